Context: an optimization exercise on an open-source flow, tuned for small area and a short achievable clock period. The choices shown serve that exercise and are no tape-out recipe. RTL that was checked went through simulation tests only; none was proved equivalent to the original. Order is by start time. A run may have started before the one above it ended, and the first run may already hold edits. Some runs may be left out. An edit can pass the tests and still lose a function that they never use. Function not checked in runs 2 and 3: the RTL went through the layout flow alone. Power and IR drop assume default switching activity.

### flow/run.sh
#!/bin/bash
# synth_recipe.tcl (not shown) runs the flow's synth.tcl, then flattens the netlist and writes it again
# the make line also repeats each setting of config.mk as NAME=value (left out here)
make -C /OpenROAD-flow-scripts/flow DESIGN_CONFIG=/design/flow/config.mk WORK_HOME=/design/flow/orfs CLKGATE_MAP_FILE= SYNTH_SCRIPT=/design/flow/synth_recipe.tcl finish
### flow/config.mk
export PLATFORM = sky130hd
export DESIGN_NAME = sab
export DESIGN_NICKNAME = sab
export VERILOG_FILES = /design/flow/design.v
export SDC_FILE = /design/flow/constraint.sdc
export NUM_CORES = 4
export LEC_CHECK = 0
export CAP_MARGIN = 20
export CORE_MARGIN = 2
export CORE_UTILIZATION = 40
export PLACE_DENSITY = 0.6
export SLEW_MARGIN = 20
### flow/constraint.sdc
create_clock -name core_clock -period 16.0 [get_ports {clk}]
set_input_delay 3.2000 -clock core_clock [delete_from_list [all_inputs] [get_ports {clk}]]
set_output_delay 3.2000 -clock core_clock [all_outputs]
set_load 0.01 [all_outputs]
### flow/design.v
module sab (
    input  wire        clk,
    input  wire        rst,         
    input  wire        ce,          
    input  wire        load,        
    input  wire        sub,         
    input  wire [13:0] a,
    input  wire [13:0] d,
    input  wire [13:0] b,
    input  wire [4:0]  ea,
    input  wire [4:0]  eb,
    input  wire        cfg_asign,
    input  wire        cfg_bsign,
    input  wire        cfg_preadd,
    input  wire        cfg_scaled,
    input  wire [5:0]  cfg_accexp,
    input  wire        cfg_accsat,
    input  wire [1:0]  cfg_ofmt,
    input  wire [5:0]  cfg_oshift,
    input  wire [1:0]  cfg_rmode,
    input  wire        cfg_osat,
    input  wire        cfg_osign,
    output reg  [41:0] out,
    output reg  [4:0]  oexp,
    output reg         satf,
    output reg         accov
);
    localparam [1:0] RM_EVEN  = 2'b01;
    localparam [1:0] RM_UP    = 2'b10;
    function automatic signed [127:0] rnd_shr;
        input signed [127:0] x;
        input [6:0]          s;
        input [1:0]          rm;
        reg signed [127:0] fl;
        reg [127:0] rem, half;
        reg up;
        begin
            fl   = x >>> s;
            rem  = x & ~({128{1'b1}} << s);
            half = (s == 7'd0) ? 128'd0 : (128'd1 << (s - 7'd1));
            case (rm)
                RM_EVEN: up = (s != 7'd0) && ((rem > half) || ((rem == half) && fl[0]));
                RM_UP:   up = (s != 7'd0) && (rem >= half);
                default: up = 1'b0;
            endcase
            rnd_shr = fl + {127'd0, up};
        end
    endfunction
    function automatic signed [127:0] scale_to;
        input signed [41:0] acc;
        input [5:0]         e;
        input [5:0]         accexp;
        input [1:0]         rm;
        reg signed [127:0] x;
        begin
            x = {{86{acc[41]}}, acc};
            if (accexp >= e)
                scale_to = x <<< (accexp - e);
            else
                scale_to = rnd_shr(x, {1'b0, e - accexp}, rm);
        end
    endfunction
    function automatic fits14;
        input signed [127:0] m;
        begin
            fits14 = (m >= -128'sd8192) && (m <= 128'sd8191);
        end
    endfunction
    wire a_signed = cfg_scaled | cfg_asign;    
    wire b_signed = cfg_scaled | cfg_bsign;
    reg [13:0] a_q, d_q, b_q;
    reg [4:0]  ea_q, eb_q;
    reg        load_q, sub_q;
    always @(posedge clk) begin
        if (rst) begin
            a_q <= 14'd0; d_q <= 14'd0; b_q <= 14'd0;
            ea_q <= 5'd0; eb_q <= 5'd0; load_q <= 1'b0; sub_q <= 1'b0;
        end else if (ce) begin
            a_q <= a; d_q <= d; b_q <= b;
            ea_q <= ea; eb_q <= eb; load_q <= load; sub_q <= sub;
        end
    end
    wire signed [15:0] a_x = {{2{a_signed & a_q[13]}}, a_q};
    wire signed [15:0] d_x = {{2{a_signed & d_q[13]}}, d_q};
    wire signed [15:0] pre_w = !cfg_preadd ? a_x : (sub_q ? a_x - d_x : a_x + d_x);
    reg signed [15:0] pre_q;
    reg [13:0] b1_q;
    reg [5:0]  ep1_q;
    reg        load1_q;
    always @(posedge clk) begin
        if (rst) begin
            pre_q <= 16'sd0; b1_q <= 14'd0; ep1_q <= 6'd0; load1_q <= 1'b0;
        end else if (ce) begin
            pre_q   <= pre_w;
            b1_q    <= b_q;
            ep1_q   <= {1'b0, ea_q} + {1'b0, eb_q};
            load1_q <= load_q;
        end
    end
    wire signed [15:0] b_x    = {{2{b_signed & b1_q[13]}}, b1_q};
    wire signed [31:0] prod_w = pre_q * b_x;
    reg signed [31:0] prod_q;
    reg [5:0]  ep2_q;
    reg        load2_q;
    always @(posedge clk) begin
        if (rst) begin
            prod_q <= 32'sd0; ep2_q <= 6'd0; load2_q <= 1'b0;
        end else if (ce) begin
            prod_q  <= prod_w;
            ep2_q   <= ep1_q;
            load2_q <= load1_q;
        end
    end
    localparam signed [127:0] ACC_MAX = (128'sd1 <<< 41) - 128'sd1;
    localparam signed [127:0] ACC_MIN = -(128'sd1 <<< 41);
    reg signed [41:0] acc;
    reg               accov_q;
    reg signed [127:0] addend, sum;
    reg [5:0]          kpos, kneg;
    reg                acc_ovf;
    reg signed [41:0]  acc_next;
    always @* begin
        addend = {{96{prod_q[31]}}, prod_q};
        kpos = 6'd0;
        kneg = 6'd0;
        if (cfg_scaled) begin
            if (ep2_q >= cfg_accexp) begin
                kpos   = ep2_q - cfg_accexp;
                addend = addend <<< kpos;
            end else begin
                kneg   = cfg_accexp - ep2_q;
                addend = rnd_shr(addend, {1'b0, kneg}, cfg_rmode);
            end
        end
        sum     = (load2_q ? 128'sd0 : {{86{acc[41]}}, acc}) + addend;
        acc_ovf = (sum > ACC_MAX) || (sum < ACC_MIN);
        if (acc_ovf && cfg_accsat)
            acc_next = sum[127] ? ACC_MIN[41:0] : ACC_MAX[41:0];
        else
            acc_next = sum[41:0];
    end
    always @(posedge clk) begin
        if (rst) begin
            acc <= 42'sd0; accov_q <= 1'b0;
        end else if (ce) begin
            acc     <= acc_next;
            accov_q <= acc_ovf;
        end
    end
    reg [5:0]          wout;
    reg signed [127:0] r, lo, hi;
    reg                r_fits;
    reg [41:0]         res, fx_out;
    integer            i;
    always @* begin
        case (cfg_ofmt)
            2'b01:   wout = 6'd28;
            2'b10:   wout = 6'd42;
            default: wout = 6'd14;
        endcase
        r = rnd_shr({{86{acc[41]}}, acc}, {1'b0, cfg_oshift}, cfg_rmode);
        if (cfg_osign) begin
            lo = -(128'sd1 <<< (wout - 6'd1));
            hi =  (128'sd1 <<< (wout - 6'd1)) - 128'sd1;
        end else begin
            lo = 128'sd0;
            hi = (128'sd1 <<< wout) - 128'sd1;
        end
        r_fits = (r >= lo) && (r <= hi);
        if (r_fits || !cfg_osat)
            res = r[41:0];
        else
            res = (r < lo) ? lo[41:0] : hi[41:0];
        for (i = 0; i < 42; i = i + 1) begin
            if (i < wout)
                fx_out[i] = res[i];
            else
                fx_out[i] = cfg_osign & res[wout - 6'd1];
        end
    end
    reg [5:0]          w;
    reg [6:0]          e_base;
    reg [6:0]          cand;
    reg [4:0]          e_need;
    reg                found;
    integer            j;
    always @* begin
        w = 6'd1;
        for (j = 0; j < 41; j = j + 1)
            if (acc[j] != acc[41])
                w = j[5:0] + 6'd2;
        if (acc == 42'sd0)
            e_base = 7'd0;
        else if ({1'b0, cfg_accexp} + {1'b0, w} > 7'd15)
            e_base = {1'b0, cfg_accexp} + {1'b0, w} - 7'd15;
        else
            e_base = 7'd0;
        e_need = 5'd31;
        found  = 1'b0;
        for (j = 0; j < 3; j = j + 1) begin
            cand = e_base + j[6:0];
            if (!found && cand <= 7'd31 &&
                fits14(scale_to(acc, cand[5:0], cfg_accexp, cfg_rmode))) begin
                e_need = cand[4:0];
                found  = 1'b1;
            end
        end
    end
    reg signed [41:0] acc_d;
    reg               accov_d;
    reg [4:0]         g_q;
    reg signed [127:0] mg;
    reg                mg_fits;
    reg [13:0]         mres;
    always @* begin
        mg      = scale_to(acc_d, {1'b0, g_q}, cfg_accexp, cfg_rmode);
        mg_fits = fits14(mg);
        if (mg_fits || !cfg_osat)
            mres = mg[13:0];
        else
            mres = mg[127] ? 14'h2000 : 14'h1fff;
    end
    always @(posedge clk) begin
        if (rst) begin
            acc_d <= 42'sd0; accov_d <= 1'b0; g_q <= 5'd0;
            out <= 42'd0; oexp <= 5'd0; satf <= 1'b0; accov <= 1'b0;
        end else if (ce) begin
            acc_d   <= acc;
            accov_d <= accov_q;
            g_q     <= e_need;
            if (cfg_scaled) begin
                out   <= {{28{mres[13]}}, mres};
                oexp  <= g_q;
                satf  <= !mg_fits;
                accov <= accov_d;
            end else begin
                out   <= fx_out;
                oexp  <= 5'd0;
                satf  <= !r_fits;
                accov <= accov_q;
            end
        end
    end
endmodule
==> flow_summary.ini, run 1 <==
[detailed_routing]
antenna_left = 0
vias = 119835
topRoutingLayerUsed = met5
finalWirelength_um = 489000
wl_met2_um = 209000
met3_length_um = 47700
met1_length_um = 196000
dr.pass1.iters = 6
drt_iter0_drc = 15488
drcViolationCount = 0
avgRoutedWirePerCell_um = 26.5
via_per_inst = 6.48

[worst_setup_path]
start_kind = input port
reg2reg_from = acc[7]$_SDFFE_PP0P_
rr_endpoint = g_q[0]$_SDFFE_PP0P_
critPathMaxFanout = 18
worstSetupEndpoint = acc[7]$_SDFFE_PP0P_
crit_top_cell = buf_4
cp.arrival_ps = 16010
crit_start = cfg_accexp[1]
slowest_delay_ps = 480
r2r_slack_ps = 590
crit_family = simple AND/OR/NAND/NOR gates
end_kind = flip-flop
rr_worst_depth = 65
critical-path-slowest-cell = clkdlybuf4s50_1
cp.buffers_inverters = 12
cp.required_ps = 16520
crit_cells = 69
critical_path_class = in2reg

[global_route]
grtUsageTotal_pct = 35.5
grt_pass1_wl_um = 722000
grt_max_degree = 128
grt_pass1_vias = 111892
antenna_found_initial = 30
overflow = 0

[logic_synthesis]
syn_avg_cell_area_sq_um = 7.25
ys_seq_area_share_pct = 5.21
synth_top_area_share_pct = 13.4
synth_enable_flop_cells = 0
yosysUniqueCellTypes = 115
yosysTopAreaCell = ha_1
synth_warnings = 1
yosys-top-cells-area = ha_1 (13%), mux4_2 (9.0%), nand2_1 (6.2%)
synthCells = 14267
synth_seq_cells = 269
ys_async_sr_fraction_pct = 0
synthFlopType = dfxtp_1
synth_area_sq_um = 103000

[die]
die_width_um = 512
initial_core_util_pct = 40.2
fp.dieH_um = 512
rows = 186
io_pins = 129
die_area_sq_um = 263000
core_sq_um = 257000

[clock_network]
clockRootBuffer = clkbuf_16
cts_made_buffers = 31
cts_htree_levels = 1
cts_sinks = 269
clk_latency_ps = 670
clkTransAtPathRegs_ps = 60
cts_hold_buf = 0
clockBufferDepth = 3
tritoncts = built

[job]
maxCapViolCount = 0

[outcome]
outcome = complete, no violations

[cells_and_area]
layout_commonest_cell = nand2_1
mostFrequentLayoutCells = nand2_1 (1709), buf_4 (1671), nor2_1 (1356)
utilization_pct = 46.9
fillCellCount = 26496
num-nets-final = 16497
drive_gt1_share_pct = 18.8
synthToLayoutAreaGrowth_pct = 16.5

[sta]
worstMarginPinSlew_ps = 1330
max_freq_mhz = 64.5
finalHoldViolations = 0
slew_violations = 0
rsz0062_at_grt = true
min_period_ps = 15490
slew-limit-headroom_pct = 11.2
fin_crit_sh_pct = 96.8
skew_ps = 47.2
setup_viol = 0

[hold_path]
hp-class = reg2reg

[place]
dp_hpwl_um = 382000
gp_congestion = 1.07
io_buffer_count = 128
per-layer routing:
metal / track usage [%] / vias up
met5: 0 / -
li1: - / 54518
met1: 46.1 / 57017
met3: 6.12 / 1422
met4: 22.4 / 12
met2: 54.2 / 6866
cell usage after synthesis, types with 269 or more instances:
| cell type | count |
|---|---|
| nand3_1 | 406 |
| nor2_1 | 1387 |
| nor3_1 | 359 |
| dfxtp_1 | 269 |
| a21oi_1 | 1062 |
| ha_1 | 1108 |
| a21o_1 | 349 |
| mux4_2 | 414 |
| nand4_1 | 367 |
| nand2_1 | 1718 |
| o21ai_0 | 771 |
| inv_1 | 512 |
| mux2i_1 | 590 |
| clkbuf_1 | 888 |
through the flow:
step | setup TNS (ps) | cells | instance area, sq um | worst slack [ps] | hold slack (ps)
finish | 0 | 18486 | 120000 | 506 | 477
global route | -200 | 18479 | 120000 | -87.5 | 510
CTS | 0 | 18437 | 119000 | 28.4 | 479
detailed placement | -48310 | 18383 | 118000 | -1160 | 470
global placement | -45220 | 18382 | 118000 | -1080 | 465
floorplan | -30.0 | 14338 | 104000 | -30.0 | 453
registers in the layout, indices dropped and copies added, names as in the netlist, 16 cells and up:
register,flops
acc,42
prod_q,31
acc_d,42
pre_q,16
out,42
worst register-to-register path: cells and delay by family (launching register included):
kind / cells / cell delay (ps)
buf+inv: 5 / 700
xor+xnor: 1 / 150
simple gates: 26 / 6330
fa+ha+maj: 8 / 2230
flops: 1 / 350
compound gates: 25 / 5560
worst min path at each step:
stage	start	endpoint	slack, ps	depth (start not counted)
2_1_floorplan	accov_q$_SDFFE_PP0P_	accov_q$_SDFFE_PP0P_	450	2
3_3_place_gp	out[36]$_SDFFE_PP0P_	out[36]$_SDFFE_PP0P_	460	2
3_5_place_dp	accov_q$_SDFFE_PP0P_	accov_q$_SDFFE_PP0P_	470	2
4_1_cts	out[34]$_SDFFE_PP0P_	out[34]$_SDFFE_PP0P_	480	2
5_1_grt	accov_q$_SDFFE_PP0P_	accov_q$_SDFFE_PP0P_	510	2
6_report	out[34]$_SDFFE_PP0P_	out[34]$_SDFFE_PP0P_	480	2
layout make-up:
| cell class | instances | area (sq um) | share of cell area [%] |
|---|---|---|---|
| multi-input combinational | 12392 | 93300 | 77.4 |
| timing repair buffer | 1837 | 14500 | 12.0 |
| sequential | 269 | 5450 | 4.52 |
| tap | 3384 | 4230 | 3.51 |
| inverter | 528 | 2000 | 1.66 |
| clock buffer | 38 | 843 | 0.700 |
| clock inverter | 16 | 168 | 0.139 |
| antenna | 22 | 55.1 | 0.0457 |
kinds of logic (layout without fill, tap and decap cells):
group           after synthesis  after routing  share of synthesized area, %
compound gates             3847           3847                          24.3
xor+xnor                    314            314                          2.67
fa+ha+maj                  1358           1358                          18.2
buf+inv                    1677           2419                          6.58
flops                       269            269                          5.21
mux                        1175           1175                          16.8
other cells                   2             95                       0.00726
simple gates               5625           5625                          26.2
repair_timing:
| action | CTS | global route |
|---|---|---|
| gates cloned | 0 | 1 |
| endpoints found under the setup margin | 47 | 48 |
| hold endpoints to repair | 0 | 0 |
| gates resized for setup | 17 | 220 |
| pin swaps | 1 | 68 |
| setup buffers | 0 | 25 |
Power of run 1 is not shown: the default activity estimate is doubtful for this run.
==> run 2, diff against run 1 <==
==> flow/design.v (replaced) <==
module sab (
    input  wire        clk,
    input  wire        rst,         
    input  wire        ce,          
    input  wire        load,        
    input  wire        sub,         
    input  wire [13:0] a,
    input  wire [13:0] d,
    input  wire [13:0] b,
    input  wire [4:0]  ea,
    input  wire [4:0]  eb,
    input  wire        cfg_asign,
    input  wire        cfg_bsign,
    input  wire        cfg_preadd,
    input  wire        cfg_scaled,
    input  wire [5:0]  cfg_accexp,
    input  wire        cfg_accsat,
    input  wire [1:0]  cfg_ofmt,
    input  wire [5:0]  cfg_oshift,
    input  wire [1:0]  cfg_rmode,
    input  wire        cfg_osat,
    input  wire        cfg_osign,
    output reg  [41:0] out,
    output reg  [4:0]  oexp,
    output reg         satf,
    output reg         accov
);
    wire a_signed = cfg_scaled | cfg_asign;    
    wire b_signed = cfg_scaled | cfg_bsign;
    wire rm_even  = (cfg_rmode == 2'b01);
    wire rm_up    = (cfg_rmode == 2'b10);
    wire [15:0] a_x = {{2{a_signed & a[13]}}, a};
    wire [15:0] d_x = {{2{a_signed & d[13]}}, d};
    wire [15:0] d_t = cfg_preadd ? (d_x ^ {16{sub}}) : 16'd0;
    wire [15:0] pre_w = a_x + d_t + {15'd0, cfg_preadd & sub};
    reg  [15:0] pre_q;
    reg  [13:0] b_q;
    reg  [5:0]  ep_q;
    reg         load_q;
    always @(posedge clk) begin
        if (rst) begin
            pre_q <= 16'd0; b_q <= 14'd0; ep_q <= 6'd0; load_q <= 1'b0;
        end else if (ce) begin
            pre_q  <= pre_w;
            b_q    <= b;
            ep_q   <= {1'b0, ea} + {1'b0, eb};
            load_q <= load;
        end
    end
    wire signed [15:0] b_x    = {{2{b_signed & b_q[13]}}, b_q};
    wire signed [31:0] prod_f = $signed(pre_q) * b_x;
    wire        [29:0] prod_w = prod_f[29:0];
    wire signed [7:0] k_w  = $signed({2'b00, ep_q}) - $signed({2'b00, cfg_accexp});
    wire        [6:0] sa_w = (k_w > 8'sd43)  ? 7'd0 :
                             (k_w < -8'sd31) ? 7'd74 :
                             7'd43 - k_w[6:0];
    reg  [29:0] prod_q;
    reg  [6:0]  sa_q;
    reg         load1_q;
    always @(posedge clk) begin
        if (rst) begin
            prod_q <= 30'd0; sa_q <= 7'd0; load1_q <= 1'b0;
        end else if (ce) begin
            prod_q  <= prod_w;
            sa_q    <= sa_w;
            load1_q <= load_q;
        end
    end
    wire signed [73:0] z_al  = {prod_q, 44'd0};
    wire        [73:0] z_sh  = z_al >>> sa_q;
    wire        [42:0] al_fl = z_sh[43:1];
    wire               al_hf = z_sh[0];
    wire        [29:0] p_xs  = prod_q ^ {30{prod_q[29]}};
    reg                al_st, al_big;
    integer            i;
    always @* begin
        al_st  = 1'b0;
        for (i = 0; i < 30; i = i + 1)
            if ({1'b0, sa_q} >= i + 45) al_st = al_st | prod_q[i];
        al_big = (sa_q == 7'd0) & prod_q[29];
        for (i = 0; i < 29; i = i + 1)
            if ({1'b0, sa_q} <= i + 1) al_big = al_big | p_xs[i];
    end
    wire al_up = al_hf & (rm_up | (rm_even & (al_st | al_fl[0])));
    reg  [42:0] al_q;
    reg         alup_q, albig_q, alneg_q, load2_q;
    always @(posedge clk) begin
        if (rst) begin
            al_q <= 43'd0; alup_q <= 1'b0; albig_q <= 1'b0; alneg_q <= 1'b0; load2_q <= 1'b0;
        end else if (ce) begin
            al_q    <= al_fl;
            alup_q  <= al_up;
            albig_q <= al_big;
            alneg_q <= prod_q[29];
            load2_q <= load1_q;
        end
    end
    reg  [41:0] acc;
    reg         accov_q;
    wire [42:0] addend = cfg_scaled ? al_q : {{13{prod_q[29]}}, prod_q};
    wire        add_up = cfg_scaled & alup_q;
    wire        big    = cfg_scaled & albig_q;
    wire        ld     = cfg_scaled ? load2_q : load1_q;
    wire [43:0] base   = ld ? 44'd0 : {{2{acc[41]}}, acc};
    wire [43:0] sum    = base + {addend[42], addend} + {43'd0, add_up};
    wire        s_neg  = big ? alneg_q : sum[43];
    wire        ovf    = big | (sum[43:41] != 3'b000 && sum[43:41] != 3'b111);
    wire [41:0] acc_w  = (ovf & cfg_accsat) ? {s_neg, {41{~s_neg}}} : sum[41:0];
    always @(posedge clk) begin
        if (rst) begin
            acc <= 42'd0; accov_q <= 1'b0;
        end else if (ce) begin
            acc     <= acc_w;
            accov_q <= ovf;
        end
    end
    reg  [5:0] w;
    integer    j;
    always @* begin
        w = 6'd1;
        for (j = 0; j < 41; j = j + 1)
            if (acc[j] != acc[41]) w = j[5:0] + 6'd2;
    end
    wire       acc_zero = (acc == 42'd0);
    wire [6:0] aw       = {1'b0, cfg_accexp} + {1'b0, w};      
    wire       c0_w     = acc_zero | (aw < 7'd14);
    wire       c31_w    = !c0_w & (aw > 7'd45);
    wire [4:0] g0_w     = c0_w ? 5'd0 : c31_w ? 5'd31 : aw[4:0] - 5'd14;
    wire [5:0] r_sc     = c0_w  ? ((cfg_accexp > 6'd14) ? 6'd0 : 6'd14 - cfg_accexp) :
                          c31_w ? ((cfg_accexp > 6'd45) ? 6'd0 : 6'd45 - cfg_accexp) :
                          w;
    wire [5:0] r_w      = cfg_scaled ? r_sc : 6'd14 + cfg_oshift;
    reg  [41:0] acc_d;
    reg         accov_d;
    reg  [5:0]  r_q;
    reg  [4:0]  g0_q;
    reg         c0_q, c31_q;
    always @(posedge clk) begin
        if (rst) begin
            acc_d <= 42'd0; accov_d <= 1'b0; r_q <= 6'd0; g0_q <= 5'd0;
            c0_q <= 1'b0; c31_q <= 1'b0;
        end else if (ce) begin
            acc_d   <= acc;
            accov_d <= accov_q;
            r_q     <= r_w;
            g0_q    <= g0_w;
            c0_q    <= c0_w;
            c31_q   <= c31_w;
        end
    end
    wire signed [57:0] y_o  = {acc_d, 16'd0};
    wire        [57:0] y_sh = y_o >>> r_q;
    wire        [41:0] q    = y_sh[43:2];
    wire               hf   = y_sh[1];
    wire               qt   = y_sh[0];
    reg                st;
    integer            m;
    always @* begin
        st = 1'b0;
        for (m = 0; m < 42; m = m + 1)
            if ({1'b0, r_q} >= m + 17) st = st | acc_d[m];
    end
    wire        up = hf & (rm_up | (rm_even & (qt | st | q[0])));
    wire [41:0] r  = q + {41'd0, up};
    reg  [41:0] fx_out;
    reg         fx_fit;
    reg  [41:0] fx_res;
    reg  [41:0] fx_hi;
    integer     n;
    always @* begin
        case (cfg_ofmt)
            2'b01: begin
                fx_fit = cfg_osign ? (r[41:27] == {15{r[27]}}) : (r[41:28] == 14'd0);
            end
            2'b10: begin
                fx_fit = cfg_osign | ~r[41];
            end
            default: begin
                fx_fit = cfg_osign ? (r[41:13] == {29{r[13]}}) : (r[41:14] == 28'd0);
            end
        endcase
        case (cfg_ofmt)
            2'b01:   fx_hi = cfg_osign ? {15'd0, {27{1'b1}}} : {14'd0, {28{1'b1}}};
            2'b10:   fx_hi = cfg_osign ? {1'd0, {41{1'b1}}}  : {42{1'b1}};
            default: fx_hi = cfg_osign ? {29'd0, {13{1'b1}}} : {28'd0, {14{1'b1}}};
        endcase
        if (fx_fit | ~cfg_osat)
            fx_res = r;
        else if (r[41])    
            fx_res = cfg_osign ? ~fx_hi : 42'd0;
        else
            fx_res = fx_hi;
        for (n = 0; n < 42; n = n + 1) fx_out[n] = fx_res[n];
        case (cfg_ofmt)
            2'b01: begin
                for (n = 28; n < 42; n = n + 1) fx_out[n] = cfg_osign & fx_res[27];
            end
            2'b10: ;
            default: begin
                for (n = 14; n < 42; n = n + 1) fx_out[n] = cfg_osign & fx_res[13];
            end
        endcase
    end
    wire        uncl   = !c0_q & !c31_q;
    wire        adj_p  = uncl & (q == 42'd8191) & up;            
    wire        r_fit  = (r[41:13] == {29{r[13]}});
    wire        q_m4097 = (q == 42'h3ffffffefff);
    wire        adj_mm = uncl & (g0_q != 5'd0) & q_m4097 & hf & qt & (rm_even | rm_up);
    wire        g31    = (g0_q == 5'd31);
    wire        sc_fit = c0_q | (uncl & !(adj_p & g31)) | (c31_q & r_fit & (r_q >= 6'd14));
    wire [4:0]  sc_exp = (adj_p & !g31) ? g0_q + 5'd1 : adj_mm ? g0_q - 5'd1 : g0_q;
    wire [13:0] sc_m   = (adj_p & !g31) ? 14'd4096 : adj_mm ? 14'h2000 : r[13:0];
    wire [13:0] sc_res = (sc_fit | ~cfg_osat) ? sc_m : (acc_d[41] ? 14'h2000 : 14'h1fff);
    always @(posedge clk) begin
        if (rst) begin
            out <= 42'd0; oexp <= 5'd0; satf <= 1'b0; accov <= 1'b0;
        end else if (ce) begin
            if (cfg_scaled) begin
                out  <= {{28{sc_res[13]}}, sc_res};
                oexp <= sc_exp;
                satf <= !sc_fit;
            end else begin
                out  <= fx_out;
                oexp <= 5'd0;
                satf <= !fx_fit;
            end
            accov <= accov_d;
        end
    end
endmodule
==> flow_summary.ini, run 2 <==
[logic_synthesis]
synth_enable_flop_cells = 0
ys_async_sr_fraction_pct = 0
synth_warnings = 1
synth_top_area_share_pct = 15.4
synth_common_cells = nand2_1 (484), nor2_1 (455), inv_1 (310)
synth_comb_area_leader = simple AND/OR/NAND/NOR gates
synth-xor-area-share_pct = 4.09
synthMuxAreaShare_pct = 11.4
synthCells = 4482
ys_seq_area_share_pct = 15.4
yosysUniqueCellTypes = 108
synthFlopType = dfxtp_1
synth_seq_cells = 270
yosys.area_share.simple_pct = 21.5
yosysTopAreaCell = dfxtp_1
synth_compound_area_share_pct = 20.4
post-synth-top-count-cell = nand2_1
yosys-top-cells-area = dfxtp_1 (15%), fa_1 (14%), ha_1 (6.2%)
synth_fa_ha_area_share_pct = 19.8
syn_avg_cell_area_sq_um = 7.83
synth_area_sq_um = 35100

[die]
fp.dieH_um = 300
die_width_um = 300
core_sq_um = 86900
die_area_sq_um = 90200
io_pins = 129
initial_core_util_pct = 40.4
rows = 108

[global_route]
grt_pass1_vias = 32162
grtUsageTotal_pct = 27.2
overflow = 0
grt_pass1_wl_um = 194000
grt_max_degree = 88
antenna_found_initial = 4

[clock_network]
cts_made_buffers = 36
cts_sinks = 270
cts_htree_levels = 2
tritoncts = built
clk_latency_ps = 560
clkTransAtPathRegs_ps = 60
cts_hold_buf = 0
cts_repair_resize_count = 0
clockRootBuffer = clkbuf_16
clockBufferDepth = 3
cts_setup_buffers = 0

[worst_setup_path]
cp.required_ps = 16480
cp.arrival_ps = 10180
critPathMaxFanout = 49
end_kind = flip-flop
rr_worst_depth = 25
start_kind = input port
critical_path_class = in2reg

[sta]
slew_violations = 0
slew-limit-headroom_pct = 21.6
fin_crit_sh_pct = 60.6
rsz0062_at_grt = false
finalHoldViolations = 0
skew_ps = 28.7
max_freq_mhz = 103
setup_viol = 0
worstMarginPinSlew_ps = 1180
min_period_ps = 9700
setup-tns-final_ps = 0

[power_and_ir_drop]
peakVddDrop_mv = 0.0732
power_mw = 3.92
power_density_nw_per_um2 = 103
leakagePower_nw = 16.2

[place]
io_buffer_count = 128
dp_hpwl_um = 94500
gp_congestion = 1.00

[hold_path]
min_path_cells = 2
hp-class = reg2reg

[detailed_routing]
drcViolationCount = 0
drt_iter0_drc = 3690
antenna_left = 0
avgRoutedWirePerCell_um = 22.5
dr.pass1.iters = 9
finalWirelength_um = 125000
via_per_inst = 6.03
vias = 33424

[cells_and_area]
layout_commonest_cell = nand2_1
utilization_pct = 43.8
drive_gt1_share_pct = 7.82
num-nets-final = 4853
synthToLayoutAreaGrowth_pct = 8.49
mostFrequentLayoutCells = nand2_1 (484), nor2_1 (455), inv_1 (309)
top_register = al_q
largest_reg_flops = 43

[outcome]
outcome = complete, no violations

[job]
maxCapViolCount = 0
## run 2: worst max-delay path, stage by stage
cell and delay (ps):
buf_4 440, buf_4 580, mux2_2 430, ha_1 290, nor2b_1 120, o21ai_0 210, a21boi_0 190, o31ai_1 390
a21oi_1 230, o31ai_1 390, o21ai_0 290, o211ai_1 370, a21oi_1 190, o31a_1 320, o311ai_0 750, a2111oi_0 190
o21ai_2 560, buf_4 430, o21bai_2 110, buf_4 260, nor2_1 130
## run 2: layout make-up
class / instances / area [sq um]
antenna: 1 / 2.50
clock buffer: 44 / 982
clock inverter: 18 / 223
fill: 8757 / 48800
inverter: 317 / 1190
multi-input combinational: 3555 / 27100
sequential: 270 / 5420
tap: 1155 / 1450
timing repair buffer: 182 / 1690
## run 2: cell families (layout without fill, tap and decap cells)
family	Yosys count	count (layout)
buffers and inverters	657	561
adders and majority gates	413	413
other	0	1
xor gates and xnor gates	163	163
and+or+nand+nor	1584	1584
muxes	313	313
AOI/OAI and AO/OA	1082	1082
DFF	270	270
## run 2: path summary, 6_finish.rpt
kind	from	end	slack (ps)
max	cfg_scaled	acc[36]$_SDFFE_PP0P_	6300
max reg2reg	r_q[1]$_SDFFE_PP0P_	out[33]$_SDFFE_PP0P_	6620
min reg2reg	al_q[19]$_SDFFE_PP0P_	al_q[19]$_SDFFE_PP0P_	460
min	al_q[19]$_SDFFE_PP0P_	al_q[19]$_SDFFE_PP0P_	460
## run 2: routing by layer
layer	track usage [%]	vias to the layer above	share of wire (%)
met2	41.4	1534	43
li1	-	15551	-
met4	9.30	6	3.6
met3	4.37	266	8.8
met1	39.0	16067	44
met5	0	-	0.040
## run 2: stage by stage
stage          std cells  hold WS [ps]  cell area, sq um  setup WS [ps]
3_5_place_dp        5479           451             36900           5780
5_1_grt             5541           476             38100           5640
6_report            5542           463             38100           6300
3_3_place_gp        5479           448             36900           5750
2_1_floorplan       4482           438             35100           6430
4_1_cts             5541           461             38100           6340
## run 2: where the power goes
part | total [mW] | internal, mW | switching, mW
clock | 0.846 | 0.504 | 0.341
combinational | 2.10 | 0.814 | 1.28
sequential | 0.982 | 0.759 | 0.222
==> run 3, diff against run 2 <==
==> flow/design.v (replaced) <==
module sab (
    input  wire        clk,
    input  wire        rst,         
    input  wire        ce,          
    input  wire        load,        
    input  wire        sub,         
    input  wire [13:0] a,
    input  wire [13:0] d,
    input  wire [13:0] b,
    input  wire [4:0]  ea,
    input  wire [4:0]  eb,
    input  wire        cfg_asign,
    input  wire        cfg_bsign,
    input  wire        cfg_preadd,
    input  wire        cfg_scaled,
    input  wire [5:0]  cfg_accexp,
    input  wire        cfg_accsat,
    input  wire [1:0]  cfg_ofmt,
    input  wire [5:0]  cfg_oshift,
    input  wire [1:0]  cfg_rmode,
    input  wire        cfg_osat,
    input  wire        cfg_osign,
    output reg  [41:0] out,
    output reg  [4:0]  oexp,
    output reg         satf,
    output reg         accov
);
    reg        c_as, c_bs, c_pre, c_sc, c_accsat, c_even, c_up, c_osat, c_osign;
    reg        c_f14, c_f28, c_f42;
    reg  [5:0] c_accexp, c_oshift, c_rfx, c_v;
    always @(posedge clk) begin
        c_as     <= cfg_scaled | cfg_asign;      
        c_bs     <= cfg_scaled | cfg_bsign;
        c_pre    <= cfg_preadd;
        c_sc     <= cfg_scaled;
        c_accsat <= cfg_accsat;
        c_even   <= (cfg_rmode == 2'b01);
        c_up     <= (cfg_rmode == 2'b10);
        c_osat   <= cfg_osat;
        c_osign  <= cfg_osign;
        c_f14    <= (cfg_ofmt == 2'b00);
        c_f28    <= (cfg_ofmt == 2'b01);
        c_f42    <= (cfg_ofmt == 2'b10);
        c_accexp <= cfg_accexp;
        c_oshift <= cfg_oshift;
        c_rfx    <= 6'd14 + cfg_oshift;                                   
        c_v      <= ((cfg_ofmt == 2'b01) ? 6'd28 : (cfg_ofmt == 2'b10) ? 6'd42 : 6'd14)
                    + cfg_oshift;                                         
    end
    wire c_near = c_even | c_up;
    wire [15:0] a_x   = {{2{c_as & a[13]}}, a};
    wire [15:0] d_x   = {{2{c_as & d[13]}}, d};
    wire [15:0] d_t   = c_pre ? (d_x ^ {16{sub}}) : 16'd0;
    wire [16:0] pre_c = {a_x, 1'b1} + {d_t, c_pre & sub};    
    wire [15:0] pre_w = pre_c[16:1];
    reg  [15:0] pre_q;
    reg  [13:0] b_q;
    reg  [5:0]  ep_q;
    reg         load_q;
    always @(posedge clk) begin
        if (rst) begin
            pre_q <= 16'd0; b_q <= 14'd0; ep_q <= 6'd0; load_q <= 1'b0;
        end else if (ce) begin
            pre_q  <= pre_w;
            b_q    <= b;
            ep_q   <= {1'b0, ea} + {1'b0, eb};
            load_q <= load;
        end
    end
    wire [14:0] b_y = {c_bs & b_q[13], b_q};
    wire m_s1 = (pre_q[0] & b_y[13]) ^ (pre_q[1] & b_y[12]);
    wire m_c2 = (pre_q[0] & b_y[13]) & (pre_q[1] & b_y[12]);
    wire m_s3 = ~(pre_q[0] & b_y[14]) ^ (pre_q[1] & b_y[13]) ^ (pre_q[2] & b_y[12]);
    wire m_c4 = (~(pre_q[0] & b_y[14]) & (pre_q[1] & b_y[13])) | (~(pre_q[0] & b_y[14]) & (pre_q[2] & b_y[12])) | ((pre_q[1] & b_y[13]) & (pre_q[2] & b_y[12]));
    wire m_s5 = (pre_q[3] & b_y[11]) ^ (pre_q[4] & b_y[10]) ^ (pre_q[5] & b_y[9]);
    wire m_c6 = ((pre_q[3] & b_y[11]) & (pre_q[4] & b_y[10])) | ((pre_q[3] & b_y[11]) & (pre_q[5] & b_y[9])) | ((pre_q[4] & b_y[10]) & (pre_q[5] & b_y[9]));
    wire m_s7 = ~(pre_q[1] & b_y[14]) ^ (pre_q[2] & b_y[13]) ^ (pre_q[3] & b_y[12]);
    wire m_c8 = (~(pre_q[1] & b_y[14]) & (pre_q[2] & b_y[13])) | (~(pre_q[1] & b_y[14]) & (pre_q[3] & b_y[12])) | ((pre_q[2] & b_y[13]) & (pre_q[3] & b_y[12]));
    wire m_s9 = (pre_q[4] & b_y[11]) ^ (pre_q[5] & b_y[10]) ^ (pre_q[6] & b_y[9]);
    wire m_c10 = ((pre_q[4] & b_y[11]) & (pre_q[5] & b_y[10])) | ((pre_q[4] & b_y[11]) & (pre_q[6] & b_y[9])) | ((pre_q[5] & b_y[10]) & (pre_q[6] & b_y[9]));
    wire m_s11 = (pre_q[7] & b_y[8]) ^ (pre_q[8] & b_y[7]);
    wire m_c12 = (pre_q[7] & b_y[8]) & (pre_q[8] & b_y[7]);
    wire m_s13 = ~(pre_q[2] & b_y[14]) ^ (pre_q[3] & b_y[13]) ^ (pre_q[4] & b_y[12]);
    wire m_c14 = (~(pre_q[2] & b_y[14]) & (pre_q[3] & b_y[13])) | (~(pre_q[2] & b_y[14]) & (pre_q[4] & b_y[12])) | ((pre_q[3] & b_y[13]) & (pre_q[4] & b_y[12]));
    wire m_s15 = (pre_q[5] & b_y[11]) ^ (pre_q[6] & b_y[10]) ^ (pre_q[7] & b_y[9]);
    wire m_c16 = ((pre_q[5] & b_y[11]) & (pre_q[6] & b_y[10])) | ((pre_q[5] & b_y[11]) & (pre_q[7] & b_y[9])) | ((pre_q[6] & b_y[10]) & (pre_q[7] & b_y[9]));
    wire m_s17 = ~(pre_q[3] & b_y[14]) ^ (pre_q[4] & b_y[13]) ^ (pre_q[5] & b_y[12]);
    wire m_c18 = (~(pre_q[3] & b_y[14]) & (pre_q[4] & b_y[13])) | (~(pre_q[3] & b_y[14]) & (pre_q[5] & b_y[12])) | ((pre_q[4] & b_y[13]) & (pre_q[5] & b_y[12]));
    wire m_s19 = (pre_q[0] & b_y[9]) ^ (pre_q[1] & b_y[8]);
    wire m_c20 = (pre_q[0] & b_y[9]) & (pre_q[1] & b_y[8]);
    wire m_s21 = (pre_q[0] & b_y[10]) ^ (pre_q[1] & b_y[9]) ^ (pre_q[2] & b_y[8]);
    wire m_c22 = ((pre_q[0] & b_y[10]) & (pre_q[1] & b_y[9])) | ((pre_q[0] & b_y[10]) & (pre_q[2] & b_y[8])) | ((pre_q[1] & b_y[9]) & (pre_q[2] & b_y[8]));
    wire m_s23 = (pre_q[3] & b_y[7]) ^ (pre_q[4] & b_y[6]);
    wire m_c24 = (pre_q[3] & b_y[7]) & (pre_q[4] & b_y[6]);
    wire m_s25 = (pre_q[0] & b_y[11]) ^ (pre_q[1] & b_y[10]) ^ (pre_q[2] & b_y[9]);
    wire m_c26 = ((pre_q[0] & b_y[11]) & (pre_q[1] & b_y[10])) | ((pre_q[0] & b_y[11]) & (pre_q[2] & b_y[9])) | ((pre_q[1] & b_y[10]) & (pre_q[2] & b_y[9]));
    wire m_s27 = (pre_q[3] & b_y[8]) ^ (pre_q[4] & b_y[7]) ^ (pre_q[5] & b_y[6]);
    wire m_c28 = ((pre_q[3] & b_y[8]) & (pre_q[4] & b_y[7])) | ((pre_q[3] & b_y[8]) & (pre_q[5] & b_y[6])) | ((pre_q[4] & b_y[7]) & (pre_q[5] & b_y[6]));
    wire m_s29 = (pre_q[6] & b_y[5]) ^ (pre_q[7] & b_y[4]);
    wire m_c30 = (pre_q[6] & b_y[5]) & (pre_q[7] & b_y[4]);
    wire m_s31 = (pre_q[0] & b_y[12]) ^ (pre_q[1] & b_y[11]) ^ (pre_q[2] & b_y[10]);
    wire m_c32 = ((pre_q[0] & b_y[12]) & (pre_q[1] & b_y[11])) | ((pre_q[0] & b_y[12]) & (pre_q[2] & b_y[10])) | ((pre_q[1] & b_y[11]) & (pre_q[2] & b_y[10]));
    wire m_s33 = (pre_q[3] & b_y[9]) ^ (pre_q[4] & b_y[8]) ^ (pre_q[5] & b_y[7]);
    wire m_c34 = ((pre_q[3] & b_y[9]) & (pre_q[4] & b_y[8])) | ((pre_q[3] & b_y[9]) & (pre_q[5] & b_y[7])) | ((pre_q[4] & b_y[8]) & (pre_q[5] & b_y[7]));
    wire m_s35 = (pre_q[6] & b_y[6]) ^ (pre_q[7] & b_y[5]) ^ (pre_q[8] & b_y[4]);
    wire m_c36 = ((pre_q[6] & b_y[6]) & (pre_q[7] & b_y[5])) | ((pre_q[6] & b_y[6]) & (pre_q[8] & b_y[4])) | ((pre_q[7] & b_y[5]) & (pre_q[8] & b_y[4]));
    wire m_s37 = (pre_q[9] & b_y[3]) ^ (pre_q[10] & b_y[2]);
    wire m_c38 = (pre_q[9] & b_y[3]) & (pre_q[10] & b_y[2]);
    wire m_s39 = m_s1 ^ (pre_q[2] & b_y[11]) ^ (pre_q[3] & b_y[10]);
    wire m_c40 = (m_s1 & (pre_q[2] & b_y[11])) | (m_s1 & (pre_q[3] & b_y[10])) | ((pre_q[2] & b_y[11]) & (pre_q[3] & b_y[10]));
    wire m_s41 = (pre_q[4] & b_y[9]) ^ (pre_q[5] & b_y[8]) ^ (pre_q[6] & b_y[7]);
    wire m_c42 = ((pre_q[4] & b_y[9]) & (pre_q[5] & b_y[8])) | ((pre_q[4] & b_y[9]) & (pre_q[6] & b_y[7])) | ((pre_q[5] & b_y[8]) & (pre_q[6] & b_y[7]));
    wire m_s43 = (pre_q[7] & b_y[6]) ^ (pre_q[8] & b_y[5]) ^ (pre_q[9] & b_y[4]);
    wire m_c44 = ((pre_q[7] & b_y[6]) & (pre_q[8] & b_y[5])) | ((pre_q[7] & b_y[6]) & (pre_q[9] & b_y[4])) | ((pre_q[8] & b_y[5]) & (pre_q[9] & b_y[4]));
    wire m_s45 = (pre_q[10] & b_y[3]) ^ (pre_q[11] & b_y[2]) ^ (pre_q[12] & b_y[1]);
    wire m_c46 = ((pre_q[10] & b_y[3]) & (pre_q[11] & b_y[2])) | ((pre_q[10] & b_y[3]) & (pre_q[12] & b_y[1])) | ((pre_q[11] & b_y[2]) & (pre_q[12] & b_y[1]));
    wire m_s47 = m_c2 ^ m_s3 ^ m_s5;
    wire m_c48 = (m_c2 & m_s3) | (m_c2 & m_s5) | (m_s3 & m_s5);
    wire m_s49 = (pre_q[6] & b_y[8]) ^ (pre_q[7] & b_y[7]) ^ (pre_q[8] & b_y[6]);
    wire m_c50 = ((pre_q[6] & b_y[8]) & (pre_q[7] & b_y[7])) | ((pre_q[6] & b_y[8]) & (pre_q[8] & b_y[6])) | ((pre_q[7] & b_y[7]) & (pre_q[8] & b_y[6]));
    wire m_s51 = (pre_q[9] & b_y[5]) ^ (pre_q[10] & b_y[4]) ^ (pre_q[11] & b_y[3]);
    wire m_c52 = ((pre_q[9] & b_y[5]) & (pre_q[10] & b_y[4])) | ((pre_q[9] & b_y[5]) & (pre_q[11] & b_y[3])) | ((pre_q[10] & b_y[4]) & (pre_q[11] & b_y[3]));
    wire m_s53 = (pre_q[12] & b_y[2]) ^ (pre_q[13] & b_y[1]) ^ (pre_q[14] & b_y[0]);
    wire m_c54 = ((pre_q[12] & b_y[2]) & (pre_q[13] & b_y[1])) | ((pre_q[12] & b_y[2]) & (pre_q[14] & b_y[0])) | ((pre_q[13] & b_y[1]) & (pre_q[14] & b_y[0]));
    wire m_s55 = m_c4 ^ m_c6 ^ m_s7;
    wire m_c56 = (m_c4 & m_c6) | (m_c4 & m_s7) | (m_c6 & m_s7);
    wire m_s57 = m_s9 ^ m_s11 ^ (pre_q[9] & b_y[6]);
    wire m_c58 = (m_s9 & m_s11) | (m_s9 & (pre_q[9] & b_y[6])) | (m_s11 & (pre_q[9] & b_y[6]));
    wire m_s59 = (pre_q[10] & b_y[5]) ^ (pre_q[11] & b_y[4]) ^ (pre_q[12] & b_y[3]);
    wire m_c60 = ((pre_q[10] & b_y[5]) & (pre_q[11] & b_y[4])) | ((pre_q[10] & b_y[5]) & (pre_q[12] & b_y[3])) | ((pre_q[11] & b_y[4]) & (pre_q[12] & b_y[3]));
    wire m_s61 = (pre_q[13] & b_y[2]) ^ (pre_q[14] & b_y[1]) ^ ~(pre_q[15] & b_y[0]);
    wire m_c62 = ((pre_q[13] & b_y[2]) & (pre_q[14] & b_y[1])) | ((pre_q[13] & b_y[2]) & ~(pre_q[15] & b_y[0])) | ((pre_q[14] & b_y[1]) & ~(pre_q[15] & b_y[0]));
    wire m_s63 = m_c8 ^ m_c10 ^ m_c12;
    wire m_c64 = (m_c8 & m_c10) | (m_c8 & m_c12) | (m_c10 & m_c12);
    wire m_s65 = m_s13 ^ m_s15 ^ (pre_q[8] & b_y[8]);
    wire m_c66 = (m_s13 & m_s15) | (m_s13 & (pre_q[8] & b_y[8])) | (m_s15 & (pre_q[8] & b_y[8]));
    wire m_s67 = (pre_q[9] & b_y[7]) ^ (pre_q[10] & b_y[6]) ^ (pre_q[11] & b_y[5]);
    wire m_c68 = ((pre_q[9] & b_y[7]) & (pre_q[10] & b_y[6])) | ((pre_q[9] & b_y[7]) & (pre_q[11] & b_y[5])) | ((pre_q[10] & b_y[6]) & (pre_q[11] & b_y[5]));
    wire m_s69 = (pre_q[12] & b_y[4]) ^ (pre_q[13] & b_y[3]) ^ (pre_q[14] & b_y[2]);
    wire m_c70 = ((pre_q[12] & b_y[4]) & (pre_q[13] & b_y[3])) | ((pre_q[12] & b_y[4]) & (pre_q[14] & b_y[2])) | ((pre_q[13] & b_y[3]) & (pre_q[14] & b_y[2]));
    wire m_s71 = m_c14 ^ m_c16 ^ m_s17;
    wire m_c72 = (m_c14 & m_c16) | (m_c14 & m_s17) | (m_c16 & m_s17);
    wire m_s73 = (pre_q[6] & b_y[11]) ^ (pre_q[7] & b_y[10]) ^ (pre_q[8] & b_y[9]);
    wire m_c74 = ((pre_q[6] & b_y[11]) & (pre_q[7] & b_y[10])) | ((pre_q[6] & b_y[11]) & (pre_q[8] & b_y[9])) | ((pre_q[7] & b_y[10]) & (pre_q[8] & b_y[9]));
    wire m_s75 = (pre_q[9] & b_y[8]) ^ (pre_q[10] & b_y[7]) ^ (pre_q[11] & b_y[6]);
    wire m_c76 = ((pre_q[9] & b_y[8]) & (pre_q[10] & b_y[7])) | ((pre_q[9] & b_y[8]) & (pre_q[11] & b_y[6])) | ((pre_q[10] & b_y[7]) & (pre_q[11] & b_y[6]));
    wire m_s77 = (pre_q[12] & b_y[5]) ^ (pre_q[13] & b_y[4]) ^ (pre_q[14] & b_y[3]);
    wire m_c78 = ((pre_q[12] & b_y[5]) & (pre_q[13] & b_y[4])) | ((pre_q[12] & b_y[5]) & (pre_q[14] & b_y[3])) | ((pre_q[13] & b_y[4]) & (pre_q[14] & b_y[3]));
    wire m_s79 = m_c18 ^ ~(pre_q[4] & b_y[14]) ^ (pre_q[5] & b_y[13]);
    wire m_c80 = (m_c18 & ~(pre_q[4] & b_y[14])) | (m_c18 & (pre_q[5] & b_y[13])) | (~(pre_q[4] & b_y[14]) & (pre_q[5] & b_y[13]));
    wire m_s81 = (pre_q[6] & b_y[12]) ^ (pre_q[7] & b_y[11]) ^ (pre_q[8] & b_y[10]);
    wire m_c82 = ((pre_q[6] & b_y[12]) & (pre_q[7] & b_y[11])) | ((pre_q[6] & b_y[12]) & (pre_q[8] & b_y[10])) | ((pre_q[7] & b_y[11]) & (pre_q[8] & b_y[10]));
    wire m_s83 = (pre_q[9] & b_y[9]) ^ (pre_q[10] & b_y[8]) ^ (pre_q[11] & b_y[7]);
    wire m_c84 = ((pre_q[9] & b_y[9]) & (pre_q[10] & b_y[8])) | ((pre_q[9] & b_y[9]) & (pre_q[11] & b_y[7])) | ((pre_q[10] & b_y[8]) & (pre_q[11] & b_y[7]));
    wire m_s85 = (pre_q[12] & b_y[6]) ^ (pre_q[13] & b_y[5]) ^ (pre_q[14] & b_y[4]);
    wire m_c86 = ((pre_q[12] & b_y[6]) & (pre_q[13] & b_y[5])) | ((pre_q[12] & b_y[6]) & (pre_q[14] & b_y[4])) | ((pre_q[13] & b_y[5]) & (pre_q[14] & b_y[4]));
    wire m_s87 = ~(pre_q[5] & b_y[14]) ^ (pre_q[6] & b_y[13]) ^ (pre_q[7] & b_y[12]);
    wire m_c88 = (~(pre_q[5] & b_y[14]) & (pre_q[6] & b_y[13])) | (~(pre_q[5] & b_y[14]) & (pre_q[7] & b_y[12])) | ((pre_q[6] & b_y[13]) & (pre_q[7] & b_y[12]));
    wire m_s89 = (pre_q[8] & b_y[11]) ^ (pre_q[9] & b_y[10]) ^ (pre_q[10] & b_y[9]);
    wire m_c90 = ((pre_q[8] & b_y[11]) & (pre_q[9] & b_y[10])) | ((pre_q[8] & b_y[11]) & (pre_q[10] & b_y[9])) | ((pre_q[9] & b_y[10]) & (pre_q[10] & b_y[9]));
    wire m_s91 = (pre_q[11] & b_y[8]) ^ (pre_q[12] & b_y[7]) ^ (pre_q[13] & b_y[6]);
    wire m_c92 = ((pre_q[11] & b_y[8]) & (pre_q[12] & b_y[7])) | ((pre_q[11] & b_y[8]) & (pre_q[13] & b_y[6])) | ((pre_q[12] & b_y[7]) & (pre_q[13] & b_y[6]));
    wire m_s93 = ~(pre_q[6] & b_y[14]) ^ (pre_q[7] & b_y[13]) ^ (pre_q[8] & b_y[12]);
    wire m_c94 = (~(pre_q[6] & b_y[14]) & (pre_q[7] & b_y[13])) | (~(pre_q[6] & b_y[14]) & (pre_q[8] & b_y[12])) | ((pre_q[7] & b_y[13]) & (pre_q[8] & b_y[12]));
    wire m_s95 = (pre_q[9] & b_y[11]) ^ (pre_q[10] & b_y[10]) ^ (pre_q[11] & b_y[9]);
    wire m_c96 = ((pre_q[9] & b_y[11]) & (pre_q[10] & b_y[10])) | ((pre_q[9] & b_y[11]) & (pre_q[11] & b_y[9])) | ((pre_q[10] & b_y[10]) & (pre_q[11] & b_y[9]));
    wire m_s97 = ~(pre_q[7] & b_y[14]) ^ (pre_q[8] & b_y[13]) ^ (pre_q[9] & b_y[12]);
    wire m_c98 = (~(pre_q[7] & b_y[14]) & (pre_q[8] & b_y[13])) | (~(pre_q[7] & b_y[14]) & (pre_q[9] & b_y[12])) | ((pre_q[8] & b_y[13]) & (pre_q[9] & b_y[12]));
    wire m_s99 = (pre_q[0] & b_y[6]) ^ (pre_q[1] & b_y[5]);
    wire m_c100 = (pre_q[0] & b_y[6]) & (pre_q[1] & b_y[5]);
    wire m_s101 = (pre_q[0] & b_y[7]) ^ (pre_q[1] & b_y[6]) ^ (pre_q[2] & b_y[5]);
    wire m_c102 = ((pre_q[0] & b_y[7]) & (pre_q[1] & b_y[6])) | ((pre_q[0] & b_y[7]) & (pre_q[2] & b_y[5])) | ((pre_q[1] & b_y[6]) & (pre_q[2] & b_y[5]));
    wire m_s103 = (pre_q[3] & b_y[4]) ^ (pre_q[4] & b_y[3]);
    wire m_c104 = (pre_q[3] & b_y[4]) & (pre_q[4] & b_y[3]);
    wire m_s105 = (pre_q[0] & b_y[8]) ^ (pre_q[1] & b_y[7]) ^ (pre_q[2] & b_y[6]);
    wire m_c106 = ((pre_q[0] & b_y[8]) & (pre_q[1] & b_y[7])) | ((pre_q[0] & b_y[8]) & (pre_q[2] & b_y[6])) | ((pre_q[1] & b_y[7]) & (pre_q[2] & b_y[6]));
    wire m_s107 = (pre_q[3] & b_y[5]) ^ (pre_q[4] & b_y[4]) ^ (pre_q[5] & b_y[3]);
    wire m_c108 = ((pre_q[3] & b_y[5]) & (pre_q[4] & b_y[4])) | ((pre_q[3] & b_y[5]) & (pre_q[5] & b_y[3])) | ((pre_q[4] & b_y[4]) & (pre_q[5] & b_y[3]));
    wire m_s109 = (pre_q[6] & b_y[2]) ^ (pre_q[7] & b_y[1]);
    wire m_c110 = (pre_q[6] & b_y[2]) & (pre_q[7] & b_y[1]);
    wire m_s111 = m_s19 ^ (pre_q[2] & b_y[7]) ^ (pre_q[3] & b_y[6]);
    wire m_c112 = (m_s19 & (pre_q[2] & b_y[7])) | (m_s19 & (pre_q[3] & b_y[6])) | ((pre_q[2] & b_y[7]) & (pre_q[3] & b_y[6]));
    wire m_s113 = (pre_q[4] & b_y[5]) ^ (pre_q[5] & b_y[4]) ^ (pre_q[6] & b_y[3]);
    wire m_c114 = ((pre_q[4] & b_y[5]) & (pre_q[5] & b_y[4])) | ((pre_q[4] & b_y[5]) & (pre_q[6] & b_y[3])) | ((pre_q[5] & b_y[4]) & (pre_q[6] & b_y[3]));
    wire m_s115 = (pre_q[7] & b_y[2]) ^ (pre_q[8] & b_y[1]) ^ (pre_q[9] & b_y[0]);
    wire m_c116 = ((pre_q[7] & b_y[2]) & (pre_q[8] & b_y[1])) | ((pre_q[7] & b_y[2]) & (pre_q[9] & b_y[0])) | ((pre_q[8] & b_y[1]) & (pre_q[9] & b_y[0]));
    wire m_s117 = m_c20 ^ m_s21 ^ m_s23;
    wire m_c118 = (m_c20 & m_s21) | (m_c20 & m_s23) | (m_s21 & m_s23);
    wire m_s119 = (pre_q[5] & b_y[5]) ^ (pre_q[6] & b_y[4]) ^ (pre_q[7] & b_y[3]);
    wire m_c120 = ((pre_q[5] & b_y[5]) & (pre_q[6] & b_y[4])) | ((pre_q[5] & b_y[5]) & (pre_q[7] & b_y[3])) | ((pre_q[6] & b_y[4]) & (pre_q[7] & b_y[3]));
    wire m_s121 = (pre_q[8] & b_y[2]) ^ (pre_q[9] & b_y[1]) ^ (pre_q[10] & b_y[0]);
    wire m_c122 = ((pre_q[8] & b_y[2]) & (pre_q[9] & b_y[1])) | ((pre_q[8] & b_y[2]) & (pre_q[10] & b_y[0])) | ((pre_q[9] & b_y[1]) & (pre_q[10] & b_y[0]));
    wire m_s123 = m_c22 ^ m_c24 ^ m_s25;
    wire m_c124 = (m_c22 & m_c24) | (m_c22 & m_s25) | (m_c24 & m_s25);
    wire m_s125 = m_s27 ^ m_s29 ^ (pre_q[8] & b_y[3]);
    wire m_c126 = (m_s27 & m_s29) | (m_s27 & (pre_q[8] & b_y[3])) | (m_s29 & (pre_q[8] & b_y[3]));
    wire m_s127 = (pre_q[9] & b_y[2]) ^ (pre_q[10] & b_y[1]) ^ (pre_q[11] & b_y[0]);
    wire m_c128 = ((pre_q[9] & b_y[2]) & (pre_q[10] & b_y[1])) | ((pre_q[9] & b_y[2]) & (pre_q[11] & b_y[0])) | ((pre_q[10] & b_y[1]) & (pre_q[11] & b_y[0]));
    wire m_s129 = m_c26 ^ m_c28 ^ m_c30;
    wire m_c130 = (m_c26 & m_c28) | (m_c26 & m_c30) | (m_c28 & m_c30);
    wire m_s131 = m_s31 ^ m_s33 ^ m_s35;
    wire m_c132 = (m_s31 & m_s33) | (m_s31 & m_s35) | (m_s33 & m_s35);
    wire m_s133 = m_s37 ^ (pre_q[11] & b_y[1]) ^ (pre_q[12] & b_y[0]);
    wire m_c134 = (m_s37 & (pre_q[11] & b_y[1])) | (m_s37 & (pre_q[12] & b_y[0])) | ((pre_q[11] & b_y[1]) & (pre_q[12] & b_y[0]));
    wire m_s135 = m_c32 ^ m_c34 ^ m_c36;
    wire m_c136 = (m_c32 & m_c34) | (m_c32 & m_c36) | (m_c34 & m_c36);
    wire m_s137 = m_c38 ^ m_s39 ^ m_s41;
    wire m_c138 = (m_c38 & m_s39) | (m_c38 & m_s41) | (m_s39 & m_s41);
    wire m_s139 = m_s43 ^ m_s45 ^ (pre_q[13] & b_y[0]);
    wire m_c140 = (m_s43 & m_s45) | (m_s43 & (pre_q[13] & b_y[0])) | (m_s45 & (pre_q[13] & b_y[0]));
    wire m_s141 = m_c40 ^ m_c42 ^ m_c44;
    wire m_c142 = (m_c40 & m_c42) | (m_c40 & m_c44) | (m_c42 & m_c44);
    wire m_s143 = m_c46 ^ m_s47 ^ m_s49;
    wire m_c144 = (m_c46 & m_s47) | (m_c46 & m_s49) | (m_s47 & m_s49);
    wire m_s145 = m_s51 ^ m_s53 ^ 1'b1;
    wire m_c146 = (m_s51 & m_s53) | (m_s51 & 1'b1) | (m_s53 & 1'b1);
    wire m_s147 = m_c48 ^ m_c50 ^ m_c52;
    wire m_c148 = (m_c48 & m_c50) | (m_c48 & m_c52) | (m_c50 & m_c52);
    wire m_s149 = m_c54 ^ m_s55 ^ m_s57;
    wire m_c150 = (m_c54 & m_s55) | (m_c54 & m_s57) | (m_s55 & m_s57);
    wire m_s151 = m_s59 ^ m_s61 ^ 1'b1;
    wire m_c152 = (m_s59 & m_s61) | (m_s59 & 1'b1) | (m_s61 & 1'b1);
    wire m_s153 = m_c56 ^ m_c58 ^ m_c60;
    wire m_c154 = (m_c56 & m_c58) | (m_c56 & m_c60) | (m_c58 & m_c60);
    wire m_s155 = m_c62 ^ m_s63 ^ m_s65;
    wire m_c156 = (m_c62 & m_s63) | (m_c62 & m_s65) | (m_s63 & m_s65);
    wire m_s157 = m_s67 ^ m_s69 ^ ~(pre_q[15] & b_y[1]);
    wire m_c158 = (m_s67 & m_s69) | (m_s67 & ~(pre_q[15] & b_y[1])) | (m_s69 & ~(pre_q[15] & b_y[1]));
    wire m_s159 = m_c64 ^ m_c66 ^ m_c68;
    wire m_c160 = (m_c64 & m_c66) | (m_c64 & m_c68) | (m_c66 & m_c68);
    wire m_s161 = m_c70 ^ m_s71 ^ m_s73;
    wire m_c162 = (m_c70 & m_s71) | (m_c70 & m_s73) | (m_s71 & m_s73);
    wire m_s163 = m_s75 ^ m_s77 ^ ~(pre_q[15] & b_y[2]);
    wire m_c164 = (m_s75 & m_s77) | (m_s75 & ~(pre_q[15] & b_y[2])) | (m_s77 & ~(pre_q[15] & b_y[2]));
    wire m_s165 = m_c72 ^ m_c74 ^ m_c76;
    wire m_c166 = (m_c72 & m_c74) | (m_c72 & m_c76) | (m_c74 & m_c76);
    wire m_s167 = m_c78 ^ m_s79 ^ m_s81;
    wire m_c168 = (m_c78 & m_s79) | (m_c78 & m_s81) | (m_s79 & m_s81);
    wire m_s169 = m_s83 ^ m_s85 ^ ~(pre_q[15] & b_y[3]);
    wire m_c170 = (m_s83 & m_s85) | (m_s83 & ~(pre_q[15] & b_y[3])) | (m_s85 & ~(pre_q[15] & b_y[3]));
    wire m_s171 = m_c80 ^ m_c82 ^ m_c84;
    wire m_c172 = (m_c80 & m_c82) | (m_c80 & m_c84) | (m_c82 & m_c84);
    wire m_s173 = m_c86 ^ m_s87 ^ m_s89;
    wire m_c174 = (m_c86 & m_s87) | (m_c86 & m_s89) | (m_s87 & m_s89);
    wire m_s175 = m_s91 ^ (pre_q[14] & b_y[5]) ^ ~(pre_q[15] & b_y[4]);
    wire m_c176 = (m_s91 & (pre_q[14] & b_y[5])) | (m_s91 & ~(pre_q[15] & b_y[4])) | ((pre_q[14] & b_y[5]) & ~(pre_q[15] & b_y[4]));
    wire m_s177 = m_c88 ^ m_c90 ^ m_c92;
    wire m_c178 = (m_c88 & m_c90) | (m_c88 & m_c92) | (m_c90 & m_c92);
    wire m_s179 = m_s93 ^ m_s95 ^ (pre_q[12] & b_y[8]);
    wire m_c180 = (m_s93 & m_s95) | (m_s93 & (pre_q[12] & b_y[8])) | (m_s95 & (pre_q[12] & b_y[8]));
    wire m_s181 = (pre_q[13] & b_y[7]) ^ (pre_q[14] & b_y[6]) ^ ~(pre_q[15] & b_y[5]);
    wire m_c182 = ((pre_q[13] & b_y[7]) & (pre_q[14] & b_y[6])) | ((pre_q[13] & b_y[7]) & ~(pre_q[15] & b_y[5])) | ((pre_q[14] & b_y[6]) & ~(pre_q[15] & b_y[5]));
    wire m_s183 = m_c94 ^ m_c96 ^ m_s97;
    wire m_c184 = (m_c94 & m_c96) | (m_c94 & m_s97) | (m_c96 & m_s97);
    wire m_s185 = (pre_q[10] & b_y[11]) ^ (pre_q[11] & b_y[10]) ^ (pre_q[12] & b_y[9]);
    wire m_c186 = ((pre_q[10] & b_y[11]) & (pre_q[11] & b_y[10])) | ((pre_q[10] & b_y[11]) & (pre_q[12] & b_y[9])) | ((pre_q[11] & b_y[10]) & (pre_q[12] & b_y[9]));
    wire m_s187 = (pre_q[13] & b_y[8]) ^ (pre_q[14] & b_y[7]) ^ ~(pre_q[15] & b_y[6]);
    wire m_c188 = ((pre_q[13] & b_y[8]) & (pre_q[14] & b_y[7])) | ((pre_q[13] & b_y[8]) & ~(pre_q[15] & b_y[6])) | ((pre_q[14] & b_y[7]) & ~(pre_q[15] & b_y[6]));
    wire m_s189 = m_c98 ^ ~(pre_q[8] & b_y[14]) ^ (pre_q[9] & b_y[13]);
    wire m_c190 = (m_c98 & ~(pre_q[8] & b_y[14])) | (m_c98 & (pre_q[9] & b_y[13])) | (~(pre_q[8] & b_y[14]) & (pre_q[9] & b_y[13]));
    wire m_s191 = (pre_q[10] & b_y[12]) ^ (pre_q[11] & b_y[11]) ^ (pre_q[12] & b_y[10]);
    wire m_c192 = ((pre_q[10] & b_y[12]) & (pre_q[11] & b_y[11])) | ((pre_q[10] & b_y[12]) & (pre_q[12] & b_y[10])) | ((pre_q[11] & b_y[11]) & (pre_q[12] & b_y[10]));
    wire m_s193 = (pre_q[13] & b_y[9]) ^ (pre_q[14] & b_y[8]) ^ ~(pre_q[15] & b_y[7]);
    wire m_c194 = ((pre_q[13] & b_y[9]) & (pre_q[14] & b_y[8])) | ((pre_q[13] & b_y[9]) & ~(pre_q[15] & b_y[7])) | ((pre_q[14] & b_y[8]) & ~(pre_q[15] & b_y[7]));
    wire m_s195 = ~(pre_q[9] & b_y[14]) ^ (pre_q[10] & b_y[13]) ^ (pre_q[11] & b_y[12]);
    wire m_c196 = (~(pre_q[9] & b_y[14]) & (pre_q[10] & b_y[13])) | (~(pre_q[9] & b_y[14]) & (pre_q[11] & b_y[12])) | ((pre_q[10] & b_y[13]) & (pre_q[11] & b_y[12]));
    wire m_s197 = (pre_q[12] & b_y[11]) ^ (pre_q[13] & b_y[10]) ^ (pre_q[14] & b_y[9]);
    wire m_c198 = ((pre_q[12] & b_y[11]) & (pre_q[13] & b_y[10])) | ((pre_q[12] & b_y[11]) & (pre_q[14] & b_y[9])) | ((pre_q[13] & b_y[10]) & (pre_q[14] & b_y[9]));
    wire m_s199 = ~(pre_q[10] & b_y[14]) ^ (pre_q[11] & b_y[13]) ^ (pre_q[12] & b_y[12]);
    wire m_c200 = (~(pre_q[10] & b_y[14]) & (pre_q[11] & b_y[13])) | (~(pre_q[10] & b_y[14]) & (pre_q[12] & b_y[12])) | ((pre_q[11] & b_y[13]) & (pre_q[12] & b_y[12]));
    wire m_s201 = (pre_q[0] & b_y[4]) ^ (pre_q[1] & b_y[3]);
    wire m_c202 = (pre_q[0] & b_y[4]) & (pre_q[1] & b_y[3]);
    wire m_s203 = (pre_q[0] & b_y[5]) ^ (pre_q[1] & b_y[4]) ^ (pre_q[2] & b_y[3]);
    wire m_c204 = ((pre_q[0] & b_y[5]) & (pre_q[1] & b_y[4])) | ((pre_q[0] & b_y[5]) & (pre_q[2] & b_y[3])) | ((pre_q[1] & b_y[4]) & (pre_q[2] & b_y[3]));
    wire m_s205 = (pre_q[3] & b_y[2]) ^ (pre_q[4] & b_y[1]);
    wire m_c206 = (pre_q[3] & b_y[2]) & (pre_q[4] & b_y[1]);
    wire m_s207 = m_s99 ^ (pre_q[2] & b_y[4]) ^ (pre_q[3] & b_y[3]);
    wire m_c208 = (m_s99 & (pre_q[2] & b_y[4])) | (m_s99 & (pre_q[3] & b_y[3])) | ((pre_q[2] & b_y[4]) & (pre_q[3] & b_y[3]));
    wire m_s209 = (pre_q[4] & b_y[2]) ^ (pre_q[5] & b_y[1]) ^ (pre_q[6] & b_y[0]);
    wire m_c210 = ((pre_q[4] & b_y[2]) & (pre_q[5] & b_y[1])) | ((pre_q[4] & b_y[2]) & (pre_q[6] & b_y[0])) | ((pre_q[5] & b_y[1]) & (pre_q[6] & b_y[0]));
    wire m_s211 = m_c100 ^ m_s101 ^ m_s103;
    wire m_c212 = (m_c100 & m_s101) | (m_c100 & m_s103) | (m_s101 & m_s103);
    wire m_s213 = (pre_q[5] & b_y[2]) ^ (pre_q[6] & b_y[1]) ^ (pre_q[7] & b_y[0]);
    wire m_c214 = ((pre_q[5] & b_y[2]) & (pre_q[6] & b_y[1])) | ((pre_q[5] & b_y[2]) & (pre_q[7] & b_y[0])) | ((pre_q[6] & b_y[1]) & (pre_q[7] & b_y[0]));
    wire m_s215 = m_c102 ^ m_c104 ^ m_s105;
    wire m_c216 = (m_c102 & m_c104) | (m_c102 & m_s105) | (m_c104 & m_s105);
    wire m_s217 = m_s107 ^ m_s109 ^ (pre_q[8] & b_y[0]);
    wire m_c218 = (m_s107 & m_s109) | (m_s107 & (pre_q[8] & b_y[0])) | (m_s109 & (pre_q[8] & b_y[0]));
    wire m_s219 = m_c106 ^ m_c108 ^ m_c110;
    wire m_c220 = (m_c106 & m_c108) | (m_c106 & m_c110) | (m_c108 & m_c110);
    wire m_s221 = m_s111 ^ m_s113 ^ m_s115;
    wire m_c222 = (m_s111 & m_s113) | (m_s111 & m_s115) | (m_s113 & m_s115);
    wire m_s223 = m_c112 ^ m_c114 ^ m_c116;
    wire m_c224 = (m_c112 & m_c114) | (m_c112 & m_c116) | (m_c114 & m_c116);
    wire m_s225 = m_s117 ^ m_s119 ^ m_s121;
    wire m_c226 = (m_s117 & m_s119) | (m_s117 & m_s121) | (m_s119 & m_s121);
    wire m_s227 = m_c118 ^ m_c120 ^ m_c122;
    wire m_c228 = (m_c118 & m_c120) | (m_c118 & m_c122) | (m_c120 & m_c122);
    wire m_s229 = m_s123 ^ m_s125 ^ m_s127;
    wire m_c230 = (m_s123 & m_s125) | (m_s123 & m_s127) | (m_s125 & m_s127);
    wire m_s231 = m_c124 ^ m_c126 ^ m_c128;
    wire m_c232 = (m_c124 & m_c126) | (m_c124 & m_c128) | (m_c126 & m_c128);
    wire m_s233 = m_s129 ^ m_s131 ^ m_s133;
    wire m_c234 = (m_s129 & m_s131) | (m_s129 & m_s133) | (m_s131 & m_s133);
    wire m_s235 = m_c130 ^ m_c132 ^ m_c134;
    wire m_c236 = (m_c130 & m_c132) | (m_c130 & m_c134) | (m_c132 & m_c134);
    wire m_s237 = m_s135 ^ m_s137 ^ m_s139;
    wire m_c238 = (m_s135 & m_s137) | (m_s135 & m_s139) | (m_s137 & m_s139);
    wire m_s239 = m_c136 ^ m_c138 ^ m_c140;
    wire m_c240 = (m_c136 & m_c138) | (m_c136 & m_c140) | (m_c138 & m_c140);
    wire m_s241 = m_s141 ^ m_s143 ^ m_s145;
    wire m_c242 = (m_s141 & m_s143) | (m_s141 & m_s145) | (m_s143 & m_s145);
    wire m_s243 = m_c142 ^ m_c144 ^ m_c146;
    wire m_c244 = (m_c142 & m_c144) | (m_c142 & m_c146) | (m_c144 & m_c146);
    wire m_s245 = m_s147 ^ m_s149 ^ m_s151;
    wire m_c246 = (m_s147 & m_s149) | (m_s147 & m_s151) | (m_s149 & m_s151);
    wire m_s247 = m_c148 ^ m_c150 ^ m_c152;
    wire m_c248 = (m_c148 & m_c150) | (m_c148 & m_c152) | (m_c150 & m_c152);
    wire m_s249 = m_s153 ^ m_s155 ^ m_s157;
    wire m_c250 = (m_s153 & m_s155) | (m_s153 & m_s157) | (m_s155 & m_s157);
    wire m_s251 = m_c154 ^ m_c156 ^ m_c158;
    wire m_c252 = (m_c154 & m_c156) | (m_c154 & m_c158) | (m_c156 & m_c158);
    wire m_s253 = m_s159 ^ m_s161 ^ m_s163;
    wire m_c254 = (m_s159 & m_s161) | (m_s159 & m_s163) | (m_s161 & m_s163);
    wire m_s255 = m_c160 ^ m_c162 ^ m_c164;
    wire m_c256 = (m_c160 & m_c162) | (m_c160 & m_c164) | (m_c162 & m_c164);
    wire m_s257 = m_s165 ^ m_s167 ^ m_s169;
    wire m_c258 = (m_s165 & m_s167) | (m_s165 & m_s169) | (m_s167 & m_s169);
    wire m_s259 = m_c166 ^ m_c168 ^ m_c170;
    wire m_c260 = (m_c166 & m_c168) | (m_c166 & m_c170) | (m_c168 & m_c170);
    wire m_s261 = m_s171 ^ m_s173 ^ m_s175;
    wire m_c262 = (m_s171 & m_s173) | (m_s171 & m_s175) | (m_s173 & m_s175);
    wire m_s263 = m_c172 ^ m_c174 ^ m_c176;
    wire m_c264 = (m_c172 & m_c174) | (m_c172 & m_c176) | (m_c174 & m_c176);
    wire m_s265 = m_s177 ^ m_s179 ^ m_s181;
    wire m_c266 = (m_s177 & m_s179) | (m_s177 & m_s181) | (m_s179 & m_s181);
    wire m_s267 = m_c178 ^ m_c180 ^ m_c182;
    wire m_c268 = (m_c178 & m_c180) | (m_c178 & m_c182) | (m_c180 & m_c182);
    wire m_s269 = m_s183 ^ m_s185 ^ m_s187;
    wire m_c270 = (m_s183 & m_s185) | (m_s183 & m_s187) | (m_s185 & m_s187);
    wire m_s271 = m_c184 ^ m_c186 ^ m_c188;
    wire m_c272 = (m_c184 & m_c186) | (m_c184 & m_c188) | (m_c186 & m_c188);
    wire m_s273 = m_s189 ^ m_s191 ^ m_s193;
    wire m_c274 = (m_s189 & m_s191) | (m_s189 & m_s193) | (m_s191 & m_s193);
    wire m_s275 = m_c190 ^ m_c192 ^ m_c194;
    wire m_c276 = (m_c190 & m_c192) | (m_c190 & m_c194) | (m_c192 & m_c194);
    wire m_s277 = m_s195 ^ m_s197 ^ ~(pre_q[15] & b_y[8]);
    wire m_c278 = (m_s195 & m_s197) | (m_s195 & ~(pre_q[15] & b_y[8])) | (m_s197 & ~(pre_q[15] & b_y[8]));
    wire m_s279 = m_c196 ^ m_c198 ^ m_s199;
    wire m_c280 = (m_c196 & m_c198) | (m_c196 & m_s199) | (m_c198 & m_s199);
    wire m_s281 = (pre_q[13] & b_y[11]) ^ (pre_q[14] & b_y[10]) ^ ~(pre_q[15] & b_y[9]);
    wire m_c282 = ((pre_q[13] & b_y[11]) & (pre_q[14] & b_y[10])) | ((pre_q[13] & b_y[11]) & ~(pre_q[15] & b_y[9])) | ((pre_q[14] & b_y[10]) & ~(pre_q[15] & b_y[9]));
    wire m_s283 = m_c200 ^ ~(pre_q[11] & b_y[14]) ^ (pre_q[12] & b_y[13]);
    wire m_c284 = (m_c200 & ~(pre_q[11] & b_y[14])) | (m_c200 & (pre_q[12] & b_y[13])) | (~(pre_q[11] & b_y[14]) & (pre_q[12] & b_y[13]));
    wire m_s285 = (pre_q[13] & b_y[12]) ^ (pre_q[14] & b_y[11]) ^ ~(pre_q[15] & b_y[10]);
    wire m_c286 = ((pre_q[13] & b_y[12]) & (pre_q[14] & b_y[11])) | ((pre_q[13] & b_y[12]) & ~(pre_q[15] & b_y[10])) | ((pre_q[14] & b_y[11]) & ~(pre_q[15] & b_y[10]));
    wire m_s287 = ~(pre_q[12] & b_y[14]) ^ (pre_q[13] & b_y[13]) ^ (pre_q[14] & b_y[12]);
    wire m_c288 = (~(pre_q[12] & b_y[14]) & (pre_q[13] & b_y[13])) | (~(pre_q[12] & b_y[14]) & (pre_q[14] & b_y[12])) | ((pre_q[13] & b_y[13]) & (pre_q[14] & b_y[12]));
    wire m_s289 = (pre_q[0] & b_y[3]) ^ (pre_q[1] & b_y[2]);
    wire m_c290 = (pre_q[0] & b_y[3]) & (pre_q[1] & b_y[2]);
    wire m_s291 = m_s201 ^ (pre_q[2] & b_y[2]) ^ (pre_q[3] & b_y[1]);
    wire m_c292 = (m_s201 & (pre_q[2] & b_y[2])) | (m_s201 & (pre_q[3] & b_y[1])) | ((pre_q[2] & b_y[2]) & (pre_q[3] & b_y[1]));
    wire m_s293 = m_c202 ^ m_s203 ^ m_s205;
    wire m_c294 = (m_c202 & m_s203) | (m_c202 & m_s205) | (m_s203 & m_s205);
    wire m_s295 = m_c204 ^ m_c206 ^ m_s207;
    wire m_c296 = (m_c204 & m_c206) | (m_c204 & m_s207) | (m_c206 & m_s207);
    wire m_s297 = m_c208 ^ m_c210 ^ m_s211;
    wire m_c298 = (m_c208 & m_c210) | (m_c208 & m_s211) | (m_c210 & m_s211);
    wire m_s299 = m_c212 ^ m_c214 ^ m_s215;
    wire m_c300 = (m_c212 & m_c214) | (m_c212 & m_s215) | (m_c214 & m_s215);
    wire m_s301 = m_c216 ^ m_c218 ^ m_s219;
    wire m_c302 = (m_c216 & m_c218) | (m_c216 & m_s219) | (m_c218 & m_s219);
    wire m_s303 = m_c220 ^ m_c222 ^ m_s223;
    wire m_c304 = (m_c220 & m_c222) | (m_c220 & m_s223) | (m_c222 & m_s223);
    wire m_s305 = m_c224 ^ m_c226 ^ m_s227;
    wire m_c306 = (m_c224 & m_c226) | (m_c224 & m_s227) | (m_c226 & m_s227);
    wire m_s307 = m_c228 ^ m_c230 ^ m_s231;
    wire m_c308 = (m_c228 & m_c230) | (m_c228 & m_s231) | (m_c230 & m_s231);
    wire m_s309 = m_c232 ^ m_c234 ^ m_s235;
    wire m_c310 = (m_c232 & m_c234) | (m_c232 & m_s235) | (m_c234 & m_s235);
    wire m_s311 = m_c236 ^ m_c238 ^ m_s239;
    wire m_c312 = (m_c236 & m_c238) | (m_c236 & m_s239) | (m_c238 & m_s239);
    wire m_s313 = m_c240 ^ m_c242 ^ m_s243;
    wire m_c314 = (m_c240 & m_c242) | (m_c240 & m_s243) | (m_c242 & m_s243);
    wire m_s315 = m_c244 ^ m_c246 ^ m_s247;
    wire m_c316 = (m_c244 & m_c246) | (m_c244 & m_s247) | (m_c246 & m_s247);
    wire m_s317 = m_c248 ^ m_c250 ^ m_s251;
    wire m_c318 = (m_c248 & m_c250) | (m_c248 & m_s251) | (m_c250 & m_s251);
    wire m_s319 = m_c252 ^ m_c254 ^ m_s255;
    wire m_c320 = (m_c252 & m_c254) | (m_c252 & m_s255) | (m_c254 & m_s255);
    wire m_s321 = m_c256 ^ m_c258 ^ m_s259;
    wire m_c322 = (m_c256 & m_c258) | (m_c256 & m_s259) | (m_c258 & m_s259);
    wire m_s323 = m_c260 ^ m_c262 ^ m_s263;
    wire m_c324 = (m_c260 & m_c262) | (m_c260 & m_s263) | (m_c262 & m_s263);
    wire m_s325 = m_c264 ^ m_c266 ^ m_s267;
    wire m_c326 = (m_c264 & m_c266) | (m_c264 & m_s267) | (m_c266 & m_s267);
    wire m_s327 = m_c268 ^ m_c270 ^ m_s271;
    wire m_c328 = (m_c268 & m_c270) | (m_c268 & m_s271) | (m_c270 & m_s271);
    wire m_s329 = m_c272 ^ m_c274 ^ m_s275;
    wire m_c330 = (m_c272 & m_c274) | (m_c272 & m_s275) | (m_c274 & m_s275);
    wire m_s331 = m_c276 ^ m_c278 ^ m_s279;
    wire m_c332 = (m_c276 & m_c278) | (m_c276 & m_s279) | (m_c278 & m_s279);
    wire m_s333 = m_c280 ^ m_c282 ^ m_s283;
    wire m_c334 = (m_c280 & m_c282) | (m_c280 & m_s283) | (m_c282 & m_s283);
    wire m_s335 = m_c284 ^ m_c286 ^ m_s287;
    wire m_c336 = (m_c284 & m_c286) | (m_c284 & m_s287) | (m_c286 & m_s287);
    wire m_s337 = m_c288 ^ ~(pre_q[13] & b_y[14]) ^ (pre_q[14] & b_y[13]);
    wire m_c338 = (m_c288 & ~(pre_q[13] & b_y[14])) | (m_c288 & (pre_q[14] & b_y[13])) | (~(pre_q[13] & b_y[14]) & (pre_q[14] & b_y[13]));
    wire m_s339 = (pre_q[0] & b_y[2]) ^ (pre_q[1] & b_y[1]);
    wire m_c340 = (pre_q[0] & b_y[2]) & (pre_q[1] & b_y[1]);
    wire m_s341 = m_s289 ^ (pre_q[2] & b_y[1]) ^ (pre_q[3] & b_y[0]);
    wire m_c342 = (m_s289 & (pre_q[2] & b_y[1])) | (m_s289 & (pre_q[3] & b_y[0])) | ((pre_q[2] & b_y[1]) & (pre_q[3] & b_y[0]));
    wire m_s343 = m_c290 ^ m_s291 ^ (pre_q[4] & b_y[0]);
    wire m_c344 = (m_c290 & m_s291) | (m_c290 & (pre_q[4] & b_y[0])) | (m_s291 & (pre_q[4] & b_y[0]));
    wire m_s345 = m_c292 ^ m_s293 ^ (pre_q[5] & b_y[0]);
    wire m_c346 = (m_c292 & m_s293) | (m_c292 & (pre_q[5] & b_y[0])) | (m_s293 & (pre_q[5] & b_y[0]));
    wire m_s347 = m_c294 ^ m_s295 ^ m_s209;
    wire m_c348 = (m_c294 & m_s295) | (m_c294 & m_s209) | (m_s295 & m_s209);
    wire m_s349 = m_c296 ^ m_s297 ^ m_s213;
    wire m_c350 = (m_c296 & m_s297) | (m_c296 & m_s213) | (m_s297 & m_s213);
    wire m_s351 = m_c298 ^ m_s299 ^ m_s217;
    wire m_c352 = (m_c298 & m_s299) | (m_c298 & m_s217) | (m_s299 & m_s217);
    wire m_s353 = m_c300 ^ m_s301 ^ m_s221;
    wire m_c354 = (m_c300 & m_s301) | (m_c300 & m_s221) | (m_s301 & m_s221);
    wire m_s355 = m_c302 ^ m_s303 ^ m_s225;
    wire m_c356 = (m_c302 & m_s303) | (m_c302 & m_s225) | (m_s303 & m_s225);
    wire m_s357 = m_c304 ^ m_s305 ^ m_s229;
    wire m_c358 = (m_c304 & m_s305) | (m_c304 & m_s229) | (m_s305 & m_s229);
    wire m_s359 = m_c306 ^ m_s307 ^ m_s233;
    wire m_c360 = (m_c306 & m_s307) | (m_c306 & m_s233) | (m_s307 & m_s233);
    wire m_s361 = m_c308 ^ m_s309 ^ m_s237;
    wire m_c362 = (m_c308 & m_s309) | (m_c308 & m_s237) | (m_s309 & m_s237);
    wire m_s363 = m_c310 ^ m_s311 ^ m_s241;
    wire m_c364 = (m_c310 & m_s311) | (m_c310 & m_s241) | (m_s311 & m_s241);
    wire m_s365 = m_c312 ^ m_s313 ^ m_s245;
    wire m_c366 = (m_c312 & m_s313) | (m_c312 & m_s245) | (m_s313 & m_s245);
    wire m_s367 = m_c314 ^ m_s315 ^ m_s249;
    wire m_c368 = (m_c314 & m_s315) | (m_c314 & m_s249) | (m_s315 & m_s249);
    wire m_s369 = m_c316 ^ m_s317 ^ m_s253;
    wire m_c370 = (m_c316 & m_s317) | (m_c316 & m_s253) | (m_s317 & m_s253);
    wire m_s371 = m_c318 ^ m_s319 ^ m_s257;
    wire m_c372 = (m_c318 & m_s319) | (m_c318 & m_s257) | (m_s319 & m_s257);
    wire m_s373 = m_c320 ^ m_s321 ^ m_s261;
    wire m_c374 = (m_c320 & m_s321) | (m_c320 & m_s261) | (m_s321 & m_s261);
    wire m_s375 = m_c322 ^ m_s323 ^ m_s265;
    wire m_c376 = (m_c322 & m_s323) | (m_c322 & m_s265) | (m_s323 & m_s265);
    wire m_s377 = m_c324 ^ m_s325 ^ m_s269;
    wire m_c378 = (m_c324 & m_s325) | (m_c324 & m_s269) | (m_s325 & m_s269);
    wire m_s379 = m_c326 ^ m_s327 ^ m_s273;
    wire m_c380 = (m_c326 & m_s327) | (m_c326 & m_s273) | (m_s327 & m_s273);
    wire m_s381 = m_c328 ^ m_s329 ^ m_s277;
    wire m_c382 = (m_c328 & m_s329) | (m_c328 & m_s277) | (m_s329 & m_s277);
    wire m_s383 = m_c330 ^ m_s331 ^ m_s281;
    wire m_c384 = (m_c330 & m_s331) | (m_c330 & m_s281) | (m_s331 & m_s281);
    wire m_s385 = m_c332 ^ m_s333 ^ m_s285;
    wire m_c386 = (m_c332 & m_s333) | (m_c332 & m_s285) | (m_s333 & m_s285);
    wire m_s387 = m_c334 ^ m_s335 ^ ~(pre_q[15] & b_y[11]);
    wire m_c388 = (m_c334 & m_s335) | (m_c334 & ~(pre_q[15] & b_y[11])) | (m_s335 & ~(pre_q[15] & b_y[11]));
    wire m_s389 = m_c336 ^ m_s337 ^ ~(pre_q[15] & b_y[12]);
    wire m_c390 = (m_c336 & m_s337) | (m_c336 & ~(pre_q[15] & b_y[12])) | (m_s337 & ~(pre_q[15] & b_y[12]));
    wire m_s391 = m_c338 ^ ~(pre_q[14] & b_y[14]) ^ ~(pre_q[15] & b_y[13]);
    wire m_c392 = (m_c338 & ~(pre_q[14] & b_y[14])) | (m_c338 & ~(pre_q[15] & b_y[13])) | (~(pre_q[14] & b_y[14]) & ~(pre_q[15] & b_y[13]));
    wire [29:0] m_ra = {m_c392, m_c390, m_c388, m_c386, m_c384, m_c382, m_c380, m_c378, m_c376, m_c374, m_c372, m_c370, m_c368, m_c366, m_c364, m_c362, m_c360, m_c358, m_c356, m_c354, m_c352, m_c350, m_c348, m_c346, m_c344, m_c342, m_c340, m_s339, (pre_q[0] & b_y[1]), (pre_q[0] & b_y[0])};
    wire [29:0] m_rb = {(pre_q[15] & b_y[14]), m_s391, m_s389, m_s387, m_s385, m_s383, m_s381, m_s379, m_s377, m_s375, m_s373, m_s371, m_s369, m_s367, m_s365, m_s363, m_s361, m_s359, m_s357, m_s355, m_s353, m_s351, m_s349, m_s347, m_s345, m_s343, m_s341, (pre_q[2] & b_y[0]), (pre_q[1] & b_y[0]), 1'b0};
    wire [29:0] prod_w = m_ra + m_rb;
    wire signed [7:0] k_w  = $signed({2'b00, ep_q}) - $signed({2'b00, c_accexp});
    wire        [6:0] sa_w = (k_w > 8'sd43)  ? 7'd0 :
                             (k_w < -8'sd31) ? 7'd74 :
                             7'd43 - k_w[6:0];
    reg  [29:0] prod_q;
    reg  [6:0]  sa_q;
    reg         load1_q;
    always @(posedge clk) begin
        if (rst) begin
            prod_q <= 30'd0; sa_q <= 7'd0; load1_q <= 1'b0;
        end else if (ce) begin
            prod_q  <= prod_w;
            sa_q    <= sa_w;
            load1_q <= load_q;
        end
    end
    wire signed [73:0] z_al  = {prod_q, 44'd0};
    wire        [73:0] z_sh  = z_al >>> sa_q;
    wire        [42:0] al_fl = z_sh[43:1];
    wire               al_hf = z_sh[0];
    wire        [29:0] p_xs  = prod_q ^ {30{prod_q[29]}};
    reg                al_st, al_big;
    integer            i;
    always @* begin
        al_st  = 1'b0;
        for (i = 0; i < 30; i = i + 1)
            if ({1'b0, sa_q} >= i + 45) al_st = al_st | prod_q[i];
        al_big = (sa_q == 7'd0) & prod_q[29];
        for (i = 0; i < 29; i = i + 1)
            if ({1'b0, sa_q} <= i + 1) al_big = al_big | p_xs[i];
    end
    wire al_up = al_hf & (c_up | (c_even & (al_st | al_fl[0])));
    reg  [42:0] al_q;
    reg         alup_q, albig_q, alneg_q, load2_q;
    always @(posedge clk) begin
        if (rst) begin
            al_q <= 43'd0; alup_q <= 1'b0; albig_q <= 1'b0; alneg_q <= 1'b0; load2_q <= 1'b0;
        end else if (ce) begin
            al_q    <= al_fl;
            alup_q  <= al_up;
            albig_q <= al_big;
            alneg_q <= prod_q[29];
            load2_q <= load1_q;
        end
    end
    reg  [41:0] acc;
    reg         accov_q;
    wire [42:0] addend = c_sc ? al_q : {{13{prod_q[29]}}, prod_q};
    wire        add_up = c_sc & alup_q;
    wire        big    = c_sc & albig_q;
    wire        ld     = c_sc ? load2_q : load1_q;
    wire [43:0] base   = ld ? 44'd0 : {{2{acc[41]}}, acc};
    wire [44:0] sum_c  = {base, 1'b1} + {addend[42], addend, add_up};    
    wire [43:0] sum    = sum_c[44:1];
    wire        s_neg  = big ? alneg_q : sum[43];
    wire        ovf    = big | (sum[43:41] != 3'b000 && sum[43:41] != 3'b111);
    wire [41:0] acc_w  = (ovf & c_accsat) ? {s_neg, {41{~s_neg}}} : sum[41:0];
    always @(posedge clk) begin
        if (rst) begin
            acc <= 42'd0; accov_q <= 1'b0;
        end else if (ce) begin
            acc     <= acc_w;
            accov_q <= ovf;
        end
    end
    reg  [5:0] w;
    integer    j;
    always @* begin
        w = 6'd1;
        for (j = 0; j < 41; j = j + 1)
            if (acc[j] != acc[41]) w = j[5:0] + 6'd2;
    end
    wire       acc_zero = (acc == 42'd0);
    wire       acc_neg  = acc[41];
    wire [6:0] aw       = {1'b0, c_accexp} + {1'b0, w};      
    wire       c0_w     = acc_zero | (aw < 7'd14);
    wire       c31_w    = !c0_w & (aw > 7'd45);
    wire       f32_w    = !c0_w & (aw == 7'd46);
    wire [4:0] g0_w     = c0_w ? 5'd0 : c31_w ? 5'd31 : aw[4:0] - 5'd14;
    wire [5:0] r_sc     = c0_w  ? ((c_accexp > 6'd14) ? 6'd0 : 6'd14 - c_accexp) :
                          c31_w ? ((c_accexp > 6'd45) ? 6'd0 : 6'd45 - c_accexp) :
                          w;
    wire [5:0] r_w      = c_sc ? r_sc : c_rfx;
    wire       fx_fit_w = c_osign ? (w <= c_v) : (!acc_neg & ({1'b0, w} <= {1'b0, c_v} + 7'd1));
    wire       fx_alt_w = acc_neg & (c_osign ? ({1'b0, w} == {1'b0, c_v} + 7'd1)
                                             : ({1'b0, w} <= {1'b0, c_oshift} + 7'd1));
    reg  [41:0] acc_d;
    reg         accov_d;
    reg  [5:0]  r_q;
    reg  [4:0]  g0_q;
    reg         c0_q, uncl_q, f32_q, fxfit_q, fxalt_q;
    always @(posedge clk) begin
        if (rst) begin
            acc_d <= 42'd0; accov_d <= 1'b0; r_q <= 6'd0; g0_q <= 5'd0;
            c0_q <= 1'b1; uncl_q <= 1'b0; f32_q <= 1'b0; fxfit_q <= 1'b1; fxalt_q <= 1'b0;    
        end else if (ce) begin
            acc_d   <= acc;
            accov_d <= accov_q;
            r_q     <= r_w;
            g0_q    <= g0_w;
            c0_q    <= c0_w;
            uncl_q  <= !c0_w & !c31_w;
            f32_q   <= f32_w;
            fxfit_q <= fx_fit_w;
            fxalt_q <= fx_alt_w;
        end
    end
    wire signed [57:0] y_o  = {acc_d, 16'd0};
    wire        [57:0] y_sh = y_o >>> r_q;
    wire        [27:0] q    = y_sh[29:2];
    wire               hf   = y_sh[1];
    wire               qt   = y_sh[0];
    reg                st;
    integer            m;
    always @* begin
        st = 1'b0;
        for (m = 0; m < 42; m = m + 1)
            if ({1'b0, r_q} >= m + 17) st = st | acc_d[m];
    end
    wire        up   = hf & (c_up | (c_even & (qt | st | q[0])));
    wire [27:0] r    = q + {27'd0, up};
    wire        c13  = up & (&q[12:0]);     
    wire        c14  = c13 & q[13];
    wire        c27  = up & (&q[26:0]);
    wire        c28  = c27 & q[27];
    wire        cw1  = c_f14 ? c13 : c27;           
    wire        cw   = c_f14 ? c14 : c28;           
    wire        qw1  = c_f14 ? q[13] : q[27];       
    wire        fx_fit = c_f42 ? (c_osign | ~acc_d[41]) :
                         c_osign ? (fxfit_q ? !(cw1 & !qw1) : (fxalt_q & cw1 & !qw1))
                                 : (fxfit_q ? !cw : (fxalt_q & cw));
    wire [41:0] fx_r   = {acc_d[41:28], r};
    reg  [41:0] fx_hi, fx_res, fx_out;
    integer     n;
    always @* begin
        fx_hi = c_f14 ? {28'd0, ~c_osign, {13{1'b1}}} :
                c_f28 ? {14'd0, ~c_osign, {27{1'b1}}} :
                        {~c_osign, {41{1'b1}}};
        if (fx_fit | ~c_osat)
            fx_res = fx_r;
        else if (acc_d[41])    
            fx_res = c_osign ? ~fx_hi : 42'd0;
        else
            fx_res = fx_hi;
        fx_out = fx_res;
        if (c_f14)
            for (n = 14; n < 42; n = n + 1) fx_out[n] = c_osign & fx_res[13];
        if (c_f28)
            for (n = 28; n < 42; n = n + 1) fx_out[n] = c_osign & fx_res[27];
    end
    wire        adj_p  = uncl_q & up & (q[13:0] == 14'h1fff);          
    wire        adj_m  = uncl_q & (g0_q != 5'd0) & c_near & hf & qt &
                         (q[13:0] == 14'h2fff);                         
    wire        f31    = f32_q & c_near & hf & (q[14:0] == 15'h5fff);   
    wire        g31    = (g0_q == 5'd31);
    wire        sc_fit = c0_q | (uncl_q & !(adj_p & g31)) | f31;
    wire [4:0]  sc_exp = (adj_p & !g31) ? g0_q + 5'd1 : adj_m ? g0_q - 5'd1 : g0_q;
    wire [13:0] sc_m   = (adj_p & !g31) ? 14'd4096 : adj_m ? 14'h2000 : r[13:0];
    wire [13:0] sc_res = (sc_fit | ~c_osat) ? sc_m : (acc_d[41] ? 14'h2000 : 14'h1fff);
    always @(posedge clk) begin
        if (rst) begin
            out <= 42'd0; oexp <= 5'd0; satf <= 1'b0; accov <= 1'b0;
        end else if (ce) begin
            if (c_sc) begin
                out  <= {{28{sc_res[13]}}, sc_res};
                oexp <= sc_exp;
                satf <= !sc_fit;
            end else begin
                out  <= fx_out;
                oexp <= 5'd0;
                satf <= !fx_fit;
            end
            accov <= accov_d;
        end
    end
endmodule
==> flow_summary.ini, run 3 <==
[outcome]
outcome = complete, no violations

[global_route]
grt_pass1_vias = 29063
grtUsageTotal_pct = 25.1
overflow = 0
grt_pass1_wl_um = 172000
grt_max_degree = 110
antenna_found_initial = 1

[clock_network]
cts_made_buffers = 39
clockBufferDepth = 3
cts_htree_levels = 2
clk_latency_ps = 600
clockRootBuffer = clkbuf_16
cts_hold_buf = 0
tritoncts = built
clkTransAtPathRegs_ps = 60
cts_repair_resize_count = 0
cts_sinks = 307
cts_setup_buffers = 0

[worst_setup_path]
start_kind = flip-flop
critPathMaxFanout = 20
critical_path_class = reg2reg
end_kind = flip-flop
cp.required_ps = 16440
cp.arrival_ps = 8050

[die]
fp.dieH_um = 293
rows = 105
die_area_sq_um = 85700
io_pins = 129
die_width_um = 293
core_sq_um = 82400
initial_core_util_pct = 40.5

[job]
maxCapViolCount = 0

[cells_and_area]
mostFrequentLayoutCells = nand2_1 (435), nor2_1 (392), dfxtp_1 (297)
fillCellCount = 8290
diodes = 0
largest_reg_flops = 43
utilization_pct = 44.0
synthToLayoutAreaGrowth_pct = 8.79
fin_cells = 5161
layout_commonest_cell = nand2_1
num-nets-final = 4483
drive_gt1_share_pct = 7.75
top_register = al_q

[detailed_routing]
vias = 30229
antenna_left = 0
dr.pass1.iters = 8
drt_iter0_drc = 2816
avgRoutedWirePerCell_um = 21.2
via_per_inst = 5.86
finalWirelength_um = 109000
drcViolationCount = 0

[logic_synthesis]
synth_top_area_share_pct = 18.4
synth_enable_flop_cells = 0
synth_seq_cells = 307
ys_async_sr_fraction_pct = 0
synth_area_sq_um = 33300
yosysTopAreaCell = dfxtp_1
syn_avg_cell_area_sq_um = 8.00
synth_common_cells = nand2_1 (435), nor2_1 (393), dfxtp_1 (307)
synth_warnings = 1
yosys-top-cells-area = dfxtp_1 (18%), fa_1 (11%), mux2i_1 (6.3%)
synthFlopType = dfxtp_1
ys_seq_area_share_pct = 18.4
yosysUniqueCellTypes = 102
synthCells = 4170
post-synth-top-count-cell = nand2_1

[sta]
max_freq_mhz = 131
min_period_ps = 7620
finalHoldViolations = 0
slew-limit-headroom_pct = 30.9
rsz0062_at_grt = false
setup-tns-final_ps = 0
slew_violations = 0
fin_crit_sh_pct = 47.6
setup_viol = 0
worstMarginPinSlew_ps = 1030
skew_ps = 26.4

[power_and_ir_drop]
leakagePower_nw = 15.2
power_mw = 4.14
peakVddDrop_mv = 0.0794
power_density_nw_per_um2 = 114

[place]
dp_cells = 5088
gp_congestion = 0.971
dp_hpwl_um = 79600
io_buffer_count = 128

[hold_path]
hp-class = reg2reg
## run 3: path summary, 6_finish.rpt
check / from / endpoint / slack, ps / cells after the start
worst min register to register: out[4]$_SDFFE_PP0P_ / out[4]$_SDFFE_PP0P_ / 450 / 2
worst max register to register: b_q[13]$_SDFFE_PP0P_ / prod_q[28]$_SDFFE_PP0P_ / 8380 / 24
worst max-delay path: b_q[13]$_SDFFE_PP0P_ / prod_q[28]$_SDFFE_PP0P_ / 8380 / 24
worst min-delay path: out[4]$_SDFFE_PP0P_ / out[4]$_SDFFE_PP0P_ / 450 / 2
## run 3: per-stage QoR
step	setup WS (ps)	cell area, sq um	hold slack [ps]
floorplan	9360	33300	437
detailed placement	8430	34900	443
finish	8380	36300	448
global route	7860	36300	466
global placement	8510	34800	439
CTS	8360	36300	452
## run 3: area by class of cell
| type | count | area, sq um | area share [%] |
|---|---|---|---|
| Clock buffer | 52 | 1100 | 3.02 |
| Clock inverter | 20 | 322 | 0.886 |
| Inverter | 279 | 1050 | 2.89 |
| Multi-Input combinational cell | 3259 | 24700 | 68.0 |
| Sequential cell | 307 | 6160 | 17.0 |
| Tap cell | 1070 | 1340 | 3.69 |
| Timing Repair Buffer | 174 | 1640 | 4.53 |
## run 3: cells by family after synthesis
kind of cell,share of synthesized area (%)
AND/OR/NAND/NOR,20.5
AO/OA/AOI/OAI,18.8
buffers and inverters,7.63
multiplexers,13.5
adder cells (fa/ha/maj),17.1
flip-flops,18.4
XOR/XNOR,4.07
## run 3: power by group
part / switching [mW] / total, mW / internal (mW) / leakage, nW
Clock: 0.392 / 0.992 / 0.600 / 0.691
Combinational: 1.19 / 2.05 / 0.856 / 12.0
Sequential: 0.228 / 1.09 / 0.865 / 2.53
Total: 1.81 / 4.14 / 2.32 / 15.2
## run 3: layer usage
metal,vias up,global-route usage (%),share of wire (%)
met1,14510,33.5,44
met2,1188,41.3,46
met3,223,3.07,6.4
met5,-,0,0
met4,0,10.2,4.2
li1,14308,-,-
## run 3: critical path, stage by stage, from the launching register on
cell and delay (ps):
dfxtp_1 650, and2_0 700, nand2_1 180, fa_1 580, inv_1 60, fa_1 490, inv_1 50, fa_1 470
fa_1 430, fa_1 540, fa_1 420, ha_1 350, and3_1 230, a221o_1 300, a21oi_1 270, o21bai_1 120
a41o_1 240, nor4_1 300, o31ai_1 170, o21a_1 200, o21ai_0 140, nand2b_1 100, a31oi_1 210, xor2_1 160
o21ai_0 90
==> run 4, diff against run 3 <==
--- a/flow/design.v
+++ b/flow/design.v
@@ -465,6 +465,6 @@
     wire [29:0] prod_w = m_ra + m_rb;
-    wire signed [7:0] k_w  = $signed({2'b00, ep_q}) - $signed({2'b00, c_accexp});
-    wire        [6:0] sa_w = (k_w > 8'sd43)  ? 7'd0 :
-                             (k_w < -8'sd31) ? 7'd74 :
-                             7'd43 - k_w[6:0];
+    wire [6:0] ax43 = {1'b0, c_accexp} + 7'd43;
+    wire [6:0] sa_w = ({1'b0, ep_q} > ax43)             ? 7'd0 :
+                      ({1'b0, ep_q} + 7'd31 < {1'b0, c_accexp}) ? 7'd74 :
+                      ax43 - {1'b0, ep_q};
     reg  [29:0] prod_q;
==> flow_summary.ini, run 4 <==
[cells_and_area]
drive_gt1_share_pct = 8.00
mostFrequentLayoutCells = nand2_1 (425), nor2_1 (341), dfxtp_1 (296)
synthToLayoutAreaGrowth_pct = 8.96
top_register = al_q
utilization_pct = 43.9
layout_commonest_cell = nand2_1
fin_cells = 5355
diodes = 0
num-nets-final = 4608
largest_reg_flops = 43

[power_and_ir_drop]
power_mw = 4.46
power.internal_mw = 2.42
comb_power_share_pct = 53.7
p_sw_share_pct = 45.7
leakagePower_nw = 15.5
p_sw_mw = 2.04
power.share.clock_pct = 20.6
peakVddDrop_mv = 0.0792
power_density_nw_per_um2 = 119
pwr-share-seq_pct = 25.7

[clock_network]
cts_setup_buffers = 0
clkTransAtPathRegs_ps = 60
tritoncts = built
cts_sinks = 307
clockRootBuffer = clkbuf_16
cts_htree_levels = 2
cts_repair_resize_count = 0
clk_latency_ps = 580
clockBufferDepth = 3
cts_hold_buf = 0
cts_made_buffers = 39

[logic_synthesis]
post-synth-top-count-cell = nand2_1
syn_avg_cell_area_sq_um = 8.02
yosys-top-cells-area = dfxtp_1 (18%), fa_1 (11%), mux2i_1 (6.1%)
synth_area_sq_um = 34300
yosysUniqueCellTypes = 101
synth_top_area_share_pct = 17.9
ys_seq_area_share_pct = 17.9
synth_seq_cells = 307
synthFlopType = dfxtp_1
yosysTopAreaCell = dfxtp_1
synthCells = 4282
ys_async_sr_fraction_pct = 0
synth_common_cells = nand2_1 (425), nor2_1 (343), dfxtp_1 (307)
synth_enable_flop_cells = 0
synth_warnings = 1

[global_route]
grt_pass1_wl_um = 185000
grtUsageTotal_pct = 26.4
grt_pass1_vias = 30703
grt_max_degree = 89
overflow = 0
antenna_found_initial = 2

[die]
core_sq_um = 85100
rows = 107
fp.dieH_um = 297
die_area_sq_um = 88200
die_width_um = 297
io_pins = 129
initial_core_util_pct = 40.3

[worst_setup_path]
critical_path_class = reg2reg
r2r_slack_ps = 8930
end_kind = flip-flop
reg2reg_from = c_sc$_DFF_P_
rr_endpoint = acc[19]$_SDFFE_PP0P_
cp.arrival_ps = 7510
rr_worst_depth = 17
cp.required_ps = 16440
critPathMaxFanout = 44
start_kind = flip-flop

[detailed_routing]
via_per_inst = 6.01
drt_iter0_drc = 3090
avgRoutedWirePerCell_um = 22.4
antenna_left = 0
finalWirelength_um = 120000
drcViolationCount = 0
vias = 32157
dr.pass1.iters = 6

[job]
maxCapViolCount = 0

[hold_path]
hp-start = out[4]$_SDFFE_PP0P_
min_path_cells = 2
hp-class = reg2reg
hold_end = out[4]$_SDFFE_PP0P_

[sta]
fin_crit_sh_pct = 44.2
worstMarginPinSlew_ps = 1090
rsz0062_at_grt = false
setup-tns-final_ps = 0
max_freq_mhz = 141
slew-limit-headroom_pct = 27.3
setup_viol = 0
slew_violations = 0
min_period_ps = 7070
finalHoldViolations = 0
skew_ps = 25.0

[place]
io_buffer_count = 128
dp_hpwl_um = 88700
dp_cells = 5284
gp_congestion = 1.00

[outcome]
outcome = complete, no violations
run 4: kinds of logic (layout without fill, tap and decap cells):
logic type | Yosys count | in the layout | synth area share (%)
and+or+nand+nor | 1453 | 1453 | 20.7
AOI/OAI and AO/OA | 1056 | 1056 | 20.7
buffers and inverters | 605 | 534 | 7.14
adders and majority gates | 355 | 355 | 17.0
muxes | 349 | 349 | 12.6
DFF | 307 | 307 | 17.9
xor gates and xnor gates | 157 | 157 | 4.00
run 4: metrics by stage:
step | hold slack (ps) | setup WS, ps | cell area (sq um)
floorplan | 441 | 9270 | 34300
global placement | 435 | 8600 | 36100
detailed placement | 441 | 8470 | 36100
CTS | 448 | 9050 | 37400
global route | 465 | 8430 | 37400
finish | 443 | 8930 | 37400
run 4: worst max-delay path, cell delays in order (launching register included):
cell	delay [ps]
dfxtp_2	680
buf_4	550
mux2i_2	120
buf_4	270
and2_1	240
fa_1	470
a211oi_1	330
o21ai_0	210
a221oi_1	530
a21oi_1	260
o21ai_0	430
a21oi_1	160
a2111oi_0	600
nand2b_1	250
o21ai_0	200
a41oi_1	840
nor2_4	350
a221o_1	360
run 4: how the worst max path moves through the flow:
stage / from / endpoint / slack [ps] / cells after the start
2_1_floorplan: sub / pre_q[13]$_SDFFE_PP0P_ / 9270 / 17
3_3_place_gp: sub / pre_q[13]$_SDFFE_PP0P_ / 8600 / 16
3_5_place_dp: sub / pre_q[13]$_SDFFE_PP0P_ / 8470 / 16
4_1_cts: b_q[13]$_SDFFE_PP0P_ / prod_q[28]$_SDFFE_PP0P_ / 9050 / 19
5_1_grt: sub / pre_q[13]$_SDFFE_PP0P_ / 8430 / 16
6_report: c_sc$_DFF_P_ / acc[19]$_SDFFE_PP0P_ / 8930 / 17
run 4: layout make-up:
cell class | count | area, sq um
Clock buffer | 57 | 1180
Tap cell | 1144 | 1430
Clock inverter | 14 | 146
Sequential cell | 307 | 6170
Fill cell | 8585 | 47700
Multi-Input combinational cell | 3370 | 25800
Inverter | 285 | 1070
Timing Repair Buffer | 178 | 1660
run 4: metal layers:
layer  track usage [%]  wire, um
met1              36.0     51700
met2              42.7     54700
met3              3.67      9110
met4              9.49      4700
met5                 0         0
run 4: power by group through the flow:
| stage | combinational [mW] | sequential, mW | clock [mW] |
|---|---|---|---|
| 6_report | 2.39 | 1.15 | 0.917 |
| 5_1_grt | 2.64 | 1.16 | 0.966 |
| 4_1_cts | 2.37 | 1.14 | 0.939 |
| 3_5_place_dp | 2.36 | 1.15 | 0 |
| 3_3_place_gp | 2.35 | 1.15 | 0 |
| 2_1_floorplan | 1.87 | 0.964 | 0 |
==> run 5, diff against run 4 <==
--- a/flow/design.v
+++ b/flow/design.v
@@ -55,4 +55,12 @@
     wire [15:0] pre_w = pre_c[16:1];
+    reg         v0, v1, v2;
+    always @(posedge clk) begin
+        if (rst) begin
+            v0 <= 1'b0; v1 <= 1'b0; v2 <= 1'b0;
+        end else if (ce) begin
+            v0 <= 1'b1; v1 <= v0; v2 <= v1;
+        end
+    end
     reg  [15:0] pre_q;
-    reg  [13:0] b_q;
+    reg  [14:0] b_q;      
     reg  [5:0]  ep_q;
@@ -60,7 +68,5 @@
     always @(posedge clk) begin
-        if (rst) begin
-            pre_q <= 16'd0; b_q <= 14'd0; ep_q <= 6'd0; load_q <= 1'b0;
-        end else if (ce) begin
+        if (ce) begin
             pre_q  <= pre_w;
-            b_q    <= b;
+            b_q    <= {c_bs & b[13], b};
             ep_q   <= {1'b0, ea} + {1'b0, eb};
@@ -69,3 +75,3 @@
     end
-    wire [14:0] b_y = {c_bs & b_q[13], b_q};
+    wire [14:0] b_y = b_q;
     wire m_s1 = (pre_q[0] & b_y[13]) ^ (pre_q[1] & b_y[12]);
@@ -473,5 +479,3 @@
     always @(posedge clk) begin
-        if (rst) begin
-            prod_q <= 30'd0; sa_q <= 7'd0; load1_q <= 1'b0;
-        end else if (ce) begin
+        if (ce) begin
             prod_q  <= prod_w;
@@ -500,5 +504,3 @@
     always @(posedge clk) begin
-        if (rst) begin
-            al_q <= 43'd0; alup_q <= 1'b0; albig_q <= 1'b0; alneg_q <= 1'b0; load2_q <= 1'b0;
-        end else if (ce) begin
+        if (ce) begin
             al_q    <= al_fl;
@@ -522,4 +524,5 @@
     wire [41:0] acc_w  = (ovf & c_accsat) ? {s_neg, {41{~s_neg}}} : sum[41:0];
+    wire        v_in   = c_sc ? v2 : v1;     
     always @(posedge clk) begin
-        if (rst) begin
+        if (rst | (ce & !v_in)) begin
             acc <= 42'd0; accov_q <= 1'b0;
@@ -557,6 +560,3 @@
     always @(posedge clk) begin
-        if (rst) begin
-            acc_d <= 42'd0; accov_d <= 1'b0; r_q <= 6'd0; g0_q <= 5'd0;
-            c0_q <= 1'b1; uncl_q <= 1'b0; f32_q <= 1'b0; fxfit_q <= 1'b1; fxalt_q <= 1'b0;    
-        end else if (ce) begin
+        if (ce) begin
             acc_d   <= acc;
@@ -625,3 +625,3 @@
     always @(posedge clk) begin
-        if (rst) begin
+        if (rst | (ce & !v0)) begin
             out <= 42'd0; oexp <= 5'd0; satf <= 1'b0; accov <= 1'b0;
==> flow/flow/run.sh (new file) <==
#!/bin/bash
set -euo pipefail
cd "$(dirname "$0")/.."
export SETUP_SLACK_MARGIN=${SETUP_SLACK_MARGIN_OVERRIDE:-11}
bash standard.sh > flow_make.log 2>&1
==> flow/standard.sh (new file) <==
#!/bin/bash
# synth_recipe.tcl (not shown) runs the flow's synth.tcl, then flattens the netlist and writes it again
# the make line also repeats each setting of config.mk as NAME=value (left out here)
make -C /OpenROAD-flow-scripts/flow DESIGN_CONFIG=/design/flow/config.mk WORK_HOME=/design/flow/orfs CLKGATE_MAP_FILE= SYNTH_SCRIPT=/design/flow/synth_recipe.tcl "${@:-finish}"
--- a/flow/config.mk
+++ b/flow/config.mk
@@ -7,2 +7,3 @@
 export LEC_CHECK = 0
+export ABC_AREA = 1
 export CAP_MARGIN = 20
removed: flow/run.sh
==> flow_summary.ini, run 5 <==
[clock_network]
clk_latency_ps = 600
clkTransAtPathRegs_ps = 60
cts_htree_levels = 2
clockRootBuffer = clkbuf_16
cts_made_buffers = 41
cts_sinks = 311
clockBufferDepth = 3
tritoncts = built

[detailed_routing]
antenna_left = 0
dr.pass1.iters = 6
drt_iter0_drc = 2224
via_per_inst = 5.34
avgRoutedWirePerCell_um = 19.3
finalWirelength_um = 113000
vias = 31158
drcViolationCount = 0

[hold_path]
hp-class = reg2reg
min_path_cells = 0
hold_end = load1_q$_DFFE_PP_
hp-start = load_q$_DFFE_PP_

[cells_and_area]
layout_commonest_cell = nand2_1
utilization_pct = 48.9
diodes = 0
drive_gt1_share_pct = 14.8
largest_reg_flops = 43
synthToLayoutAreaGrowth_pct = 21.2
multi_input_area_sq_um = 21300
num-nets-final = 5167
mostFrequentLayoutCells = nand2_1 (1080), inv_1 (671), o21ai_0 (319)
top_register = al_q
regArea_sq_um = 8060
fillCellCount = 7962

[worst_setup_path]
reg2reg_from = pre_q[6]$_DFFE_PP_
end_kind = flip-flop
critical-path-slowest-cell = fa_1
crit_family = adder cells
start_kind = flip-flop
cp.arrival_ps = 6210
path_cells = buf_6 -> buf_8 -> nand2_4 -> inv_2 -> fa_1 -> fa_1 -> inv_2 -> fa_2 -> inv_2 -> fa_2 -> fa_1 -> fa_1 -> ha_4 -> a21boi_2 -> o21ai_1 -> nand2_1 -> a21oi_2 -> o21bai_2 -> a31oi_2 -> o21ai_2 -> a31oi_2 -> o21ai_1 -> xor2_1
slowest_delay_ps = 590
cp.buffers_inverters = 5
rr_worst_depth = 23
critical_path_class = reg2reg
r2r_slack_ps = 10140
crit_top_cell = fa_1
critPathMaxFanout = 6
rr_endpoint = prod_q[28]$_DFFE_PP_
cp.required_ps = 16350

[logic_synthesis]
synth_area_sq_um = 32400
synth_seq_cells = 311
synthFlopType = edfxtp_1
yosys-top-cells-area = edfxtp_1 (17%), nand2_1 (13%), fa_1 (12%)
yosysTopAreaCell = edfxtp_1
ys_async_sr_fraction_pct = 0
syn_avg_cell_area_sq_um = 7.22
synth_warnings = 1
synth_common_cells = nand2_1 (1110), inv_1 (705), o21ai_0 (348)
synth_top_area_share_pct = 16.9
synthCells = 4490
yosysUniqueCellTypes = 85
ys_seq_area_share_pct = 24.8
post-synth-top-count-cell = nand2_1
synth_enable_flop_cells = 182

[die]
rows = 104
fp.dieH_um = 289
die_area_sq_um = 83300
core_sq_um = 80400
die_width_um = 289
initial_core_util_pct = 40.3
io_pins = 129

[place]
post-place-ws_ps = 8810
dp_hpwl_um = 79600
gp_congestion = 0.995
io_buffer_count = 128

[sta]
skew_ps = 16.6
worstMarginPinSlew_ps = 936
worst_slack_ps = 10140
setup_viol = 0
min_period_ps = 5860
setup-tns-final_ps = 0
slew_violations = 0
max_freq_mhz = 171
finalHoldViolations = 0
slew-limit-headroom_pct = 37.5
fin_crit_sh_pct = 36.7
rsz0062_at_grt = true
hold_ws_ps = 444

[job]
maxCapViolCount = 0

[global_route]
grt_pass1_vias = 30685
overflow = 0
grt_max_degree = 78
grt_pass1_wl_um = 172000
grtUsageTotal_pct = 26.5
antenna_found_initial = 2

[outcome]
outcome = complete, no violations
[run 5: cell count changes in the layout (fill, tap and decap cells not counted), moves of 80 or more]
cell / change
buf_6: +96
mux2_2: -80
dfxtp_1: -170
inv_1: +393
buf_4: +121
edfxtp_1: +182
and2_1: -250
o21ai_0: +82
o21ai_1: +110
nand2_1: +655
mux2i_1: -168
[run 5: worst max-delay path by stage]
stage                            start              endpoint  slack [ps]  cells after the start
finish              pre_q[6]$_DFFE_PP_  prod_q[28]$_DFFE_PP_       10140                     23
global route        pre_q[6]$_DFFE_PP_  prod_q[29]$_DFFE_PP_        9920                     29
CTS                 pre_q[3]$_DFFE_PP_  prod_q[29]$_DFFE_PP_       10360                     31
detailed placement                 sub   pre_q[14]$_DFFE_PP_        8810                     23
global placement                   sub   pre_q[14]$_DFFE_PP_        8810                     23
floorplan                          sub   pre_q[14]$_DFFE_PP_        9980                     23
[run 5: per-stage QoR]
stage | instances | instance area, sq um
finish | 5831 | 39300
global route | 5831 | 39300
CTS | 5772 | 38100
detailed placement | 5500 | 34200
global placement | 5500 | 34200
floorplan | 4490 | 32700
[run 5: timing repair]
item	CTS	global route
setup endpoints to repair	212	129
setup buffers	188	57
gates resized for setup	231	177
hold buffers	0	0
cloned	9	2
pin swaps	101	104
[run 5: layout make-up]
class                           instances  area share [%]
Clock buffer                           50            2.80
Clock inverter                         25           0.940
Inverter                              728            7.16
Multi-Input combinational cell       3229            54.1
Sequential cell                       311            20.5
Tap cell                             1060            3.38
Timing Repair Buffer                  425            11.0
Timing Repair inverter                  3          0.0541
[run 5: routing by layer]
metal  up-vias  GRT usage, %  share of wire, %
li1      15043             -                 -
met1     14662          31.0                39
met2      1129          48.1                50
met3       320          2.86               5.6
met4         4          13.4               5.8
met5         -             0             0.026
[run 5: logic make-up after synthesis]
kind of cell,after synthesis,synth area share (%)
AOI/OAI and AO/OA,979,17.3
xor gates and xnor gates,174,4.70
adders and majority gates,348,17.8
buffers and inverters,950,12.3
DFF,311,24.8
muxes,41,1.27
and+or+nand+nor,1687,21.8
Power of run 5 is not shown: the default activity estimate is doubtful for this run.
==> run 6, diff against run 5 <==
==> flow/design.v (replaced) <==
module sab (
    input  wire        clk,
    input  wire        rst,         
    input  wire        ce,          
    input  wire        load,        
    input  wire        sub,         
    input  wire [13:0] a,
    input  wire [13:0] d,
    input  wire [13:0] b,
    input  wire [4:0]  ea,
    input  wire [4:0]  eb,
    input  wire        cfg_asign,
    input  wire        cfg_bsign,
    input  wire        cfg_preadd,
    input  wire        cfg_scaled,
    input  wire [5:0]  cfg_accexp,
    input  wire        cfg_accsat,
    input  wire [1:0]  cfg_ofmt,
    input  wire [5:0]  cfg_oshift,
    input  wire [1:0]  cfg_rmode,
    input  wire        cfg_osat,
    input  wire        cfg_osign,
    output reg  [41:0] out,
    output reg  [4:0]  oexp,
    output reg         satf,
    output reg         accov
);
    reg        c_as, c_bs, c_pre, c_sc, c_accsat, c_even, c_up, c_osat, c_osign;
    reg        c_f14, c_f28, c_f42;
    reg  [5:0] c_accexp, c_oshift;
    always @(posedge clk) begin
        c_as     <= cfg_scaled | cfg_asign;      
        c_bs     <= cfg_scaled | cfg_bsign;
        c_pre    <= cfg_preadd;
        c_sc     <= cfg_scaled;
        c_accsat <= cfg_accsat;
        c_even   <= (cfg_rmode == 2'b01);
        c_up     <= (cfg_rmode == 2'b10);
        c_osat   <= cfg_osat;
        c_osign  <= cfg_osign;
        c_f14    <= (cfg_ofmt == 2'b00);
        c_f28    <= (cfg_ofmt == 2'b01);
        c_f42    <= (cfg_ofmt == 2'b10);
        c_accexp <= cfg_accexp;
        c_oshift <= cfg_oshift;
    end
    wire [5:0] c_vw  = (c_f28 ? 6'd28 : c_f42 ? 6'd42 : 6'd14) + c_oshift;   
    wire [5:0] c_rfx = 6'd14 + c_oshift;                                     
    wire [5:0] c_r0  = (c_accexp > 6'd14) ? 6'd0 : 6'd14 - c_accexp;         
    wire [5:0] c_r31 = (c_accexp > 6'd45) ? 6'd0 : 6'd45 - c_accexp;         
    wire [5:0] c_l0  = (c_accexp > 6'd14) ? 6'd42 : 6'd28 + c_accexp;        
    wire [5:0] c_l31 = (c_accexp > 6'd45) ? 6'd42 :
                       (c_accexp < 6'd3)  ? 6'd0 : c_accexp - 6'd3;          
    wire [5:0] c_l32 = (c_accexp >= 6'd4 && c_accexp <= 6'd45) ? c_accexp - 6'd4 : 6'd63;   
    wire [6:0] c_g   = {1'b0, c_accexp} + 7'd28;                             
    wire [5:0] c_ft  = c_osign ? 6'd42 - c_vw : ((c_vw > 6'd41) ? 6'd0 : 6'd41 - c_vw);
    wire [5:0] c_fas = (c_vw > 6'd41) ? 6'd63 : 6'd41 - c_vw;
    wire [5:0] c_au  = 6'd41 - c_oshift;
    wire c_near = c_even | c_up;
    wire [15:0] a_x   = {{2{c_as & a[13]}}, a};
    wire [15:0] d_x   = {{2{c_as & d[13]}}, d};
    wire [15:0] d_t   = c_pre ? (d_x ^ {16{sub}}) : 16'd0;
    wire [16:0] pre_c = {a_x, 1'b1} + {d_t, c_pre & sub};    
    wire [15:0] pre_w = pre_c[16:1];
    reg         v0, v1, v2;
    always @(posedge clk) begin
        if (rst) begin
            v0 <= 1'b0; v1 <= 1'b0; v2 <= 1'b0;
        end else if (ce) begin
            v0 <= 1'b1; v1 <= v0; v2 <= v1;
        end
    end
    reg  [15:0] pre_q;
    reg  [14:0] b_q;      
    reg  [5:0]  ep_q;
    reg         load_q;
    always @(posedge clk) begin
        if (ce) begin
            pre_q  <= pre_w;
            b_q    <= {c_bs & b[13], b};
            ep_q   <= {1'b0, ea} + {1'b0, eb};
            load_q <= load;
        end
    end
    wire [15:0] b_y = {b_q[14], b_q};
    wire bo0 = b_y[0] ^ 1'b0;
    wire bt0 = (b_y[1] & ~b_y[0] & ~1'b0) | (~b_y[1] & b_y[0] & 1'b0);
    wire bn0 = b_y[1];
    wire pp0_0 = ((bo0 & pre_q[0]) | (bt0 & 1'b0)) ^ bn0;
    wire pp0_1 = ((bo0 & pre_q[1]) | (bt0 & pre_q[0])) ^ bn0;
    wire pp0_2 = ((bo0 & pre_q[2]) | (bt0 & pre_q[1])) ^ bn0;
    wire pp0_3 = ((bo0 & pre_q[3]) | (bt0 & pre_q[2])) ^ bn0;
    wire pp0_4 = ((bo0 & pre_q[4]) | (bt0 & pre_q[3])) ^ bn0;
    wire pp0_5 = ((bo0 & pre_q[5]) | (bt0 & pre_q[4])) ^ bn0;
    wire pp0_6 = ((bo0 & pre_q[6]) | (bt0 & pre_q[5])) ^ bn0;
    wire pp0_7 = ((bo0 & pre_q[7]) | (bt0 & pre_q[6])) ^ bn0;
    wire pp0_8 = ((bo0 & pre_q[8]) | (bt0 & pre_q[7])) ^ bn0;
    wire pp0_9 = ((bo0 & pre_q[9]) | (bt0 & pre_q[8])) ^ bn0;
    wire pp0_10 = ((bo0 & pre_q[10]) | (bt0 & pre_q[9])) ^ bn0;
    wire pp0_11 = ((bo0 & pre_q[11]) | (bt0 & pre_q[10])) ^ bn0;
    wire pp0_12 = ((bo0 & pre_q[12]) | (bt0 & pre_q[11])) ^ bn0;
    wire pp0_13 = ((bo0 & pre_q[13]) | (bt0 & pre_q[12])) ^ bn0;
    wire pp0_14 = ((bo0 & pre_q[14]) | (bt0 & pre_q[13])) ^ bn0;
    wire pp0_15 = ((bo0 & pre_q[15]) | (bt0 & pre_q[14])) ^ bn0;
    wire pp0_16 = ((bo0 & pre_q[15]) | (bt0 & pre_q[15])) ^ bn0;
    wire bo1 = b_y[2] ^ b_y[1];
    wire bt1 = (b_y[3] & ~b_y[2] & ~b_y[1]) | (~b_y[3] & b_y[2] & b_y[1]);
    wire bn1 = b_y[3];
    wire pp1_0 = ((bo1 & pre_q[0]) | (bt1 & 1'b0)) ^ bn1;
    wire pp1_1 = ((bo1 & pre_q[1]) | (bt1 & pre_q[0])) ^ bn1;
    wire pp1_2 = ((bo1 & pre_q[2]) | (bt1 & pre_q[1])) ^ bn1;
    wire pp1_3 = ((bo1 & pre_q[3]) | (bt1 & pre_q[2])) ^ bn1;
    wire pp1_4 = ((bo1 & pre_q[4]) | (bt1 & pre_q[3])) ^ bn1;
    wire pp1_5 = ((bo1 & pre_q[5]) | (bt1 & pre_q[4])) ^ bn1;
    wire pp1_6 = ((bo1 & pre_q[6]) | (bt1 & pre_q[5])) ^ bn1;
    wire pp1_7 = ((bo1 & pre_q[7]) | (bt1 & pre_q[6])) ^ bn1;
    wire pp1_8 = ((bo1 & pre_q[8]) | (bt1 & pre_q[7])) ^ bn1;
    wire pp1_9 = ((bo1 & pre_q[9]) | (bt1 & pre_q[8])) ^ bn1;
    wire pp1_10 = ((bo1 & pre_q[10]) | (bt1 & pre_q[9])) ^ bn1;
    wire pp1_11 = ((bo1 & pre_q[11]) | (bt1 & pre_q[10])) ^ bn1;
    wire pp1_12 = ((bo1 & pre_q[12]) | (bt1 & pre_q[11])) ^ bn1;
    wire pp1_13 = ((bo1 & pre_q[13]) | (bt1 & pre_q[12])) ^ bn1;
    wire pp1_14 = ((bo1 & pre_q[14]) | (bt1 & pre_q[13])) ^ bn1;
    wire pp1_15 = ((bo1 & pre_q[15]) | (bt1 & pre_q[14])) ^ bn1;
    wire pp1_16 = ((bo1 & pre_q[15]) | (bt1 & pre_q[15])) ^ bn1;
    wire bo2 = b_y[4] ^ b_y[3];
    wire bt2 = (b_y[5] & ~b_y[4] & ~b_y[3]) | (~b_y[5] & b_y[4] & b_y[3]);
    wire bn2 = b_y[5];
    wire pp2_0 = ((bo2 & pre_q[0]) | (bt2 & 1'b0)) ^ bn2;
    wire pp2_1 = ((bo2 & pre_q[1]) | (bt2 & pre_q[0])) ^ bn2;
    wire pp2_2 = ((bo2 & pre_q[2]) | (bt2 & pre_q[1])) ^ bn2;
    wire pp2_3 = ((bo2 & pre_q[3]) | (bt2 & pre_q[2])) ^ bn2;
    wire pp2_4 = ((bo2 & pre_q[4]) | (bt2 & pre_q[3])) ^ bn2;
    wire pp2_5 = ((bo2 & pre_q[5]) | (bt2 & pre_q[4])) ^ bn2;
    wire pp2_6 = ((bo2 & pre_q[6]) | (bt2 & pre_q[5])) ^ bn2;
    wire pp2_7 = ((bo2 & pre_q[7]) | (bt2 & pre_q[6])) ^ bn2;
    wire pp2_8 = ((bo2 & pre_q[8]) | (bt2 & pre_q[7])) ^ bn2;
    wire pp2_9 = ((bo2 & pre_q[9]) | (bt2 & pre_q[8])) ^ bn2;
    wire pp2_10 = ((bo2 & pre_q[10]) | (bt2 & pre_q[9])) ^ bn2;
    wire pp2_11 = ((bo2 & pre_q[11]) | (bt2 & pre_q[10])) ^ bn2;
    wire pp2_12 = ((bo2 & pre_q[12]) | (bt2 & pre_q[11])) ^ bn2;
    wire pp2_13 = ((bo2 & pre_q[13]) | (bt2 & pre_q[12])) ^ bn2;
    wire pp2_14 = ((bo2 & pre_q[14]) | (bt2 & pre_q[13])) ^ bn2;
    wire pp2_15 = ((bo2 & pre_q[15]) | (bt2 & pre_q[14])) ^ bn2;
    wire pp2_16 = ((bo2 & pre_q[15]) | (bt2 & pre_q[15])) ^ bn2;
    wire bo3 = b_y[6] ^ b_y[5];
    wire bt3 = (b_y[7] & ~b_y[6] & ~b_y[5]) | (~b_y[7] & b_y[6] & b_y[5]);
    wire bn3 = b_y[7];
    wire pp3_0 = ((bo3 & pre_q[0]) | (bt3 & 1'b0)) ^ bn3;
    wire pp3_1 = ((bo3 & pre_q[1]) | (bt3 & pre_q[0])) ^ bn3;
    wire pp3_2 = ((bo3 & pre_q[2]) | (bt3 & pre_q[1])) ^ bn3;
    wire pp3_3 = ((bo3 & pre_q[3]) | (bt3 & pre_q[2])) ^ bn3;
    wire pp3_4 = ((bo3 & pre_q[4]) | (bt3 & pre_q[3])) ^ bn3;
    wire pp3_5 = ((bo3 & pre_q[5]) | (bt3 & pre_q[4])) ^ bn3;
    wire pp3_6 = ((bo3 & pre_q[6]) | (bt3 & pre_q[5])) ^ bn3;
    wire pp3_7 = ((bo3 & pre_q[7]) | (bt3 & pre_q[6])) ^ bn3;
    wire pp3_8 = ((bo3 & pre_q[8]) | (bt3 & pre_q[7])) ^ bn3;
    wire pp3_9 = ((bo3 & pre_q[9]) | (bt3 & pre_q[8])) ^ bn3;
    wire pp3_10 = ((bo3 & pre_q[10]) | (bt3 & pre_q[9])) ^ bn3;
    wire pp3_11 = ((bo3 & pre_q[11]) | (bt3 & pre_q[10])) ^ bn3;
    wire pp3_12 = ((bo3 & pre_q[12]) | (bt3 & pre_q[11])) ^ bn3;
    wire pp3_13 = ((bo3 & pre_q[13]) | (bt3 & pre_q[12])) ^ bn3;
    wire pp3_14 = ((bo3 & pre_q[14]) | (bt3 & pre_q[13])) ^ bn3;
    wire pp3_15 = ((bo3 & pre_q[15]) | (bt3 & pre_q[14])) ^ bn3;
    wire pp3_16 = ((bo3 & pre_q[15]) | (bt3 & pre_q[15])) ^ bn3;
    wire bo4 = b_y[8] ^ b_y[7];
    wire bt4 = (b_y[9] & ~b_y[8] & ~b_y[7]) | (~b_y[9] & b_y[8] & b_y[7]);
    wire bn4 = b_y[9];
    wire pp4_0 = ((bo4 & pre_q[0]) | (bt4 & 1'b0)) ^ bn4;
    wire pp4_1 = ((bo4 & pre_q[1]) | (bt4 & pre_q[0])) ^ bn4;
    wire pp4_2 = ((bo4 & pre_q[2]) | (bt4 & pre_q[1])) ^ bn4;
    wire pp4_3 = ((bo4 & pre_q[3]) | (bt4 & pre_q[2])) ^ bn4;
    wire pp4_4 = ((bo4 & pre_q[4]) | (bt4 & pre_q[3])) ^ bn4;
    wire pp4_5 = ((bo4 & pre_q[5]) | (bt4 & pre_q[4])) ^ bn4;
    wire pp4_6 = ((bo4 & pre_q[6]) | (bt4 & pre_q[5])) ^ bn4;
    wire pp4_7 = ((bo4 & pre_q[7]) | (bt4 & pre_q[6])) ^ bn4;
    wire pp4_8 = ((bo4 & pre_q[8]) | (bt4 & pre_q[7])) ^ bn4;
    wire pp4_9 = ((bo4 & pre_q[9]) | (bt4 & pre_q[8])) ^ bn4;
    wire pp4_10 = ((bo4 & pre_q[10]) | (bt4 & pre_q[9])) ^ bn4;
    wire pp4_11 = ((bo4 & pre_q[11]) | (bt4 & pre_q[10])) ^ bn4;
    wire pp4_12 = ((bo4 & pre_q[12]) | (bt4 & pre_q[11])) ^ bn4;
    wire pp4_13 = ((bo4 & pre_q[13]) | (bt4 & pre_q[12])) ^ bn4;
    wire pp4_14 = ((bo4 & pre_q[14]) | (bt4 & pre_q[13])) ^ bn4;
    wire pp4_15 = ((bo4 & pre_q[15]) | (bt4 & pre_q[14])) ^ bn4;
    wire pp4_16 = ((bo4 & pre_q[15]) | (bt4 & pre_q[15])) ^ bn4;
    wire bo5 = b_y[10] ^ b_y[9];
    wire bt5 = (b_y[11] & ~b_y[10] & ~b_y[9]) | (~b_y[11] & b_y[10] & b_y[9]);
    wire bn5 = b_y[11];
    wire pp5_0 = ((bo5 & pre_q[0]) | (bt5 & 1'b0)) ^ bn5;
    wire pp5_1 = ((bo5 & pre_q[1]) | (bt5 & pre_q[0])) ^ bn5;
    wire pp5_2 = ((bo5 & pre_q[2]) | (bt5 & pre_q[1])) ^ bn5;
    wire pp5_3 = ((bo5 & pre_q[3]) | (bt5 & pre_q[2])) ^ bn5;
    wire pp5_4 = ((bo5 & pre_q[4]) | (bt5 & pre_q[3])) ^ bn5;
    wire pp5_5 = ((bo5 & pre_q[5]) | (bt5 & pre_q[4])) ^ bn5;
    wire pp5_6 = ((bo5 & pre_q[6]) | (bt5 & pre_q[5])) ^ bn5;
    wire pp5_7 = ((bo5 & pre_q[7]) | (bt5 & pre_q[6])) ^ bn5;
    wire pp5_8 = ((bo5 & pre_q[8]) | (bt5 & pre_q[7])) ^ bn5;
    wire pp5_9 = ((bo5 & pre_q[9]) | (bt5 & pre_q[8])) ^ bn5;
    wire pp5_10 = ((bo5 & pre_q[10]) | (bt5 & pre_q[9])) ^ bn5;
    wire pp5_11 = ((bo5 & pre_q[11]) | (bt5 & pre_q[10])) ^ bn5;
    wire pp5_12 = ((bo5 & pre_q[12]) | (bt5 & pre_q[11])) ^ bn5;
    wire pp5_13 = ((bo5 & pre_q[13]) | (bt5 & pre_q[12])) ^ bn5;
    wire pp5_14 = ((bo5 & pre_q[14]) | (bt5 & pre_q[13])) ^ bn5;
    wire pp5_15 = ((bo5 & pre_q[15]) | (bt5 & pre_q[14])) ^ bn5;
    wire pp5_16 = ((bo5 & pre_q[15]) | (bt5 & pre_q[15])) ^ bn5;
    wire bo6 = b_y[12] ^ b_y[11];
    wire bt6 = (b_y[13] & ~b_y[12] & ~b_y[11]) | (~b_y[13] & b_y[12] & b_y[11]);
    wire bn6 = b_y[13];
    wire pp6_0 = ((bo6 & pre_q[0]) | (bt6 & 1'b0)) ^ bn6;
    wire pp6_1 = ((bo6 & pre_q[1]) | (bt6 & pre_q[0])) ^ bn6;
    wire pp6_2 = ((bo6 & pre_q[2]) | (bt6 & pre_q[1])) ^ bn6;
    wire pp6_3 = ((bo6 & pre_q[3]) | (bt6 & pre_q[2])) ^ bn6;
    wire pp6_4 = ((bo6 & pre_q[4]) | (bt6 & pre_q[3])) ^ bn6;
    wire pp6_5 = ((bo6 & pre_q[5]) | (bt6 & pre_q[4])) ^ bn6;
    wire pp6_6 = ((bo6 & pre_q[6]) | (bt6 & pre_q[5])) ^ bn6;
    wire pp6_7 = ((bo6 & pre_q[7]) | (bt6 & pre_q[6])) ^ bn6;
    wire pp6_8 = ((bo6 & pre_q[8]) | (bt6 & pre_q[7])) ^ bn6;
    wire pp6_9 = ((bo6 & pre_q[9]) | (bt6 & pre_q[8])) ^ bn6;
    wire pp6_10 = ((bo6 & pre_q[10]) | (bt6 & pre_q[9])) ^ bn6;
    wire pp6_11 = ((bo6 & pre_q[11]) | (bt6 & pre_q[10])) ^ bn6;
    wire pp6_12 = ((bo6 & pre_q[12]) | (bt6 & pre_q[11])) ^ bn6;
    wire pp6_13 = ((bo6 & pre_q[13]) | (bt6 & pre_q[12])) ^ bn6;
    wire pp6_14 = ((bo6 & pre_q[14]) | (bt6 & pre_q[13])) ^ bn6;
    wire pp6_15 = ((bo6 & pre_q[15]) | (bt6 & pre_q[14])) ^ bn6;
    wire pp6_16 = ((bo6 & pre_q[15]) | (bt6 & pre_q[15])) ^ bn6;
    wire bo7 = b_y[14] ^ b_y[13];
    wire bt7 = (b_y[15] & ~b_y[14] & ~b_y[13]) | (~b_y[15] & b_y[14] & b_y[13]);
    wire bn7 = b_y[15];
    wire pp7_0 = ((bo7 & pre_q[0]) | (bt7 & 1'b0)) ^ bn7;
    wire pp7_1 = ((bo7 & pre_q[1]) | (bt7 & pre_q[0])) ^ bn7;
    wire pp7_2 = ((bo7 & pre_q[2]) | (bt7 & pre_q[1])) ^ bn7;
    wire pp7_3 = ((bo7 & pre_q[3]) | (bt7 & pre_q[2])) ^ bn7;
    wire pp7_4 = ((bo7 & pre_q[4]) | (bt7 & pre_q[3])) ^ bn7;
    wire pp7_5 = ((bo7 & pre_q[5]) | (bt7 & pre_q[4])) ^ bn7;
    wire pp7_6 = ((bo7 & pre_q[6]) | (bt7 & pre_q[5])) ^ bn7;
    wire pp7_7 = ((bo7 & pre_q[7]) | (bt7 & pre_q[6])) ^ bn7;
    wire pp7_8 = ((bo7 & pre_q[8]) | (bt7 & pre_q[7])) ^ bn7;
    wire pp7_9 = ((bo7 & pre_q[9]) | (bt7 & pre_q[8])) ^ bn7;
    wire pp7_10 = ((bo7 & pre_q[10]) | (bt7 & pre_q[9])) ^ bn7;
    wire pp7_11 = ((bo7 & pre_q[11]) | (bt7 & pre_q[10])) ^ bn7;
    wire pp7_12 = ((bo7 & pre_q[12]) | (bt7 & pre_q[11])) ^ bn7;
    wire pp7_13 = ((bo7 & pre_q[13]) | (bt7 & pre_q[12])) ^ bn7;
    wire pp7_14 = ((bo7 & pre_q[14]) | (bt7 & pre_q[13])) ^ bn7;
    wire pp7_15 = ((bo7 & pre_q[15]) | (bt7 & pre_q[14])) ^ bn7;
    wire pp7_16 = ((bo7 & pre_q[15]) | (bt7 & pre_q[15])) ^ bn7;
    wire m_s1 = pp0_10 ^ pp1_8;
    wire m_c2 = pp0_10 & pp1_8;
    wire m_s3 = pp0_11 ^ pp1_9;
    wire m_c4 = pp0_11 & pp1_9;
    wire m_s5 = pp0_12 ^ pp1_10 ^ pp2_8;
    wire m_c6 = (pp0_12 & pp1_10) | (pp0_12 & pp2_8) | (pp1_10 & pp2_8);
    wire m_s7 = pp3_6 ^ pp4_4;
    wire m_c8 = pp3_6 & pp4_4;
    wire m_s9 = pp0_13 ^ pp1_11 ^ pp2_9;
    wire m_c10 = (pp0_13 & pp1_11) | (pp0_13 & pp2_9) | (pp1_11 & pp2_9);
    wire m_s11 = pp3_7 ^ pp4_5;
    wire m_c12 = pp3_7 & pp4_5;
    wire m_s13 = pp0_14 ^ pp1_12 ^ pp2_10;
    wire m_c14 = (pp0_14 & pp1_12) | (pp0_14 & pp2_10) | (pp1_12 & pp2_10);
    wire m_s15 = pp3_8 ^ pp4_6 ^ pp5_4;
    wire m_c16 = (pp3_8 & pp4_6) | (pp3_8 & pp5_4) | (pp4_6 & pp5_4);
    wire m_s17 = pp6_2 ^ pp7_0;
    wire m_c18 = pp6_2 & pp7_0;
    wire m_s19 = pp0_15 ^ pp1_13 ^ pp2_11;
    wire m_c20 = (pp0_15 & pp1_13) | (pp0_15 & pp2_11) | (pp1_13 & pp2_11);
    wire m_s21 = pp3_9 ^ pp4_7 ^ pp5_5;
    wire m_c22 = (pp3_9 & pp4_7) | (pp3_9 & pp5_5) | (pp4_7 & pp5_5);
    wire m_s23 = pp6_3 ^ pp7_1;
    wire m_c24 = pp6_3 & pp7_1;
    wire m_s25 = ~pp0_16 ^ pp1_14 ^ pp2_12;
    wire m_c26 = (~pp0_16 & pp1_14) | (~pp0_16 & pp2_12) | (pp1_14 & pp2_12);
    wire m_s27 = pp3_10 ^ pp4_8 ^ pp5_6;
    wire m_c28 = (pp3_10 & pp4_8) | (pp3_10 & pp5_6) | (pp4_8 & pp5_6);
    wire m_s29 = pp6_4 ^ pp7_2 ^ 1'b1;
    wire m_c30 = (pp6_4 & pp7_2) | (pp6_4 & 1'b1) | (pp7_2 & 1'b1);
    wire m_s31 = pp1_15 ^ pp2_13 ^ pp3_11;
    wire m_c32 = (pp1_15 & pp2_13) | (pp1_15 & pp3_11) | (pp2_13 & pp3_11);
    wire m_s33 = pp4_9 ^ pp5_7 ^ pp6_5;
    wire m_c34 = (pp4_9 & pp5_7) | (pp4_9 & pp6_5) | (pp5_7 & pp6_5);
    wire m_s35 = pp7_3 ^ 1'b1;
    wire m_c36 = pp7_3 & 1'b1;
    wire m_s37 = ~pp1_16 ^ pp2_14 ^ pp3_12;
    wire m_c38 = (~pp1_16 & pp2_14) | (~pp1_16 & pp3_12) | (pp2_14 & pp3_12);
    wire m_s39 = pp4_10 ^ pp5_8 ^ pp6_6;
    wire m_c40 = (pp4_10 & pp5_8) | (pp4_10 & pp6_6) | (pp5_8 & pp6_6);
    wire m_s41 = pp2_15 ^ pp3_13 ^ pp4_11;
    wire m_c42 = (pp2_15 & pp3_13) | (pp2_15 & pp4_11) | (pp3_13 & pp4_11);
    wire m_s43 = pp5_9 ^ pp6_7;
    wire m_c44 = pp5_9 & pp6_7;
    wire m_s45 = ~pp2_16 ^ pp3_14 ^ pp4_12;
    wire m_c46 = (~pp2_16 & pp3_14) | (~pp2_16 & pp4_12) | (pp3_14 & pp4_12);
    wire m_s47 = pp3_15 ^ pp4_13;
    wire m_c48 = pp3_15 & pp4_13;
    wire m_s49 = pp0_6 ^ pp1_4;
    wire m_c50 = pp0_6 & pp1_4;
    wire m_s51 = pp0_7 ^ pp1_5;
    wire m_c52 = pp0_7 & pp1_5;
    wire m_s53 = pp0_8 ^ pp1_6 ^ pp2_4;
    wire m_c54 = (pp0_8 & pp1_6) | (pp0_8 & pp2_4) | (pp1_6 & pp2_4);
    wire m_s55 = pp3_2 ^ pp4_0;
    wire m_c56 = pp3_2 & pp4_0;
    wire m_s57 = pp0_9 ^ pp1_7 ^ pp2_5;
    wire m_c58 = (pp0_9 & pp1_7) | (pp0_9 & pp2_5) | (pp1_7 & pp2_5);
    wire m_s59 = pp3_3 ^ pp4_1;
    wire m_c60 = pp3_3 & pp4_1;
    wire m_s61 = m_s1 ^ pp2_6 ^ pp3_4;
    wire m_c62 = (m_s1 & pp2_6) | (m_s1 & pp3_4) | (pp2_6 & pp3_4);
    wire m_s63 = pp4_2 ^ pp5_0 ^ bn5;
    wire m_c64 = (pp4_2 & pp5_0) | (pp4_2 & bn5) | (pp5_0 & bn5);
    wire m_s65 = m_c2 ^ m_s3 ^ pp2_7;
    wire m_c66 = (m_c2 & m_s3) | (m_c2 & pp2_7) | (m_s3 & pp2_7);
    wire m_s67 = pp3_5 ^ pp4_3 ^ pp5_1;
    wire m_c68 = (pp3_5 & pp4_3) | (pp3_5 & pp5_1) | (pp4_3 & pp5_1);
    wire m_s69 = m_c4 ^ m_s5 ^ m_s7;
    wire m_c70 = (m_c4 & m_s5) | (m_c4 & m_s7) | (m_s5 & m_s7);
    wire m_s71 = pp5_2 ^ pp6_0 ^ bn6;
    wire m_c72 = (pp5_2 & pp6_0) | (pp5_2 & bn6) | (pp6_0 & bn6);
    wire m_s73 = m_c6 ^ m_c8 ^ m_s9;
    wire m_c74 = (m_c6 & m_c8) | (m_c6 & m_s9) | (m_c8 & m_s9);
    wire m_s75 = m_s11 ^ pp5_3 ^ pp6_1;
    wire m_c76 = (m_s11 & pp5_3) | (m_s11 & pp6_1) | (pp5_3 & pp6_1);
    wire m_s77 = m_c10 ^ m_c12 ^ m_s13;
    wire m_c78 = (m_c10 & m_c12) | (m_c10 & m_s13) | (m_c12 & m_s13);
    wire m_s79 = m_s15 ^ m_s17 ^ bn7;
    wire m_c80 = (m_s15 & m_s17) | (m_s15 & bn7) | (m_s17 & bn7);
    wire m_s81 = m_c14 ^ m_c16 ^ m_c18;
    wire m_c82 = (m_c14 & m_c16) | (m_c14 & m_c18) | (m_c16 & m_c18);
    wire m_s83 = m_s19 ^ m_s21 ^ m_s23;
    wire m_c84 = (m_s19 & m_s21) | (m_s19 & m_s23) | (m_s21 & m_s23);
    wire m_s85 = m_c20 ^ m_c22 ^ m_c24;
    wire m_c86 = (m_c20 & m_c22) | (m_c20 & m_c24) | (m_c22 & m_c24);
    wire m_s87 = m_s25 ^ m_s27 ^ m_s29;
    wire m_c88 = (m_s25 & m_s27) | (m_s25 & m_s29) | (m_s27 & m_s29);
    wire m_s89 = m_c26 ^ m_c28 ^ m_c30;
    wire m_c90 = (m_c26 & m_c28) | (m_c26 & m_c30) | (m_c28 & m_c30);
    wire m_s91 = m_s31 ^ m_s33 ^ m_s35;
    wire m_c92 = (m_s31 & m_s33) | (m_s31 & m_s35) | (m_s33 & m_s35);
    wire m_s93 = m_c32 ^ m_c34 ^ m_c36;
    wire m_c94 = (m_c32 & m_c34) | (m_c32 & m_c36) | (m_c34 & m_c36);
    wire m_s95 = m_s37 ^ m_s39 ^ pp7_4;
    wire m_c96 = (m_s37 & m_s39) | (m_s37 & pp7_4) | (m_s39 & pp7_4);
    wire m_s97 = m_c38 ^ m_c40 ^ m_s41;
    wire m_c98 = (m_c38 & m_c40) | (m_c38 & m_s41) | (m_c40 & m_s41);
    wire m_s99 = m_s43 ^ pp7_5 ^ 1'b1;
    wire m_c100 = (m_s43 & pp7_5) | (m_s43 & 1'b1) | (pp7_5 & 1'b1);
    wire m_s101 = m_c42 ^ m_c44 ^ m_s45;
    wire m_c102 = (m_c42 & m_c44) | (m_c42 & m_s45) | (m_c44 & m_s45);
    wire m_s103 = pp5_10 ^ pp6_8 ^ pp7_6;
    wire m_c104 = (pp5_10 & pp6_8) | (pp5_10 & pp7_6) | (pp6_8 & pp7_6);
    wire m_s105 = m_c46 ^ m_s47 ^ pp5_11;
    wire m_c106 = (m_c46 & m_s47) | (m_c46 & pp5_11) | (m_s47 & pp5_11);
    wire m_s107 = pp6_9 ^ pp7_7 ^ 1'b1;
    wire m_c108 = (pp6_9 & pp7_7) | (pp6_9 & 1'b1) | (pp7_7 & 1'b1);
    wire m_s109 = m_c48 ^ ~pp3_16 ^ pp4_14;
    wire m_c110 = (m_c48 & ~pp3_16) | (m_c48 & pp4_14) | (~pp3_16 & pp4_14);
    wire m_s111 = pp5_12 ^ pp6_10 ^ pp7_8;
    wire m_c112 = (pp5_12 & pp6_10) | (pp5_12 & pp7_8) | (pp6_10 & pp7_8);
    wire m_s113 = pp4_15 ^ pp5_13 ^ pp6_11;
    wire m_c114 = (pp4_15 & pp5_13) | (pp4_15 & pp6_11) | (pp5_13 & pp6_11);
    wire m_s115 = pp7_9 ^ 1'b1;
    wire m_c116 = pp7_9 & 1'b1;
    wire m_s117 = ~pp4_16 ^ pp5_14 ^ pp6_12;
    wire m_c118 = (~pp4_16 & pp5_14) | (~pp4_16 & pp6_12) | (pp5_14 & pp6_12);
    wire m_s119 = pp5_15 ^ pp6_13;
    wire m_c120 = pp5_15 & pp6_13;
    wire m_s121 = pp0_4 ^ pp1_2;
    wire m_c122 = pp0_4 & pp1_2;
    wire m_s123 = pp0_5 ^ pp1_3;
    wire m_c124 = pp0_5 & pp1_3;
    wire m_s125 = m_s49 ^ pp2_2 ^ pp3_0;
    wire m_c126 = (m_s49 & pp2_2) | (m_s49 & pp3_0) | (pp2_2 & pp3_0);
    wire m_s127 = m_c50 ^ m_s51 ^ pp2_3;
    wire m_c128 = (m_c50 & m_s51) | (m_c50 & pp2_3) | (m_s51 & pp2_3);
    wire m_s129 = m_c52 ^ m_s53 ^ m_s55;
    wire m_c130 = (m_c52 & m_s53) | (m_c52 & m_s55) | (m_s53 & m_s55);
    wire m_s131 = m_c54 ^ m_c56 ^ m_s57;
    wire m_c132 = (m_c54 & m_c56) | (m_c54 & m_s57) | (m_c56 & m_s57);
    wire m_s133 = m_c58 ^ m_c60 ^ m_s61;
    wire m_c134 = (m_c58 & m_c60) | (m_c58 & m_s61) | (m_c60 & m_s61);
    wire m_s135 = m_c62 ^ m_c64 ^ m_s65;
    wire m_c136 = (m_c62 & m_c64) | (m_c62 & m_s65) | (m_c64 & m_s65);
    wire m_s137 = m_c66 ^ m_c68 ^ m_s69;
    wire m_c138 = (m_c66 & m_c68) | (m_c66 & m_s69) | (m_c68 & m_s69);
    wire m_s139 = m_c70 ^ m_c72 ^ m_s73;
    wire m_c140 = (m_c70 & m_c72) | (m_c70 & m_s73) | (m_c72 & m_s73);
    wire m_s141 = m_c74 ^ m_c76 ^ m_s77;
    wire m_c142 = (m_c74 & m_c76) | (m_c74 & m_s77) | (m_c76 & m_s77);
    wire m_s143 = m_c78 ^ m_c80 ^ m_s81;
    wire m_c144 = (m_c78 & m_c80) | (m_c78 & m_s81) | (m_c80 & m_s81);
    wire m_s145 = m_c82 ^ m_c84 ^ m_s85;
    wire m_c146 = (m_c82 & m_c84) | (m_c82 & m_s85) | (m_c84 & m_s85);
    wire m_s147 = m_c86 ^ m_c88 ^ m_s89;
    wire m_c148 = (m_c86 & m_c88) | (m_c86 & m_s89) | (m_c88 & m_s89);
    wire m_s149 = m_c90 ^ m_c92 ^ m_s93;
    wire m_c150 = (m_c90 & m_c92) | (m_c90 & m_s93) | (m_c92 & m_s93);
    wire m_s151 = m_c94 ^ m_c96 ^ m_s97;
    wire m_c152 = (m_c94 & m_c96) | (m_c94 & m_s97) | (m_c96 & m_s97);
    wire m_s153 = m_c98 ^ m_c100 ^ m_s101;
    wire m_c154 = (m_c98 & m_c100) | (m_c98 & m_s101) | (m_c100 & m_s101);
    wire m_s155 = m_c102 ^ m_c104 ^ m_s105;
    wire m_c156 = (m_c102 & m_c104) | (m_c102 & m_s105) | (m_c104 & m_s105);
    wire m_s157 = m_c106 ^ m_c108 ^ m_s109;
    wire m_c158 = (m_c106 & m_c108) | (m_c106 & m_s109) | (m_c108 & m_s109);
    wire m_s159 = m_c110 ^ m_c112 ^ m_s113;
    wire m_c160 = (m_c110 & m_c112) | (m_c110 & m_s113) | (m_c112 & m_s113);
    wire m_s161 = m_c114 ^ m_c116 ^ m_s117;
    wire m_c162 = (m_c114 & m_c116) | (m_c114 & m_s117) | (m_c116 & m_s117);
    wire m_s163 = m_c118 ^ m_s119 ^ pp7_11;
    wire m_c164 = (m_c118 & m_s119) | (m_c118 & pp7_11) | (m_s119 & pp7_11);
    wire m_s165 = m_c120 ^ ~pp5_16 ^ pp6_14;
    wire m_c166 = (m_c120 & ~pp5_16) | (m_c120 & pp6_14) | (~pp5_16 & pp6_14);
    wire m_s167 = pp6_15 ^ pp7_13;
    wire m_c168 = pp6_15 & pp7_13;
    wire m_s169 = pp0_2 ^ pp1_0;
    wire m_c170 = pp0_2 & pp1_0;
    wire m_s171 = pp0_3 ^ pp1_1;
    wire m_c172 = pp0_3 & pp1_1;
    wire m_s173 = m_s121 ^ pp2_0 ^ bn2;
    wire m_c174 = (m_s121 & pp2_0) | (m_s121 & bn2) | (pp2_0 & bn2);
    wire m_s175 = m_c122 ^ m_s123 ^ pp2_1;
    wire m_c176 = (m_c122 & m_s123) | (m_c122 & pp2_1) | (m_s123 & pp2_1);
    wire m_s177 = m_c124 ^ m_s125 ^ bn3;
    wire m_c178 = (m_c124 & m_s125) | (m_c124 & bn3) | (m_s125 & bn3);
    wire m_s179 = m_c126 ^ m_s127 ^ pp3_1;
    wire m_c180 = (m_c126 & m_s127) | (m_c126 & pp3_1) | (m_s127 & pp3_1);
    wire m_s181 = m_c128 ^ m_s129 ^ bn4;
    wire m_c182 = (m_c128 & m_s129) | (m_c128 & bn4) | (m_s129 & bn4);
    wire m_s183 = m_c130 ^ m_s131 ^ m_s59;
    wire m_c184 = (m_c130 & m_s131) | (m_c130 & m_s59) | (m_s131 & m_s59);
    wire m_s185 = m_c132 ^ m_s133 ^ m_s63;
    wire m_c186 = (m_c132 & m_s133) | (m_c132 & m_s63) | (m_s133 & m_s63);
    wire m_s187 = m_c134 ^ m_s135 ^ m_s67;
    wire m_c188 = (m_c134 & m_s135) | (m_c134 & m_s67) | (m_s135 & m_s67);
    wire m_s189 = m_c136 ^ m_s137 ^ m_s71;
    wire m_c190 = (m_c136 & m_s137) | (m_c136 & m_s71) | (m_s137 & m_s71);
    wire m_s191 = m_c138 ^ m_s139 ^ m_s75;
    wire m_c192 = (m_c138 & m_s139) | (m_c138 & m_s75) | (m_s139 & m_s75);
    wire m_s193 = m_c140 ^ m_s141 ^ m_s79;
    wire m_c194 = (m_c140 & m_s141) | (m_c140 & m_s79) | (m_s141 & m_s79);
    wire m_s195 = m_c142 ^ m_s143 ^ m_s83;
    wire m_c196 = (m_c142 & m_s143) | (m_c142 & m_s83) | (m_s143 & m_s83);
    wire m_s197 = m_c144 ^ m_s145 ^ m_s87;
    wire m_c198 = (m_c144 & m_s145) | (m_c144 & m_s87) | (m_s145 & m_s87);
    wire m_s199 = m_c146 ^ m_s147 ^ m_s91;
    wire m_c200 = (m_c146 & m_s147) | (m_c146 & m_s91) | (m_s147 & m_s91);
    wire m_s201 = m_c148 ^ m_s149 ^ m_s95;
    wire m_c202 = (m_c148 & m_s149) | (m_c148 & m_s95) | (m_s149 & m_s95);
    wire m_s203 = m_c150 ^ m_s151 ^ m_s99;
    wire m_c204 = (m_c150 & m_s151) | (m_c150 & m_s99) | (m_s151 & m_s99);
    wire m_s205 = m_c152 ^ m_s153 ^ m_s103;
    wire m_c206 = (m_c152 & m_s153) | (m_c152 & m_s103) | (m_s153 & m_s103);
    wire m_s207 = m_c154 ^ m_s155 ^ m_s107;
    wire m_c208 = (m_c154 & m_s155) | (m_c154 & m_s107) | (m_s155 & m_s107);
    wire m_s209 = m_c156 ^ m_s157 ^ m_s111;
    wire m_c210 = (m_c156 & m_s157) | (m_c156 & m_s111) | (m_s157 & m_s111);
    wire m_s211 = m_c158 ^ m_s159 ^ m_s115;
    wire m_c212 = (m_c158 & m_s159) | (m_c158 & m_s115) | (m_s159 & m_s115);
    wire m_s213 = m_c160 ^ m_s161 ^ pp7_10;
    wire m_c214 = (m_c160 & m_s161) | (m_c160 & pp7_10) | (m_s161 & pp7_10);
    wire m_s215 = m_c162 ^ m_s163 ^ 1'b1;
    wire m_c216 = (m_c162 & m_s163) | (m_c162 & 1'b1) | (m_s163 & 1'b1);
    wire m_s217 = m_c164 ^ m_s165 ^ pp7_12;
    wire m_c218 = (m_c164 & m_s165) | (m_c164 & pp7_12) | (m_s165 & pp7_12);
    wire m_s219 = m_c166 ^ m_s167 ^ 1'b1;
    wire m_c220 = (m_c166 & m_s167) | (m_c166 & 1'b1) | (m_s167 & 1'b1);
    wire m_s221 = m_c168 ^ ~pp6_16 ^ pp7_14;
    wire m_c222 = (m_c168 & ~pp6_16) | (m_c168 & pp7_14) | (~pp6_16 & pp7_14);
    wire m_s223 = pp7_15 ^ 1'b1;
    wire m_c224 = pp7_15 & 1'b1;
    wire [29:0] m_ra = {m_c222, m_c220, m_c218, m_c216, m_c214, m_c212, m_c210, m_c208, m_c206, m_c204, m_c202, m_c200, m_c198, m_c196, m_c194, m_c192, m_c190, m_c188, m_c186, m_c184, m_c182, m_c180, m_c178, m_c176, m_c174, m_c172, m_c170, m_s169, pp0_1, pp0_0};
    wire [29:0] m_rb = {m_s223, m_s221, m_s219, m_s217, m_s215, m_s213, m_s211, m_s209, m_s207, m_s205, m_s203, m_s201, m_s199, m_s197, m_s195, m_s193, m_s191, m_s189, m_s187, m_s185, m_s183, m_s181, m_s179, m_s177, m_s175, m_s173, m_s171, bn1, 1'b0, bn0};
    wire [29:0] prod_w = m_ra + m_rb;
    wire [6:0] ax43 = {1'b0, c_accexp} + 7'd43;
    wire [6:0] sa_w = ({1'b0, ep_q} > ax43)             ? 7'd0 :
                      ({1'b0, ep_q} + 7'd31 < {1'b0, c_accexp}) ? 7'd74 :
                      ax43 - {1'b0, ep_q};
    reg  [29:0] prod_q;
    reg  [6:0]  sa_q;
    reg         load1_q;
    always @(posedge clk) begin
        if (ce) begin
            prod_q  <= prod_w;
            sa_q    <= sa_w;
            load1_q <= load_q;
        end
    end
    wire signed [73:0] z_al  = {prod_q, 44'd0};
    wire        [73:0] z_sh  = z_al >>> sa_q;
    wire        [42:0] al_fl = z_sh[43:1];
    wire               al_hf = z_sh[0];
    wire        [29:0] p_xs  = prod_q ^ {30{prod_q[29]}};
    reg                al_st, al_big;
    integer            i;
    always @* begin
        al_st  = 1'b0;
        for (i = 0; i < 30; i = i + 1)
            if ({1'b0, sa_q} >= i + 45) al_st = al_st | prod_q[i];
        al_big = (sa_q == 7'd0) & prod_q[29];
        for (i = 0; i < 29; i = i + 1)
            if ({1'b0, sa_q} <= i + 1) al_big = al_big | p_xs[i];
    end
    wire al_up = al_hf & (c_up | (c_even & (al_st | al_fl[0])));
    reg  [42:0] al_q;
    reg         alup_q, albig_q, alneg_q, load2_q;
    always @(posedge clk) begin
        if (ce) begin
            al_q    <= al_fl;
            alup_q  <= al_up;
            albig_q <= al_big;
            alneg_q <= prod_q[29];
            load2_q <= load1_q;
        end
    end
    reg  [41:0] acc;
    reg         accov_q;
    wire [42:0] addend = c_sc ? al_q : {{13{prod_q[29]}}, prod_q};
    wire        add_up = c_sc & alup_q;
    wire        big    = c_sc & albig_q;
    wire        ld     = c_sc ? load2_q : load1_q;
    wire [43:0] base   = ld ? 44'd0 : {{2{acc[41]}}, acc};
    wire [44:0] sum_c  = {base, 1'b1} + {addend[42], addend, add_up};    
    wire [43:0] sum    = sum_c[44:1];
    wire        s_neg  = big ? alneg_q : sum[43];
    wire        ovf    = big | (sum[43:41] != 3'b000 && sum[43:41] != 3'b111);
    wire [41:0] acc_w  = (ovf & c_accsat) ? {s_neg, {41{~s_neg}}} : sum[41:0];
    wire        v_in   = c_sc ? v2 : v1;     
    always @(posedge clk) begin
        if (rst | (ce & !v_in)) begin
            acc <= 42'd0; accov_q <= 1'b0;
        end else if (ce) begin
            acc     <= acc_w;
            accov_q <= ovf;
        end
    end
    wire [63:0] lz_y = {acc[40:0] ^ {41{acc[41]}}, 1'b1, 22'd0};
    wire lz_v0_0 = lz_y[63] | lz_y[62];
    wire lz_c0_0 = ~lz_y[63];
    wire lz_v0_1 = lz_y[61] | lz_y[60];
    wire lz_c0_1 = ~lz_y[61];
    wire lz_v0_2 = lz_y[59] | lz_y[58];
    wire lz_c0_2 = ~lz_y[59];
    wire lz_v0_3 = lz_y[57] | lz_y[56];
    wire lz_c0_3 = ~lz_y[57];
    wire lz_v0_4 = lz_y[55] | lz_y[54];
    wire lz_c0_4 = ~lz_y[55];
    wire lz_v0_5 = lz_y[53] | lz_y[52];
    wire lz_c0_5 = ~lz_y[53];
    wire lz_v0_6 = lz_y[51] | lz_y[50];
    wire lz_c0_6 = ~lz_y[51];
    wire lz_v0_7 = lz_y[49] | lz_y[48];
    wire lz_c0_7 = ~lz_y[49];
    wire lz_v0_8 = lz_y[47] | lz_y[46];
    wire lz_c0_8 = ~lz_y[47];
    wire lz_v0_9 = lz_y[45] | lz_y[44];
    wire lz_c0_9 = ~lz_y[45];
    wire lz_v0_10 = lz_y[43] | lz_y[42];
    wire lz_c0_10 = ~lz_y[43];
    wire lz_v0_11 = lz_y[41] | lz_y[40];
    wire lz_c0_11 = ~lz_y[41];
    wire lz_v0_12 = lz_y[39] | lz_y[38];
    wire lz_c0_12 = ~lz_y[39];
    wire lz_v0_13 = lz_y[37] | lz_y[36];
    wire lz_c0_13 = ~lz_y[37];
    wire lz_v0_14 = lz_y[35] | lz_y[34];
    wire lz_c0_14 = ~lz_y[35];
    wire lz_v0_15 = lz_y[33] | lz_y[32];
    wire lz_c0_15 = ~lz_y[33];
    wire lz_v0_16 = lz_y[31] | lz_y[30];
    wire lz_c0_16 = ~lz_y[31];
    wire lz_v0_17 = lz_y[29] | lz_y[28];
    wire lz_c0_17 = ~lz_y[29];
    wire lz_v0_18 = lz_y[27] | lz_y[26];
    wire lz_c0_18 = ~lz_y[27];
    wire lz_v0_19 = lz_y[25] | lz_y[24];
    wire lz_c0_19 = ~lz_y[25];
    wire lz_v0_20 = lz_y[23] | lz_y[22];
    wire lz_c0_20 = ~lz_y[23];
    wire lz_v0_21 = lz_y[21] | lz_y[20];
    wire lz_c0_21 = ~lz_y[21];
    wire lz_v0_22 = lz_y[19] | lz_y[18];
    wire lz_c0_22 = ~lz_y[19];
    wire lz_v0_23 = lz_y[17] | lz_y[16];
    wire lz_c0_23 = ~lz_y[17];
    wire lz_v0_24 = lz_y[15] | lz_y[14];
    wire lz_c0_24 = ~lz_y[15];
    wire lz_v0_25 = lz_y[13] | lz_y[12];
    wire lz_c0_25 = ~lz_y[13];
    wire lz_v0_26 = lz_y[11] | lz_y[10];
    wire lz_c0_26 = ~lz_y[11];
    wire lz_v0_27 = lz_y[9] | lz_y[8];
    wire lz_c0_27 = ~lz_y[9];
    wire lz_v0_28 = lz_y[7] | lz_y[6];
    wire lz_c0_28 = ~lz_y[7];
    wire lz_v0_29 = lz_y[5] | lz_y[4];
    wire lz_c0_29 = ~lz_y[5];
    wire lz_v0_30 = lz_y[3] | lz_y[2];
    wire lz_c0_30 = ~lz_y[3];
    wire lz_v0_31 = lz_y[1] | lz_y[0];
    wire lz_c0_31 = ~lz_y[1];
    wire lz_v1_0 = lz_v0_0 | lz_v0_1;
    wire [1:0] lz_c1_0 = lz_v0_0 ? {1'b0, lz_c0_0} : {1'b1, lz_c0_1};
    wire lz_v1_1 = lz_v0_2 | lz_v0_3;
    wire [1:0] lz_c1_1 = lz_v0_2 ? {1'b0, lz_c0_2} : {1'b1, lz_c0_3};
    wire lz_v1_2 = lz_v0_4 | lz_v0_5;
    wire [1:0] lz_c1_2 = lz_v0_4 ? {1'b0, lz_c0_4} : {1'b1, lz_c0_5};
    wire lz_v1_3 = lz_v0_6 | lz_v0_7;
    wire [1:0] lz_c1_3 = lz_v0_6 ? {1'b0, lz_c0_6} : {1'b1, lz_c0_7};
    wire lz_v1_4 = lz_v0_8 | lz_v0_9;
    wire [1:0] lz_c1_4 = lz_v0_8 ? {1'b0, lz_c0_8} : {1'b1, lz_c0_9};
    wire lz_v1_5 = lz_v0_10 | lz_v0_11;
    wire [1:0] lz_c1_5 = lz_v0_10 ? {1'b0, lz_c0_10} : {1'b1, lz_c0_11};
    wire lz_v1_6 = lz_v0_12 | lz_v0_13;
    wire [1:0] lz_c1_6 = lz_v0_12 ? {1'b0, lz_c0_12} : {1'b1, lz_c0_13};
    wire lz_v1_7 = lz_v0_14 | lz_v0_15;
    wire [1:0] lz_c1_7 = lz_v0_14 ? {1'b0, lz_c0_14} : {1'b1, lz_c0_15};
    wire lz_v1_8 = lz_v0_16 | lz_v0_17;
    wire [1:0] lz_c1_8 = lz_v0_16 ? {1'b0, lz_c0_16} : {1'b1, lz_c0_17};
    wire lz_v1_9 = lz_v0_18 | lz_v0_19;
    wire [1:0] lz_c1_9 = lz_v0_18 ? {1'b0, lz_c0_18} : {1'b1, lz_c0_19};
    wire lz_v1_10 = lz_v0_20 | lz_v0_21;
    wire [1:0] lz_c1_10 = lz_v0_20 ? {1'b0, lz_c0_20} : {1'b1, lz_c0_21};
    wire lz_v1_11 = lz_v0_22 | lz_v0_23;
    wire [1:0] lz_c1_11 = lz_v0_22 ? {1'b0, lz_c0_22} : {1'b1, lz_c0_23};
    wire lz_v1_12 = lz_v0_24 | lz_v0_25;
    wire [1:0] lz_c1_12 = lz_v0_24 ? {1'b0, lz_c0_24} : {1'b1, lz_c0_25};
    wire lz_v1_13 = lz_v0_26 | lz_v0_27;
    wire [1:0] lz_c1_13 = lz_v0_26 ? {1'b0, lz_c0_26} : {1'b1, lz_c0_27};
    wire lz_v1_14 = lz_v0_28 | lz_v0_29;
    wire [1:0] lz_c1_14 = lz_v0_28 ? {1'b0, lz_c0_28} : {1'b1, lz_c0_29};
    wire lz_v1_15 = lz_v0_30 | lz_v0_31;
    wire [1:0] lz_c1_15 = lz_v0_30 ? {1'b0, lz_c0_30} : {1'b1, lz_c0_31};
    wire lz_v2_0 = lz_v1_0 | lz_v1_1;
    wire [2:0] lz_c2_0 = lz_v1_0 ? {1'b0, lz_c1_0} : {1'b1, lz_c1_1};
    wire lz_v2_1 = lz_v1_2 | lz_v1_3;
    wire [2:0] lz_c2_1 = lz_v1_2 ? {1'b0, lz_c1_2} : {1'b1, lz_c1_3};
    wire lz_v2_2 = lz_v1_4 | lz_v1_5;
    wire [2:0] lz_c2_2 = lz_v1_4 ? {1'b0, lz_c1_4} : {1'b1, lz_c1_5};
    wire lz_v2_3 = lz_v1_6 | lz_v1_7;
    wire [2:0] lz_c2_3 = lz_v1_6 ? {1'b0, lz_c1_6} : {1'b1, lz_c1_7};
    wire lz_v2_4 = lz_v1_8 | lz_v1_9;
    wire [2:0] lz_c2_4 = lz_v1_8 ? {1'b0, lz_c1_8} : {1'b1, lz_c1_9};
    wire lz_v2_5 = lz_v1_10 | lz_v1_11;
    wire [2:0] lz_c2_5 = lz_v1_10 ? {1'b0, lz_c1_10} : {1'b1, lz_c1_11};
    wire lz_v2_6 = lz_v1_12 | lz_v1_13;
    wire [2:0] lz_c2_6 = lz_v1_12 ? {1'b0, lz_c1_12} : {1'b1, lz_c1_13};
    wire lz_v2_7 = lz_v1_14 | lz_v1_15;
    wire [2:0] lz_c2_7 = lz_v1_14 ? {1'b0, lz_c1_14} : {1'b1, lz_c1_15};
    wire lz_v3_0 = lz_v2_0 | lz_v2_1;
    wire [3:0] lz_c3_0 = lz_v2_0 ? {1'b0, lz_c2_0} : {1'b1, lz_c2_1};
    wire lz_v3_1 = lz_v2_2 | lz_v2_3;
    wire [3:0] lz_c3_1 = lz_v2_2 ? {1'b0, lz_c2_2} : {1'b1, lz_c2_3};
    wire lz_v3_2 = lz_v2_4 | lz_v2_5;
    wire [3:0] lz_c3_2 = lz_v2_4 ? {1'b0, lz_c2_4} : {1'b1, lz_c2_5};
    wire lz_v3_3 = lz_v2_6 | lz_v2_7;
    wire [3:0] lz_c3_3 = lz_v2_6 ? {1'b0, lz_c2_6} : {1'b1, lz_c2_7};
    wire lz_v4_0 = lz_v3_0 | lz_v3_1;
    wire [4:0] lz_c4_0 = lz_v3_0 ? {1'b0, lz_c3_0} : {1'b1, lz_c3_1};
    wire lz_v4_1 = lz_v3_2 | lz_v3_3;
    wire [4:0] lz_c4_1 = lz_v3_2 ? {1'b0, lz_c3_2} : {1'b1, lz_c3_3};
    wire lz_v5_0 = lz_v4_0 | lz_v4_1;
    wire [5:0] lz_c5_0 = lz_v4_0 ? {1'b0, lz_c4_0} : {1'b1, lz_c4_1};
    wire [5:0] lz_c = lz_c5_0;
    wire [5:0] lz       = lz_c[5:0];
    wire       acc_zero = (acc == 42'd0);
    wire       acc_neg  = acc[41];
    wire       c0_w     = acc_zero | (lz > c_l0);
    wire       c31_w    = !c0_w & (lz < c_l31);
    wire       f32_w    = !c0_w & (lz == c_l32);
    wire [4:0] g0_e     = c_g[4:0] - lz[4:0];
    wire [4:0] g0_w     = c0_w ? 5'd0 : c31_w ? 5'd31 : g0_e;
    wire [5:0] r_sc     = c0_w ? c_r0 : c31_w ? c_r31 : 6'd42 - lz;
    wire [5:0] r_w      = c_sc ? r_sc : c_rfx;
    wire       fx_fit_w = (lz >= c_ft) & (c_osign | !acc_neg);
    wire       fx_alt_w = acc_neg & (c_osign ? (lz == c_fas) : (lz >= c_au));
    reg  [41:0] acc_d;
    reg         accov_d;
    reg  [5:0]  r_q;
    reg  [4:0]  g0_q;
    reg         c0_q, uncl_q, f32_q, fxfit_q, fxalt_q;
    always @(posedge clk) begin
        if (ce) begin
            acc_d   <= acc;
            accov_d <= accov_q;
            r_q     <= r_w;
            g0_q    <= g0_w;
            c0_q    <= c0_w;
            uncl_q  <= !c0_w & !c31_w;
            f32_q   <= f32_w;
            fxfit_q <= fx_fit_w;
            fxalt_q <= fx_alt_w;
        end
    end
    wire signed [57:0] y_o  = {acc_d, 16'd0};
    wire        [57:0] y_sh = y_o >>> r_q;
    wire        [27:0] q    = y_sh[29:2];
    wire               hf   = y_sh[1];
    wire               qt   = y_sh[0];
    reg                st;
    integer            m;
    always @* begin
        st = 1'b0;
        for (m = 0; m < 42; m = m + 1)
            if ({1'b0, r_q} >= m + 17) st = st | acc_d[m];
    end
    wire        up   = hf & (c_up | (c_even & (qt | st | q[0])));
    wire [27:0] r    = q + {27'd0, up};
    wire        c13  = up & (&q[12:0]);     
    wire        c14  = c13 & q[13];
    wire        c27  = up & (&q[26:0]);
    wire        c28  = c27 & q[27];
    wire        cw1  = c_f14 ? c13 : c27;           
    wire        cw   = c_f14 ? c14 : c28;           
    wire        qw1  = c_f14 ? q[13] : q[27];       
    wire        fx_fit = c_f42 ? (c_osign | ~acc_d[41]) :
                         c_osign ? (fxfit_q ? !(cw1 & !qw1) : (fxalt_q & cw1 & !qw1))
                                 : (fxfit_q ? !cw : (fxalt_q & cw));
    wire [41:0] fx_r   = {acc_d[41:28], r};
    reg  [41:0] fx_hi, fx_res, fx_out;
    integer     n;
    always @* begin
        fx_hi = c_f14 ? {28'd0, ~c_osign, {13{1'b1}}} :
                c_f28 ? {14'd0, ~c_osign, {27{1'b1}}} :
                        {~c_osign, {41{1'b1}}};
        if (fx_fit | ~c_osat)
            fx_res = fx_r;
        else if (acc_d[41])    
            fx_res = c_osign ? ~fx_hi : 42'd0;
        else
            fx_res = fx_hi;
        fx_out = fx_res;
        if (c_f14)
            for (n = 14; n < 42; n = n + 1) fx_out[n] = c_osign & fx_res[13];
        if (c_f28)
            for (n = 28; n < 42; n = n + 1) fx_out[n] = c_osign & fx_res[27];
    end
    wire        adj_p  = uncl_q & up & (q[13:0] == 14'h1fff);          
    wire        adj_m  = uncl_q & (g0_q != 5'd0) & c_near & hf & qt &
                         (q[13:0] == 14'h2fff);                         
    wire        f31    = f32_q & c_near & hf & (q[14:0] == 15'h5fff);   
    wire        g31    = (g0_q == 5'd31);
    wire        sc_fit = c0_q | (uncl_q & !(adj_p & g31)) | f31;
    wire [4:0]  sc_exp = (adj_p & !g31) ? g0_q + 5'd1 : adj_m ? g0_q - 5'd1 : g0_q;
    wire [13:0] sc_m   = (adj_p & !g31) ? 14'd4096 : adj_m ? 14'h2000 : r[13:0];
    wire [13:0] sc_res = (sc_fit | ~c_osat) ? sc_m : (acc_d[41] ? 14'h2000 : 14'h1fff);
    always @(posedge clk) begin
        if (rst | (ce & !v0)) begin
            out <= 42'd0; oexp <= 5'd0; satf <= 1'b0; accov <= 1'b0;
        end else if (ce) begin
            if (c_sc) begin
                out  <= {{28{sc_res[13]}}, sc_res};
                oexp <= sc_exp;
                satf <= !sc_fit;
            end else begin
                out  <= fx_out;
                oexp <= 5'd0;
                satf <= !fx_fit;
            end
            accov <= accov_d;
        end
    end
endmodule
==> flow_summary.ini, run 6 <==
[outcome]
outcome = complete, no violations

[cells_and_area]
finalInstanceArea_sq_um = 37200
top_register = al_q
fillCellCount = 7984
drive_gt1_share_pct = 11.0
layout_commonest_cell = nand2_1
mostFrequentLayoutCells = nand2_1 (908), inv_1 (455), nand3_1 (451)
diodes = 0
largest_reg_flops = 43
fin_cells = 5749
num-nets-final = 5026
synthToLayoutAreaGrowth_pct = 18.4

[worst_setup_path]
critical_path_class = in2reg
start_kind = input port
cp.buffers_inverters = 3
slowest_delay_ps = 240
rr_endpoint = prod_q[28]$_DFFE_PP_
crit_top_cell = a21oi_2
critical-path-slowest-cell = ha_4
cp.required_ps = 16330
r2r_slack_ps = 10750
critPathMaxFanout = 8
path_cells = buf_16 -> o21ai_4 -> a21oi_2 -> ha_4 -> buf_4 -> a221oi_4 -> nor2_1 -> o21ai_2 -> a21oi_2 -> o21ai_1 -> nand2_1 -> a21oi_2 -> o21bai_2 -> a21oi_2 -> o21bai_2 -> nand3_1 -> nand2_1 -> buf_4 -> xor2_1
rr_worst_depth = 24
reg2reg_from = b_q[1]$_DFFE_PP_
cp.arrival_ps = 5660
crit_family = compound AO/OA/AOI/OAI gates
end_kind = flip-flop

[logic_synthesis]
synth_enable_flop_cells = 182
yosysUniqueCellTypes = 70
synth_top_area_share_pct = 17.4
synth_warnings = 1
synth_seq_cells = 301
synth_common_cells = nand2_1 (934), inv_1 (486), nand3_1 (455)
synth_area_sq_um = 31500
synth_compound_area_share_pct = 18.8
synthCells = 4541
ys_seq_area_share_pct = 25.0
yosys.area_share.simple_pct = 26.0
yosysTopAreaCell = edfxtp_1
synth-xor-area-share_pct = 7.10
synth_fa_ha_area_share_pct = 12.8
ys_async_sr_fraction_pct = 0
synth_comb_area_leader = simple AND/OR/NAND/NOR gates
syn_avg_cell_area_sq_um = 6.93
yosys-top-cells-area = edfxtp_1 (17%), nand2_1 (11%), dfxtp_1 (7.6%)
synthFlopType = edfxtp_1
synthMuxAreaShare_pct = 0.827
post-synth-top-count-cell = nand2_1

[detailed_routing]
vias = 32320
via_per_inst = 5.62
finalWirelength_um = 113000
antenna_left = 0
drcViolationCount = 0
avgRoutedWirePerCell_um = 19.7
drt_iter0_drc = 3185
dr.pass1.iters = 7

[place]
post-place-ws_ps = 8970
gp_congestion = 1.01
io_buffer_count = 128
placed_cell_area_sq_um = 33400
dp_hpwl_um = 84100
dp_cells = 5517

[sta]
worst_slack_ps = 10670
setup_viol = 0
fin_crit_sh_pct = 33.3
slew-limit-headroom_pct = 34.6
finalHoldViolations = 0
rsz0062_at_grt = true
worstMarginPinSlew_ps = 971
skew_ps = 33.8
setup-tns-final_ps = 0
slew_violations = 0
min_period_ps = 5330
max_freq_mhz = 187

[clock_network]
cts_made_buffers = 40
clk_latency_ps = 590
cts_htree_levels = 2
clkTransAtPathRegs_ps = 60
cts_sinks = 301
clockRootBuffer = clkbuf_16
clockBufferDepth = 3
tritoncts = built

[die]
core_sq_um = 77600
die_area_sq_um = 80900
io_pins = 129
rows = 102
fp.dieH_um = 284
initial_core_util_pct = 40.5
die_width_um = 284

[hold_path]
hold_end = load1_q$_DFFE_PP_
hp-class = reg2reg
min_path_cells = 0
hp-start = load_q$_DFFE_PP_

[global_route]
grt_pass1_wl_um = 175000
overflow = 0
grt_pass1_vias = 30680
grtUsageTotal_pct = 27.2
antenna_found_initial = 2
grt_max_degree = 64

[job]
maxCapViolCount = 0
[run 6: how the worst max path moves through the flow]
stage               from                  end  slack (ps)  cells past startpoint
finish               sub  pre_q[13]$_DFFE_PP_       10670                     19
detailed placement   sub  pre_q[14]$_DFFE_PP_        8970                     20
global route         sub  pre_q[14]$_DFFE_PP_       10500                     21
CTS                  sub  pre_q[15]$_DFFE_PP_       10750                     22
global placement     sub  pre_q[13]$_DFFE_PP_        8990                     19
floorplan            sub  pre_q[15]$_DFFE_PP_       10200                     22
[run 6: logic make-up (layout without fill, tap and decap cells)]
kind of cell	Yosys count	in the layout
AO/OA/AOI/OAI	1032	1033
buffers and inverters	747	913
flip-flops	301	301
adder cells (fa/ha/maj)	269	269
AND/OR/NAND/NOR	1911	1912
XOR/XNOR	255	255
multiplexers	26	26
[run 6: layout make-up]
class | instances | area [sq um] | area share (%)
timing repair buffer | 321 | 3130 | 8.41
tap | 1040 | 1300 | 3.49
clock inverter | 21 | 274 | 0.736
clock buffer | 53 | 1080 | 2.90
sequential | 301 | 7860 | 21.1
inverter | 518 | 2060 | 5.53
multi-input combinational | 3495 | 21500 | 57.8
[run 6: what timing repair did]
| action | 4_1_cts | 5_1_grt |
|---|---|---|
| resized for setup | 175 | 111 |
| setup buffers | 110 | 40 |
| hold buffers | 0 | 0 |
| pin swaps | 78 | 63 |
| cloned | 3 | 5 |
| endpoints found under the setup margin | 139 | 115 |
[run 6: per-stage QoR]
step / hold slack, ps / util [%]
after floorplan: 400 / -
after global placement: 406 / 43.1
after detailed placement: 412 / 43.1
after CTS: 426 / 46.8
after global routing: 440 / 48.0
final: 424 / 48.0
[run 6: layer usage]
layer / part of all wire [%] / vias to the layer above / wire (um) / GRT usage (%)
met1: 41 / 15055 / 46900 / 35.3
met3: 7.5 / 274 / 8470 / 4.38
li1: - / 15649 / - / -
met2: 47 / 1338 / 53200 / 45.1
met5: 0.024 / - / 27 / 0
met4: 4.4 / 4 / 4960 / 10.6
[run 6: worst register-to-register path, delay by kind of cell (launching register included)]
| kind | cells | cell delay [ps] |
|---|---|---|
| buffers and inverters | 7 | 790 |
| xor gates and xnor gates | 2 | 290 |
| DFF | 1 | 500 |
| adders and majority gates | 5 | 2150 |
| AOI/OAI and AO/OA | 10 | 1250 |
Power of run 6 is not shown: the default activity estimate is doubtful for this run.
==> run 7, diff against run 6 <==
--- a/flow/config.mk
+++ b/flow/config.mk
@@ -10,4 +10,4 @@
 export CORE_MARGIN = 2
-export CORE_UTILIZATION = 40
-export PLACE_DENSITY = 0.6
+export CORE_UTILIZATION = 55
+export PLACE_DENSITY = 0.72
 export SLEW_MARGIN = 20
==> flow_summary.ini, run 7 <==
[outcome]
outcome = complete, no violations

[clock_network]
tritoncts = built
clkTransAtPathRegs_ps = 60
cts_htree_levels = 2
cts_made_buffers = 37
cts_sinks = 301
cts_hold_buf = 0
clk_latency_ps = 590
clockRootBuffer = clkbuf_16
clockBufferDepth = 3

[worst_setup_path]
critical_path_class = in2reg
end_kind = flip-flop
start_kind = input port
critPathMaxFanout = 7
cp.arrival_ps = 5820
cp.required_ps = 16340
rr_worst_depth = 19

[detailed_routing]
met3_length_um = 9680
topRoutingLayerUsed = met4
met1_length_um = 44400
vias = 33367
dr.pass1.iters = 9
finalWirelength_um = 115000
wl_met2_um = 53000
via_per_inst = 6.12
drcViolationCount = 0
avgRoutedWirePerCell_um = 21.2
antenna_left = 0
drt_iter0_drc = 3599

[cells_and_area]
layout_commonest_cell = nand2_1
fin_cells = 5449
fillCellCount = 4973
largest_reg_flops = 43
diodes = 0
mostFrequentLayoutCells = nand2_1 (910), inv_1 (458), nand3_1 (450)
drive_gt1_share_pct = 10.6
synthToLayoutAreaGrowth_pct = 16.5
num-nets-final = 5015
top_register = al_q

[job]
maxCapViolCount = 0

[sta]
slew-limit-headroom_pct = 33.2
rsz0062_at_grt = true
setup_viol = 0
max_freq_mhz = 182
finalHoldViolations = 0
skew_ps = 32.5
fin_crit_sh_pct = 34.3
setup-tns-final_ps = 0
min_period_ps = 5490
slew_violations = 0
worstMarginPinSlew_ps = 1000

[place]
gp_congestion = 1.05
dp_cells = 5228
dp_hpwl_um = 82700
io_buffer_count = 128

[hold_path]
min_path_cells = 0
hp-class = reg2reg

[logic_synthesis]
yosys-top-cells-area = edfxtp_1 (17%), nand2_1 (11%), dfxtp_1 (7.6%)
synth_common_cells = nand2_1 (934), inv_1 (486), nand3_1 (455)
post-synth-top-count-cell = nand2_1
synthCells = 4541
synth_top_area_share_pct = 17.4
synth_seq_cells = 301
syn_avg_cell_area_sq_um = 6.93
yosysUniqueCellTypes = 70
ys_async_sr_fraction_pct = 0
synthFlopType = edfxtp_1
synth_enable_flop_cells = 182
yosysTopAreaCell = edfxtp_1
synth_warnings = 1
ys_seq_area_share_pct = 25.0
synth_area_sq_um = 31500

[die]
initial_core_util_pct = 55.7
die_width_um = 243
die_area_sq_um = 59100
fp.dieH_um = 243
core_sq_um = 56500
io_pins = 129
rows = 87

[global_route]
grt_pass1_vias = 31503
grtUsageTotal_pct = 37.4
grt_pass1_wl_um = 175000
grt_max_degree = 77
antenna_found_initial = 0
overflow = 0
## run 7: path summary, 6_finish.rpt
kind                                            from              endpoint  slack (ps)
worst max register to register   pre_q[11]$_DFFE_PP_  prod_q[28]$_DFFE_PP_       10640
worst min register to register  accov_q$_SDFFE_PP0P_     accov_d$_DFFE_PP_         420
worst min-delay path            accov_q$_SDFFE_PP0P_     accov_d$_DFFE_PP_         420
worst max-delay path                             sub   pre_q[14]$_DFFE_PP_       10510
## run 7: kinds of logic (layout without fill, tap and decap cells)
family / after synthesis / in the layout / synth area share (%)
flops: 301 / 301 / 25.0
fa+ha+maj: 269 / 269 / 12.8
mux: 26 / 26 / 0.827
simple gates: 1911 / 1912 / 26.0
buf+inv: 747 / 897 / 9.47
xor+xnor: 255 / 255 / 7.10
compound gates: 1032 / 1033 / 18.8
## run 7: final cells by class
cell class              count  area (sq um)  share of cell area, %
multi-input cells        3495         21600                   58.9
flip-flops and latches    301          7850                   21.4
repair buffers            313          3060                   8.36
inverters                 518          2070                   5.66
clock buffers              47           973                   2.66
well taps                 756           946                   2.58
clock inverters            19           165                  0.451
## run 7: timing repair
item	4_1_cts	5_1_grt
endpoints found under the setup margin	141	120
setup buffers	92	56
pin swaps	79	66
resized for setup	156	136
cloned	3	3
## run 7: routing by layer
layer | GRT usage [%] | vias to the layer above
met5 | 0 | -
met4 | 22.6 | 0
met3 | 5.44 | 514
met2 | 61.6 | 1827
met1 | 46.4 | 15393
li1 | - | 15633
## run 7: stage by stage
stage          hold WS [ps]  setup WS (ps)  instance area (sq um)  util (%)
6_report                420          10510                  36600      64.9
5_1_grt                 431          10340                  36600      64.9
4_1_cts                 419          10720                  35500      62.9
3_5_place_dp            406           8950                  33000      58.4
3_3_place_gp            406           9010                  33000      58.4
2_1_floorplan           400          10200                  31700         -
## run 7: worst max-delay path, stage by stage
cell and delay (ps):
buf_16 120, buf_4 130, a21oi_2 160, ha_4 230, a21oi_2 140, o21a_1 170
nor2_1 60, nor2_1 100, o21bai_1 90, a21oi_1 190, o21bai_1 110, a21oi_1 270
o21ai_2 110, a21oi_1 150, o21bai_1 110, nand3_1 100, nand2_1 80, nand3_1 80
nand2_1 60, xor2_1 140
Power of run 7 is not shown: the default activity estimate is doubtful for this run.
==> run 8, diff against run 7 <==
--- a/flow/design.v
+++ b/flow/design.v
@@ -62,4 +62,14 @@
     wire [15:0] d_t   = c_pre ? (d_x ^ {16{sub}}) : 16'd0;
-    wire [16:0] pre_c = {a_x, 1'b1} + {d_t, c_pre & sub};    
-    wire [15:0] pre_w = pre_c[16:1];
+    wire        pre_ci = c_pre & sub;
+    wire [4:0] pre_w_b0 = {1'b0, a_x[3:0]} + {1'b0, d_t[3:0]} + {4'd0, pre_ci};
+    wire [4:0] pre_w_z1 = {1'b0, a_x[7:4]} + {1'b0, d_t[7:4]};
+    wire [4:0] pre_w_o1 = {1'b0, a_x[7:4]} + {1'b0, d_t[7:4]} + 5'd1;
+    wire [4:0] pre_w_b1 = pre_w_b0[4] ? pre_w_o1 : pre_w_z1;
+    wire [4:0] pre_w_z2 = {1'b0, a_x[11:8]} + {1'b0, d_t[11:8]};
+    wire [4:0] pre_w_o2 = {1'b0, a_x[11:8]} + {1'b0, d_t[11:8]} + 5'd1;
+    wire [4:0] pre_w_b2 = pre_w_b1[4] ? pre_w_o2 : pre_w_z2;
+    wire [4:0] pre_w_z3 = {1'b0, a_x[15:12]} + {1'b0, d_t[15:12]};
+    wire [4:0] pre_w_o3 = {1'b0, a_x[15:12]} + {1'b0, d_t[15:12]} + 5'd1;
+    wire [4:0] pre_w_b3 = pre_w_b2[4] ? pre_w_o3 : pre_w_z3;
+    wire [15:0] pre_w = {pre_w_b3[3:0], pre_w_b2[3:0], pre_w_b1[3:0], pre_w_b0[3:0]};
     reg         v0, v1, v2;
@@ -471,3 +481,22 @@
     wire [29:0] m_rb = {m_s223, m_s221, m_s219, m_s217, m_s215, m_s213, m_s211, m_s209, m_s207, m_s205, m_s203, m_s201, m_s199, m_s197, m_s195, m_s193, m_s191, m_s189, m_s187, m_s185, m_s183, m_s181, m_s179, m_s177, m_s175, m_s173, m_s171, bn1, 1'b0, bn0};
-    wire [29:0] prod_w = m_ra + m_rb;
+    wire [4:0] prod_w_b0 = {1'b0, m_ra[3:0]} + {1'b0, m_rb[3:0]} + {4'd0, 1'b0};
+    wire [4:0] prod_w_z1 = {1'b0, m_ra[7:4]} + {1'b0, m_rb[7:4]};
+    wire [4:0] prod_w_o1 = {1'b0, m_ra[7:4]} + {1'b0, m_rb[7:4]} + 5'd1;
+    wire [4:0] prod_w_b1 = prod_w_b0[4] ? prod_w_o1 : prod_w_z1;
+    wire [4:0] prod_w_z2 = {1'b0, m_ra[11:8]} + {1'b0, m_rb[11:8]};
+    wire [4:0] prod_w_o2 = {1'b0, m_ra[11:8]} + {1'b0, m_rb[11:8]} + 5'd1;
+    wire [4:0] prod_w_b2 = prod_w_b1[4] ? prod_w_o2 : prod_w_z2;
+    wire [4:0] prod_w_z3 = {1'b0, m_ra[15:12]} + {1'b0, m_rb[15:12]};
+    wire [4:0] prod_w_o3 = {1'b0, m_ra[15:12]} + {1'b0, m_rb[15:12]} + 5'd1;
+    wire [4:0] prod_w_b3 = prod_w_b2[4] ? prod_w_o3 : prod_w_z3;
+    wire [4:0] prod_w_z4 = {1'b0, m_ra[19:16]} + {1'b0, m_rb[19:16]};
+    wire [4:0] prod_w_o4 = {1'b0, m_ra[19:16]} + {1'b0, m_rb[19:16]} + 5'd1;
+    wire [4:0] prod_w_b4 = prod_w_b3[4] ? prod_w_o4 : prod_w_z4;
+    wire [5:0] prod_w_z5 = {1'b0, m_ra[24:20]} + {1'b0, m_rb[24:20]};
+    wire [5:0] prod_w_o5 = {1'b0, m_ra[24:20]} + {1'b0, m_rb[24:20]} + 6'd1;
+    wire [5:0] prod_w_b5 = prod_w_b4[4] ? prod_w_o5 : prod_w_z5;
+    wire [5:0] prod_w_z6 = {1'b0, m_ra[29:25]} + {1'b0, m_rb[29:25]};
+    wire [5:0] prod_w_o6 = {1'b0, m_ra[29:25]} + {1'b0, m_rb[29:25]} + 6'd1;
+    wire [5:0] prod_w_b6 = prod_w_b5[5] ? prod_w_o6 : prod_w_z6;
+    wire [29:0] prod_w = {prod_w_b6[4:0], prod_w_b5[4:0], prod_w_b4[3:0], prod_w_b3[3:0], prod_w_b2[3:0], prod_w_b1[3:0], prod_w_b0[3:0]};
     wire [6:0] ax43 = {1'b0, c_accexp} + 7'd43;
--- a/flow/config.mk
+++ b/flow/config.mk
@@ -10,4 +10,4 @@
 export CORE_MARGIN = 2
-export CORE_UTILIZATION = 55
-export PLACE_DENSITY = 0.72
+export CORE_UTILIZATION = 40
+export PLACE_DENSITY = 0.6
 export SLEW_MARGIN = 20
==> flow_summary.ini, run 8 <==
[sta]
fin_crit_sh_pct = 35.4
min_period_ps = 5670
setup-tns-final_ps = 0
finalHoldViolations = 0
slew_violations = 0
worstMarginPinSlew_ps = 925
setup_viol = 0
max_freq_mhz = 176
skew_ps = 25.2
rsz0062_at_grt = true
slew-limit-headroom_pct = 38.3

[logic_synthesis]
syn_avg_cell_area_sq_um = 6.88
yosysTopAreaCell = edfxtp_1
synthFlopType = edfxtp_1
synthCells = 4675
synth_enable_flop_cells = 182
yosys-top-cells-area = edfxtp_1 (17%), nand2_1 (12%), dfxtp_1 (7.4%)
synth_common_cells = nand2_1 (1057), inv_1 (515), nand3_1 (449)
yosysUniqueCellTypes = 66
post-synth-top-count-cell = nand2_1
ys_async_sr_fraction_pct = 0
ys_seq_area_share_pct = 24.4
synth_warnings = 1
synth_seq_cells = 301
synth_top_area_share_pct = 17.0
synth_area_sq_um = 32200

[cells_and_area]
multi_input_area_sq_um = 22000
num-nets-final = 5148
fillCellCount = 8236
layout_commonest_cell = nand2_1
largest_reg_flops = 43
top_register = al_q
regArea_sq_um = 7850
synthToLayoutAreaGrowth_pct = 16.3
drive_gt1_share_pct = 10.6
mostFrequentLayoutCells = nand2_1 (1021), inv_1 (494), nand3_1 (444)

[detailed_routing]
antenna_left = 0
drt_iter0_drc = 3584
finalWirelength_um = 117000
avgRoutedWirePerCell_um = 19.9
drcViolationCount = 0
dr.pass1.iters = 7
via_per_inst = 5.65
vias = 33176

[global_route]
antenna_found_initial = 1
grt_pass1_vias = 31093
grt_max_degree = 75
grtUsageTotal_pct = 27.2
overflow = 0
grt_pass1_wl_um = 177000

[worst_setup_path]
end_kind = flip-flop
start_kind = flip-flop
critical_path_class = reg2reg
cp.arrival_ps = 6040
cp.required_ps = 16370
critPathMaxFanout = 3

[clock_network]
cts_made_buffers = 38
tritoncts = built
clkTransAtPathRegs_ps = 60
clockBufferDepth = 3
cts_hold_buf = 0
cts_sinks = 301
clk_latency_ps = 570
cts_htree_levels = 2
clockRootBuffer = clkbuf_16

[outcome]
outcome = complete, no violations

[die]
rows = 104
core_sq_um = 80200
fp.dieH_um = 288
initial_core_util_pct = 40.2
io_pins = 129
die_area_sq_um = 82700
die_width_um = 288

[hold_path]
hp-class = reg2reg

[place]
gp_congestion = 0.980
io_buffer_count = 128
dp_hpwl_um = 86200

[job]
maxCapViolCount = 0
-- run 8: cells by family after synthesis --
| family | count (synthesis) | synth area share, % |
|---|---|---|
| and+or+nand+nor | 2089 | 27.9 |
| AOI/OAI and AO/OA | 941 | 16.7 |
| buffers and inverters | 766 | 9.49 |
| DFF | 301 | 24.4 |
| adders and majority gates | 287 | 13.5 |
| xor gates and xnor gates | 265 | 7.21 |
| muxes | 26 | 0.824 |
-- run 8: final timing paths --
path / slack (ps) / endpoint / cells past startpoint / start
worst max-delay path: 10330 / prod_q[24]$_DFFE_PP_ / 27 / b_q[3]$_DFFE_PP_
worst min-delay path: 420 / load1_q$_DFFE_PP_ / 0 / load_q$_DFFE_PP_
worst max register to register: 10330 / prod_q[24]$_DFFE_PP_ / 27 / b_q[3]$_DFFE_PP_
worst min register to register: 420 / load1_q$_DFFE_PP_ / 0 / load_q$_DFFE_PP_
-- run 8: critical path, cell delays in order, from the launching register on --
cell	delay, ps
edfxtp_1	480
buf_6	180
buf_6	110
nand2_4	60
nand2_2	60
o21ai_4	100
buf_6	130
o22ai_2	50
xor2_1	170
fa_1	560
fa_1	430
fa_1	490
inv_1	50
fa_1	460
ha_2	210
fa_1	500
ha_2	190
nand3_2	80
xnor2_1	130
nand2_1	70
nand2_2	100
inv_2	60
nand2_2	80
nand2_4	60
buf_4	130
buf_6	120
nor4_4	140
xor2_1	260
-- run 8: stage by stage --
stage	cell area, sq um	util [%]	cells	setup slack [ps]	hold slack (ps)
after global placement	34100	42.6	5670	8840	404
after floorplan	32400	-	4675	10050	400
after detailed placement	34100	42.6	5671	8850	409
final	37400	46.7	5872	10330	423
after global routing	37400	46.7	5871	10150	427
after CTS	36600	45.7	5820	10470	423
-- run 8: repair_timing --
| item | 4_1_cts | 5_1_grt |
|---|---|---|
| resized for setup | 153 | 107 |
| endpoints found under the hold margin | 0 | 0 |
| endpoints found under the setup margin | 143 | 123 |
| pin swaps | 59 | 67 |
| cloned | 7 | 5 |
| setup buffers | 72 | 46 |
-- run 8: routing by layer --
layer | part of all wire [%] | routed length [um] | up-vias | GRT usage, %
met4 | 3.8 | 4480 | 0 | 9.65
met1 | 42 | 49400 | 15499 | 35.8
li1 | - | - | 15899 | -
met3 | 7.7 | 9000 | 274 | 4.13
met2 | 46 | 53800 | 1504 | 45.1
met5 | 0 | 0 | - | 0
-- run 8: cell type report --
cell class	count	share of cell area [%]
Antenna cell	1	0.00668
Multi-Input combinational cell	3608	58.9
Inverter	544	5.78
Timing Repair inverter	8	0.184
Clock buffer	46	2.81
Sequential cell	301	21.0
Clock inverter	24	0.648
Tap cell	1060	3.54
Timing Repair Buffer	280	7.19
Power of run 8 is not shown: the default activity estimate is doubtful for this run.
==> run 9, diff against run 8 <==
--- a/flow/design.v
+++ b/flow/design.v
@@ -481,22 +481,3 @@
     wire [29:0] m_rb = {m_s223, m_s221, m_s219, m_s217, m_s215, m_s213, m_s211, m_s209, m_s207, m_s205, m_s203, m_s201, m_s199, m_s197, m_s195, m_s193, m_s191, m_s189, m_s187, m_s185, m_s183, m_s181, m_s179, m_s177, m_s175, m_s173, m_s171, bn1, 1'b0, bn0};
-    wire [4:0] prod_w_b0 = {1'b0, m_ra[3:0]} + {1'b0, m_rb[3:0]} + {4'd0, 1'b0};
-    wire [4:0] prod_w_z1 = {1'b0, m_ra[7:4]} + {1'b0, m_rb[7:4]};
-    wire [4:0] prod_w_o1 = {1'b0, m_ra[7:4]} + {1'b0, m_rb[7:4]} + 5'd1;
-    wire [4:0] prod_w_b1 = prod_w_b0[4] ? prod_w_o1 : prod_w_z1;
-    wire [4:0] prod_w_z2 = {1'b0, m_ra[11:8]} + {1'b0, m_rb[11:8]};
-    wire [4:0] prod_w_o2 = {1'b0, m_ra[11:8]} + {1'b0, m_rb[11:8]} + 5'd1;
-    wire [4:0] prod_w_b2 = prod_w_b1[4] ? prod_w_o2 : prod_w_z2;
-    wire [4:0] prod_w_z3 = {1'b0, m_ra[15:12]} + {1'b0, m_rb[15:12]};
-    wire [4:0] prod_w_o3 = {1'b0, m_ra[15:12]} + {1'b0, m_rb[15:12]} + 5'd1;
-    wire [4:0] prod_w_b3 = prod_w_b2[4] ? prod_w_o3 : prod_w_z3;
-    wire [4:0] prod_w_z4 = {1'b0, m_ra[19:16]} + {1'b0, m_rb[19:16]};
-    wire [4:0] prod_w_o4 = {1'b0, m_ra[19:16]} + {1'b0, m_rb[19:16]} + 5'd1;
-    wire [4:0] prod_w_b4 = prod_w_b3[4] ? prod_w_o4 : prod_w_z4;
-    wire [5:0] prod_w_z5 = {1'b0, m_ra[24:20]} + {1'b0, m_rb[24:20]};
-    wire [5:0] prod_w_o5 = {1'b0, m_ra[24:20]} + {1'b0, m_rb[24:20]} + 6'd1;
-    wire [5:0] prod_w_b5 = prod_w_b4[4] ? prod_w_o5 : prod_w_z5;
-    wire [5:0] prod_w_z6 = {1'b0, m_ra[29:25]} + {1'b0, m_rb[29:25]};
-    wire [5:0] prod_w_o6 = {1'b0, m_ra[29:25]} + {1'b0, m_rb[29:25]} + 6'd1;
-    wire [5:0] prod_w_b6 = prod_w_b5[5] ? prod_w_o6 : prod_w_z6;
-    wire [29:0] prod_w = {prod_w_b6[4:0], prod_w_b5[4:0], prod_w_b4[3:0], prod_w_b3[3:0], prod_w_b2[3:0], prod_w_b1[3:0], prod_w_b0[3:0]};
+    wire [29:0] prod_w = m_ra + m_rb;
     wire [6:0] ax43 = {1'b0, c_accexp} + 7'd43;
@@ -556,3 +537,3 @@
     always @(posedge clk) begin
-        if (rst | (ce & !v_in)) begin
+        if (rst | !v_in) begin           
             acc <= 42'd0; accov_q <= 1'b0;
@@ -774,3 +755,3 @@
     always @(posedge clk) begin
-        if (rst | (ce & !v0)) begin
+        if (rst | !v0) begin             
             out <= 42'd0; oexp <= 5'd0; satf <= 1'b0; accov <= 1'b0;
==> flow_summary.ini, run 9 <==
[worst_setup_path]
cp.arrival_ps = 5400
rr_worst_depth = 20
rr_endpoint = prod_q[25]$_DFFE_PP_
r2r_slack_ps = 10920
start_kind = flip-flop
critPathMaxFanout = 4
reg2reg_from = b_q[1]$_DFFE_PP_
end_kind = flip-flop
crit_start = b_q[1]$_DFFE_PP_
cp.required_ps = 16310
critical_path_class = reg2reg
worstSetupEndpoint = prod_q[25]$_DFFE_PP_

[sta]
finalHoldViolations = 0
fin_crit_sh_pct = 31.8
skew_ps = 32.7
setup-tns-final_ps = 0
worstMarginPinSlew_ps = 1040
rsz0062_at_grt = true
slew_violations = 0
slew-limit-headroom_pct = 30.5
setup_viol = 0
max_freq_mhz = 197
min_period_ps = 5080

[die]
io_pins = 129
die_width_um = 288
fp.dieH_um = 288
rows = 104
initial_core_util_pct = 40.2
die_area_sq_um = 83000
core_sq_um = 80300

[clock_network]
cts_made_buffers = 39
cts_htree_levels = 2
clockBufferDepth = 3
tritoncts = built
cts_sinks = 301
clk_latency_ps = 580
clkTransAtPathRegs_ps = 70
clockRootBuffer = clkbuf_16

[global_route]
grt_pass1_vias = 30672
grt_max_degree = 149
grt_pass1_wl_um = 178000
overflow = 0
antenna_found_initial = 3
grtUsageTotal_pct = 27.5

[cells_and_area]
multi_input_area_sq_um = 22300
fillCellCount = 8133
utilization_pct = 46.9
largest_reg_flops = 43
synthToLayoutAreaGrowth_pct = 16.6
layout_commonest_cell = nand2_1
mostFrequentLayoutCells = nand2_1 (1046), inv_1 (476), nand3_1 (457)
num-nets-final = 5161
top_register = al_q
drive_gt1_share_pct = 11.3
regArea_sq_um = 7850

[detailed_routing]
avgRoutedWirePerCell_um = 20.0
antenna_left = 0
finalWirelength_um = 118000
drt_iter0_drc = 3502
topRoutingLayerUsed = met5
drcViolationCount = 0
met3_length_um = 8670
via_per_inst = 5.66
dr.pass1.iters = 6
wl_met2_um = 54000
vias = 33380
met1_length_um = 50300

[logic_synthesis]
synth_seq_cells = 301
synthFlopType = edfxtp_1
ys_seq_area_share_pct = 24.3
synth_top_area_share_pct = 16.9
synth_area_sq_um = 32300
yosysTopAreaCell = edfxtp_1
syn_avg_cell_area_sq_um = 6.87
yosysUniqueCellTypes = 72
synth_warnings = 1
synth_common_cells = nand2_1 (1072), inv_1 (500), nand3_1 (464)
synth_enable_flop_cells = 182
yosys-top-cells-area = edfxtp_1 (17%), nand2_1 (12%), dfxtp_1 (7.4%)
ys_async_sr_fraction_pct = 0
synthCells = 4700
post-synth-top-count-cell = nand2_1

[job]
maxCapViolCount = 0

[place]
dp_hpwl_um = 88600
gp_congestion = 1.02
io_buffer_count = 128

[hold_path]
hp-start = accov_q$_SDFFE_PP0P_
hp-class = reg2reg

[outcome]
outcome = complete, no violations
[run 9: changes by cell type in the layout (fill, tap and decap cells not counted), sizes merged, moves of 11 or more]
| cell | change |
|---|---|
| nand3 | +20 |
| buf | +11 |
| nand4 | -20 |
| inv | -17 |
| xnor2 | -20 |
| a21oi | +18 |
| nand2 | +27 |
[run 9: how the worst min path moves through the flow]
stage / end / depth (start not counted)
after global placement: accov_d$_DFFE_PP_ / 0
after floorplan: load1_q$_DFFE_PP_ / 0
after detailed placement: accov_d$_DFFE_PP_ / 0
after global routing: accov_d$_DFFE_PP_ / 0
after CTS: accov_d$_DFFE_PP_ / 0
final: accov_d$_DFFE_PP_ / 0
[run 9: cells by family after synthesis]
family	count (synthesis)	share of synthesized area [%]
xor+xnor	255	6.92
compound gates	961	17.1
buf+inv	770	9.66
mux	33	1.03
fa+ha+maj	275	12.8
simple gates	2105	28.2
flops	301	24.3
[run 9: critical path, cell delays in order, from the launching register on]
cell	delay, ps
edfxtp_1	470
nor2_2	160
buf_4	130
o21ai_4	80
buf_6	130
buf_4	140
o22ai_2	120
xor2_1	240
fa_2	490
fa_1	490
inv_1	60
fa_2	540
fa_1	460
ha_4	240
buf_4	140
a21oi_2	110
a21boi_4	260
o21ai_2	100
a21boi_2	240
o21ai_1	100
xor2_1	150
[run 9: final cells by class]
class	count	area share (%)
antenna	2	0.0133
clock buffer	46	2.74
clock inverter	24	0.648
inverter	540	5.71
multi-input combinational	3634	59.1
sequential	301	20.8
tap	1060	3.52
timing repair buffer	289	7.38
timing repair inverter	1	0.0133
[run 9: per-stage QoR]
stage	hold WS (ps)	setup slack [ps]	std cells	instance area, sq um
6_report	448	10920	5897	37700
5_1_grt	464	10700	5895	37700
4_1_cts	452	10910	5849	36900
3_5_place_dp	432	9330	5687	34100
3_3_place_gp	431	9340	5687	34100
2_1_floorplan	400	10580	4700	32500
[run 9: timing repair]
item                                   CTS  global route
gates cloned                             3             5
pin swaps                               83            57
endpoints found under the hold margin    0             0
setup buffers                           89            39
gates resized for setup                187            95
hold buffers                             0             0
setup endpoints to repair              134           105
[run 9: metal layers]
| metal | track usage, % | vias to the layer above |
|---|---|---|
| met5 | 0 | - |
| met4 | 10.5 | 2 |
| met3 | 3.49 | 288 |
| met2 | 44.9 | 1451 |
| met1 | 37.0 | 15634 |
| li1 | - | 16005 |
Power of run 9 is not shown: the default activity estimate is doubtful for this run.
==> run 10, diff against run 9 <==
==> flow/flow/run.sh (replaced) <==
#!/bin/bash
set -euo pipefail
cd "$(dirname "$0")/.."
export SETUP_SLACK_MARGIN=${SETUP_SLACK_MARGIN_OVERRIDE:-12}
bash standard.sh > flow_make.log 2>&1
==> flow_summary.ini, run 10 <==
[outcome]
outcome = complete, no violations

[logic_synthesis]
yosysTopAreaCell = edfxtp_1
synth_seq_cells = 301
synth_area_sq_um = 32300
synth_enable_flop_cells = 182
ys_async_sr_fraction_pct = 0
ys_seq_area_share_pct = 24.3
yosysUniqueCellTypes = 72
synthFlopType = edfxtp_1
post-synth-top-count-cell = nand2_1
synthCells = 4700
synth_common_cells = nand2_1 (1072), inv_1 (500), nand3_1 (464)
yosys-top-cells-area = edfxtp_1 (17%), nand2_1 (12%), dfxtp_1 (7.4%)
syn_avg_cell_area_sq_um = 6.87
synth_top_area_share_pct = 16.9
synth_warnings = 1

[worst_setup_path]
critical_path_class = reg2reg
path_cells = clkinvlp_4 -> nand2_2 -> o21ai_4 -> buf_12 -> buf_4 -> o22ai_1 -> xor2_1 -> fa_2 -> fa_1 -> inv_1 -> fa_1 -> fa_2 -> ha_2 -> a21oi_2 -> o21ai_2 -> a21oi_2 -> o21ai_2 -> nand2_1 -> nand2_1 -> nand2_1 -> nand2_1 -> nand2_1 -> nand2_2
crit_top_cell = nand2_1
slowest_delay_ps = 580
critPathMaxFanout = 10
cp.arrival_ps = 5420
end_kind = flip-flop
crit_family = adder cells
cp.buffers_inverters = 4
start_kind = flip-flop
cp.required_ps = 16300
critical-path-slowest-cell = fa_2
crit_start = b_q[7]$_DFFE_PP_
reg2reg_from = b_q[7]$_DFFE_PP_

[cells_and_area]
synthToLayoutAreaGrowth_pct = 32.4
top_register = al_q
mostFrequentLayoutCells = nand2_1 (991), inv_1 (461), nand3_1 (405)
finalInstanceArea_sq_um = 42800
drive_gt1_share_pct = 23.6
layout_commonest_cell = nand2_1
largest_reg_flops = 43
utilization_pct = 53.3
num-nets-final = 5392

[sta]
slew_violations = 0
setup-tns-final_ps = 0
max_freq_mhz = 195
fin_crit_sh_pct = 32.0
slew-limit-headroom_pct = 25.3
min_period_ps = 5120
rsz0062_at_grt = true
setup_viol = 0
finalHoldViolations = 0
skew_ps = 27.0
worst_slack_ps = 10880
worstMarginPinSlew_ps = 1110

[detailed_routing]
drcViolationCount = 0
drt_iter0_drc = 3998
dr.pass1.iters = 9
finalWirelength_um = 134000
vias = 35644
avgRoutedWirePerCell_um = 21.8
via_per_inst = 5.82
antenna_left = 0

[clock_network]
tritoncts = built
cts_sinks = 301
clockBufferDepth = 3
clk_latency_ps = 570
cts_made_buffers = 38
clockRootBuffer = clkbuf_16
clkTransAtPathRegs_ps = 60
cts_htree_levels = 2
cts_hold_buf = 0

[place]
placed_cell_area_sq_um = 34400
io_buffer_count = 128
dp_hpwl_um = 89200
gp_congestion = 1.02
post-place-ws_ps = 9350

[hold_path]
hp-start = load_q$_DFFE_PP_
hp-class = reg2reg

[die]
die_area_sq_um = 83000
io_pins = 129
rows = 104
initial_core_util_pct = 40.2
core_sq_um = 80300
die_width_um = 288
fp.dieH_um = 288

[global_route]
grt_max_degree = 77
grt_pass1_vias = 32785
antenna_found_initial = 2
grtUsageTotal_pct = 29.7
grt_pass1_wl_um = 192000
overflow = 0

[job]
maxCapViolCount = 0
-- run 10: cell families (layout without fill, tap and decap cells) --
group	Yosys count	after routing	synth area share (%)
xor gates and xnor gates	255	255	6.92
adders and majority gates	275	275	12.8
buffers and inverters	770	1121	9.66
and+or+nand+nor	2105	2117	28.2
DFF	301	301	24.3
AOI/OAI and AO/OA	961	962	17.1
muxes	33	33	1.03
other	0	1	0
-- run 10: cell type report --
class                   instances  area [sq um]
clock inverters                15           221
well taps                    1060          1330
inverters                     540          2290
repair inverters               13           215
multi-input cells            3642         24300
diodes                          1          2.50
clock buffers                  52          1070
repair buffers                501          5380
flip-flops and latches        301          7920
fillers                      7559         37500
-- run 10: path summary, 6_finish.rpt --
check / cells past startpoint / to / slack [ps]
max: 23 / prod_q[28]$_DFFE_PP_ / 10880
min: 0 / load1_q$_DFFE_PP_ / 420
max reg2reg: 23 / prod_q[28]$_DFFE_PP_ / 10880
min reg2reg: 0 / load1_q$_DFFE_PP_ / 420
-- run 10: what timing repair did --
item / in CTS / in global routing
gates cloned: 30 / 28
pin swaps: 104 / 211
setup endpoints to repair: 337 / 193
resized for setup: 660 / 469
setup buffers: 151 / 160
-- run 10: worst reg2reg max path, stage by stage, from the launching register on --
cell and delay (ps):
edfxtp_1 520, clkinvlp_4 250, nand2_2 130, o21ai_4 70, buf_12 140, buf_4 130
o22ai_1 130, xor2_1 260, fa_2 490, fa_1 530, inv_1 70, fa_1 400
fa_2 580, ha_2 330, a21oi_2 170, o21ai_2 80, a21oi_2 160, o21ai_2 80
nand2_1 60, nand2_1 50, nand2_1 70, nand2_1 60, nand2_1 60, nand2_2 70
-- run 10: per-stage QoR --
step | hold slack [ps] | instances
CTS | 422 | 5936
global placement | 408 | 5688
global route | 428 | 6124
floorplan | 400 | 4700
finish | 419 | 6125
detailed placement | 409 | 5688
-- run 10: per-layer routing --
layer  track usage [%]  vias to the layer above  share of wire [%]
met5                 0                        -                  0
met4              13.7                        0                6.0
met3              4.50                      514                9.4
met2              48.2                     1951                 45
met1              38.8                    16719                 40
li1                  -                    16460                  -
Power of run 10 is not shown: the default activity estimate is doubtful for this run.
==> run 11, diff against run 10 <==
--- a/flow/design.v
+++ b/flow/design.v
@@ -83,3 +83,5 @@
     reg  [15:0] pre_q;
-    reg  [14:0] b_q;      
+    wire [16:0] b_e = {{2{c_bs & b[13]}}, b, 1'b0};
+    reg  [7:0]  bo_q, bt_q, bn_q;
+    integer     bk;
     reg  [5:0]  ep_q;
@@ -89,3 +91,7 @@
             pre_q  <= pre_w;
-            b_q    <= {c_bs & b[13], b};
+            for (bk = 0; bk < 8; bk = bk + 1) begin
+                bo_q[bk] <= b_e[2*bk+1] ^ b_e[2*bk];
+                bt_q[bk] <= (b_e[2*bk+2] & ~b_e[2*bk+1] & ~b_e[2*bk]) | (~b_e[2*bk+2] & b_e[2*bk+1] & b_e[2*bk]);
+                bn_q[bk] <= b_e[2*bk+2];
+            end
             ep_q   <= {1'b0, ea} + {1'b0, eb};
@@ -94,163 +100,138 @@
     end
-    wire [15:0] b_y = {b_q[14], b_q};
-    wire bo0 = b_y[0] ^ 1'b0;
-    wire bt0 = (b_y[1] & ~b_y[0] & ~1'b0) | (~b_y[1] & b_y[0] & 1'b0);
-    wire bn0 = b_y[1];
-    wire pp0_0 = ((bo0 & pre_q[0]) | (bt0 & 1'b0)) ^ bn0;
-    wire pp0_1 = ((bo0 & pre_q[1]) | (bt0 & pre_q[0])) ^ bn0;
-    wire pp0_2 = ((bo0 & pre_q[2]) | (bt0 & pre_q[1])) ^ bn0;
-    wire pp0_3 = ((bo0 & pre_q[3]) | (bt0 & pre_q[2])) ^ bn0;
-    wire pp0_4 = ((bo0 & pre_q[4]) | (bt0 & pre_q[3])) ^ bn0;
-    wire pp0_5 = ((bo0 & pre_q[5]) | (bt0 & pre_q[4])) ^ bn0;
-    wire pp0_6 = ((bo0 & pre_q[6]) | (bt0 & pre_q[5])) ^ bn0;
-    wire pp0_7 = ((bo0 & pre_q[7]) | (bt0 & pre_q[6])) ^ bn0;
-    wire pp0_8 = ((bo0 & pre_q[8]) | (bt0 & pre_q[7])) ^ bn0;
-    wire pp0_9 = ((bo0 & pre_q[9]) | (bt0 & pre_q[8])) ^ bn0;
-    wire pp0_10 = ((bo0 & pre_q[10]) | (bt0 & pre_q[9])) ^ bn0;
-    wire pp0_11 = ((bo0 & pre_q[11]) | (bt0 & pre_q[10])) ^ bn0;
-    wire pp0_12 = ((bo0 & pre_q[12]) | (bt0 & pre_q[11])) ^ bn0;
-    wire pp0_13 = ((bo0 & pre_q[13]) | (bt0 & pre_q[12])) ^ bn0;
-    wire pp0_14 = ((bo0 & pre_q[14]) | (bt0 & pre_q[13])) ^ bn0;
-    wire pp0_15 = ((bo0 & pre_q[15]) | (bt0 & pre_q[14])) ^ bn0;
-    wire pp0_16 = ((bo0 & pre_q[15]) | (bt0 & pre_q[15])) ^ bn0;
-    wire bo1 = b_y[2] ^ b_y[1];
-    wire bt1 = (b_y[3] & ~b_y[2] & ~b_y[1]) | (~b_y[3] & b_y[2] & b_y[1]);
-    wire bn1 = b_y[3];
-    wire pp1_0 = ((bo1 & pre_q[0]) | (bt1 & 1'b0)) ^ bn1;
-    wire pp1_1 = ((bo1 & pre_q[1]) | (bt1 & pre_q[0])) ^ bn1;
-    wire pp1_2 = ((bo1 & pre_q[2]) | (bt1 & pre_q[1])) ^ bn1;
-    wire pp1_3 = ((bo1 & pre_q[3]) | (bt1 & pre_q[2])) ^ bn1;
-    wire pp1_4 = ((bo1 & pre_q[4]) | (bt1 & pre_q[3])) ^ bn1;
-    wire pp1_5 = ((bo1 & pre_q[5]) | (bt1 & pre_q[4])) ^ bn1;
-    wire pp1_6 = ((bo1 & pre_q[6]) | (bt1 & pre_q[5])) ^ bn1;
-    wire pp1_7 = ((bo1 & pre_q[7]) | (bt1 & pre_q[6])) ^ bn1;
-    wire pp1_8 = ((bo1 & pre_q[8]) | (bt1 & pre_q[7])) ^ bn1;
-    wire pp1_9 = ((bo1 & pre_q[9]) | (bt1 & pre_q[8])) ^ bn1;
-    wire pp1_10 = ((bo1 & pre_q[10]) | (bt1 & pre_q[9])) ^ bn1;
-    wire pp1_11 = ((bo1 & pre_q[11]) | (bt1 & pre_q[10])) ^ bn1;
-    wire pp1_12 = ((bo1 & pre_q[12]) | (bt1 & pre_q[11])) ^ bn1;
-    wire pp1_13 = ((bo1 & pre_q[13]) | (bt1 & pre_q[12])) ^ bn1;
-    wire pp1_14 = ((bo1 & pre_q[14]) | (bt1 & pre_q[13])) ^ bn1;
-    wire pp1_15 = ((bo1 & pre_q[15]) | (bt1 & pre_q[14])) ^ bn1;
-    wire pp1_16 = ((bo1 & pre_q[15]) | (bt1 & pre_q[15])) ^ bn1;
-    wire bo2 = b_y[4] ^ b_y[3];
-    wire bt2 = (b_y[5] & ~b_y[4] & ~b_y[3]) | (~b_y[5] & b_y[4] & b_y[3]);
-    wire bn2 = b_y[5];
-    wire pp2_0 = ((bo2 & pre_q[0]) | (bt2 & 1'b0)) ^ bn2;
-    wire pp2_1 = ((bo2 & pre_q[1]) | (bt2 & pre_q[0])) ^ bn2;
-    wire pp2_2 = ((bo2 & pre_q[2]) | (bt2 & pre_q[1])) ^ bn2;
-    wire pp2_3 = ((bo2 & pre_q[3]) | (bt2 & pre_q[2])) ^ bn2;
-    wire pp2_4 = ((bo2 & pre_q[4]) | (bt2 & pre_q[3])) ^ bn2;
-    wire pp2_5 = ((bo2 & pre_q[5]) | (bt2 & pre_q[4])) ^ bn2;
-    wire pp2_6 = ((bo2 & pre_q[6]) | (bt2 & pre_q[5])) ^ bn2;
-    wire pp2_7 = ((bo2 & pre_q[7]) | (bt2 & pre_q[6])) ^ bn2;
-    wire pp2_8 = ((bo2 & pre_q[8]) | (bt2 & pre_q[7])) ^ bn2;
-    wire pp2_9 = ((bo2 & pre_q[9]) | (bt2 & pre_q[8])) ^ bn2;
-    wire pp2_10 = ((bo2 & pre_q[10]) | (bt2 & pre_q[9])) ^ bn2;
-    wire pp2_11 = ((bo2 & pre_q[11]) | (bt2 & pre_q[10])) ^ bn2;
-    wire pp2_12 = ((bo2 & pre_q[12]) | (bt2 & pre_q[11])) ^ bn2;
-    wire pp2_13 = ((bo2 & pre_q[13]) | (bt2 & pre_q[12])) ^ bn2;
-    wire pp2_14 = ((bo2 & pre_q[14]) | (bt2 & pre_q[13])) ^ bn2;
-    wire pp2_15 = ((bo2 & pre_q[15]) | (bt2 & pre_q[14])) ^ bn2;
-    wire pp2_16 = ((bo2 & pre_q[15]) | (bt2 & pre_q[15])) ^ bn2;
-    wire bo3 = b_y[6] ^ b_y[5];
-    wire bt3 = (b_y[7] & ~b_y[6] & ~b_y[5]) | (~b_y[7] & b_y[6] & b_y[5]);
-    wire bn3 = b_y[7];
-    wire pp3_0 = ((bo3 & pre_q[0]) | (bt3 & 1'b0)) ^ bn3;
-    wire pp3_1 = ((bo3 & pre_q[1]) | (bt3 & pre_q[0])) ^ bn3;
-    wire pp3_2 = ((bo3 & pre_q[2]) | (bt3 & pre_q[1])) ^ bn3;
-    wire pp3_3 = ((bo3 & pre_q[3]) | (bt3 & pre_q[2])) ^ bn3;
-    wire pp3_4 = ((bo3 & pre_q[4]) | (bt3 & pre_q[3])) ^ bn3;
-    wire pp3_5 = ((bo3 & pre_q[5]) | (bt3 & pre_q[4])) ^ bn3;
-    wire pp3_6 = ((bo3 & pre_q[6]) | (bt3 & pre_q[5])) ^ bn3;
-    wire pp3_7 = ((bo3 & pre_q[7]) | (bt3 & pre_q[6])) ^ bn3;
-    wire pp3_8 = ((bo3 & pre_q[8]) | (bt3 & pre_q[7])) ^ bn3;
-    wire pp3_9 = ((bo3 & pre_q[9]) | (bt3 & pre_q[8])) ^ bn3;
-    wire pp3_10 = ((bo3 & pre_q[10]) | (bt3 & pre_q[9])) ^ bn3;
-    wire pp3_11 = ((bo3 & pre_q[11]) | (bt3 & pre_q[10])) ^ bn3;
-    wire pp3_12 = ((bo3 & pre_q[12]) | (bt3 & pre_q[11])) ^ bn3;
-    wire pp3_13 = ((bo3 & pre_q[13]) | (bt3 & pre_q[12])) ^ bn3;
-    wire pp3_14 = ((bo3 & pre_q[14]) | (bt3 & pre_q[13])) ^ bn3;
-    wire pp3_15 = ((bo3 & pre_q[15]) | (bt3 & pre_q[14])) ^ bn3;
-    wire pp3_16 = ((bo3 & pre_q[15]) | (bt3 & pre_q[15])) ^ bn3;
-    wire bo4 = b_y[8] ^ b_y[7];
-    wire bt4 = (b_y[9] & ~b_y[8] & ~b_y[7]) | (~b_y[9] & b_y[8] & b_y[7]);
-    wire bn4 = b_y[9];
-    wire pp4_0 = ((bo4 & pre_q[0]) | (bt4 & 1'b0)) ^ bn4;
-    wire pp4_1 = ((bo4 & pre_q[1]) | (bt4 & pre_q[0])) ^ bn4;
-    wire pp4_2 = ((bo4 & pre_q[2]) | (bt4 & pre_q[1])) ^ bn4;
-    wire pp4_3 = ((bo4 & pre_q[3]) | (bt4 & pre_q[2])) ^ bn4;
-    wire pp4_4 = ((bo4 & pre_q[4]) | (bt4 & pre_q[3])) ^ bn4;
-    wire pp4_5 = ((bo4 & pre_q[5]) | (bt4 & pre_q[4])) ^ bn4;
-    wire pp4_6 = ((bo4 & pre_q[6]) | (bt4 & pre_q[5])) ^ bn4;
-    wire pp4_7 = ((bo4 & pre_q[7]) | (bt4 & pre_q[6])) ^ bn4;
-    wire pp4_8 = ((bo4 & pre_q[8]) | (bt4 & pre_q[7])) ^ bn4;
-    wire pp4_9 = ((bo4 & pre_q[9]) | (bt4 & pre_q[8])) ^ bn4;
-    wire pp4_10 = ((bo4 & pre_q[10]) | (bt4 & pre_q[9])) ^ bn4;
-    wire pp4_11 = ((bo4 & pre_q[11]) | (bt4 & pre_q[10])) ^ bn4;
-    wire pp4_12 = ((bo4 & pre_q[12]) | (bt4 & pre_q[11])) ^ bn4;
-    wire pp4_13 = ((bo4 & pre_q[13]) | (bt4 & pre_q[12])) ^ bn4;
-    wire pp4_14 = ((bo4 & pre_q[14]) | (bt4 & pre_q[13])) ^ bn4;
-    wire pp4_15 = ((bo4 & pre_q[15]) | (bt4 & pre_q[14])) ^ bn4;
-    wire pp4_16 = ((bo4 & pre_q[15]) | (bt4 & pre_q[15])) ^ bn4;
-    wire bo5 = b_y[10] ^ b_y[9];
-    wire bt5 = (b_y[11] & ~b_y[10] & ~b_y[9]) | (~b_y[11] & b_y[10] & b_y[9]);
-    wire bn5 = b_y[11];
-    wire pp5_0 = ((bo5 & pre_q[0]) | (bt5 & 1'b0)) ^ bn5;
-    wire pp5_1 = ((bo5 & pre_q[1]) | (bt5 & pre_q[0])) ^ bn5;
-    wire pp5_2 = ((bo5 & pre_q[2]) | (bt5 & pre_q[1])) ^ bn5;
-    wire pp5_3 = ((bo5 & pre_q[3]) | (bt5 & pre_q[2])) ^ bn5;
-    wire pp5_4 = ((bo5 & pre_q[4]) | (bt5 & pre_q[3])) ^ bn5;
-    wire pp5_5 = ((bo5 & pre_q[5]) | (bt5 & pre_q[4])) ^ bn5;
-    wire pp5_6 = ((bo5 & pre_q[6]) | (bt5 & pre_q[5])) ^ bn5;
-    wire pp5_7 = ((bo5 & pre_q[7]) | (bt5 & pre_q[6])) ^ bn5;
-    wire pp5_8 = ((bo5 & pre_q[8]) | (bt5 & pre_q[7])) ^ bn5;
-    wire pp5_9 = ((bo5 & pre_q[9]) | (bt5 & pre_q[8])) ^ bn5;
-    wire pp5_10 = ((bo5 & pre_q[10]) | (bt5 & pre_q[9])) ^ bn5;
-    wire pp5_11 = ((bo5 & pre_q[11]) | (bt5 & pre_q[10])) ^ bn5;
-    wire pp5_12 = ((bo5 & pre_q[12]) | (bt5 & pre_q[11])) ^ bn5;
-    wire pp5_13 = ((bo5 & pre_q[13]) | (bt5 & pre_q[12])) ^ bn5;
-    wire pp5_14 = ((bo5 & pre_q[14]) | (bt5 & pre_q[13])) ^ bn5;
-    wire pp5_15 = ((bo5 & pre_q[15]) | (bt5 & pre_q[14])) ^ bn5;
-    wire pp5_16 = ((bo5 & pre_q[15]) | (bt5 & pre_q[15])) ^ bn5;
-    wire bo6 = b_y[12] ^ b_y[11];
-    wire bt6 = (b_y[13] & ~b_y[12] & ~b_y[11]) | (~b_y[13] & b_y[12] & b_y[11]);
-    wire bn6 = b_y[13];
-    wire pp6_0 = ((bo6 & pre_q[0]) | (bt6 & 1'b0)) ^ bn6;
-    wire pp6_1 = ((bo6 & pre_q[1]) | (bt6 & pre_q[0])) ^ bn6;
-    wire pp6_2 = ((bo6 & pre_q[2]) | (bt6 & pre_q[1])) ^ bn6;
-    wire pp6_3 = ((bo6 & pre_q[3]) | (bt6 & pre_q[2])) ^ bn6;
-    wire pp6_4 = ((bo6 & pre_q[4]) | (bt6 & pre_q[3])) ^ bn6;
-    wire pp6_5 = ((bo6 & pre_q[5]) | (bt6 & pre_q[4])) ^ bn6;
-    wire pp6_6 = ((bo6 & pre_q[6]) | (bt6 & pre_q[5])) ^ bn6;
-    wire pp6_7 = ((bo6 & pre_q[7]) | (bt6 & pre_q[6])) ^ bn6;
-    wire pp6_8 = ((bo6 & pre_q[8]) | (bt6 & pre_q[7])) ^ bn6;
-    wire pp6_9 = ((bo6 & pre_q[9]) | (bt6 & pre_q[8])) ^ bn6;
-    wire pp6_10 = ((bo6 & pre_q[10]) | (bt6 & pre_q[9])) ^ bn6;
-    wire pp6_11 = ((bo6 & pre_q[11]) | (bt6 & pre_q[10])) ^ bn6;
-    wire pp6_12 = ((bo6 & pre_q[12]) | (bt6 & pre_q[11])) ^ bn6;
-    wire pp6_13 = ((bo6 & pre_q[13]) | (bt6 & pre_q[12])) ^ bn6;
-    wire pp6_14 = ((bo6 & pre_q[14]) | (bt6 & pre_q[13])) ^ bn6;
-    wire pp6_15 = ((bo6 & pre_q[15]) | (bt6 & pre_q[14])) ^ bn6;
-    wire pp6_16 = ((bo6 & pre_q[15]) | (bt6 & pre_q[15])) ^ bn6;
-    wire bo7 = b_y[14] ^ b_y[13];
-    wire bt7 = (b_y[15] & ~b_y[14] & ~b_y[13]) | (~b_y[15] & b_y[14] & b_y[13]);
-    wire bn7 = b_y[15];
-    wire pp7_0 = ((bo7 & pre_q[0]) | (bt7 & 1'b0)) ^ bn7;
-    wire pp7_1 = ((bo7 & pre_q[1]) | (bt7 & pre_q[0])) ^ bn7;
-    wire pp7_2 = ((bo7 & pre_q[2]) | (bt7 & pre_q[1])) ^ bn7;
-    wire pp7_3 = ((bo7 & pre_q[3]) | (bt7 & pre_q[2])) ^ bn7;
-    wire pp7_4 = ((bo7 & pre_q[4]) | (bt7 & pre_q[3])) ^ bn7;
-    wire pp7_5 = ((bo7 & pre_q[5]) | (bt7 & pre_q[4])) ^ bn7;
-    wire pp7_6 = ((bo7 & pre_q[6]) | (bt7 & pre_q[5])) ^ bn7;
-    wire pp7_7 = ((bo7 & pre_q[7]) | (bt7 & pre_q[6])) ^ bn7;
-    wire pp7_8 = ((bo7 & pre_q[8]) | (bt7 & pre_q[7])) ^ bn7;
-    wire pp7_9 = ((bo7 & pre_q[9]) | (bt7 & pre_q[8])) ^ bn7;
-    wire pp7_10 = ((bo7 & pre_q[10]) | (bt7 & pre_q[9])) ^ bn7;
-    wire pp7_11 = ((bo7 & pre_q[11]) | (bt7 & pre_q[10])) ^ bn7;
-    wire pp7_12 = ((bo7 & pre_q[12]) | (bt7 & pre_q[11])) ^ bn7;
-    wire pp7_13 = ((bo7 & pre_q[13]) | (bt7 & pre_q[12])) ^ bn7;
-    wire pp7_14 = ((bo7 & pre_q[14]) | (bt7 & pre_q[13])) ^ bn7;
-    wire pp7_15 = ((bo7 & pre_q[15]) | (bt7 & pre_q[14])) ^ bn7;
-    wire pp7_16 = ((bo7 & pre_q[15]) | (bt7 & pre_q[15])) ^ bn7;
+    wire pp0_0 = ((bo_q[0] & pre_q[0]) | (bt_q[0] & 1'b0)) ^ bn_q[0];
+    wire pp0_1 = ((bo_q[0] & pre_q[1]) | (bt_q[0] & pre_q[0])) ^ bn_q[0];
+    wire pp0_2 = ((bo_q[0] & pre_q[2]) | (bt_q[0] & pre_q[1])) ^ bn_q[0];
+    wire pp0_3 = ((bo_q[0] & pre_q[3]) | (bt_q[0] & pre_q[2])) ^ bn_q[0];
+    wire pp0_4 = ((bo_q[0] & pre_q[4]) | (bt_q[0] & pre_q[3])) ^ bn_q[0];
+    wire pp0_5 = ((bo_q[0] & pre_q[5]) | (bt_q[0] & pre_q[4])) ^ bn_q[0];
+    wire pp0_6 = ((bo_q[0] & pre_q[6]) | (bt_q[0] & pre_q[5])) ^ bn_q[0];
+    wire pp0_7 = ((bo_q[0] & pre_q[7]) | (bt_q[0] & pre_q[6])) ^ bn_q[0];
+    wire pp0_8 = ((bo_q[0] & pre_q[8]) | (bt_q[0] & pre_q[7])) ^ bn_q[0];
+    wire pp0_9 = ((bo_q[0] & pre_q[9]) | (bt_q[0] & pre_q[8])) ^ bn_q[0];
+    wire pp0_10 = ((bo_q[0] & pre_q[10]) | (bt_q[0] & pre_q[9])) ^ bn_q[0];
+    wire pp0_11 = ((bo_q[0] & pre_q[11]) | (bt_q[0] & pre_q[10])) ^ bn_q[0];
+    wire pp0_12 = ((bo_q[0] & pre_q[12]) | (bt_q[0] & pre_q[11])) ^ bn_q[0];
+    wire pp0_13 = ((bo_q[0] & pre_q[13]) | (bt_q[0] & pre_q[12])) ^ bn_q[0];
+    wire pp0_14 = ((bo_q[0] & pre_q[14]) | (bt_q[0] & pre_q[13])) ^ bn_q[0];
+    wire pp0_15 = ((bo_q[0] & pre_q[15]) | (bt_q[0] & pre_q[14])) ^ bn_q[0];
+    wire pp0_16 = ((bo_q[0] & pre_q[15]) | (bt_q[0] & pre_q[15])) ^ bn_q[0];
+    wire pp1_0 = ((bo_q[1] & pre_q[0]) | (bt_q[1] & 1'b0)) ^ bn_q[1];
+    wire pp1_1 = ((bo_q[1] & pre_q[1]) | (bt_q[1] & pre_q[0])) ^ bn_q[1];
+    wire pp1_2 = ((bo_q[1] & pre_q[2]) | (bt_q[1] & pre_q[1])) ^ bn_q[1];
+    wire pp1_3 = ((bo_q[1] & pre_q[3]) | (bt_q[1] & pre_q[2])) ^ bn_q[1];
+    wire pp1_4 = ((bo_q[1] & pre_q[4]) | (bt_q[1] & pre_q[3])) ^ bn_q[1];
+    wire pp1_5 = ((bo_q[1] & pre_q[5]) | (bt_q[1] & pre_q[4])) ^ bn_q[1];
+    wire pp1_6 = ((bo_q[1] & pre_q[6]) | (bt_q[1] & pre_q[5])) ^ bn_q[1];
+    wire pp1_7 = ((bo_q[1] & pre_q[7]) | (bt_q[1] & pre_q[6])) ^ bn_q[1];
+    wire pp1_8 = ((bo_q[1] & pre_q[8]) | (bt_q[1] & pre_q[7])) ^ bn_q[1];
+    wire pp1_9 = ((bo_q[1] & pre_q[9]) | (bt_q[1] & pre_q[8])) ^ bn_q[1];
+    wire pp1_10 = ((bo_q[1] & pre_q[10]) | (bt_q[1] & pre_q[9])) ^ bn_q[1];
+    wire pp1_11 = ((bo_q[1] & pre_q[11]) | (bt_q[1] & pre_q[10])) ^ bn_q[1];
+    wire pp1_12 = ((bo_q[1] & pre_q[12]) | (bt_q[1] & pre_q[11])) ^ bn_q[1];
+    wire pp1_13 = ((bo_q[1] & pre_q[13]) | (bt_q[1] & pre_q[12])) ^ bn_q[1];
+    wire pp1_14 = ((bo_q[1] & pre_q[14]) | (bt_q[1] & pre_q[13])) ^ bn_q[1];
+    wire pp1_15 = ((bo_q[1] & pre_q[15]) | (bt_q[1] & pre_q[14])) ^ bn_q[1];
+    wire pp1_16 = ((bo_q[1] & pre_q[15]) | (bt_q[1] & pre_q[15])) ^ bn_q[1];
+    wire pp2_0 = ((bo_q[2] & pre_q[0]) | (bt_q[2] & 1'b0)) ^ bn_q[2];
+    wire pp2_1 = ((bo_q[2] & pre_q[1]) | (bt_q[2] & pre_q[0])) ^ bn_q[2];
+    wire pp2_2 = ((bo_q[2] & pre_q[2]) | (bt_q[2] & pre_q[1])) ^ bn_q[2];
+    wire pp2_3 = ((bo_q[2] & pre_q[3]) | (bt_q[2] & pre_q[2])) ^ bn_q[2];
+    wire pp2_4 = ((bo_q[2] & pre_q[4]) | (bt_q[2] & pre_q[3])) ^ bn_q[2];
+    wire pp2_5 = ((bo_q[2] & pre_q[5]) | (bt_q[2] & pre_q[4])) ^ bn_q[2];
+    wire pp2_6 = ((bo_q[2] & pre_q[6]) | (bt_q[2] & pre_q[5])) ^ bn_q[2];
+    wire pp2_7 = ((bo_q[2] & pre_q[7]) | (bt_q[2] & pre_q[6])) ^ bn_q[2];
+    wire pp2_8 = ((bo_q[2] & pre_q[8]) | (bt_q[2] & pre_q[7])) ^ bn_q[2];
+    wire pp2_9 = ((bo_q[2] & pre_q[9]) | (bt_q[2] & pre_q[8])) ^ bn_q[2];
+    wire pp2_10 = ((bo_q[2] & pre_q[10]) | (bt_q[2] & pre_q[9])) ^ bn_q[2];
+    wire pp2_11 = ((bo_q[2] & pre_q[11]) | (bt_q[2] & pre_q[10])) ^ bn_q[2];
+    wire pp2_12 = ((bo_q[2] & pre_q[12]) | (bt_q[2] & pre_q[11])) ^ bn_q[2];
+    wire pp2_13 = ((bo_q[2] & pre_q[13]) | (bt_q[2] & pre_q[12])) ^ bn_q[2];
+    wire pp2_14 = ((bo_q[2] & pre_q[14]) | (bt_q[2] & pre_q[13])) ^ bn_q[2];
+    wire pp2_15 = ((bo_q[2] & pre_q[15]) | (bt_q[2] & pre_q[14])) ^ bn_q[2];
+    wire pp2_16 = ((bo_q[2] & pre_q[15]) | (bt_q[2] & pre_q[15])) ^ bn_q[2];
+    wire pp3_0 = ((bo_q[3] & pre_q[0]) | (bt_q[3] & 1'b0)) ^ bn_q[3];
+    wire pp3_1 = ((bo_q[3] & pre_q[1]) | (bt_q[3] & pre_q[0])) ^ bn_q[3];
+    wire pp3_2 = ((bo_q[3] & pre_q[2]) | (bt_q[3] & pre_q[1])) ^ bn_q[3];
+    wire pp3_3 = ((bo_q[3] & pre_q[3]) | (bt_q[3] & pre_q[2])) ^ bn_q[3];
+    wire pp3_4 = ((bo_q[3] & pre_q[4]) | (bt_q[3] & pre_q[3])) ^ bn_q[3];
+    wire pp3_5 = ((bo_q[3] & pre_q[5]) | (bt_q[3] & pre_q[4])) ^ bn_q[3];
+    wire pp3_6 = ((bo_q[3] & pre_q[6]) | (bt_q[3] & pre_q[5])) ^ bn_q[3];
+    wire pp3_7 = ((bo_q[3] & pre_q[7]) | (bt_q[3] & pre_q[6])) ^ bn_q[3];
+    wire pp3_8 = ((bo_q[3] & pre_q[8]) | (bt_q[3] & pre_q[7])) ^ bn_q[3];
+    wire pp3_9 = ((bo_q[3] & pre_q[9]) | (bt_q[3] & pre_q[8])) ^ bn_q[3];
+    wire pp3_10 = ((bo_q[3] & pre_q[10]) | (bt_q[3] & pre_q[9])) ^ bn_q[3];
+    wire pp3_11 = ((bo_q[3] & pre_q[11]) | (bt_q[3] & pre_q[10])) ^ bn_q[3];
+    wire pp3_12 = ((bo_q[3] & pre_q[12]) | (bt_q[3] & pre_q[11])) ^ bn_q[3];
+    wire pp3_13 = ((bo_q[3] & pre_q[13]) | (bt_q[3] & pre_q[12])) ^ bn_q[3];
+    wire pp3_14 = ((bo_q[3] & pre_q[14]) | (bt_q[3] & pre_q[13])) ^ bn_q[3];
+    wire pp3_15 = ((bo_q[3] & pre_q[15]) | (bt_q[3] & pre_q[14])) ^ bn_q[3];
+    wire pp3_16 = ((bo_q[3] & pre_q[15]) | (bt_q[3] & pre_q[15])) ^ bn_q[3];
+    wire pp4_0 = ((bo_q[4] & pre_q[0]) | (bt_q[4] & 1'b0)) ^ bn_q[4];
+    wire pp4_1 = ((bo_q[4] & pre_q[1]) | (bt_q[4] & pre_q[0])) ^ bn_q[4];
+    wire pp4_2 = ((bo_q[4] & pre_q[2]) | (bt_q[4] & pre_q[1])) ^ bn_q[4];
+    wire pp4_3 = ((bo_q[4] & pre_q[3]) | (bt_q[4] & pre_q[2])) ^ bn_q[4];
+    wire pp4_4 = ((bo_q[4] & pre_q[4]) | (bt_q[4] & pre_q[3])) ^ bn_q[4];
+    wire pp4_5 = ((bo_q[4] & pre_q[5]) | (bt_q[4] & pre_q[4])) ^ bn_q[4];
+    wire pp4_6 = ((bo_q[4] & pre_q[6]) | (bt_q[4] & pre_q[5])) ^ bn_q[4];
+    wire pp4_7 = ((bo_q[4] & pre_q[7]) | (bt_q[4] & pre_q[6])) ^ bn_q[4];
+    wire pp4_8 = ((bo_q[4] & pre_q[8]) | (bt_q[4] & pre_q[7])) ^ bn_q[4];
+    wire pp4_9 = ((bo_q[4] & pre_q[9]) | (bt_q[4] & pre_q[8])) ^ bn_q[4];
+    wire pp4_10 = ((bo_q[4] & pre_q[10]) | (bt_q[4] & pre_q[9])) ^ bn_q[4];
+    wire pp4_11 = ((bo_q[4] & pre_q[11]) | (bt_q[4] & pre_q[10])) ^ bn_q[4];
+    wire pp4_12 = ((bo_q[4] & pre_q[12]) | (bt_q[4] & pre_q[11])) ^ bn_q[4];
+    wire pp4_13 = ((bo_q[4] & pre_q[13]) | (bt_q[4] & pre_q[12])) ^ bn_q[4];
+    wire pp4_14 = ((bo_q[4] & pre_q[14]) | (bt_q[4] & pre_q[13])) ^ bn_q[4];
+    wire pp4_15 = ((bo_q[4] & pre_q[15]) | (bt_q[4] & pre_q[14])) ^ bn_q[4];
+    wire pp4_16 = ((bo_q[4] & pre_q[15]) | (bt_q[4] & pre_q[15])) ^ bn_q[4];
+    wire pp5_0 = ((bo_q[5] & pre_q[0]) | (bt_q[5] & 1'b0)) ^ bn_q[5];
+    wire pp5_1 = ((bo_q[5] & pre_q[1]) | (bt_q[5] & pre_q[0])) ^ bn_q[5];
+    wire pp5_2 = ((bo_q[5] & pre_q[2]) | (bt_q[5] & pre_q[1])) ^ bn_q[5];
+    wire pp5_3 = ((bo_q[5] & pre_q[3]) | (bt_q[5] & pre_q[2])) ^ bn_q[5];
+    wire pp5_4 = ((bo_q[5] & pre_q[4]) | (bt_q[5] & pre_q[3])) ^ bn_q[5];
+    wire pp5_5 = ((bo_q[5] & pre_q[5]) | (bt_q[5] & pre_q[4])) ^ bn_q[5];
+    wire pp5_6 = ((bo_q[5] & pre_q[6]) | (bt_q[5] & pre_q[5])) ^ bn_q[5];
+    wire pp5_7 = ((bo_q[5] & pre_q[7]) | (bt_q[5] & pre_q[6])) ^ bn_q[5];
+    wire pp5_8 = ((bo_q[5] & pre_q[8]) | (bt_q[5] & pre_q[7])) ^ bn_q[5];
+    wire pp5_9 = ((bo_q[5] & pre_q[9]) | (bt_q[5] & pre_q[8])) ^ bn_q[5];
+    wire pp5_10 = ((bo_q[5] & pre_q[10]) | (bt_q[5] & pre_q[9])) ^ bn_q[5];
+    wire pp5_11 = ((bo_q[5] & pre_q[11]) | (bt_q[5] & pre_q[10])) ^ bn_q[5];
+    wire pp5_12 = ((bo_q[5] & pre_q[12]) | (bt_q[5] & pre_q[11])) ^ bn_q[5];
+    wire pp5_13 = ((bo_q[5] & pre_q[13]) | (bt_q[5] & pre_q[12])) ^ bn_q[5];
+    wire pp5_14 = ((bo_q[5] & pre_q[14]) | (bt_q[5] & pre_q[13])) ^ bn_q[5];
+    wire pp5_15 = ((bo_q[5] & pre_q[15]) | (bt_q[5] & pre_q[14])) ^ bn_q[5];
+    wire pp5_16 = ((bo_q[5] & pre_q[15]) | (bt_q[5] & pre_q[15])) ^ bn_q[5];
+    wire pp6_0 = ((bo_q[6] & pre_q[0]) | (bt_q[6] & 1'b0)) ^ bn_q[6];
+    wire pp6_1 = ((bo_q[6] & pre_q[1]) | (bt_q[6] & pre_q[0])) ^ bn_q[6];
+    wire pp6_2 = ((bo_q[6] & pre_q[2]) | (bt_q[6] & pre_q[1])) ^ bn_q[6];
+    wire pp6_3 = ((bo_q[6] & pre_q[3]) | (bt_q[6] & pre_q[2])) ^ bn_q[6];
+    wire pp6_4 = ((bo_q[6] & pre_q[4]) | (bt_q[6] & pre_q[3])) ^ bn_q[6];
+    wire pp6_5 = ((bo_q[6] & pre_q[5]) | (bt_q[6] & pre_q[4])) ^ bn_q[6];
+    wire pp6_6 = ((bo_q[6] & pre_q[6]) | (bt_q[6] & pre_q[5])) ^ bn_q[6];
+    wire pp6_7 = ((bo_q[6] & pre_q[7]) | (bt_q[6] & pre_q[6])) ^ bn_q[6];
+    wire pp6_8 = ((bo_q[6] & pre_q[8]) | (bt_q[6] & pre_q[7])) ^ bn_q[6];
+    wire pp6_9 = ((bo_q[6] & pre_q[9]) | (bt_q[6] & pre_q[8])) ^ bn_q[6];
+    wire pp6_10 = ((bo_q[6] & pre_q[10]) | (bt_q[6] & pre_q[9])) ^ bn_q[6];
+    wire pp6_11 = ((bo_q[6] & pre_q[11]) | (bt_q[6] & pre_q[10])) ^ bn_q[6];
+    wire pp6_12 = ((bo_q[6] & pre_q[12]) | (bt_q[6] & pre_q[11])) ^ bn_q[6];
+    wire pp6_13 = ((bo_q[6] & pre_q[13]) | (bt_q[6] & pre_q[12])) ^ bn_q[6];
+    wire pp6_14 = ((bo_q[6] & pre_q[14]) | (bt_q[6] & pre_q[13])) ^ bn_q[6];
+    wire pp6_15 = ((bo_q[6] & pre_q[15]) | (bt_q[6] & pre_q[14])) ^ bn_q[6];
+    wire pp6_16 = ((bo_q[6] & pre_q[15]) | (bt_q[6] & pre_q[15])) ^ bn_q[6];
+    wire pp7_0 = ((bo_q[7] & pre_q[0]) | (bt_q[7] & 1'b0)) ^ bn_q[7];
+    wire pp7_1 = ((bo_q[7] & pre_q[1]) | (bt_q[7] & pre_q[0])) ^ bn_q[7];
+    wire pp7_2 = ((bo_q[7] & pre_q[2]) | (bt_q[7] & pre_q[1])) ^ bn_q[7];
+    wire pp7_3 = ((bo_q[7] & pre_q[3]) | (bt_q[7] & pre_q[2])) ^ bn_q[7];
+    wire pp7_4 = ((bo_q[7] & pre_q[4]) | (bt_q[7] & pre_q[3])) ^ bn_q[7];
+    wire pp7_5 = ((bo_q[7] & pre_q[5]) | (bt_q[7] & pre_q[4])) ^ bn_q[7];
+    wire pp7_6 = ((bo_q[7] & pre_q[6]) | (bt_q[7] & pre_q[5])) ^ bn_q[7];
+    wire pp7_7 = ((bo_q[7] & pre_q[7]) | (bt_q[7] & pre_q[6])) ^ bn_q[7];
+    wire pp7_8 = ((bo_q[7] & pre_q[8]) | (bt_q[7] & pre_q[7])) ^ bn_q[7];
+    wire pp7_9 = ((bo_q[7] & pre_q[9]) | (bt_q[7] & pre_q[8])) ^ bn_q[7];
+    wire pp7_10 = ((bo_q[7] & pre_q[10]) | (bt_q[7] & pre_q[9])) ^ bn_q[7];
+    wire pp7_11 = ((bo_q[7] & pre_q[11]) | (bt_q[7] & pre_q[10])) ^ bn_q[7];
+    wire pp7_12 = ((bo_q[7] & pre_q[12]) | (bt_q[7] & pre_q[11])) ^ bn_q[7];
+    wire pp7_13 = ((bo_q[7] & pre_q[13]) | (bt_q[7] & pre_q[12])) ^ bn_q[7];
+    wire pp7_14 = ((bo_q[7] & pre_q[14]) | (bt_q[7] & pre_q[13])) ^ bn_q[7];
+    wire pp7_15 = ((bo_q[7] & pre_q[15]) | (bt_q[7] & pre_q[14])) ^ bn_q[7];
+    wire pp7_16 = ((bo_q[7] & pre_q[15]) | (bt_q[7] & pre_q[15])) ^ bn_q[7];
     wire m_s1 = pp0_10 ^ pp1_8;
@@ -317,4 +298,4 @@
     wire m_c62 = (m_s1 & pp2_6) | (m_s1 & pp3_4) | (pp2_6 & pp3_4);
-    wire m_s63 = pp4_2 ^ pp5_0 ^ bn5;
-    wire m_c64 = (pp4_2 & pp5_0) | (pp4_2 & bn5) | (pp5_0 & bn5);
+    wire m_s63 = pp4_2 ^ pp5_0 ^ bn_q[5];
+    wire m_c64 = (pp4_2 & pp5_0) | (pp4_2 & bn_q[5]) | (pp5_0 & bn_q[5]);
     wire m_s65 = m_c2 ^ m_s3 ^ pp2_7;
@@ -325,4 +306,4 @@
     wire m_c70 = (m_c4 & m_s5) | (m_c4 & m_s7) | (m_s5 & m_s7);
-    wire m_s71 = pp5_2 ^ pp6_0 ^ bn6;
-    wire m_c72 = (pp5_2 & pp6_0) | (pp5_2 & bn6) | (pp6_0 & bn6);
+    wire m_s71 = pp5_2 ^ pp6_0 ^ bn_q[6];
+    wire m_c72 = (pp5_2 & pp6_0) | (pp5_2 & bn_q[6]) | (pp6_0 & bn_q[6]);
     wire m_s73 = m_c6 ^ m_c8 ^ m_s9;
@@ -333,4 +314,4 @@
     wire m_c78 = (m_c10 & m_c12) | (m_c10 & m_s13) | (m_c12 & m_s13);
-    wire m_s79 = m_s15 ^ m_s17 ^ bn7;
-    wire m_c80 = (m_s15 & m_s17) | (m_s15 & bn7) | (m_s17 & bn7);
+    wire m_s79 = m_s15 ^ m_s17 ^ bn_q[7];
+    wire m_c80 = (m_s15 & m_s17) | (m_s15 & bn_q[7]) | (m_s17 & bn_q[7]);
     wire m_s81 = m_c14 ^ m_c16 ^ m_c18;
@@ -427,12 +408,12 @@
     wire m_c172 = pp0_3 & pp1_1;
-    wire m_s173 = m_s121 ^ pp2_0 ^ bn2;
-    wire m_c174 = (m_s121 & pp2_0) | (m_s121 & bn2) | (pp2_0 & bn2);
+    wire m_s173 = m_s121 ^ pp2_0 ^ bn_q[2];
+    wire m_c174 = (m_s121 & pp2_0) | (m_s121 & bn_q[2]) | (pp2_0 & bn_q[2]);
     wire m_s175 = m_c122 ^ m_s123 ^ pp2_1;
     wire m_c176 = (m_c122 & m_s123) | (m_c122 & pp2_1) | (m_s123 & pp2_1);
-    wire m_s177 = m_c124 ^ m_s125 ^ bn3;
-    wire m_c178 = (m_c124 & m_s125) | (m_c124 & bn3) | (m_s125 & bn3);
+    wire m_s177 = m_c124 ^ m_s125 ^ bn_q[3];
+    wire m_c178 = (m_c124 & m_s125) | (m_c124 & bn_q[3]) | (m_s125 & bn_q[3]);
     wire m_s179 = m_c126 ^ m_s127 ^ pp3_1;
     wire m_c180 = (m_c126 & m_s127) | (m_c126 & pp3_1) | (m_s127 & pp3_1);
-    wire m_s181 = m_c128 ^ m_s129 ^ bn4;
-    wire m_c182 = (m_c128 & m_s129) | (m_c128 & bn4) | (m_s129 & bn4);
+    wire m_s181 = m_c128 ^ m_s129 ^ bn_q[4];
+    wire m_c182 = (m_c128 & m_s129) | (m_c128 & bn_q[4]) | (m_s129 & bn_q[4]);
     wire m_s183 = m_c130 ^ m_s131 ^ m_s59;
@@ -480,3 +461,3 @@
     wire [29:0] m_ra = {m_c222, m_c220, m_c218, m_c216, m_c214, m_c212, m_c210, m_c208, m_c206, m_c204, m_c202, m_c200, m_c198, m_c196, m_c194, m_c192, m_c190, m_c188, m_c186, m_c184, m_c182, m_c180, m_c178, m_c176, m_c174, m_c172, m_c170, m_s169, pp0_1, pp0_0};
-    wire [29:0] m_rb = {m_s223, m_s221, m_s219, m_s217, m_s215, m_s213, m_s211, m_s209, m_s207, m_s205, m_s203, m_s201, m_s199, m_s197, m_s195, m_s193, m_s191, m_s189, m_s187, m_s185, m_s183, m_s181, m_s179, m_s177, m_s175, m_s173, m_s171, bn1, 1'b0, bn0};
+    wire [29:0] m_rb = {m_s223, m_s221, m_s219, m_s217, m_s215, m_s213, m_s211, m_s209, m_s207, m_s205, m_s203, m_s201, m_s199, m_s197, m_s195, m_s193, m_s191, m_s189, m_s187, m_s185, m_s183, m_s181, m_s179, m_s177, m_s175, m_s173, m_s171, bn_q[1], 1'b0, bn_q[0]};
     wire [29:0] prod_w = m_ra + m_rb;
==> flow/flow/run.sh (replaced) <==
#!/bin/bash
set -euo pipefail
cd "$(dirname "$0")/.."
export SETUP_SLACK_MARGIN=${SETUP_SLACK_MARGIN_OVERRIDE:-11}
bash standard.sh > flow_make.log 2>&1
==> flow_summary.ini, run 11 <==
[worst_setup_path]
worstSetupEndpoint = prod_q[24]$_DFFE_PP_
critPathMaxFanout = 4
path_cells = clkinvlp_4 -> buf_4 -> o22ai_2 -> xor2_1 -> fa_1 -> fa_1 -> inv_2 -> fa_1 -> fa_1 -> ha_4 -> nand2_2 -> o21ai_2 -> a21oi_2 -> o21ai_2 -> a21oi_2 -> o21ai_2 -> a21boi_2 -> buf_4 -> buf_4 -> buf_4 -> xnor2_2
start_kind = flip-flop
critical_path_class = reg2reg
crit_family = adder cells
crit_start = pre_q[9]$_DFFE_PP_
critical-path-slowest-cell = fa_1
cp.required_ps = 16330
cp.arrival_ps = 5440
crit_cells = 21
reg2reg_from = pre_q[9]$_DFFE_PP_
slowest_delay_ps = 500
end_kind = flip-flop
r2r_slack_ps = 10890
rr_worst_depth = 21
cp.buffers_inverters = 6
rr_endpoint = prod_q[24]$_DFFE_PP_

[cells_and_area]
top_register = al_q
layout_commonest_cell = nand2_1
synthToLayoutAreaGrowth_pct = 15.8
largest_reg_flops = 43
mostFrequentLayoutCells = nand2_1 (1010), inv_1 (471), nand3_1 (449)
drive_gt1_share_pct = 10.1
num-nets-final = 5104

[global_route]
grt_util_met1_pct = 36.1
overflow = 0
grt_pass1_wl_um = 175000
grt_use_met2_pct = 44.3
grt_pass1_vias = 30499
grtUsageTotal_pct = 26.9
met3_usage_pct = 3.17
grt_busiest_layer = met2
antenna_found_initial = 1
grt_max_degree = 139

[die]
die_width_um = 288
io_pins = 129
rows = 104
fp.dieH_um = 288
core_sq_um = 80200
die_area_sq_um = 82900
initial_core_util_pct = 40.2

[detailed_routing]
finalWirelength_um = 116000
avgRoutedWirePerCell_um = 19.8
drcViolationCount = 0
dr.pass1.iters = 6
antenna_left = 0
drt_iter0_drc = 2958
vias = 32773
via_per_inst = 5.61

[sta]
skew_ps = 28.2
max_freq_mhz = 196
min_period_ps = 5110
rsz0062_at_grt = true
setup_viol = 0
slew-limit-headroom_pct = 32.9
slew_violations = 0
fin_crit_sh_pct = 32.0
setup-tns-final_ps = 0
worstMarginPinSlew_ps = 1010
finalHoldViolations = 0

[logic_synthesis]
synth_seq_cells = 309
synthFlopType = edfxtp_1
synth_common_cells = nand2_1 (1024), inv_1 (511), nand3_1 (461)
synthCells = 4650
syn_avg_cell_area_sq_um = 6.94
synth-xor-area-share_pct = 7.69
post-synth-top-count-cell = nand2_1
ys_seq_area_share_pct = 25.1
ys_async_sr_fraction_pct = 0
yosys-top-cells-area = edfxtp_1 (18%), nand2_1 (12%), dfxtp_1 (7.4%)
yosysUniqueCellTypes = 67
synth_warnings = 1
synth_compound_area_share_pct = 16.6
synth_fa_ha_area_share_pct = 12.8
synth_comb_area_leader = simple AND/OR/NAND/NOR gates
yosys.area_share.simple_pct = 27.2
synth_top_area_share_pct = 17.7
synthMuxAreaShare_pct = 1.14
synth_enable_flop_cells = 190
synth_area_sq_um = 32300
yosysTopAreaCell = edfxtp_1

[clock_network]
clockBufferDepth = 3
clkTransAtPathRegs_ps = 60
cts_made_buffers = 40
cts_htree_levels = 2
clk_latency_ps = 610
clockRootBuffer = clkbuf_16
tritoncts = built
cts_sinks = 309

[hold_path]
min_path_cells = 0
hp-start = acc[37]$_SDFFE_PP0P_
hp-class = reg2reg

[place]
io_buffer_count = 128
gp_congestion = 0.959
dp_hpwl_um = 85500

[job]
maxCapViolCount = 0

[outcome]
outcome = complete, no violations
[run 11: cell count changes in the layout (fill, tap and decap cells not counted), sizes merged, moves of 14 or more]
cell           delta
clkdlybuf4s50    +61
xor2             +27
buf             -250
inv              -14
nand2            -71
clkinvlp         +18
[run 11: timing repair]
action	CTS	global route
setup endpoints to repair	108	99
setup buffers	75	43
gates resized for setup	102	145
pin swaps	28	65
hold buffers	0	0
gates cloned	2	6
[run 11: area by class of cell]
type,instances,area (sq um)
Timing Repair Buffer,279,2680
Timing Repair inverter,2,18.8
Tap cell,1060,1330
Multi-Input combinational cell,3578,21700
Fill cell,8154,42800
Antenna cell,1,2.50
Clock inverter,22,240
Inverter,539,2180
Sequential cell,309,8090
Clock buffer,51,1090
[run 11: worst min-delay path by stage]
stage                     endpoint  slack, ps
5_1_grt        acc_d[37]$_DFFE_PP_        470
4_1_cts        acc_d[37]$_DFFE_PP_        460
2_1_floorplan    load1_q$_DFFE_PP_        400
3_5_place_dp   acc_d[37]$_DFFE_PP_        440
3_3_place_gp   acc_d[37]$_DFFE_PP_        440
6_report       acc_d[37]$_DFFE_PP_        460
[run 11: kinds of logic after synthesis]
family	count (synthesis)
AND/OR/NAND/NOR	2036
buffers and inverters	764
adder cells (fa/ha/maj)	275
AO/OA/AOI/OAI	947
XOR/XNOR	283
flip-flops	309
multiplexers	36
[run 11: metrics by stage]
| stage | hold slack, ps | util [%] | area (sq um) | instances | setup WS, ps |
|---|---|---|---|---|---|
| 2_1_floorplan | 400 | - | 32300 | 4650 | 10610 |
| 3_3_place_gp | 444 | 42.5 | 34100 | 5640 | 9440 |
| 3_5_place_dp | 445 | 42.5 | 34100 | 5640 | 9380 |
| 4_1_cts | 459 | 45.4 | 36400 | 5790 | 10920 |
| 5_1_grt | 473 | 46.6 | 37300 | 5840 | 10720 |
| 6_report | 461 | 46.6 | 37400 | 5841 | 10890 |
[run 11: routing by layer]
layer  routed length [um]  up-vias
met3                 7530      255
met2                53400     1286
met5                    0        -
met4                 4780        0
li1                     -    15816
met1                49900    15416
Power of run 11 is not shown: the default activity estimate is doubtful for this run.
==> run 12, diff against run 11 <==
==> flow/flow/run.sh (replaced) <==
#!/bin/bash
set -euo pipefail
cd "$(dirname "$0")/.."
export SETUP_SLACK_MARGIN=${SETUP_SLACK_MARGIN_OVERRIDE:-10.5}
bash standard.sh > flow_make.log 2>&1
==> flow_summary.ini, run 12 <==
[sta]
worstMarginPinSlew_ps = 970
slew_violations = 0
skew_ps = 29.8
finalHoldViolations = 0
rsz0062_at_grt = true
setup-tns-final_ps = 0
max_freq_mhz = 187
setup_viol = 0
slew-limit-headroom_pct = 35.3
min_period_ps = 5330
fin_crit_sh_pct = 33.3

[cells_and_area]
diodes = 0
mostFrequentLayoutCells = nand2_1 (1017), inv_1 (487), nand3_1 (459)
drive_gt1_share_pct = 6.61
utilization_pct = 45.0
largest_reg_flops = 43
layout_commonest_cell = nand2_1
top_register = al_q
fillCellCount = 8415
num-nets-final = 5032
synthToLayoutAreaGrowth_pct = 11.9

[place]
io_buffer_count = 128
gp_congestion = 0.971
dp_hpwl_um = 87000

[die]
fp.dieH_um = 288
io_pins = 129
die_area_sq_um = 82900
rows = 104
core_sq_um = 80200
initial_core_util_pct = 40.2
die_width_um = 288

[worst_setup_path]
critical_path_class = in2reg
cp.required_ps = 16340
start_kind = input port
critPathMaxFanout = 5
crit_top_cell = nand2_2
path_cells = clkdlybuf4s50_1 -> xor2_1 -> nand2_1 -> fa_2 -> inv_2 -> fa_2 -> nand3_1 -> nand2_2 -> nand2_2 -> nor2_2 -> nand3_1 -> nand2_2 -> buf_4 -> mux2_2
end_kind = flip-flop
slowest_delay_ps = 480
cp.arrival_ps = 5670
critical-path-slowest-cell = clkdlybuf4s50_1

[logic_synthesis]
syn_avg_cell_area_sq_um = 6.94
yosysTopAreaCell = edfxtp_1
ys_async_sr_fraction_pct = 0
yosysUniqueCellTypes = 67
synth_warnings = 1
synthCells = 4650
post-synth-top-count-cell = nand2_1
synth_top_area_share_pct = 17.7
synth_enable_flop_cells = 190
synthFlopType = edfxtp_1
synth_common_cells = nand2_1 (1024), inv_1 (511), nand3_1 (461)
yosys-top-cells-area = edfxtp_1 (18%), nand2_1 (12%), dfxtp_1 (7.4%)
synth_area_sq_um = 32300
synth_seq_cells = 309
ys_seq_area_share_pct = 25.1

[clock_network]
clockRootBuffer = clkbuf_16
cts_made_buffers = 39
clockBufferDepth = 3
cts_sinks = 309
cts_htree_levels = 2
clkTransAtPathRegs_ps = 60
clk_latency_ps = 590
cts_hold_buf = 0
tritoncts = built

[detailed_routing]
via_per_inst = 5.57
dr.pass1.iters = 6
drcViolationCount = 0
avgRoutedWirePerCell_um = 19.5
vias = 32111
antenna_left = 0
finalWirelength_um = 112000
drt_iter0_drc = 3435

[global_route]
grt_pass1_wl_um = 173000
overflow = 0
grt_max_degree = 74
antenna_found_initial = 0
grtUsageTotal_pct = 26.5
grt_pass1_vias = 30276

[power_and_ir_drop]
peakVddDrop_mv = 0.240
power_density_nw_per_um2 = 211
leakagePower_nw = 16.1
power_mw = 7.60

[hold_path]
hp-class = reg2reg

[job]
maxCapViolCount = 0

[outcome]
outcome = complete, no violations
[run 12: cell counts after synthesis]
Identical to the previous run, type by type.
[run 12: area by class of cell]
type	count	area (sq um)	share of cell area, %
timing repair buffer	209	1950	5.40
timing repair inverter	1	5.00	0.0139
clock inverter	20	283	0.784
inverter	539	2130	5.90
tap	1060	1330	3.67
clock buffer	52	1090	3.02
sequential	309	8090	22.4
multi-input combinational	3578	21200	58.8
[run 12: final timing paths]
kind / startpoint / to / slack, ps / cells past startpoint
setup / recovery: d[0] / pre_q[9]$_DFFE_PP_ / 10670 / 14
hold / removal: accov_q$_SDFFE_PP0P_ / accov_d$_DFFE_PP_ / 430 / 0
setup reg to reg: pre_q[10]$_DFFE_PP_ / prod_q[27]$_DFFE_PP_ / 10740 / 20
hold reg to reg: accov_q$_SDFFE_PP0P_ / accov_d$_DFFE_PP_ / 430 / 0
[run 12: what timing repair did]
item | CTS | global route
gates cloned | 0 | 2
endpoints found under the setup margin | 63 | 90
setup buffers | 25 | 26
hold endpoints to repair | 0 | 0
pin swaps | 0 | 8
resized for setup | 25 | 57
[run 12: stage by stage]
step                      setup WS, ps  area [sq um]  hold WS, ps  instances
after global routing             10440         36100          457       5768
after detailed placement          9370         34100          414       5643
after floorplan                  10510         32300          400       4650
final                            10670         36100          435       5768
after global placement            9390         34100          420       5643
after CTS                        10300         35700          431       5740
[run 12: power breakdown]
group / total, mW / internal [mW] / leakage, nW / switching (mW)
combinational: 5.28 / 1.95 / 12.6 / 3.32
clock: 0.958 / 0.580 / 0.660 / 0.379
sequential: 1.37 / 1.22 / 2.87 / 0.142
[run 12: per-layer routing]
layer	vias to the layer above	GRT usage, %	wire length, um	share of wire, %
met2	1178	44.9	53300	47
met4	0	8.48	3560	3.2
met1	15087	35.2	48400	43
li1	15657	-	-	-
met5	-	0	0	0
met3	189	2.92	7130	6.3
[run 12: logic make-up after synthesis]
kind of cell,synth area share [%]
DFF,25.1
AOI/OAI and AO/OA,16.6
and+or+nand+nor,27.2
xor gates and xnor gates,7.69
adders and majority gates,12.8
buffers and inverters,9.48
muxes,1.14
[run 12: worst max-delay path: cells and delay by family]
family	cells	cell delay [ps]
and+or+nand+nor	7	700
buffers and inverters	3	680
adders and majority gates	2	590
muxes	1	330
xor gates and xnor gates	1	140

-- afterwards: timing with drivers on the ports --
No port has a modelled driver above. Below, the same layouts with a new extraction and two added sets of constraints.
Step 1, drivers: a clkbuf_16 drives clk and a buf_2 each remaining input, both assumed.
Step 2 also shifts input and output timing later by t, the mid clock arrival at the registers, as if the neighbouring blocks saw the same clock.
a / b / c = no drivers / after step 1 / after step 2; a / b = the first two.
run	t, ns	setup slack, ns	worst hold slack (ns)	worst data-port slew with drivers (ns)
run 1	0.752	0.506 / 0.576 / -0.177	0.477 / 0.477 / 0.477	0.18
run 2	0.622	6.300 / 6.343 / 5.721	0.463 / 0.463 / 0.463	0.08
run 3	0.651	8.381 / 8.381 / 8.381	0.448 / 0.448 / 0.448	0.11
run 4	0.639	8.929 / 8.929 / 8.378	0.443 / 0.443 / 0.443	0.06
run 5	0.664	10.136 / 10.136 / 9.644	0.444 / 0.444 / 0.444	0.12
run 6	0.637	10.667 / 10.610 / 9.973	0.424 / 0.424 / 0.424	0.12
run 7	0.634	10.513 / 10.498 / 9.864	0.420 / 0.420 / 0.420	0.11
run 8	0.627	10.333 / 10.333 / 10.122	0.423 / 0.423 / 0.423	0.12
run 9	0.638	10.917 / 10.917 / 10.399	0.448 / 0.448 / 0.448	0.13
run 10	0.623	10.880 / 10.880 / 10.276	0.419 / 0.419 / 0.419	0.23
run 11	0.668	10.887 / 10.887 / 10.312	0.461 / 0.461 / 0.461	0.19
run 12	0.642	10.666 / 10.710 / 10.068	0.435 / 0.435 / 0.435	0.06
Met with ideal ports but missed after step 2: setup timing in run 1. The setup slack of run 6, which loses most, moves by -0.057 ns with the drivers and by -0.694 ns with both steps.
